This design comes from an exercise in tuning for small area, a short achievable clock period and few clock cycles on the open sky130 flow, not from production work.
At most, simulation tests tie the RTL to the original design; equivalence was not proved.
Runs are listed by start time; runs that overlapped did not see each other's results, and the first one shown may already differ from the original design.
Some runs may be left out. An edit can pass the tests and still lose a function that they never use.
For runs 3 to 8, 14 and 15, only the layout was checked, not whether the RTL still works.
No activity file was given, so power comes from the tool's default toggle rates.

File: design/flow/config.mk
export PLATFORM = sky130hd
export DESIGN_NAME = bx8_quant
export DESIGN_NICKNAME = bx8_quant
export VERILOG_FILES = /design/flow/design.v
export SDC_FILE = /design/flow/constraint.sdc
export NUM_CORES = 4
export LEC_CHECK = 0
export CAP_MARGIN = 20
export CORE_MARGIN = 2
export CORE_UTILIZATION = 40
export PLACE_DENSITY = 0.6
export SLEW_MARGIN = 20
File: design/flow/constraint.sdc
create_clock -name core_clock -period 25.0 [get_ports {clk}]
set_input_delay 5.0000 -clock core_clock [delete_from_list [all_inputs] [get_ports {clk}]]
set_output_delay 5.0000 -clock core_clock [all_outputs]
set_load 0.01 [all_outputs]
File: design/flow/design.v
module bx8_elem_round (
    input  wire [31:0] x,
    input  wire [7:0]  e_blk,
    input  wire [1:0]  fmt,
    output reg  [7:0]  code,
    output reg         inexact,
    output reg         underflow,
    output reg         saturate
);
    localparam [1:0] FJ4  = 2'd1;
    localparam [1:0] FJ8A = 2'd2;
    localparam [1:0] FJ8G = 2'd3;
    reg  [1:0]         fbits;
    reg  signed [11:0] emin;
    reg  [6:0]         maxcode;
    always @* begin
        case (fmt)
            FJ4:     begin fbits = 2'd1; emin = 12'sd0;   maxcode = 7'h07; end
            FJ8G:    begin fbits = 2'd2; emin = -12'sd14; maxcode = 7'h7F; end
            default: begin fbits = 2'd3; emin = -12'sd6;  maxcode = 7'h7F; end
        endcase
    end
    wire        sign   = x[31];
    wire [7:0]  ex     = x[30:23];
    wire [23:0] sig    = {ex != 8'd0, x[22:0]};
    wire        is_zero = (sig == 24'd0);
    reg [4:0] lz;
    integer i;
    always @* begin
        lz = 5'd0;
        for (i = 0; i < 24; i = i + 1)
            if (sig[i]) lz = 5'd23 - i[4:0];
    end
    wire [23:0] sn = sig << lz;
    wire signed [11:0] e_src = (ex == 8'd0) ? -12'sd126 : ($signed({4'd0, ex}) - 12'sd127);
    wire signed [11:0] en    = e_src - $signed({7'd0, lz}) + 12'sd127 - $signed({4'd0, e_blk});
    wire               tiny = (en < emin);
    wire signed [11:0] shw = 12'sd23 - $signed({10'd0, fbits}) + (tiny ? (emin - en) : 12'sd0);
    wire [4:0]         sh  = (shw > 12'sd25) ? 5'd25 : shw[4:0];
    wire [25:0] sn_w   = {2'b00, sn};
    wire [25:0] kept   = sn_w >> sh;
    wire [25:0] below  = sn_w & ~({26{1'b1}} << sh);
    wire [25:0] half   = 26'd1 << (sh - 5'd1);
    wire        rbit   = |(below & half);
    wire        sticky = |(below & (half - 26'd1));
    wire [25:0] rounded = kept + {25'd0, rbit & (sticky | kept[0])};
    wire signed [11:0] base  = tiny ? 12'sd0 : (en - emin);
    wire [15:0]        cmag  = ({4'd0, base[11:0]} << fbits) + rounded[15:0];
    wire               sat   = (cmag > {9'd0, maxcode});
    wire [6:0]         mag   = sat ? maxcode : cmag[6:0];
    always @* begin
        if (is_zero) begin
            code = 8'h00; inexact = 1'b0; underflow = 1'b0; saturate = 1'b0;
        end else begin
            if (mag == 7'd0)
                code = 8'h00;
            else if (fmt == FJ4)
                code = {4'h0, sign, mag[2:0]};
            else
                code = {sign, mag};
            inexact   = rbit | sticky | sat;
            underflow = tiny & (rbit | sticky);
            saturate  = sat;
        end
    end
endmodule
module bx8_choose_scale (
    input  wire [30:0] amax,
    input  wire [1:0]  fmt,
    output reg  [7:0]  bx8
);
    reg signed [11:0] ef;
    reg [22:0]        gthr;
    always @* begin
        case (fmt)
            2'd1:    begin ef = 12'sd2;  gthr = 23'h400000; end
            2'd3:    begin ef = 12'sd16; gthr = 23'h600000; end
            default: begin ef = 12'sd8;  gthr = 23'h700000; end
        endcase
    end
    wire [7:0]  ex  = amax[30:23];
    wire [23:0] sig = {ex != 8'd0, amax[22:0]};
    reg [4:0] lz;
    integer i;
    always @* begin
        lz = 5'd0;
        for (i = 0; i < 24; i = i + 1)
            if (sig[i]) lz = 5'd23 - i[4:0];
    end
    wire [23:0] sn = sig << lz;
    wire signed [11:0] e = ((ex == 8'd0) ? -12'sd126 : ($signed({4'd0, ex}) - 12'sd127))
                           - $signed({7'd0, lz});
    wire signed [11:0] s0 = e - ef + ((sn[22:0] > gthr) ? 12'sd1 : 12'sd0);
    wire signed [11:0] s  = (s0 > 12'sd127) ? 12'sd127 : (s0 < -12'sd127) ? -12'sd127 : s0;
    always @* begin
        if (amax == 31'd0)
            bx8 = 8'h00;
        else
            bx8 = s[7:0] + 8'd127;
    end
endmodule
module bx8_quant (
    input  wire        clk,
    input  wire        rst,         
    input  wire        in_valid,
    output wire        in_ready,
    input  wire [31:0] in_data,     
    input  wire [1:0]  in_fmt,      
    input  wire        in_given,    
    input  wire [7:0]  in_scale,    
    output wire        out_valid,
    input  wire        out_ready,
    output wire [7:0]  out_code,    
    output wire [7:0]  out_bx8,     
    output wire        out_last,    
    output wire [3:0]  out_flags    
);
    localparam [1:0] S_LOAD  = 2'd0;
    localparam [1:0] S_SCALE = 2'd1;
    localparam [1:0] S_DRAIN = 2'd2;
    reg [1:0]  state;
    reg [5:0]  idx;
    reg [31:0] buf_mem [0:63];
    reg [1:0]  fmt;
    reg        given;
    reg [7:0]  given_scale;
    reg [30:0] amax;
    reg        nonfinite;
    reg [7:0]  bx8;
    reg [2:0]  flags_acc;        
    assign in_ready  = (state == S_LOAD);
    assign out_valid = (state == S_DRAIN);
    wire in_fire  = in_valid && in_ready;
    wire out_fire = out_valid && out_ready;
    wire [7:0] bx8_auto;
    bx8_choose_scale u_scale (
        .amax (amax),
        .fmt  (fmt),
        .bx8  (bx8_auto)
    );
    wire [7:0] el_code;
    wire       el_inexact, el_underflow, el_saturate;
    bx8_elem_round u_round (
        .x         (buf_mem[idx]),
        .e_blk     (bx8),
        .fmt       (fmt),
        .code      (el_code),
        .inexact   (el_inexact),
        .underflow (el_underflow),
        .saturate  (el_saturate)
    );
    wire       in_nonfin = (in_data[30:23] == 8'hFF);
    always @(posedge clk) begin
        if (rst) begin
            state     <= S_LOAD;
            idx       <= 6'd0;
            amax      <= 31'd0;
            nonfinite <= 1'b0;
            flags_acc <= 3'd0;
        end else begin
            case (state)
                S_LOAD: if (in_fire) begin
                    buf_mem[idx] <= in_data;
                    if (idx == 6'd0) begin
                        fmt         <= in_fmt;
                        given       <= in_given;
                        given_scale <= in_scale;
                        nonfinite   <= in_nonfin;
                        amax        <= in_nonfin ? 31'd0 : in_data[30:0];
                    end else begin
                        if (in_nonfin)
                            nonfinite <= 1'b1;
                        else if (in_data[30:0] > amax)
                            amax <= in_data[30:0];
                    end
                    idx <= idx + 6'd1;
                    if (idx == 6'd63)
                        state <= S_SCALE;
                end
                S_SCALE: begin
                    if (nonfinite)
                        bx8 <= 8'hFF;
                    else if (given)
                        bx8 <= given_scale;
                    else
                        bx8 <= bx8_auto;
                    flags_acc <= 3'd0;
                    state     <= S_DRAIN;
                end
                S_DRAIN: if (out_fire) begin
                    flags_acc <= flags_acc | {el_saturate, el_underflow, el_inexact};
                    idx <= idx + 6'd1;
                    if (idx == 6'd63)
                        state <= S_LOAD;
                end
                default: state <= S_LOAD;
            endcase
        end
    end
    wire nan_blk = nonfinite;
    assign out_code  = nan_blk ? ((fmt == 2'd1) ? 8'h00 : 8'h80) : el_code;
    assign out_bx8   = bx8;
    assign out_last  = (idx == 6'd63);
    assign out_flags = nan_blk ? 4'b1000
                               : {1'b0, flags_acc | {el_saturate, el_underflow, el_inexact}};
endmodule
File: design/flow/run.sh
#!/bin/bash
# synth_recipe.tcl (not shown) runs the flow's synth.tcl, then flattens the netlist and writes it again
# the make line also repeats each setting of config.mk as NAME=value (left out here)
make -C /OpenROAD-flow-scripts/flow DESIGN_CONFIG=/design/flow/config.mk WORK_HOME=/design/flow/orfs CLKGATE_MAP_FILE= SYNTH_SCRIPT=/design/flow/synth_recipe.tcl finish
==> impl_metrics.tcl, run 1 <==
set metrics [dict create \
    path_max_fanout 63 \
    largest_net_degree_at_the_start_of_global_routing 102 \
    setup_skew_after_layout_ns 0.0960 \
    cts-buffers-inserted 210 \
    flip_flop_and_latch_count_after_synthesis 2116 \
    clock_tree.htree_level_count 4 \
    synthDominantCellAreaShare 0.678 \
    via_count 54500 \
    worst_skew_pair_later_pin_latency_ns 0.87 \
    status "no timing/DRC/antenna violations" \
    dpl_cell_area_mm2 0.0969 \
    fillerInstances 19300 \
    final_setup_violation_count 0 \
    rsz0062_at_grt "false" \
    antenna_found_initial 8 \
    grt_first_pass_wirelength_um 408000 \
    placed_cells 8439 \
    critical_path.slowest_cell "a221oi_1" \
    mappedNetlistNets 5583 \
    final_antenna_net_count 0 \
    report.final.hold_viol_count 0 \
    setup-tns-final_ns 0 \
    vias_per_cell 6.17 \
    crit_required_ns 20.00 \
    slew_violations 0 \
    yosys_most_used_dff "edfxtp_1" \
    drc_errors 0 \
    numPortBuffers 69 \
    vertical_die_dimension_um 483 \
    mappedNetlistArea_mm2 0.0916 \
    worstPathArrival_ns 18.88 \
    hold-path-endpoint "flags_acc[0]" \
    hold-path-cell-count 2 \
    synth_sequential_area_ratio 0.688 \
    cts_tree "done" \
    final_weighted_congestion_in_routability_driven_placement 0.925 \
    drt-wirelength-per-cell_um 33.3 \
    fmax_mhz 41.9 \
    final.period_utilization 0.955 \
    area_delta_synth_final_pct 13.5 \
    finalNetCount 5826 \
    worst_path_most_repeated_cell "a21oi_1" \
    startpoint_type "register" \
    vdd_drop_max_v 0.000140 \
    yosysWarnings 3 \
    finalWirelength_um 294000 \
    syn_avg_cell_area_um2 16.9 \
    drv_cap 0 \
    slowest_delay_ns 0.88 \
    core_region_area_mm2 0.227 \
    synth.top_cells.by_area "edfxtp_1, mux4_2, mux2i_1" \
    drive_gt1_frac 0.200 \
    gr-total-overflow 0 \
    ff2ff_path_depth 71 \
    grt.total_usage 0.248 \
    leakage_nw 32.7 \
    grt_pass1_vias 52300 \
    drt-initial-drc-count 8224 \
    power.density_mw_per_mm2 96.7 \
    floorplan.die_area_mm2 0.233 \
    cts_root_buf "clkbuf_16" \
    pin_count 70 \
    path_class "reg2out" \
    worst_setup_hold_path_clk_slew_ns 0.06 \
    critPathCaptureType "primary output" \
    initial_utilization 0.403 \
    number_of_flops_mapped_to_enable_cells_by_yosys 2067 \
    netlist_instances 5406 \
    die_width_um 483 \
    final_cell_count_no_fill 8841 \
    detail_route.first_pass.iterations 8 \
    synth_cell_type_count 103 \
    hpwlAfterDp_um 180000 \
    worstMarginPinSlew_ns 1.11 \
    r2r_slack_ns 7.28 \
    postSynth.asyncResetShare 0 \
    std_cell_rows 175 \
    min_period_ns 23.88 \
    start_point_of_the_worst_hold_path "flags_acc[0]" \
    synth_largest_area_cell "edfxtp_1" \
    finished_cell_area_mm2 0.104 \
    cts.sinks 2116 \
    slew_headroom 0.236 \
    cts-root-to-sink-buffers 3 \
    timing.rr.end "flags_acc[0]" \
    worstHoldPathType "reg2reg" \
]
[metrics by stage]
stage	hold WS (ns)	power [W]	setup slack [ns]	utilization
global route	0.495	0.0104	0.0279	0.457
CTS	0.464	0.0100	0.552	0.456
global placement	0.462	0.00696	1.46	0.426
finish	0.470	0.0101	1.12	0.457
floorplan	0.439	0.00594	0.981	-
detailed placement	0.456	0.00691	1.51	0.426
[cells in the mapped netlist (all sizes together) (14+ instances only)]
master / count
a211oi: 46
a21o: 35
a21oi: 211
a221oi: 14
a22oi: 163
a31oi: 26
and2: 34
and3: 16
buf: 149
clkbuf: 137
dfxtp: 49
edfxtp: 2067
fa: 14
ha: 116
inv: 121
mux2: 35
mux2i: 354
mux4: 415
nand2: 261
nand2b: 30
nand3: 124
nand3b: 37
nand4: 50
nor2: 250
nor2b: 39
nor3: 70
nor3b: 14
nor4: 31
o211ai: 19
o21a: 17
o21ai: 111
o21bai: 21
o22ai: 32
or2: 15
or3: 17
xnor2: 41
xor2: 19
[power by group]
group          switching [W]  internal (W)  total, W
Clock                0.00139       0.00175   0.00314
Sequential         0.0000158       0.00390   0.00392
Combinational        0.00192       0.00107   0.00299
[sequential cells by signal (all words and copies together) (netlist names), named ones only]
signal       flops
nonfinite        1
state            2
buf_mem       2048
amax            31
flags_acc        3
idx              6
fmt              2
given_scale      8
given            1
bx8              8
[worst max-delay path by stage]
stage | to | slack [ns] | cells after the start
2_1_floorplan | out_code[3] | 0.98 | 84
3_3_place_gp | out_code[3] | 1.46 | 69
3_5_place_dp | out_code[3] | 1.51 | 68
4_1_cts | out_code[3] | 0.55 | 68
5_1_grt | out_code[3] | 0.03 | 73
6_report | out_code[7] | 1.12 | 72
[worst max-delay path: cells and delay by family (launching register included)]
family / cells / cell delay, ns
and+or+nand+nor: 19 / 3.04
buffers and inverters: 9 / 1.99
adders and majority gates: 11 / 3.99
AOI/OAI and AO/OA: 30 / 7.28
xor gates and xnor gates: 1 / 0.15
DFF: 1 / 0.60
muxes: 2 / 0.88
[cells in the final DEF, fill, tap and decap left out, types with 45 or more instances in the layout]
| master | netlist | final |
|---|---|---|
| mux4_2 | 415 | 415 |
| clkinv_1 | 3 | 49 |
| clkbuf_1 | 136 | 45 |
| clkbuf_16 | 0 | 213 |
| nor3_1 | 69 | 69 |
| buf_4 | 27 | 227 |
| edfxtp_1 | 2067 | 2067 |
| nand4_1 | 50 | 50 |
| ha_1 | 116 | 116 |
| nor2_1 | 250 | 183 |
| o21ai_0 | 108 | 108 |
| a22oi_1 | 163 | 163 |
| inv_1 | 120 | 118 |
| nor2_4 | 0 | 66 |
| a21oi_1 | 211 | 209 |
| nand3_1 | 124 | 123 |
| nand2_1 | 261 | 260 |
| mux2i_1 | 354 | 354 |
[per-layer routing]
metal  global-route usage  share of wire  vias up
li1                     -              -    22400
met1                0.348           0.40    28600
met2                0.394           0.47     2965
met3               0.0383          0.093      521
met4               0.0895          0.041        0
met5                    0              0        -
[cells by family (layout without fill, tap and decap cells)]
kind of cell / after synthesis / after routing / synth area share
XOR/XNOR: 60 / 60 / 0.00574
adder cells (fa/ha/maj): 130 / 130 / 0.0189
flip-flops: 2116 / 2116 / 0.688
other: 1 / 2 / 0.0000409
AND/OR/NAND/NOR: 1025 / 1025 / 0.0555
multiplexers: 804 / 804 / 0.145
AO/OA/AOI/OAI: 860 / 860 / 0.0645
buffers and inverters: 410 / 835 / 0.0219
[what timing repair did]
| item | in CTS | in global routing |
|---|---|---|
| setup buffers | 0 | 6 |
| endpoints found under the setup margin | 0 | 10 |
| hold buffers | 0 | 0 |
| resized for setup | 0 | 20 |
| hold endpoints to repair | 0 | 0 |
[final cells by class]
type / instances / area (um^2) / share of cell area
Sequential cell: 2116 / 63100 / 0.607
Multi-Input combinational cell: 2880 / 27200 / 0.261
Clock buffer: 257 / 5460 / 0.0525
Tap cell: 3009 / 3760 / 0.0362
Timing Repair Buffer: 317 / 2660 / 0.0256
Clock inverter: 137 / 1400 / 0.0134
Inverter: 124 / 468 / 0.00450
Antenna cell: 1 / 2.50 / 0.0000241
Testbench counts, summed over its fixed seeds: cycles 33,024.
==> inputs of run 2 (changes only) <==
==> design/flow/design.v (replaced) <==
module bx8_compress (
    input  wire [31:0] x,
    output wire [14:0] w
);
    wire [7:0]  ex = x[30:23];
    wire [22:0] f  = x[22:0];
    reg [4:0] lz;
    integer i;
    always @* begin
        lz = 5'd23;
        for (i = 0; i < 23; i = i + 1)
            if (f[i]) lz = 5'd22 - i[4:0];
    end
    wire [22:0] fs = f << lz;             
    wire [21:0] fsub = fs[21:0];          
    wire        nrm = (ex != 8'd0);
    wire [8:0]  e9  = nrm ? ({1'b0, ex} + 9'd23)
                    : ((f != 23'd0) ? (9'd23 - {4'd0, lz}) : 9'd0);
    wire [3:0]  fk  = nrm ? f[22:19] : fsub[21:18];
    wire        st  = nrm ? (|f[18:0]) : (|fsub[17:0]);
    assign w = {x[31], e9, fk, st};
endmodule
module bx8_elem_round (
    input  wire [14:0] w,
    input  wire [8:0]  k,
    input  wire [1:0]  fmt,
    output wire [7:0]  code,
    output wire        inexact,
    output wire        underflow,
    output wire        saturate
);
    wire       s    = w[14];
    wire [8:0] e9   = w[13:5];
    wire [3:0] f    = w[4:1];
    wire       st   = w[0];
    wire       zero = (e9 == 9'd0);
    wire       fj4  = (fmt == 2'd1);
    wire       fj8g = (fmt == 2'd3);
    wire [9:0] d  = {1'b0, e9} - {1'b0, k};       
    wire [9:0] nd = {1'b0, k} - {1'b0, e9};       
    wire       tiny = d[9];
    wire [2:0] t  = !tiny ? 3'd0 : ((nd[9:3] != 7'd0) || (nd[2:0] == 3'd7)) ? 3'd6 : nd[2:0];
    reg [4:0] ext;
    reg       sx;
    always @* begin
        if (fj4)       begin ext = {3'b001, f[3:2]};  sx = f[1] | f[0] | st; end
        else if (fj8g) begin ext = {2'b01, f[3:1]};   sx = f[0] | st;        end
        else           begin ext = {1'b1, f};         sx = st;               end
    end
    wire [10:0] sh      = {ext, 6'd0} >> t;
    wire [3:0]  kept    = sh[10:7];
    wire        rnd     = sh[6];
    wire        stk     = sx | (|sh[5:0]);
    wire [4:0]  rounded = {1'b0, kept} + {4'd0, rnd & (stk | kept[0])};
    reg [6:0] bsh;
    reg       big;
    always @* begin
        if (fj4)       begin bsh = {4'd0, d[1:0], 1'b0}; big = (d[8:2] != 7'd0); end
        else if (fj8g) begin bsh = {d[4:0], 2'b0};       big = (d[8:5] != 4'd0); end
        else           begin bsh = {d[3:0], 3'b0};       big = (d[8:4] != 5'd0); end
        if (tiny) begin bsh = 7'd0; big = 1'b0; end
    end
    wire [7:0] cmag = {1'b0, bsh} + {3'd0, rounded};
    wire       sat  = big | (fj4 ? (cmag[7:3] != 5'd0) : cmag[7]);
    wire [6:0] mag  = sat ? (fj4 ? 7'h07 : 7'h7F) : cmag[6:0];
    assign code      = (zero || mag == 7'd0) ? 8'h00
                     : fj4 ? {4'h0, s, mag[2:0]} : {s, mag};
    assign inexact   = !zero & (rnd | stk | sat);
    assign underflow = !zero & tiny & (rnd | stk);
    assign saturate  = !zero & sat;
endmodule
module bx8_choose_scale (
    input  wire [30:0] amax,
    input  wire [1:0]  fmt,
    output wire [7:0]  bx8
);
    wire [7:0]  ex = amax[30:23];
    wire [22:0] f  = amax[22:0];
    reg       gt;
    reg [4:0] ef;
    always @* begin
        case (fmt)
            2'd1:    begin ef = 5'd2;  gt = f[22] & (|f[21:0]); end
            2'd3:    begin ef = 5'd16; gt = (&f[22:21]) & (|f[20:0]); end
            default: begin ef = 5'd8;  gt = (&f[22:20]) & (|f[19:0]); end
        endcase
    end
    wire [8:0] t = {1'b0, ex} + {8'd0, gt} - {4'd0, ef};
    assign bx8 = ((ex == 8'd0) || t[8]) ? 8'h00 : t[7:0];
endmodule
module bx8_quant (
    input  wire        clk,
    input  wire        rst,         
    input  wire        in_valid,
    output wire        in_ready,
    input  wire [31:0] in_data,     
    input  wire [1:0]  in_fmt,      
    input  wire        in_given,    
    input  wire [7:0]  in_scale,    
    output wire        out_valid,
    input  wire        out_ready,
    output wire [7:0]  out_code,    
    output wire [7:0]  out_bx8,     
    output wire        out_last,    
    output wire [3:0]  out_flags    
);
    localparam integer N  = 68;     
    localparam integer RP = 65;     
    localparam integer W  = 15;     
    reg        in_ready_r;
    reg        rin_v;
    reg [31:0] rin_d;
    reg [1:0]  rin_fmt;
    reg        rin_given;
    reg [7:0]  rin_scale;
    assign in_ready = in_ready_r;
    wire fire = in_valid & in_ready_r;
    always @(posedge clk) begin
        rin_d     <= in_data;
        rin_fmt   <= in_fmt;
        rin_given <= in_given;
        rin_scale <= in_scale;
    end
    reg  [W*N-1:0] ring;
    wire [W-1:0]   comp;
    bx8_compress u_comp (.x(rin_d), .w(comp));
    always @(posedge clk)
        ring <= {ring[W*(N-1)-1:0], rin_v ? comp : ring[W*N-1 -: W]};
    wire [W-1:0] rword = ring[W*RP +: W];
    reg [5:0]  widx;               
    reg [30:0] amax;
    reg        nf_l;
    reg [1:0]  fmt_l;
    reg        giv_l;
    reg [7:0]  scl_l;
    reg        sc_v;               
    wire rin_nf = &rin_d[30:23];
    always @(posedge clk) begin
        if (rin_v) begin
            if (widx == 6'd0) begin
                amax  <= rin_d[30:0];
                nf_l  <= rin_nf;
                fmt_l <= rin_fmt;
                giv_l <= rin_given;
                scl_l <= rin_scale;
            end else begin
                if (rin_d[30:0] > amax)
                    amax <= rin_d[30:0];
                nf_l <= nf_l | rin_nf;
            end
        end
    end
    wire [7:0] e_auto;
    bx8_choose_scale u_scale (.amax(amax), .fmt(fmt_l), .bx8(e_auto));
    wire [7:0] e_blk = nf_l ? 8'hFF : giv_l ? scl_l : e_auto;
    reg        pn_v, pn_nf;        
    reg [7:0]  pn_e;
    reg [1:0]  pn_fmt;
    reg        pc_v, pc_nf;        
    reg [7:0]  pc_e;
    reg [1:0]  pc_fmt;
    reg [8:0]  pc_k;
    reg [6:0]  rdist;              
    reg [5:0]  ridx;               
    reg [2:0]  facc;               
    reg        ov;
    reg [7:0]  o_code, o_bx8;
    reg        o_last;
    reg [3:0]  o_flags;
    wire rcan    = (rdist == 7'd0) & pc_v;
    wire oload   = ~ov | out_ready;
    wire rd      = rcan & oload;
    wire rd_last = (ridx == 6'd63);
    wire xfer    = pn_v & (~pc_v | (rd & rd_last));
    wire [7:0] el_code;
    wire       el_inx, el_unf, el_sat;
    bx8_elem_round u_round (
        .w(rword), .k(pc_k), .fmt(pc_fmt),
        .code(el_code), .inexact(el_inx), .underflow(el_unf), .saturate(el_sat)
    );
    wire [2:0] el_fl = {el_sat, el_unf, el_inx};
    reg [6:0]  wd;                 
    reg [6:0]  cnt;                
    wire [6:0] cnt_n = cnt + {6'd0, fire} - {6'd0, rd};
    always @(posedge clk) begin
        if (rst) begin
            in_ready_r <= 1'b1;
            rin_v      <= 1'b0;
            wd         <= 7'd0;
            cnt        <= 7'd0;
            widx       <= 6'd0;
            sc_v       <= 1'b0;
            pn_v       <= 1'b0;
            pc_v       <= 1'b0;
            rdist      <= (RP + 2) % N;
            ridx       <= 6'd0;
            facc       <= 3'd0;
            ov         <= 1'b0;
        end else begin
            rin_v      <= fire;
            wd         <= fire ? 7'd0 : (wd == 7'd0) ? N - 1 : wd - 7'd1;
            cnt        <= cnt_n;
            in_ready_r <= (fire | (wd == 7'd1)) & (cnt_n < N);
            if (rin_v)
                widx <= widx + 6'd1;
            sc_v <= rin_v & (widx == 6'd63);
            if (sc_v)
                pn_v <= 1'b1;
            else if (xfer)
                pn_v <= 1'b0;
            if (xfer)
                pc_v <= 1'b1;
            else if (rd & rd_last)
                pc_v <= 1'b0;
            if (!rd)
                rdist <= (rdist == 7'd0) ? N - 1 : rdist - 7'd1;
            if (rd) begin
                ridx <= ridx + 6'd1;
                facc <= rd_last ? 3'd0 : (facc | el_fl);
            end
            if (oload)
                ov <= rcan;
        end
    end
    always @(posedge clk) begin
        if (sc_v) begin
            pn_e   <= e_blk;
            pn_fmt <= fmt_l;
            pn_nf  <= nf_l;
        end
        if (xfer) begin
            pc_e   <= pn_e;
            pc_fmt <= pn_fmt;
            pc_nf  <= pn_nf;
            case (pn_fmt)
                2'd1:    pc_k <= {1'b0, pn_e} + 9'd23;
                2'd3:    pc_k <= {1'b0, pn_e} + 9'd9;
                default: pc_k <= {1'b0, pn_e} + 9'd17;
            endcase
        end
        if (oload) begin
            o_code  <= pc_nf ? ((pc_fmt == 2'd1) ? 8'h00 : 8'h80) : el_code;
            o_bx8   <= pc_e;
            o_last  <= rd_last;
            o_flags <= pc_nf ? 4'b1000 : {1'b0, facc | el_fl};
        end
    end
    assign out_valid = ov;
    assign out_code  = o_code;
    assign out_bx8   = o_bx8;
    assign out_last  = o_last;
    assign out_flags = o_flags;
endmodule
==> run 2 against run 1 <==
Against the previous run: sequential power is 44% lower; die area is 66% lower; largest power group unchanged; worst hold slack worse by 0.16 ns; critical path type is now in2reg; synthesized cell count is 61% lower; via count is 72% lower; core utilization is 2.2 points higher; sequential share of layout area is 7.7 points higher; critical endpoint is now in_ready_r; first-iteration DRC count is 91% lower; clock-buffer cell count is 107 lower; routed wire length is 84% lower; non-clock buffer count is 240 lower.
==> impl_metrics.tcl, run 2 <==
set metrics [dict create \
    die_width_um 282 \
    critPathCaptureType "register" \
    flip_flop_and_latch_count_after_synthesis 1200 \
    power.switching_fraction 0.210 \
    yosys_most_used_dff "dfxtp_1" \
    synth_cell_type_count 79 \
    synthDominantCellAreaShare 0.716 \
    worstMarginPinSlew_ns 0.882 \
    worst_skew_pair_later_pin_latency_ns 0.67 \
    placed_cells 3191 \
    grt_first_pass_wirelength_um 79300 \
    cts_tree "done" \
    fmax_mhz 127 \
    power.net_switching_w 0.000838 \
    yosys.cell_count.top_type "dfxtp_1" \
    drt-initial-drc-count 777 \
    max_ffs_per_register 1020 \
    cts_root_buf "clkbuf_16" \
    worst_hold_slack_ns 0.307 \
    min_period_ns 7.86 \
    mostFrequentLayoutCells "dfxtp_1, clkbuf_16, nor2_1" \
    cts-root-to-sink-buffers 3 \
    multi_input_area_mm2 0.00542 \
    rsz0062_at_grt "false" \
    fillerInstances 6531 \
    startpoint_type "input pin" \
    core_region_area_mm2 0.0762 \
    hpwlAfterDp_um 30700 \
    report.final.hold_viol_count 0 \
    max_flop_register "ring" \
    mappedNetlistNets 2255 \
    drt-wirelength-per-cell_um 14.2 \
    drc_errors 0 \
    sequentialPowerShare 0.548 \
    synth.top_cells.by_area "dfxtp_1, edfxtp_1, ha_1" \
    postSynth.asyncResetShare 0 \
    final.period_utilization 0.314 \
    synth_largest_area_cell "dfxtp_1" \
    power.density_mw_per_mm2 109 \
    initial_utilization 0.405 \
    worstPathCellList "clkdlybuf4s50_1 -> nand2b_1 -> buf_4 -> nand3_1 -> clkinv_1 -> ha_1 -> inv_1 -> ha_1 -> inv_1 -> fa_1 -> inv_1 -> a21oi_1 -> o21bai_1 -> a21o_1 -> a21oi_1 -> xnor2_1 -> nor2_1 -> a21oi_1" \
    worst_setup_hold_path_clk_slew_ns 0.07 \
    via_count 15000 \
    cts-buffers-inserted 106 \
    vertical_die_dimension_um 282 \
    postCtsSetupBuffers 0 \
    synth_commonest_cells "dfxtp_1, nor2_1, edfxtp_1, inv_1, ha_1" \
    combinationalPowerShare 0.037 \
    largest_net_degree_at_the_start_of_global_routing 38 \
    critical_path.slowest_cell "fa_1" \
    slew_headroom 0.407 \
    area_delta_synth_final_pct 18.2 \
    vias_per_cell 4.42 \
    leading_cell_type_in_the_layout_fill_and_taps_excluded "dfxtp_1" \
    grt_pass1_vias 15300 \
    std_cell_rows 101 \
    clkPwrFrac 0.414 \
    number_of_flops_mapped_to_enable_cells_by_yosys 95 \
    final_antenna_net_count 0 \
    status "no timing/DRC/antenna violations" \
    slew_violations 0 \
    pin_count 70 \
    cts.sinks 1200 \
    antenna_found_initial 2 \
    syn_avg_cell_area_um2 14.6 \
    gr-total-overflow 0 \
    crit_required_ns 25.54 \
    setup_skew_after_layout_ns 0.0262 \
    mappedNetlistArea_mm2 0.0309 \
    leakage_nw 14.7 \
    synth_sequential_area_ratio 0.808 \
    floorplan.die_area_mm2 0.0795 \
    register_area_mm2 0.0250 \
    netlist_instances 2118 \
    finalNetCount 2406 \
    finalCoreUtilization 0.479 \
    detail_route.first_pass.iterations 5 \
    finalWirelength_um 48200 \
    yosysWarnings 4 \
    slowest_delay_ns 0.40 \
    vdd_drop_max_v 0.0000573 \
    worstPathArrival_ns 8.40 \
    path_max_fanout 23 \
    power.internal_w 0.00315 \
    hold_buffers 0 \
    grt.total_usage 0.125 \
    cts.repair.resized 0 \
    setup-tns-final_ns 0 \
    worstHoldPathType "reg2reg" \
    largestRegisters "ring: 1020 flops, rin_d: 32 flops, amax: 31 flops" \
    final_setup_violation_count 0 \
    final_weighted_congestion_in_routability_driven_placement 0.788 \
    clock_tree.htree_level_count 3 \
    numPortBuffers 69 \
    path_class "in2reg" \
    drive_gt1_frac 0.0894 \
    final_cell_count_no_fill 3392 \
    drv_cap 0 \
]
==> run 2: cell type report <==
type                            count  area share
Antenna cell                        1   0.0000685
Clock inverter                     50      0.0188
Tap cell                         1030      0.0353
Sequential cell                  1200       0.684
Inverter                          100      0.0103
Multi-Input combinational cell    784       0.148
Clock buffer                      150      0.0832
Timing Repair Buffer               77      0.0205
==> run 2: cell families (layout without fill, tap and decap cells) <==
group / Yosys count / in the layout / share of synthesized area
flip-flops: 1200 / 1200 / 0.808
AND/OR/NAND/NOR: 353 / 353 / 0.0574
AO/OA/AOI/OAI: 270 / 270 / 0.0584
buffers and inverters: 134 / 377 / 0.0167
adder cells (fa/ha/maj): 90 / 90 / 0.0377
XOR/XNOR: 47 / 47 / 0.0136
multiplexers: 24 / 24 / 0.00790
other: 0 / 1 / 0
==> run 2: worst max-delay path, delay by kind of cell <==
family	cells	cell delay [ns]
buf+inv	6	1.15
fa+ha+maj	3	0.94
compound gates	5	0.60
simple gates	3	0.57
xor+xnor	1	0.12
==> run 2: path summary, 6_finish.rpt <==
check | startpoint | to | cells after the start | slack (ns)
setup / recovery | out_ready | in_ready_r | 18 | 17.14
hold / removal | ring[43] | ring[58] | 0 | 0.31
setup reg to reg | pc_k[0] | o_flags[0] | 22 | 18.71
hold reg to reg | ring[43] | ring[58] | 0 | 0.31
==> run 2: layer usage <==
metal	track usage	share of wire	routed length, um
met1	0.170	0.49	23400
met2	0.191	0.43	20900
met3	0.0302	0.051	2440
met4	0.0498	0.030	1450
met5	0	0	0
==> run 2: power groups by stage <==
stage	clock, W	sequential, W	combinational [W]
CTS	0.00171	0.00219	0.000149
floorplan	0	0.00220	0.000109
finish	0.00165	0.00219	0.000150
global route	0.00178	0.00221	0.000169
detailed placement	0	0.00223	0.000148
global placement	0	0.00223	0.000140
==> run 2: stage by stage <==
stage,total power (W),area [um^2],setup WS (ns)
final,0.00399,36500,17.14
after global routing,0.00416,36500,16.94
after CTS,0.00405,36500,17.23
after detailed placement,0.00238,32800,16.51
after global placement,0.00237,32800,16.59
after floorplan,0.00231,30900,17.09
Testbench counts for the RTL of run 2, summed over its fixed seeds: cycles 16,928.
==> inputs of run 3 (changes only) <==
--- a/design/flow/design.v
+++ b/design/flow/design.v
@@ -21,7 +21,29 @@
     assign w = {x[31], e9, fk, st};
 endmodule
+module bx8_elem_pre (
+    input  wire [8:0]  e9,
+    input  wire [7:0]  e_blk,
+    input  wire [1:0]  fmt,
+    output wire [9:0]  pre
+);
+    wire [8:0] k = {1'b0, e_blk} + ((fmt == 2'd1) ? 9'd23 : (fmt == 2'd3) ? 9'd9 : 9'd17);
+    wire [9:0] d    = {1'b0, e9} - {1'b0, k};
+    wire [9:0] nd   = {1'b0, k} - {1'b0, e9};
+    wire       tiny = d[9];
+    wire [2:0] t    = !tiny ? 3'd0
+                    : ((nd[9:3] != 7'd0) || (nd[2:0] == 3'd7)) ? 3'd6 : nd[2:0];
+    reg big;
+    always @* begin
+        case (fmt)
+            2'd1:    big = (d[8:2] != 7'd0);
+            2'd3:    big = (d[8:5] != 4'd0);
+            default: big = (d[8:4] != 5'd0);
+        endcase
+    end
+    assign pre = {tiny, t, big & !tiny, d[4:0]};
+endmodule
 module bx8_elem_round (
     input  wire [14:0] w,
-    input  wire [8:0]  k,
+    input  wire [9:0]  pre,
     input  wire [1:0]  fmt,
     output wire [7:0]  code,
@@ -31,14 +53,13 @@
 );
     wire       s    = w[14];
-    wire [8:0] e9   = w[13:5];
+    wire       zero = (w[13:5] == 9'd0);
     wire [3:0] f    = w[4:1];
     wire       st   = w[0];
-    wire       zero = (e9 == 9'd0);
     wire       fj4  = (fmt == 2'd1);
     wire       fj8g = (fmt == 2'd3);
-    wire [9:0] d  = {1'b0, e9} - {1'b0, k};       
-    wire [9:0] nd = {1'b0, k} - {1'b0, e9};       
-    wire       tiny = d[9];
-    wire [2:0] t  = !tiny ? 3'd0 : ((nd[9:3] != 7'd0) || (nd[2:0] == 3'd7)) ? 3'd6 : nd[2:0];
+    wire       tiny = pre[9];
+    wire [2:0] t    = pre[8:6];
+    wire       big  = pre[5];
+    wire [4:0] d    = pre[4:0];
     reg [4:0] ext;
     reg       sx;
@@ -54,10 +75,9 @@
     wire [4:0]  rounded = {1'b0, kept} + {4'd0, rnd & (stk | kept[0])};
     reg [6:0] bsh;
-    reg       big;
-    always @* begin
-        if (fj4)       begin bsh = {4'd0, d[1:0], 1'b0}; big = (d[8:2] != 7'd0); end
-        else if (fj8g) begin bsh = {d[4:0], 2'b0};       big = (d[8:5] != 4'd0); end
-        else           begin bsh = {d[3:0], 3'b0};       big = (d[8:4] != 5'd0); end
-        if (tiny) begin bsh = 7'd0; big = 1'b0; end
+    always @* begin
+        if (tiny)      bsh = 7'd0;
+        else if (fj4)  bsh = {4'd0, d[1:0], 1'b0};
+        else if (fj8g) bsh = {d[4:0], 2'b0};
+        else           bsh = {d[3:0], 3'b0};
     end
     wire [7:0] cmag = {1'b0, bsh} + {3'd0, rounded};
@@ -105,20 +125,23 @@
     output wire [3:0]  out_flags    
 );
-    localparam integer N  = 68;     
-    localparam integer RP = 65;     
+    localparam integer N  = 67;     
+    localparam integer RP = 64;     
     localparam integer W  = 15;     
     reg        in_ready_r;
-    reg        rin_v;
-    reg [31:0] rin_d;
-    reg [1:0]  rin_fmt;
-    reg        rin_given;
-    reg [7:0]  rin_scale;
+    reg [5:0]  aidx;               
+    reg        rin_v, rin_first, rin_last;
+    reg [31:0] rin_d;              
+    reg [1:0]  fmt_l;              
+    reg        giv_l;
+    reg [7:0]  scl_l;
     assign in_ready = in_ready_r;
     wire fire = in_valid & in_ready_r;
     always @(posedge clk) begin
-        rin_d     <= in_data;
-        rin_fmt   <= in_fmt;
-        rin_given <= in_given;
-        rin_scale <= in_scale;
+        rin_d <= in_data;
+        if (fire & (aidx == 6'd0)) begin
+            fmt_l <= in_fmt;
+            giv_l <= in_given;
+            scl_l <= in_scale;
+        end
     end
     reg  [W*N-1:0] ring;
@@ -127,31 +150,18 @@
     always @(posedge clk)
         ring <= {ring[W*(N-1)-1:0], rin_v ? comp : ring[W*N-1 -: W]};
-    wire [W-1:0] rword = ring[W*RP +: W];
-    reg [5:0]  widx;               
-    reg [30:0] amax;
-    reg        nf_l;
-    reg [1:0]  fmt_l;
-    reg        giv_l;
-    reg [7:0]  scl_l;
-    reg        sc_v;               
-    wire rin_nf = &rin_d[30:23];
+    reg [7:0]  e_run;              
+    reg        nf_l;               
+    wire [7:0] e_x;
+    bx8_choose_scale u_scale (.amax(rin_d[30:0]), .fmt(fmt_l), .bx8(e_x));
+    wire       nf_x    = &rin_d[30:23];
+    wire [7:0] e_run_n = (rin_first || e_x > e_run) ? e_x : e_run;
+    wire       nf_n    = nf_x | (nf_l & ~rin_first);
+    wire [7:0] e_blk   = nf_n ? 8'hFF : giv_l ? scl_l : e_run_n;
     always @(posedge clk) begin
         if (rin_v) begin
-            if (widx == 6'd0) begin
-                amax  <= rin_d[30:0];
-                nf_l  <= rin_nf;
-                fmt_l <= rin_fmt;
-                giv_l <= rin_given;
-                scl_l <= rin_scale;
-            end else begin
-                if (rin_d[30:0] > amax)
-                    amax <= rin_d[30:0];
-                nf_l <= nf_l | rin_nf;
-            end
-        end
-    end
-    wire [7:0] e_auto;
-    bx8_choose_scale u_scale (.amax(amax), .fmt(fmt_l), .bx8(e_auto));
-    wire [7:0] e_blk = nf_l ? 8'hFF : giv_l ? scl_l : e_auto;
+            e_run <= e_run_n;
+            nf_l  <= nf_n;
+        end
+    end
     reg        pn_v, pn_nf;        
     reg [7:0]  pn_e;
@@ -160,5 +170,4 @@
     reg [7:0]  pc_e;
     reg [1:0]  pc_fmt;
-    reg [8:0]  pc_k;
     reg [6:0]  rdist;              
     reg [5:0]  ridx;               
@@ -173,8 +182,21 @@
     wire rd_last = (ridx == 6'd63);
     wire xfer    = pn_v & (~pc_v | (rd & rd_last));
+    wire [W-1:0] pword = ring[W*(RP-1) +: W];
+    wire [W-1:0] rword = ring[W*RP +: W];
+    wire [9:0]   pre_c, pre_n;
+    bx8_elem_pre u_pre_c (.e9(pword[13:5]), .e_blk(pc_e), .fmt(pc_fmt), .pre(pre_c));
+    bx8_elem_pre u_pre_n (.e9(pword[13:5]), .e_blk(pn_e), .fmt(pn_fmt), .pre(pre_n));
+    reg  [9:0]   s1c, s1n;
+    reg          sel1;
+    always @(posedge clk) begin
+        s1c  <= pre_c;
+        s1n  <= pre_n;
+        sel1 <= xfer;
+    end
+    wire [9:0] pre1 = sel1 ? s1n : s1c;
     wire [7:0] el_code;
     wire       el_inx, el_unf, el_sat;
     bx8_elem_round u_round (
-        .w(rword), .k(pc_k), .fmt(pc_fmt),
+        .w(rword), .pre(pre1), .fmt(pc_fmt),
         .code(el_code), .inexact(el_inx), .underflow(el_unf), .saturate(el_sat)
     );
@@ -182,13 +204,19 @@
     reg [6:0]  wd;                 
     reg [6:0]  cnt;                
-    wire [6:0] cnt_n = cnt + {6'd0, fire} - {6'd0, rd};
+    wire [6:0] cnt_p = cnt + 7'd1;
+    wire [6:0] cnt_m = cnt - 7'd1;
+    wire [6:0] cnt_n = fire ? (rd ? cnt : cnt_p) : (rd ? cnt_m : cnt);
+    wire       lt0   = (cnt < N);           
+    wire       lt1   = (cnt < N - 1);
+    wire       ok_n  = fire ? (rd ? lt0 : lt1) : (rd | lt0);
     always @(posedge clk) begin
         if (rst) begin
             in_ready_r <= 1'b1;
+            aidx       <= 6'd0;
             rin_v      <= 1'b0;
+            rin_first  <= 1'b0;
+            rin_last   <= 1'b0;
             wd         <= 7'd0;
             cnt        <= 7'd0;
-            widx       <= 6'd0;
-            sc_v       <= 1'b0;
             pn_v       <= 1'b0;
             pc_v       <= 1'b0;
@@ -199,11 +227,12 @@
         end else begin
             rin_v      <= fire;
+            rin_first  <= fire & (aidx == 6'd0);
+            rin_last   <= fire & (aidx == 6'd63);
+            if (fire)
+                aidx <= aidx + 6'd1;
             wd         <= fire ? 7'd0 : (wd == 7'd0) ? N - 1 : wd - 7'd1;
             cnt        <= cnt_n;
-            in_ready_r <= (fire | (wd == 7'd1)) & (cnt_n < N);
-            if (rin_v)
-                widx <= widx + 6'd1;
-            sc_v <= rin_v & (widx == 6'd63);
-            if (sc_v)
+            in_ready_r <= (fire | (wd == 7'd1)) & ok_n;
+            if (rin_last)
                 pn_v <= 1'b1;
             else if (xfer)
@@ -224,8 +253,8 @@
     end
     always @(posedge clk) begin
-        if (sc_v) begin
+        if (rin_last) begin
             pn_e   <= e_blk;
             pn_fmt <= fmt_l;
-            pn_nf  <= nf_l;
+            pn_nf  <= nf_n;
         end
         if (xfer) begin
@@ -233,9 +262,4 @@
             pc_fmt <= pn_fmt;
             pc_nf  <= pn_nf;
-            case (pn_fmt)
-                2'd1:    pc_k <= {1'b0, pn_e} + 9'd23;
-                2'd3:    pc_k <= {1'b0, pn_e} + 9'd9;
-                default: pc_k <= {1'b0, pn_e} + 9'd17;
-            endcase
         end
         if (oload) begin
==> run 3 against run 2 <==
Against the previous run: area after synthesis fell by 0.79%; highest routed layer unchanged; synthesized cell count up 2.3%; global-route usage grew 0.13 points; clock power shrank 3%; still clean on timing, DRC and antenna; sequential share of layout area decreased by 2.0 points.
==> impl_metrics.tcl, run 3 <==
set metrics [dict create \
    status "no timing/DRC/antenna violations" \
    setup_skew_after_layout_ns 0.0398 \
    cts_root_buf "clkbuf_16" \
    hpwlAfterDp_um 31500 \
    mappedNetlistNets 2306 \
    slew_headroom 0.351 \
    finalWirelength_um 48500 \
    report.final.hold_viol_count 0 \
    hold-path-endpoint "ring[884]" \
    worstPathArrival_ns 7.57 \
    cts-root-to-sink-buffers 3 \
    rsz0062_at_grt "false" \
    synthDominantCellAreaShare 0.719 \
    yosys_most_used_dff "dfxtp_1" \
    postCtsSetupBuffers 0 \
    r2r_slack_ns 18.39 \
    syn_avg_cell_area_um2 14.2 \
    final_critical_path_setup_slack_ns 17.71 \
    drt-initial-drc-count 717 \
    final_cell_count_no_fill 3415 \
    multi_input_area_mm2 0.00616 \
    vertical_die_dimension_um 281 \
    synth_cell_type_count 87 \
    max_flop_register "ring" \
    yosys.cell_count.top_type "dfxtp_1" \
    cts.sinks 1164 \
    mappedNetlistArea_mm2 0.0307 \
    yosysWarnings 5 \
    drive_gt1_frac 0.0960 \
    number_of_flops_mapped_to_enable_cells_by_yosys 63 \
    drt-wirelength-per-cell_um 14.2 \
    std_cell_rows 101 \
    initial_utilization 0.404 \
    drc_errors 0 \
    clock_tree.htree_level_count 3 \
    worst_setup_hold_path_clk_slew_ns 0.06 \
    floorplan.die_area_mm2 0.0789 \
    worstHoldPathType "reg2reg" \
    mostFrequentLayoutCells "dfxtp_1, nor2_1, clkbuf_16" \
    synth_sequential_area_ratio 0.781 \
    worst_r2r_startpoint "rin_d[13]" \
    core_region_area_mm2 0.0759 \
    register_area_mm2 0.0239 \
    postSynth.asyncResetShare 0 \
    largest_net_degree_at_the_start_of_global_routing 38 \
    finalNetCount 2439 \
    fmax_mhz 137 \
    grt_first_pass_wirelength_um 79600 \
    startpoint_type "input pin" \
    cts.repair.resized 0 \
    area_delta_synth_final_pct 17.6 \
    synth_largest_area_cell "dfxtp_1" \
    leakage_nw 14.7 \
    max_ffs_per_register 1005 \
    final.period_utilization 0.292 \
    grt_pass1_vias 15300 \
    hold_buffers 0 \
    critPathCaptureType "register" \
    numPortBuffers 69 \
    crit_required_ns 25.27 \
    path_class "in2reg" \
    placed_cells 3225 \
    detail_route.first_pass.iterations 5 \
    leading_cell_type_in_the_layout_fill_and_taps_excluded "dfxtp_1" \
    start_point_of_the_worst_hold_path "ring[869]" \
    fillerInstances 6566 \
    final_antenna_net_count 0 \
    grt.total_usage 0.126 \
    gr-total-overflow 0 \
    pin_count 70 \
    synth_commonest_cells "dfxtp_1, nor2_1, a21oi_1" \
    setup-tns-final_ns 0 \
    antenna_found_initial 2 \
    min_period_ns 7.29 \
    power.density_mw_per_mm2 105 \
    netlist_instances 2166 \
    worst_skew_pair_later_pin_latency_ns 0.66 \
    final_weighted_congestion_in_routability_driven_placement 0.832 \
    largestRegisters "ring: 1005 flops, rin_d: 32 flops" \
    cts-buffers-inserted 102 \
    hold-path-cell-count 0 \
    cts_tree "done" \
    final_setup_violation_count 0 \
    die_width_um 281 \
    worst_hold_slack_ns 0.303 \
    via_count 15000 \
    finalCoreUtilization 0.475 \
    vias_per_cell 4.38 \
    ff2ff_path_depth 27 \
    place_ws_ns 16.47 \
    synth.top_cells.by_area "dfxtp_1, edfxtp_1, ha_1" \
    worstMarginPinSlew_ns 0.974 \
    drv_cap 0 \
    slew_violations 0 \
    antennaDiodeCount 0 \
    path_max_fanout 24 \
    vdd_drop_max_v 0.0000648 \
    flip_flop_and_latch_count_after_synthesis 1164 \
    timing.rr.end "pn_e[1]" \
]
## run 3: worst max-delay path by stage
stage | startpoint | end | slack (ns)
finish | out_ready | pc_fmt[1] | 17.71
global route | out_ready | pc_e[0] | 17.47
CTS | out_ready | pc_e[0] | 17.18
detailed placement | out_ready | pc_e[7] | 16.47
global placement | out_ready | pc_e[5] | 16.61
floorplan | out_ready | pc_e[0] | 17.77
## run 3: report_power, final
group          total [W]  internal [W]  switching, W  leakage [nW]
sequential       0.00204       0.00200     0.0000414          9.65
clock            0.00160      0.000947      0.000656          1.77
combinational   0.000140     0.0000646     0.0000756          3.33
## run 3: kinds of logic after synthesis
kind of cell	after synthesis	share of synthesized area
flip-flops	1164	0.781
AND/OR/NAND/NOR	351	0.0558
buffers and inverters	136	0.0186
multiplexers	64	0.0231
adder cells (fa/ha/maj)	93	0.0399
AO/OA/AOI/OAI	293	0.0633
XOR/XNOR	65	0.0186
## run 3: routing by layer
layer  wire [um]  vias up  part of all wire  track usage
li1            -     7518                 -            -
met1       23600     7071              0.49        0.169
met2       21400      269              0.44        0.197
met3        2010      116             0.041       0.0295
met4        1540        0             0.032       0.0509
met5           0        -                 0            0
## run 3: through the flow
step | power (W) | cell area (um^2)
3_5_place_dp | 0.00222 | 32500
5_1_grt | 0.00395 | 36100
4_1_cts | 0.00384 | 36000
3_3_place_gp | 0.00221 | 32500
2_1_floorplan | 0.00217 | 30700
6_report | 0.00378 | 36100
## run 3: final cells by class
| cell class | instances | area share |
|---|---|---|
| Clock buffer | 148 | 0.0835 |
| Multi-Input combinational cell | 866 | 0.171 |
| Tap cell | 1030 | 0.0357 |
| Inverter | 91 | 0.00947 |
| Sequential cell | 1164 | 0.664 |
| Timing Repair Buffer | 74 | 0.0202 |
| Clock inverter | 42 | 0.0163 |
## run 3: critical path, stage by stage
cell	delay, ns
clkdlybuf4s50_1	0.45
nand2b_2	0.49
nand3_1	0.40
nor3_1	0.35
nor2b_1	0.13
nor2b_1	0.74
==> inputs of run 4 (changes only) <==
--- a/design/flow/design.v
+++ b/design/flow/design.v
@@ -23,9 +23,8 @@
 module bx8_elem_pre (
     input  wire [8:0]  e9,
-    input  wire [7:0]  e_blk,
+    input  wire [8:0]  k,
     input  wire [1:0]  fmt,
     output wire [9:0]  pre
 );
-    wire [8:0] k = {1'b0, e_blk} + ((fmt == 2'd1) ? 9'd23 : (fmt == 2'd3) ? 9'd9 : 9'd17);
     wire [9:0] d    = {1'b0, e9} - {1'b0, k};
     wire [9:0] nd   = {1'b0, k} - {1'b0, e9};
@@ -90,22 +89,33 @@
     assign saturate  = !zero & sat;
 endmodule
+module bx8_scale_key (
+    input  wire [30:0] x,
+    input  wire [1:0]  fmt,
+    output reg  [8:0]  key
+);
+    wire [22:0] f = x[22:0];
+    always @* begin
+        case (fmt)
+            2'd1:    key = {x[30:23], f[22] & (|f[21:0])};
+            2'd3:    key = {x[30:23], (&f[22:21]) & (|f[20:0])};
+            default: key = {x[30:23], (&f[22:20]) & (|f[19:0])};
+        endcase
+    end
+endmodule
 module bx8_choose_scale (
-    input  wire [30:0] amax,
+    input  wire [8:0]  key,
     input  wire [1:0]  fmt,
     output wire [7:0]  bx8
 );
-    wire [7:0]  ex = amax[30:23];
-    wire [22:0] f  = amax[22:0];
-    reg       gt;
-    reg [4:0] ef;
+    reg [4:0] c;                   
     always @* begin
         case (fmt)
-            2'd1:    begin ef = 5'd2;  gt = f[22] & (|f[21:0]); end
-            2'd3:    begin ef = 5'd16; gt = (&f[22:21]) & (|f[20:0]); end
-            default: begin ef = 5'd8;  gt = (&f[22:20]) & (|f[19:0]); end
+            2'd1:    c = key[0] ? 5'd1  : 5'd2;
+            2'd3:    c = key[0] ? 5'd15 : 5'd16;
+            default: c = key[0] ? 5'd7  : 5'd8;
         endcase
     end
-    wire [8:0] t = {1'b0, ex} + {8'd0, gt} - {4'd0, ef};
-    assign bx8 = ((ex == 8'd0) || t[8]) ? 8'h00 : t[7:0];
+    wire [8:0] t = {1'b0, key[8:1]} - {4'd0, c};
+    assign bx8 = t[8] ? 8'h00 : t[7:0];
 endmodule
 module bx8_quant (
@@ -125,6 +135,6 @@
     output wire [3:0]  out_flags    
 );
-    localparam integer N  = 67;     
-    localparam integer RP = 64;     
+    localparam integer N  = 68;     
+    localparam integer RP = 65;     
     localparam integer W  = 15;     
     reg        in_ready_r;
@@ -150,24 +160,52 @@
     always @(posedge clk)
         ring <= {ring[W*(N-1)-1:0], rin_v ? comp : ring[W*N-1 -: W]};
-    reg [7:0]  e_run;              
+    reg [8:0]  key_run;            
     reg        nf_l;               
-    wire [7:0] e_x;
-    bx8_choose_scale u_scale (.amax(rin_d[30:0]), .fmt(fmt_l), .bx8(e_x));
-    wire       nf_x    = &rin_d[30:23];
-    wire [7:0] e_run_n = (rin_first || e_x > e_run) ? e_x : e_run;
-    wire       nf_n    = nf_x | (nf_l & ~rin_first);
-    wire [7:0] e_blk   = nf_n ? 8'hFF : giv_l ? scl_l : e_run_n;
+    wire [8:0] key_x;
+    bx8_scale_key u_key (.x(rin_d[30:0]), .fmt(fmt_l), .key(key_x));
+    wire       nf_x      = &rin_d[30:23];
+    wire [8:0] key_run_n = (rin_first || key_x > key_run) ? key_x : key_run;
+    wire       nf_n      = nf_x | (nf_l & ~rin_first);
     always @(posedge clk) begin
         if (rin_v) begin
-            e_run <= e_run_n;
-            nf_l  <= nf_n;
-        end
-    end
-    reg        pn_v, pn_nf;        
-    reg [7:0]  pn_e;
-    reg [1:0]  pn_fmt;
-    reg        pc_v, pc_nf;        
-    reg [7:0]  pc_e;
-    reg [1:0]  pc_fmt;
+            key_run <= key_run_n;
+            nf_l    <= nf_n;
+        end
+    end
+    reg        wp;                 
+    reg        rb;                 
+    reg [1:0]  nrdy;               
+    reg [8:0]  p0_key, p1_key;     
+    reg        p0_giv, p1_giv;
+    reg [1:0]  p0_fmt, p1_fmt;
+    reg        p0_nf, p1_nf;
+    wire [8:0] key_blk = giv_l ? {1'b0, scl_l} : key_run_n;
+    always @(posedge clk) begin
+        if (rin_last & ~wp) begin
+            p0_key <= key_blk;
+            p0_giv <= giv_l;
+            p0_fmt <= fmt_l;
+            p0_nf  <= nf_n;
+        end
+        if (rin_last & wp) begin
+            p1_key <= key_blk;
+            p1_giv <= giv_l;
+            p1_fmt <= fmt_l;
+            p1_nf  <= nf_n;
+        end
+    end
+    wire [7:0] e_auto0, e_auto1;
+    bx8_choose_scale u_sc0 (.key(p0_key), .fmt(p0_fmt), .bx8(e_auto0));
+    bx8_choose_scale u_sc1 (.key(p1_key), .fmt(p1_fmt), .bx8(e_auto1));
+    wire [7:0] e0 = p0_giv ? p0_key[7:0] : e_auto0;
+    wire [7:0] e1 = p1_giv ? p1_key[7:0] : e_auto1;
+    reg  [8:0] k0, k1;
+    always @(posedge clk) begin
+        k0 <= {1'b0, e0} + ((p0_fmt == 2'd1) ? 9'd23 : (p0_fmt == 2'd3) ? 9'd9 : 9'd17);
+        k1 <= {1'b0, e1} + ((p1_fmt == 2'd1) ? 9'd23 : (p1_fmt == 2'd3) ? 9'd9 : 9'd17);
+    end
+    wire [7:0] rb_e   = rb ? e1 : e0;
+    wire [1:0] rb_fmt = rb ? p1_fmt : p0_fmt;
+    wire       rb_nf  = rb ? p1_nf : p0_nf;
     reg [6:0]  rdist;              
     reg [5:0]  ridx;               
@@ -177,26 +215,23 @@
     reg        o_last;
     reg [3:0]  o_flags;
-    wire rcan    = (rdist == 7'd0) & pc_v;
+    wire rcan    = (rdist == 7'd0) & (nrdy != 2'd0);
     wire oload   = ~ov | out_ready;
     wire rd      = rcan & oload;
     wire rd_last = (ridx == 6'd63);
-    wire xfer    = pn_v & (~pc_v | (rd & rd_last));
     wire [W-1:0] pword = ring[W*(RP-1) +: W];
     wire [W-1:0] rword = ring[W*RP +: W];
-    wire [9:0]   pre_c, pre_n;
-    bx8_elem_pre u_pre_c (.e9(pword[13:5]), .e_blk(pc_e), .fmt(pc_fmt), .pre(pre_c));
-    bx8_elem_pre u_pre_n (.e9(pword[13:5]), .e_blk(pn_e), .fmt(pn_fmt), .pre(pre_n));
-    reg  [9:0]   s1c, s1n;
-    reg          sel1;
-    always @(posedge clk) begin
-        s1c  <= pre_c;
-        s1n  <= pre_n;
-        sel1 <= xfer;
-    end
-    wire [9:0] pre1 = sel1 ? s1n : s1c;
+    wire [9:0]   pre0, pre1;
+    bx8_elem_pre u_pre0 (.e9(pword[13:5]), .k(k0), .fmt(p0_fmt), .pre(pre0));
+    bx8_elem_pre u_pre1 (.e9(pword[13:5]), .k(k1), .fmt(p1_fmt), .pre(pre1));
+    reg  [9:0]   s1_0, s1_1;
+    always @(posedge clk) begin
+        s1_0 <= pre0;
+        s1_1 <= pre1;
+    end
+    wire [9:0] pre_rb = rb ? s1_1 : s1_0;
     wire [7:0] el_code;
     wire       el_inx, el_unf, el_sat;
     bx8_elem_round u_round (
-        .w(rword), .pre(pre1), .fmt(pc_fmt),
+        .w(rword), .pre(pre_rb), .fmt(rb_fmt),
         .code(el_code), .inexact(el_inx), .underflow(el_unf), .saturate(el_sat)
     );
@@ -210,4 +245,7 @@
     wire       lt1   = (cnt < N - 1);
     wire       ok_n  = fire ? (rd ? lt0 : lt1) : (rd | lt0);
+    wire       bdone = rd & rd_last;
+    wire [1:0] nrdy_p = nrdy + 2'd1;
+    wire [1:0] nrdy_m = nrdy - 2'd1;
     always @(posedge clk) begin
         if (rst) begin
@@ -219,6 +257,7 @@
             wd         <= 7'd0;
             cnt        <= 7'd0;
-            pn_v       <= 1'b0;
-            pc_v       <= 1'b0;
+            wp         <= 1'b0;
+            rb         <= 1'b0;
+            nrdy       <= 2'd0;
             rdist      <= (RP + 2) % N;
             ridx       <= 6'd0;
@@ -235,11 +274,8 @@
             in_ready_r <= (fire | (wd == 7'd1)) & ok_n;
             if (rin_last)
-                pn_v <= 1'b1;
-            else if (xfer)
-                pn_v <= 1'b0;
-            if (xfer)
-                pc_v <= 1'b1;
-            else if (rd & rd_last)
-                pc_v <= 1'b0;
+                wp <= ~wp;
+            if (bdone)
+                rb <= ~rb;
+            nrdy <= rin_last ? (bdone ? nrdy : nrdy_p) : (bdone ? nrdy_m : nrdy);
             if (!rd)
                 rdist <= (rdist == 7'd0) ? N - 1 : rdist - 7'd1;
@@ -253,19 +289,9 @@
     end
     always @(posedge clk) begin
-        if (rin_last) begin
-            pn_e   <= e_blk;
-            pn_fmt <= fmt_l;
-            pn_nf  <= nf_n;
-        end
-        if (xfer) begin
-            pc_e   <= pn_e;
-            pc_fmt <= pn_fmt;
-            pc_nf  <= pn_nf;
-        end
         if (oload) begin
-            o_code  <= pc_nf ? ((pc_fmt == 2'd1) ? 8'h00 : 8'h80) : el_code;
-            o_bx8   <= pc_e;
+            o_code  <= rb_nf ? ((rb_fmt == 2'd1) ? 8'h00 : 8'h80) : el_code;
+            o_bx8   <= rb_nf ? 8'hFF : rb_e;
             o_last  <= rd_last;
-            o_flags <= pc_nf ? 4'b1000 : {1'b0, facc | el_fl};
+            o_flags <= rb_nf ? 4'b1000 : {1'b0, facc | el_fl};
         end
     end
==> run 4 against run 3 <==
Against the previous run: combinational power fell by 27%; clock skew is 0.017 ns higher; routed wire length is 11% higher; critical path depth grew 6; clock-buffer cell count up 7; sequential cell count up 39; register-to-register slack better by 1.3 ns; die area is 4.3% higher; core utilization decreased by 0.056 points; sequential power grew 2%; worst hold slack got worse by 0.012 ns; first-iteration DRC count rose by 14%; critical path type unchanged.
==> impl_metrics.tcl, run 4 <==
set metrics [dict create \
    drc_errors 0 \
    worstMarginPinSlew_ns 0.900 \
    core_region_area_mm2 0.0791 \
    pin_count 70 \
    synth_commonest_cells "dfxtp_1, nor2_1, inv_1" \
    leakage_nw 15.1 \
    status "no timing/DRC/antenna violations" \
    multi_input_area_mm2 0.00663 \
    min_period_ns 7.21 \
    max_ffs_per_register 1020 \
    number_of_flops_mapped_to_enable_cells_by_yosys 68 \
    vias_per_cell 4.48 \
    mappedNetlistNets 2424 \
    register_area_mm2 0.0248 \
    yosys_most_used_dff "dfxtp_1" \
    area_delta_synth_final_pct 17.3 \
    rsz0062_at_grt "false" \
    finished_cell_area_mm2 0.0375 \
    finalWirelength_um 53800 \
    synth.top_cells.by_area "dfxtp_1, edfxtp_1, ha_1" \
    final_cell_count_no_fill 3565 \
    timing.rr.end "o_code[7]" \
    path_max_fanout 11 \
    antenna_found_initial 8 \
    initial_utilization 0.404 \
    routed-wl-met3_um 2540 \
    worst_skew_pair_later_pin_latency_ns 0.67 \
    postCtsSetupBuffers 0 \
    cts_root_buf "clkbuf_16" \
    total_power_w 0.00384 \
    detail_route.first_pass.iterations 5 \
    setup_skew_after_layout_ns 0.0566 \
    largestRegisters "ring: 1020 flops, rin_d: 32 flops" \
    slew_headroom 0.400 \
    setup-tns-final_ns 0 \
    synth_largest_area_cell "dfxtp_1" \
    grt_pass1_vias 16000 \
    hpwlAfterDp_um 35900 \
    numPortBuffers 69 \
    drt-initial-drc-count 816 \
    final_weighted_congestion_in_routability_driven_placement 0.829 \
    yosys.cell_count.top_type "dfxtp_1" \
    final_antenna_net_count 0 \
    floorplan.die_area_mm2 0.0822 \
    fillerInstances 6917 \
    slew_violations 0 \
    critPathCaptureType "register" \
    startpoint "in_valid" \
    mappedNetlistArea_mm2 0.0320 \
    synth_sequential_area_ratio 0.774 \
    cts.sinks 1203 \
    max_flop_register "ring" \
    final_setup_violation_count 0 \
    placed_cells 3367 \
    largest_net_degree_at_the_start_of_global_routing 41 \
    report.final.hold_viol_count 0 \
    drt-wirelength-per-cell_um 15.1 \
    synthDominantCellAreaShare 0.711 \
    grt_first_pass_wirelength_um 86500 \
    top_layer_used "met5" \
    postSynth.asyncResetShare 0 \
    via_count 16000 \
    syn_avg_cell_area_um2 14.0 \
    cts-root-to-sink-buffers 3 \
    grt.total_usage 0.133 \
    worst_setup_hold_path_clk_slew_ns 0.06 \
    final.period_utilization 0.289 \
    die_width_um 287 \
    dpl_cell_area_mm2 0.0338 \
    flip_flop_and_latch_count_after_synthesis 1203 \
    startpoint_type "input pin" \
    ff2ff_path_depth 16 \
    drive_gt1_frac 0.0927 \
    worstHoldPathType "reg2reg" \
    cts_tree "done" \
    mostFrequentLayoutCells "dfxtp_1, nor2_1, clkbuf_16" \
    worstPathArrival_ns 7.74 \
    start_point_of_the_worst_hold_path "ring[463]" \
    gr-total-overflow 0 \
    r2r_slack_ns 19.66 \
    cts.repair.resized 0 \
    clock_tree.htree_level_count 3 \
    finalNetCount 2564 \
    hold-path-cell-count 0 \
    vertical_die_dimension_um 287 \
    hold-path-endpoint "ring[478]" \
    worst_r2r_startpoint "rb" \
    drv_cap 0 \
    dr_wl_met2_um 22900 \
    netlist_instances 2285 \
    leading_cell_type_in_the_layout_fill_and_taps_excluded "dfxtp_1" \
    yosysWarnings 6 \
    synth_cell_type_count 82 \
    std_cell_rows 103 \
    path_class "in2reg" \
    wl_met1_um 26600 \
    fmax_mhz 139 \
    cts-buffers-inserted 106 \
    power.density_mw_per_mm2 102 \
    vdd_drop_max_v 0.0000723 \
    crit_required_ns 25.52 \
    hold_buffers 0 \
]
## run 4: changes by cell type after synthesis, moves of 8 or more
cell      delta
dfxtp_1     +34
o21ai_0     +23
nand2_1     +18
a21oi_1     -17
nand2b_1    +12
o21bai_1    -12
buf_2       -10
inv_1       +10
nor2_1       +8
o22ai_1      +8
## run 4: kinds of logic (layout without fill, tap and decap cells)
logic type               Yosys count  in the layout  synth area share
flip-flops                      1203           1203             0.774
XOR/XNOR                          71             71            0.0194
AND/OR/NAND/NOR                  384            384            0.0574
other                              0              2                 0
multiplexers                      74             74            0.0256
AO/OA/AOI/OAI                    319            319            0.0665
buffers and inverters            142            370            0.0183
adder cells (fa/ha/maj)           92             92            0.0383
## run 4: layout make-up
cell class	count	share of cell area
multi-input cells	940	0.177
diodes	2	0.000133
flip-flops and latches	1203	0.660
well taps	1050	0.0350
inverters	99	0.00990
clock buffers	155	0.0830
clock inverters	41	0.0155
repair buffers	75	0.0196
## run 4: stage by stage
stage / hold slack [ns] / utilization / worst slack, ns
global route: 0.299 / 0.474 / 17.55
detailed placement: 0.312 / 0.427 / 17.14
global placement: 0.311 / 0.427 / 17.10
CTS: 0.296 / 0.474 / 17.83
finish: 0.290 / 0.474 / 17.79
floorplan: 0.310 / - / 17.82
## run 4: power breakdown
part / internal [W] / switching, W
clock network: 0.000958 / 0.000691
logic: 0.0000484 / 0.0000538
registers: 0.00205 / 0.0000395
total: 0.00306 / 0.000784
## run 4: how the worst max path moves through the flow
| stage | slack (ns) | endpoint |
|---|---|---|
| after floorplan | 17.82 | cnt[6] |
| after global placement | 17.10 | cnt[6] |
| after detailed placement | 17.14 | cnt[6] |
| after CTS | 17.83 | cnt[6] |
| after global routing | 17.55 | cnt[6] |
| final | 17.79 | cnt[6] |
## run 4: worst max-delay path, cell delays in order
cell,delay [ns]
clkdlybuf4s50_1,0.45
and2_1,0.38
inv_1,0.32
fa_1,0.52
a21o_1,0.17
a21oi_1,0.22
o21bai_1,0.09
a21oi_1,0.18
nand3_1,0.09
o21ai_0,0.12
xnor2_1,0.14
nor2_1,0.05
## run 4: metal layers
layer | up-vias | GRT usage
met2 | 311 | 0.197
met5 | - | 0
li1 | 7946 | -
met1 | 7597 | 0.187
met3 | 119 | 0.0318
met4 | 2 | 0.0526
==> inputs of run 5 (changes only) <==
--- a/design/flow/config.mk
+++ b/design/flow/config.mk
@@ -8,5 +8,6 @@
 export CAP_MARGIN = 20
 export CORE_MARGIN = 2
-export CORE_UTILIZATION = 40
-export PLACE_DENSITY = 0.6
+export CORE_UTILIZATION = 60
+export CTS_BUF_LIST = sky130_fd_sc_hd__clkbuf_4 sky130_fd_sc_hd__clkbuf_8
+export PLACE_DENSITY = 0.75
 export SLEW_MARGIN = 20
==> run 5 against run 4 <==
Against the previous run: clock-buffer cell count increased by 108; global-route usage increased by 6.9 points; critical path depth unchanged; core utilization is 23 points higher; sequential cell count stayed put; area after synthesis unchanged; total power down 2.3%; sequential power barely moved; final area down 1.6%; clock power is 5% lower; register-to-register slack improved by 0.14 ns; worst hold slack gained 0.014 ns; largest cell class unchanged.
==> impl_metrics.tcl, run 5 <==
set metrics [dict create \
    mostFrequentLayoutCells "dfxtp_1, clkbuf_8, nor2_1" \
    leading_cell_type_in_the_layout_fill_and_taps_excluded "dfxtp_1" \
    critPathCaptureType "register" \
    status "no timing/DRC/antenna violations" \
    vdd_drop_max_v 0.0000838 \
    slew_headroom 0.446 \
    worstMarginPinSlew_ns 0.831 \
    min_period_ns 7.23 \
    synth_cell_type_count 82 \
    slew_violations 0 \
    final_antenna_net_count 0 \
    wl_met1_um 24700 \
    dr_wl_met2_um 25200 \
    flip_flop_and_latch_count_after_synthesis 1203 \
    total_power_w 0.00375 \
    antenna_found_initial 6 \
    max_flop_register "ring" \
    netlist_instances 2285 \
    worstPathArrival_ns 7.86 \
    crit_required_ns 25.63 \
    start_point_of_the_worst_hold_path "ring[997]" \
    finalWirelength_um 54300 \
    initial_utilization 0.607 \
    detail_route.first_pass.iterations 5 \
    setup-tns-final_ns 0 \
    largestRegisters "ring: 1020 flops, rin_d: 32 flops" \
    yosys_most_used_dff "dfxtp_1" \
    grt_pass1_vias 16900 \
    syn_avg_cell_area_um2 14.0 \
    core_region_area_mm2 0.0527 \
    final_setup_violation_count 0 \
    antennaDiodeCount 0 \
    rsz0062_at_grt "false" \
    finalCoreUtilization 0.701 \
    startpoint_type "input pin" \
    grt_first_pass_wirelength_um 88200 \
    synth.top_cells.by_area "dfxtp_1, edfxtp_1, ha_1" \
    worstHoldPathType "reg2reg" \
    final.period_utilization 0.289 \
    ff2ff_path_depth 16 \
    startpoint "in_valid" \
    area_delta_synth_final_pct 15.5 \
    r2r_slack_ns 19.80 \
    postSynth.asyncResetShare 0 \
    vias_per_cell 4.96 \
    synth_largest_area_cell "dfxtp_1" \
    cts.repair.resized 0 \
    vertical_die_dimension_um 235 \
    path_max_fanout 11 \
    cts_tree "done" \
    worst_setup_path_endpoint "cnt[6]" \
    synth_sequential_area_ratio 0.774 \
    max_ffs_per_register 1020 \
    drt-wirelength-per-cell_um 16.5 \
    cts-buffers-inserted 165 \
    synthDominantCellAreaShare 0.711 \
    power.density_mw_per_mm2 102 \
    drc_errors 0 \
    numPortBuffers 69 \
    mappedNetlistNets 2424 \
    via_count 16400 \
    number_of_flops_mapped_to_enable_cells_by_yosys 68 \
    drt-initial-drc-count 989 \
    pin_count 70 \
    routed-wl-met3_um 2930 \
    worst_r2r_startpoint "rb" \
    cts.sinks 1203 \
    fmax_mhz 138 \
    yosys.cell_count.top_type "dfxtp_1" \
    report.final.hold_viol_count 0 \
    cts-root-to-sink-buffers 3 \
    clock_tree.htree_level_count 4 \
    worst_setup_hold_path_clk_slew_ns 0.06 \
    floorplan.die_area_mm2 0.0552 \
    postCtsSetupBuffers 0 \
    drv_cap 0 \
    finalNetCount 2623 \
    largest_net_degree_at_the_start_of_global_routing 41 \
    cts_root_buf "clkbuf_8" \
    leakage_nw 15.2 \
    setup_skew_after_layout_ns 0.0432 \
    drive_gt1_frac 0.136 \
    path_class "in2reg" \
    gr-total-overflow 0 \
    timing.rr.end "o_code[7]" \
    worst_skew_pair_later_pin_latency_ns 0.79 \
    yosysWarnings 6 \
    mappedNetlistArea_mm2 0.0320 \
    std_cell_rows 84 \
    synth_commonest_cells "dfxtp_1, nor2_1, inv_1" \
    hold_buffers 0 \
    top_layer_used "met5" \
    die_width_um 235 \
    final_weighted_congestion_in_routability_driven_placement 0.869 \
    grt.total_usage 0.202 \
    hpwlAfterDp_um 33600 \
]
## run 5: cell counts after synthesis
Identical to the previous run, type by type.
## run 5: report_power, final
group	switching (W)	internal [W]	total [W]
clock	0.000698	0.000858	0.00156
sequential	0.0000429	0.00205	0.00209
combinational	0.0000551	0.0000483	0.000103
total	0.000796	0.00296	0.00375
## run 5: worst max-delay path, stage by stage
cell	delay, ns
clkdlybuf4s50_1	0.52
and2_1	0.41
inv_1	0.31
fa_1	0.52
a21o_1	0.17
a21oi_1	0.24
o21bai_1	0.10
a21oi_1	0.19
nand3_1	0.09
o21ai_0	0.12
xnor2_1	0.14
nor2_1	0.06
## run 5: cell type report
type / instances / area, um^2
Clock inverter: 30 / 332
Timing Repair Buffer: 75 / 736
Multi-Input combinational cell: 940 / 6630
Sequential cell: 1203 / 24800
Inverter: 99 / 372
Tap cell: 688 / 861
Clock buffer: 263 / 3230
Fill cell: 3383 / 15700
## run 5: cell families (layout without fill, tap and decap cells)
family | Yosys count | in the layout | synth area share
and+or+nand+nor | 384 | 384 | 0.0574
AOI/OAI and AO/OA | 319 | 319 | 0.0665
buffers and inverters | 142 | 467 | 0.0183
adders and majority gates | 92 | 92 | 0.0383
muxes | 74 | 74 | 0.0256
DFF | 1203 | 1203 | 0.774
xor gates and xnor gates | 71 | 71 | 0.0194
## run 5: how the worst min path moves through the flow
stage / endpoint / slack, ns / cells after the start
floorplan: ring[1005] / 0.31 / 0
global placement: ring[915] / 0.31 / 0
detailed placement: ring[291] / 0.31 / 0
CTS: ring[533] / 0.30 / 0
global route: ring[720] / 0.31 / 0
finish: ring[1012] / 0.30 / 0
## run 5: routing by layer
layer  up-vias  GRT usage
met5         -          0
met4         2     0.0846
met3       106     0.0537
met2       404      0.318
met1      7777      0.266
li1       8085          -
## run 5: stage by stage
| stage | area [um^2] | instances | worst slack [ns] | hold slack, ns |
|---|---|---|---|---|
| 3_5_place_dp | 33400 | 3005 | 17.01 | 0.312 |
| 3_3_place_gp | 33400 | 3005 | 17.03 | 0.311 |
| 5_1_grt | 36900 | 3298 | 17.60 | 0.308 |
| 6_report | 36900 | 3298 | 17.77 | 0.304 |
| 4_1_cts | 36900 | 3298 | 17.87 | 0.303 |
| 2_1_floorplan | 32000 | 2285 | 17.82 | 0.310 |
==> inputs of run 6 (changes only) <==
--- a/design/flow/design.v
+++ b/design/flow/design.v
@@ -21,28 +21,7 @@
     assign w = {x[31], e9, fk, st};
 endmodule
-module bx8_elem_pre (
-    input  wire [8:0]  e9,
-    input  wire [8:0]  k,
-    input  wire [1:0]  fmt,
-    output wire [9:0]  pre
-);
-    wire [9:0] d    = {1'b0, e9} - {1'b0, k};
-    wire [9:0] nd   = {1'b0, k} - {1'b0, e9};
-    wire       tiny = d[9];
-    wire [2:0] t    = !tiny ? 3'd0
-                    : ((nd[9:3] != 7'd0) || (nd[2:0] == 3'd7)) ? 3'd6 : nd[2:0];
-    reg big;
-    always @* begin
-        case (fmt)
-            2'd1:    big = (d[8:2] != 7'd0);
-            2'd3:    big = (d[8:5] != 4'd0);
-            default: big = (d[8:4] != 5'd0);
-        endcase
-    end
-    assign pre = {tiny, t, big & !tiny, d[4:0]};
-endmodule
 module bx8_elem_round (
     input  wire [14:0] w,
-    input  wire [9:0]  pre,
+    input  wire [8:0]  k,
     input  wire [1:0]  fmt,
     output wire [7:0]  code,
@@ -52,13 +31,14 @@
 );
     wire       s    = w[14];
-    wire       zero = (w[13:5] == 9'd0);
+    wire [8:0] e9   = w[13:5];
     wire [3:0] f    = w[4:1];
     wire       st   = w[0];
+    wire       zero = (e9 == 9'd0);
     wire       fj4  = (fmt == 2'd1);
     wire       fj8g = (fmt == 2'd3);
-    wire       tiny = pre[9];
-    wire [2:0] t    = pre[8:6];
-    wire       big  = pre[5];
-    wire [4:0] d    = pre[4:0];
+    wire [9:0] d  = {1'b0, e9} - {1'b0, k};       
+    wire [9:0] nd = {1'b0, k} - {1'b0, e9};       
+    wire       tiny = d[9];
+    wire [2:0] t  = !tiny ? 3'd0 : ((nd[9:3] != 7'd0) || (nd[2:0] == 3'd7)) ? 3'd6 : nd[2:0];
     reg [4:0] ext;
     reg       sx;
@@ -74,9 +54,10 @@
     wire [4:0]  rounded = {1'b0, kept} + {4'd0, rnd & (stk | kept[0])};
     reg [6:0] bsh;
-    always @* begin
-        if (tiny)      bsh = 7'd0;
-        else if (fj4)  bsh = {4'd0, d[1:0], 1'b0};
-        else if (fj8g) bsh = {d[4:0], 2'b0};
-        else           bsh = {d[3:0], 3'b0};
+    reg       big;
+    always @* begin
+        if (fj4)       begin bsh = {4'd0, d[1:0], 1'b0}; big = (d[8:2] != 7'd0); end
+        else if (fj8g) begin bsh = {d[4:0], 2'b0};       big = (d[8:5] != 4'd0); end
+        else           begin bsh = {d[3:0], 3'b0};       big = (d[8:4] != 5'd0); end
+        if (tiny) begin bsh = 7'd0; big = 1'b0; end
     end
     wire [7:0] cmag = {1'b0, bsh} + {3'd0, rounded};
@@ -135,10 +116,24 @@
     output wire [3:0]  out_flags    
 );
-    localparam integer N  = 68;     
-    localparam integer RP = 65;     
+    localparam integer N  = 67;     
+    localparam integer RP = 64;     
     localparam integer W  = 15;     
+    function [6:0] inc7(input [6:0] x);
+        reg c; integer i;
+        begin
+            c = 1'b1;
+            for (i = 0; i < 7; i = i + 1) begin inc7[i] = x[i] ^ c; c = c & x[i]; end
+        end
+    endfunction
+    function [6:0] dec7(input [6:0] x);
+        reg b; integer i;
+        begin
+            b = 1'b1;
+            for (i = 0; i < 7; i = i + 1) begin dec7[i] = x[i] ^ b; b = b & ~x[i]; end
+        end
+    endfunction
     reg        in_ready_r;
     reg [5:0]  aidx;               
-    reg        rin_v, rin_first, rin_last;
+    reg        rin_v, rin_first, rin_last, rin_last_d;
     reg [31:0] rin_d;              
     reg [1:0]  fmt_l;              
@@ -200,9 +195,4 @@
     wire [7:0] e0 = p0_giv ? p0_key[7:0] : e_auto0;
     wire [7:0] e1 = p1_giv ? p1_key[7:0] : e_auto1;
-    reg  [8:0] k0, k1;
-    always @(posedge clk) begin
-        k0 <= {1'b0, e0} + ((p0_fmt == 2'd1) ? 9'd23 : (p0_fmt == 2'd3) ? 9'd9 : 9'd17);
-        k1 <= {1'b0, e1} + ((p1_fmt == 2'd1) ? 9'd23 : (p1_fmt == 2'd3) ? 9'd9 : 9'd17);
-    end
     wire [7:0] rb_e   = rb ? e1 : e0;
     wire [1:0] rb_fmt = rb ? p1_fmt : p0_fmt;
@@ -219,19 +209,16 @@
     wire rd      = rcan & oload;
     wire rd_last = (ridx == 6'd63);
-    wire [W-1:0] pword = ring[W*(RP-1) +: W];
+    wire bdone   = rd & rd_last;
+    wire       rb_n = bdone ? ~rb : rb;
+    wire [8:0] k0   = {1'b0, e0} + ((p0_fmt == 2'd1) ? 9'd23 : (p0_fmt == 2'd3) ? 9'd9 : 9'd17);
+    wire [8:0] k1   = {1'b0, e1} + ((p1_fmt == 2'd1) ? 9'd23 : (p1_fmt == 2'd3) ? 9'd9 : 9'd17);
+    reg  [8:0] kc;
+    always @(posedge clk)
+        kc <= rb_n ? k1 : k0;
     wire [W-1:0] rword = ring[W*RP +: W];
-    wire [9:0]   pre0, pre1;
-    bx8_elem_pre u_pre0 (.e9(pword[13:5]), .k(k0), .fmt(p0_fmt), .pre(pre0));
-    bx8_elem_pre u_pre1 (.e9(pword[13:5]), .k(k1), .fmt(p1_fmt), .pre(pre1));
-    reg  [9:0]   s1_0, s1_1;
-    always @(posedge clk) begin
-        s1_0 <= pre0;
-        s1_1 <= pre1;
-    end
-    wire [9:0] pre_rb = rb ? s1_1 : s1_0;
     wire [7:0] el_code;
     wire       el_inx, el_unf, el_sat;
     bx8_elem_round u_round (
-        .w(rword), .pre(pre_rb), .fmt(rb_fmt),
+        .w(rword), .k(kc), .fmt(rb_fmt),
         .code(el_code), .inexact(el_inx), .underflow(el_unf), .saturate(el_sat)
     );
@@ -239,13 +226,16 @@
     reg [6:0]  wd;                 
     reg [6:0]  cnt;                
-    wire [6:0] cnt_p = cnt + 7'd1;
-    wire [6:0] cnt_m = cnt - 7'd1;
+    wire [6:0] cnt_p = inc7(cnt);
+    wire [6:0] cnt_m = dec7(cnt);
+    wire [6:0] aidx_x = inc7({1'b0, aidx});
+    wire [6:0] ridx_x = inc7({1'b0, ridx});
+    wire [5:0] aidx_p = aidx_x[5:0];
+    wire [5:0] ridx_p = ridx_x[5:0];
     wire [6:0] cnt_n = fire ? (rd ? cnt : cnt_p) : (rd ? cnt_m : cnt);
     wire       lt0   = (cnt < N);           
     wire       lt1   = (cnt < N - 1);
     wire       ok_n  = fire ? (rd ? lt0 : lt1) : (rd | lt0);
-    wire       bdone = rd & rd_last;
-    wire [1:0] nrdy_p = nrdy + 2'd1;
-    wire [1:0] nrdy_m = nrdy - 2'd1;
+    wire [1:0] nrdy_p = {nrdy[1] ^ nrdy[0], ~nrdy[0]};
+    wire [1:0] nrdy_m = {nrdy[1] ^ ~nrdy[0], ~nrdy[0]};
     always @(posedge clk) begin
         if (rst) begin
@@ -255,4 +245,5 @@
             rin_first  <= 1'b0;
             rin_last   <= 1'b0;
+            rin_last_d <= 1'b0;
             wd         <= 7'd0;
             cnt        <= 7'd0;
@@ -268,7 +259,8 @@
             rin_first  <= fire & (aidx == 6'd0);
             rin_last   <= fire & (aidx == 6'd63);
+            rin_last_d <= rin_last;
             if (fire)
-                aidx <= aidx + 6'd1;
-            wd         <= fire ? 7'd0 : (wd == 7'd0) ? N - 1 : wd - 7'd1;
+                aidx <= aidx_p;
+            wd         <= fire ? 7'd0 : (wd == 7'd0) ? N - 1 : dec7(wd);
             cnt        <= cnt_n;
             in_ready_r <= (fire | (wd == 7'd1)) & ok_n;
@@ -277,9 +269,9 @@
             if (bdone)
                 rb <= ~rb;
-            nrdy <= rin_last ? (bdone ? nrdy : nrdy_p) : (bdone ? nrdy_m : nrdy);
+            nrdy <= rin_last_d ? (bdone ? nrdy : nrdy_p) : (bdone ? nrdy_m : nrdy);
             if (!rd)
-                rdist <= (rdist == 7'd0) ? N - 1 : rdist - 7'd1;
+                rdist <= (rdist == 7'd0) ? N - 1 : dec7(rdist);
             if (rd) begin
-                ridx <= ridx + 6'd1;
+                ridx <= ridx_p;
                 facc <= rd_last ? 3'd0 : (facc | el_fl);
             end
--- a/design/flow/config.mk
+++ b/design/flow/config.mk
@@ -9,5 +9,6 @@
 export CORE_MARGIN = 2
 export CORE_UTILIZATION = 60
-export CTS_BUF_LIST = sky130_fd_sc_hd__clkbuf_4 sky130_fd_sc_hd__clkbuf_8
+export CTS_CLUSTER_DIAMETER = 60
+export CTS_CLUSTER_SIZE = 30
 export PLACE_DENSITY = 0.75
 export SLEW_MARGIN = 20
==> run 6 against run 5 <==
Against the previous run: first-iteration DRC count shrank 3.6%; combinational power decreased by 14%; non-clock buffer count did not move; final area down 9.3%; routed wire length decreased by 11%; synthesized cell count is 7.2% lower; core utilization down 3.1 points; final cell count decreased by 12%; sequential cell count decreased by 43; clock power shrank 34%; via count shrank 12%; critical endpoint is now cnt[5].
==> impl_metrics.tcl, run 6 <==
set metrics [dict create \
    status "no timing/DRC/antenna violations" \
    hold_buffers 0 \
    pin_count 70 \
    critPathCaptureType "register" \
    synth_sequential_area_ratio 0.790 \
    cts.repair.resized 0 \
    postSynth.asyncResetShare 0 \
    hpwlAfterDp_um 31200 \
    cts.sinks 1160 \
    mappedNetlistArea_mm2 0.0303 \
    finalWirelength_um 48100 \
    cts_tree "done" \
    vdd_drop_max_v 0.0000861 \
    vias_per_cell 4.98 \
    detail_route.first_pass.iterations 5 \
    largest_net_degree_at_the_start_of_global_routing 39 \
    drive_gt1_frac 0.0595 \
    grt_first_pass_wirelength_um 78100 \
    initial_utilization 0.606 \
    final_critical_path_setup_slack_ns 17.97 \
    gr-usage-met3 0.0346 \
    via_count 14500 \
    gr-total-overflow 0 \
    fillerInstances 3414 \
    floorplan.die_area_mm2 0.0522 \
    main_combinational_cell_family_by_area_after_synthesis "compound AO/OA/AOI/OAI gates" \
    max_flop_register "ring" \
    drc_errors 0 \
    synth_commonest_cells "dfxtp_1, nor2_1, inv_1" \
    crit_required_ns 25.52 \
    worst_skew_pair_later_pin_latency_ns 0.64 \
    area_delta_synth_final_pct 10.7 \
    final_setup_violation_count 0 \
    place_ws_ns 17.37 \
    setup-tns-final_ns 0 \
    postCtsSetupBuffers 0 \
    report.final.hold_viol_count 0 \
    drt-initial-drc-count 953 \
    antenna_found_initial 4 \
    worst_hold_slack_ns 0.322 \
    max_ffs_per_register 1005 \
    adder_cell_share_of_the_synthesized_area 0.0340 \
    final_weighted_congestion_in_routability_driven_placement 0.838 \
    finalCoreUtilization 0.670 \
    numPortBuffers 69 \
    synth.top_cells.by_area "dfxtp_1, edfxtp_1, ha_1" \
    worst_setup_hold_path_clk_slew_ns 0.10 \
    mappedNetlistNets 2246 \
    core_region_area_mm2 0.0500 \
    grt_pass1_vias 14600 \
    cts-root-to-sink-buffers 3 \
    yosysWarnings 5 \
    slew_violations 0 \
    rsz0062_at_grt "false" \
    path_class "in2reg" \
    synthDominantCellAreaShare 0.722 \
    worstHoldPathType "reg2reg" \
    synthXorXnorAreaFrac 0.0150 \
    final_antenna_net_count 0 \
    drt-wirelength-per-cell_um 16.5 \
    worstPathCellList "clkdlybuf4s50_1 -> nand2b_1 -> buf_4 -> nor2b_1 -> nand3_1 -> o22ai_1 -> xnor2_1 -> nor2_1" \
    grt.total_usage 0.188 \
    synth_compound_gate_area_share 0.0616 \
    final.period_utilization 0.281 \
    synth_largest_area_cell "dfxtp_1" \
    fmax_mhz 142 \
    yosys.cell_count.top_type "dfxtp_1" \
    mostFrequentLayoutCells "dfxtp_1, nor2_1, inv_1" \
    number_of_flops_mapped_to_enable_cells_by_yosys 68 \
    slowest_delay_ns 0.76 \
    finalNetCount 2337 \
    synth_cell_type_count 85 \
    worstPathArrival_ns 7.55 \
    leading_cell_type_in_the_layout_fill_and_taps_excluded "dfxtp_1" \
    grt_use_met2 0.303 \
    drv_cap 0 \
    min_period_ns 7.03 \
    worstMarginPinSlew_ns 1.03 \
    grt.busiest_layer "met2" \
    setup_skew_after_layout_ns 0.0234 \
    netlist_instances 2121 \
    r2r_slack_ns 19.32 \
    yosys-mux-area-fraction 0.0250 \
    cts-buffers-inserted 53 \
    slew_headroom 0.314 \
    die_width_um 229 \
    startpoint_type "input pin" \
    power.density_mw_per_mm2 93.6 \
    globalRouteMet1Util 0.265 \
    vertical_die_dimension_um 229 \
    clock_tree.htree_level_count 2 \
    flip_flop_and_latch_count_after_synthesis 1160 \
    yosys.area_share.simple 0.0572 \
    std_cell_rows 82 \
    largestRegisters "ring: 1005 flops, rin_d: 32 flops" \
    critical_path.slowest_cell "nor2b_1" \
    yosys_most_used_dff "dfxtp_1" \
    syn_avg_cell_area_um2 14.3 \
    path_max_fanout 24 \
    cts_root_buf "clkbuf_16" \
    leakage_nw 13.5 \
]
-- run 6: worst max-delay path, delay by kind of cell --
| kind | cells | cell delay, ns |
|---|---|---|
| simple gates | 4 | 1.23 |
| compound gates | 1 | 0.34 |
| buf+inv | 2 | 0.80 |
| xor+xnor | 1 | 0.17 |
-- run 6: metal layers --
metal  routed length (um)  vias up
met3                 2300       63
met2                22300      261
met1                22600     6911
li1                     -     7246
met4                  881        2
met5                   13        -
-- run 6: layout make-up --
type / count / area (um^2) / share of cell area
clock buffer: 57 / 1380 / 0.0413
multi-input combinational: 834 / 5880 / 0.175
tap: 672 / 841 / 0.0251
inverter: 88 / 330 / 0.00986
antenna: 1 / 2.50 / 0.0000747
sequential: 1160 / 23900 / 0.714
timing repair buffer: 75 / 736 / 0.0220
clock inverter: 21 / 424 / 0.0127
-- run 6: power by group --
group	internal, W	switching (W)
clock network	0.000441	0.000585
registers	0.00198	0.0000387
logic	0.0000405	0.0000477
total	0.00246	0.000672
-- run 6: per-stage QoR --
| step | power (W) | std cells | cell area [um^2] |
|---|---|---|---|
| after global routing | 0.00325 | 2907 | 33500 |
| final | 0.00313 | 2908 | 33500 |
| after CTS | 0.00316 | 2907 | 33500 |
| after global placement | 0.00214 | 2829 | 31700 |
| after floorplan | 0.00211 | 2121 | 30300 |
| after detailed placement | 0.00215 | 2829 | 31700 |
-- run 6: worst paths after layout --
check / startpoint / depth (start not counted) / endpoint
worst max-delay path: out_ready / 8 / cnt[5]
worst min-delay path: ring[821] / 0 / ring[836]
worst max register to register: ring[967] / 22 / o_code[3]
worst min register to register: ring[821] / 0 / ring[836]
-- run 6: cells by family (layout without fill, tap and decap cells) --
kind of cell	Yosys count	in the layout
and+or+nand+nor	352	352
muxes	73	73
other	0	1
xor gates and xnor gates	51	51
buffers and inverters	127	241
adders and majority gates	78	78
AOI/OAI and AO/OA	280	280
DFF	1160	1160
==> inputs of run 7 (changes only) <==
==> design/flow/flow/run.sh (new file) <==
#!/bin/bash
# The standard layout, with the port buffers the standard flow's flow adds made from
# buf_4 cells instead of the resizer's default pick (a delay cell).
set -euo pipefail
export BUFFER_PORTS_ARGS="-buffer_cell sky130_fd_sc_hd__buf_4"
bash standard.sh > standard.log 2>&1
==> design/flow/standard.sh (new file) <==
#!/bin/bash
# synth_recipe.tcl (not shown) runs the flow's synth.tcl, then flattens the netlist and writes it again
# the make line also repeats each setting of config.mk as NAME=value (left out here)
make -C /OpenROAD-flow-scripts/flow DESIGN_CONFIG=/design/flow/config.mk WORK_HOME=/design/flow/orfs CLKGATE_MAP_FILE= SYNTH_SCRIPT=/design/flow/synth_recipe.tcl "${@:-finish}"
removed: design/flow/run.sh
==> run 7 against run 6 <==
Against the previous run: still clean; core utilization fell by 0.59 points; final cell count barely moved; maximum frequency rose by 8.4%; area after synthesis did not move; routed wire length rose by 2.1%; critical path type unchanged; critical endpoint is now cnt[4]; largest power group unchanged.
==> impl_metrics.tcl, run 7 <==
set metrics [dict create \
    via_count 14500 \
    max_flop_register "ring" \
    initial_utilization 0.606 \
    grt_pass1_vias 14800 \
    mappedNetlistArea_mm2 0.0303 \
    netlist_instances 2121 \
    core_region_area_mm2 0.0500 \
    status "no timing/DRC/antenna violations" \
    ff2ff_path_depth 22 \
    cts-root-to-sink-buffers 3 \
    detail_route.first_pass.iterations 4 \
    grt.total_usage 0.190 \
    critPathBufInv 2 \
    drive_gt1_frac 0.0883 \
    cts.repair.resized 0 \
    gr-total-overflow 0 \
    setup-tns-final_ns 0 \
    grt_first_pass_wirelength_um 79000 \
    vdd_drop_max_v 0.0000701 \
    report.final.hold_viol_count 0 \
    yosys_most_used_dff "dfxtp_1" \
    vias_per_cell 4.99 \
    worst_setup_hold_path_clk_slew_ns 0.10 \
    critical_path.top_delay_family "simple AND/OR/NAND/NOR gates" \
    flip_flop_and_latch_count_after_synthesis 1160 \
    std_cell_rows 82 \
    drt-initial-drc-count 819 \
    synth_largest_area_cell "dfxtp_1" \
    fillerInstances 3518 \
    power.density_mw_per_mm2 93.3 \
    slew_violations 0 \
    finalNetCount 2335 \
    finalCoreUtilization 0.665 \
    fmax_mhz 154 \
    critical_path.slowest_cell "nor2b_1" \
    cts-buffers-inserted 51 \
    cts.sinks 1160 \
    path_class "in2reg" \
    number_of_flops_mapped_to_enable_cells_by_yosys 68 \
    cts_root_buf "clkbuf_16" \
    synth_commonest_cells "dfxtp_1, nor2_1, inv_1" \
    synth_sequential_area_ratio 0.790 \
    numPortBuffers 69 \
    worstMarginPinSlew_ns 1.03 \
    drv_cap 0 \
    slowest_delay_ns 0.68 \
    cts_tree "done" \
    worst_skew_pair_later_pin_latency_ns 0.64 \
    critical_path_cell_count 8 \
    largestRegisters "ring: 1005 flops, rin_d: 32 flops" \
    worstHoldPathType "reg2reg" \
    final_setup_violation_count 0 \
    hold-path-cell-count 0 \
    multi_input_area_mm2 0.00587 \
    max_ffs_per_register 1005 \
    critPathCaptureType "register" \
    final_cell_count_no_fill 2906 \
    final_antenna_net_count 0 \
    hpwlAfterDp_um 31600 \
    worst_path_most_repeated_cell "buf_4" \
    pin_count 70 \
    yosys.cell_count.top_type "dfxtp_1" \
    vertical_die_dimension_um 229 \
    min_period_ns 6.49 \
    finalWirelength_um 49100 \
    leakage_nw 13.5 \
    worstPathCellList "buf_4 -> nand2b_1 -> buf_4 -> nor2b_1 -> nand3_1 -> o32ai_1 -> xnor2_1 -> nor2_1" \
    mostFrequentLayoutCells "dfxtp_1, nor2_1, inv_1" \
    postSynth.asyncResetShare 0 \
    hold_buffers 0 \
    startpoint_type "input pin" \
    final_weighted_congestion_in_routability_driven_placement 0.810 \
    final.period_utilization 0.260 \
    rsz0062_at_grt "false" \
    yosysWarnings 5 \
    floorplan.die_area_mm2 0.0522 \
    synth.top_cells.by_area "dfxtp_1, edfxtp_1, ha_1" \
    area_delta_synth_final_pct 9.73 \
    clock_tree.htree_level_count 2 \
    syn_avg_cell_area_um2 14.3 \
    drt-wirelength-per-cell_um 16.9 \
    drc_errors 0 \
    setup_skew_after_layout_ns 0.0371 \
    place_ws_ns 17.84 \
    placed_cells 2829 \
    register_area_mm2 0.0239 \
    synth_cell_type_count 85 \
    postCtsSetupBuffers 0 \
    mappedNetlistNets 2246 \
    slew_headroom 0.313 \
    path_max_fanout 24 \
    leading_cell_type_in_the_layout_fill_and_taps_excluded "dfxtp_1" \
    antenna_found_initial 6 \
    synthDominantCellAreaShare 0.722 \
    die_width_um 229 \
    final_critical_path_setup_slack_ns 18.51 \
    largest_net_degree_at_the_start_of_global_routing 39 \
    crit_required_ns 25.50 \
    worstPathArrival_ns 7.00 \
]
run 7: cell counts after synthesis:
Identical to the previous run, type by type.
run 7: where the power goes:
group | switching [W] | internal [W] | leakage (nW)
clock network | 0.000567 | 0.000420 | 0.804
logic | 0.0000494 | 0.0000392 | 3.10
registers | 0.0000392 | 0.00198 | 9.62
total | 0.000655 | 0.00244 | 13.5
run 7: metrics by stage:
step / cell area [um^2] / total power, W / hold WS, ns
6_report: 33200 / 0.00310 / 0.322
2_1_floorplan: 30300 / 0.00211 / 0.310
4_1_cts: 33200 / 0.00313 / 0.322
5_1_grt: 33200 / 0.00321 / 0.330
3_3_place_gp: 31500 / 0.00214 / 0.309
3_5_place_dp: 31500 / 0.00214 / 0.312
run 7: layout make-up:
type                       instances  share of cell area
sequential                      1160               0.720
clock buffer                      54              0.0391
antenna                            2            0.000151
multi-input combinational        834               0.177
timing repair buffer              75              0.0170
inverter                          88             0.00995
tap                              672              0.0253
clock inverter                    21              0.0117
run 7: worst reg2reg max path, stage by stage (launching register included):
cell      delay [ns]
dfxtp_1         0.39
ha_1            0.26
fa_1            0.43
nand2b_2        0.22
a211oi_2        0.34
o2111a_1        0.26
o22a_1          0.27
nand2_1         0.14
nor3_1          0.49
nor2_1          0.09
a21oi_1         0.15
nor3_1          0.07
ha_1            0.39
a21oi_1         0.25
nor2_1          0.07
nor2_1          0.11
a211oi_1        0.08
and3_1          0.21
a41o_1          0.20
a21oi_2         0.40
o41ai_1         0.16
a21oi_1         0.34
a21oi_1         0.12
run 7: metal layers:
layer,up-vias,GRT usage,share of wire
met1,6925,0.260,0.47
met4,2,0.0629,0.026
met5,-,0,0.00029
met3,79,0.0328,0.041
li1,7239,-,-
met2,253,0.310,0.46
run 7: cell families after synthesis:
family / Yosys count / synth area share
AND/OR/NAND/NOR: 352 / 0.0572
flip-flops: 1160 / 0.790
XOR/XNOR: 51 / 0.0150
buffers and inverters: 127 / 0.0172
multiplexers: 73 / 0.0250
AO/OA/AOI/OAI: 280 / 0.0616
adder cells (fa/ha/maj): 78 / 0.0340
run 7: path summary, 6_finish.rpt:
kind	from	to	slack (ns)
setup / recovery	out_ready	cnt[4]	18.51
hold / removal	ring[582]	ring[597]	0.32
setup reg to reg	ring[965]	o_code[3]	19.30
hold reg to reg	ring[582]	ring[597]	0.32
==> inputs of run 8 (changes only) <==
==> design/flow/flow/run.sh (replaced) <==
#!/bin/bash
# The standard layout, with the port buffers made from buf_4 cells instead of
# the resizer's default pick (a delay cell), and the resizer's timing repair
# asked to keep extra setup slack, so that it also works on paths that meet
# the clock period already.
set -euo pipefail
export BUFFER_PORTS_ARGS="-buffer_cell sky130_fd_sc_hd__buf_4"
export SETUP_SLACK_MARGIN=18.9
bash standard.sh > standard.log 2>&1
==> run 8 against run 7 <==
Against the previous run: sequential power about the same; non-clock buffer count unchanged; critical path depth decreased by 7; final cell count about the same; largest cell class unchanged; first-iteration DRC count increased by 13%; still clean; clock skew decreased by 0.0071 ns; worst setup slack improved by 0.29 ns; routed wire length decreased by 2.1%; register-to-register slack improved by 0.04 ns.
==> impl_metrics.tcl, run 8 <==
set metrics [dict create \
    area_delta_synth_final_pct 10.2 \
    startpoint_type "register" \
    pin_count 70 \
    yosysWarnings 5 \
    yosys_most_used_dff "dfxtp_1" \
    power.switching_fraction 0.215 \
    cts_tree "done" \
    critPathBufInv 1 \
    power.net_switching_w 0.000669 \
    setup_skew_after_layout_ns 0.0300 \
    leading_cell_type_in_the_layout_fill_and_taps_excluded "dfxtp_1" \
    synth_cell_type_count 85 \
    cts-buffers-inserted 53 \
    top_layer_used "met5" \
    mappedNetlistArea_mm2 0.0303 \
    antenna_found_initial 3 \
    worst_skew_pair_later_pin_latency_ns 0.64 \
    die_width_um 229 \
    largest_net_degree_at_the_start_of_global_routing 39 \
    worst_hold_slack_ns 0.310 \
    numPortBuffers 69 \
    worstPathCellList "buf_6" \
    max_ffs_per_register 1005 \
    report.final.hold_viol_count 0 \
    cts-root-to-sink-buffers 3 \
    crit_required_ns 20.00 \
    core_region_area_mm2 0.0500 \
    synth_commonest_cells "dfxtp_1, nor2_1, inv_1" \
    grt_first_pass_wirelength_um 77000 \
    largestRegisters "ring: 1005 flops, rin_d: 32 flops" \
    cts_root_buf "clkbuf_16" \
    min_period_ns 6.20 \
    initial_utilization 0.606 \
    clock_tree.htree_level_count 2 \
    fmax_mhz 161 \
    netlist_instances 2121 \
    postSynth.asyncResetShare 0 \
    power.density_mw_per_mm2 93.2 \
    synth.top_cells.by_area "dfxtp_1, edfxtp_1, ha_1" \
    grt_pass1_vias 14400 \
    routed-wl-met3_um 2070 \
    sequentialPowerShare 0.649 \
    critical_path.slowest_cell "edfxtp_1" \
    vertical_die_dimension_um 229 \
    wl_met1_um 24000 \
    syn_avg_cell_area_um2 14.3 \
    drive_gt1_frac 0.0923 \
    drt-initial-drc-count 925 \
    critPathCaptureType "primary output" \
    hold_buffers 0 \
    critical_path.top_delay_family "flip-flops" \
    slew_headroom 0.327 \
    finalNetCount 2338 \
    drt-wirelength-per-cell_um 16.6 \
    drv_cap 0 \
    dr_wl_met2_um 20800 \
    clkPwrFrac 0.324 \
    flip_flop_and_latch_count_after_synthesis 1160 \
    detail_route.first_pass.iterations 5 \
    hpwlAfterDp_um 30300 \
    combinationalPowerShare 0.028 \
    synth_largest_area_cell "dfxtp_1" \
    path_class "reg2out" \
    slowest_delay_ns 0.43 \
    synthDominantCellAreaShare 0.722 \
    slew_violations 0 \
    floorplan.die_area_mm2 0.0522 \
    final.period_utilization 0.248 \
    path_max_fanout 1 \
    setup-tns-final_ns 0 \
    grt.total_usage 0.185 \
    leakage_nw 13.6 \
    final_setup_violation_count 0 \
    status "no timing/DRC/antenna violations" \
    drc_errors 0 \
    rsz0062_at_grt "true" \
    finalWirelength_um 48100 \
    mostFrequentLayoutCells "dfxtp_1, nor2_1, inv_1" \
    worstMarginPinSlew_ns 1.01 \
    antennaDiodeCount 0 \
    final_antenna_net_count 0 \
    worstHoldPathType "reg2reg" \
    max_flop_register "ring" \
    number_of_flops_mapped_to_enable_cells_by_yosys 68 \
    worst_setup_hold_path_clk_slew_ns 0.10 \
    yosys.cell_count.top_type "dfxtp_1" \
    power.internal_w 0.00244 \
    cts.sinks 1160 \
    vias_per_cell 5.02 \
    final_weighted_congestion_in_routability_driven_placement 0.831 \
    worstPathArrival_ns 1.20 \
    via_count 14600 \
    vdd_drop_max_v 0.0000915 \
    mappedNetlistNets 2246 \
    synth_sequential_area_ratio 0.790 \
    std_cell_rows 82 \
    gr-total-overflow 0 \
]
[run 8: worst paths after layout]
path	from	to	slack, ns	cells past startpoint
max	o_flags[2]	out_flags[2]	18.80	1
min	ring[88]	ring[103]	0.31	0
max reg2reg	ring[966]	o_flags[0]	19.34	20
min reg2reg	ring[88]	ring[103]	0.31	0
[run 8: power by group through the flow]
stage	sequential, W	clock (W)	combinational (W)
after floorplan	0.00204	0	0.0000617
after global placement	0.00206	0	0.0000811
after detailed placement	0.00206	0	0.0000854
after CTS	0.00202	0.00104	0.0000864
after global routing	0.00203	0.00110	0.0000975
final	0.00202	0.00101	0.0000859
[run 8: metal layers]
metal  global-route usage  vias to the layer above
met4               0.0639                        2
met3               0.0272                       85
li1                     -                     7253
met5                    0                        -
met2                0.280                      304
met1                0.276                     6939
[run 8: timing repair]
action | 4_1_cts | 5_1_grt
gates resized for setup | 15 | 8
cloned | 0 | 1
endpoints found under the setup margin | 25 | 25
pin swaps | 1 | 0
setup buffers | 2 | 0
[run 8: through the flow]
| step | setup WS, ns | cells | power (W) | instance area (um^2) | util |
|---|---|---|---|---|---|
| after global placement | 18.27 | 2827 | 0.00214 | 31500 | 0.631 |
| after detailed placement | 18.16 | 2827 | 0.00214 | 31500 | 0.631 |
| after CTS | 18.75 | 2903 | 0.00315 | 33300 | 0.667 |
| after global routing | 18.74 | 2904 | 0.00323 | 33400 | 0.668 |
| final | 18.80 | 2904 | 0.00311 | 33400 | 0.668 |
| after floorplan | 18.57 | 2121 | 0.00211 | 30300 | - |
[run 8: area by class of cell]
| type | count | area (um^2) |
|---|---|---|
| Sequential cell | 1160 | 23900 |
| Timing Repair Buffer | 75 | 634 |
| Clock inverter | 19 | 379 |
| Fill cell | 3499 | 16600 |
| Multi-Input combinational cell | 835 | 5920 |
| Inverter | 88 | 330 |
| Tap cell | 672 | 841 |
| Clock buffer | 55 | 1340 |
[run 8: cell families (layout without fill, tap and decap cells)]
| group | Yosys count | in the layout | share of synthesized area |
|---|---|---|---|
| flops | 1160 | 1160 | 0.790 |
| simple gates | 352 | 353 | 0.0572 |
| compound gates | 280 | 280 | 0.0616 |
| buf+inv | 127 | 237 | 0.0172 |
| fa+ha+maj | 78 | 78 | 0.0340 |
| mux | 73 | 73 | 0.0250 |
| xor+xnor | 51 | 51 | 0.0150 |
==> inputs of run 9 (changes only) <==
--- a/design/flow/design.v
+++ b/design/flow/design.v
@@ -198,6 +198,10 @@
     wire [1:0] rb_fmt = rb ? p1_fmt : p0_fmt;
     wire       rb_nf  = rb ? p1_nf : p0_nf;
-    reg [6:0]  rdist;              
-    reg [5:0]  ridx;               
+    reg [6:0]  wd;                 
+    reg [6:0]  cnt;                
+    wire [6:0] cnt_p = inc7(cnt);
+    wire [6:0] cnt_m = dec7(cnt);
+    wire [6:0] aidx_x = inc7({1'b0, aidx});
+    wire [5:0] aidx_p = aidx_x[5:0];
     reg [2:0]  facc;               
     reg        ov;
@@ -205,8 +209,10 @@
     reg        o_last;
     reg [3:0]  o_flags;
-    wire rcan    = (rdist == 7'd0) & (nrdy != 2'd0);
+    wire [6:0] wd_m  = (wd == 7'd0) ? N - 1 : dec7(wd);
+    wire       ralign = (cnt == wd_m) | ((cnt == N) & (wd == 7'd1));
+    wire rcan    = ralign & (nrdy != 2'd0);
     wire oload   = ~ov | out_ready;
     wire rd      = rcan & oload;
-    wire rd_last = (ridx == 6'd63);
+    wire rd_last = (cnt[5:0] == aidx_p);
     wire bdone   = rd & rd_last;
     wire       rb_n = bdone ? ~rb : rb;
@@ -224,12 +230,4 @@
     );
     wire [2:0] el_fl = {el_sat, el_unf, el_inx};
-    reg [6:0]  wd;                 
-    reg [6:0]  cnt;                
-    wire [6:0] cnt_p = inc7(cnt);
-    wire [6:0] cnt_m = dec7(cnt);
-    wire [6:0] aidx_x = inc7({1'b0, aidx});
-    wire [6:0] ridx_x = inc7({1'b0, ridx});
-    wire [5:0] aidx_p = aidx_x[5:0];
-    wire [5:0] ridx_p = ridx_x[5:0];
     wire [6:0] cnt_n = fire ? (rd ? cnt : cnt_p) : (rd ? cnt_m : cnt);
     wire       lt0   = (cnt < N);           
@@ -251,6 +249,4 @@
             rb         <= 1'b0;
             nrdy       <= 2'd0;
-            rdist      <= (RP + 2) % N;
-            ridx       <= 6'd0;
             facc       <= 3'd0;
             ov         <= 1'b0;
@@ -270,10 +266,6 @@
                 rb <= ~rb;
             nrdy <= rin_last_d ? (bdone ? nrdy : nrdy_p) : (bdone ? nrdy_m : nrdy);
-            if (!rd)
-                rdist <= (rdist == 7'd0) ? N - 1 : dec7(rdist);
-            if (rd) begin
-                ridx <= ridx_p;
+            if (oload & rcan)
                 facc <= rd_last ? 3'd0 : (facc | el_fl);
-            end
             if (oload)
                 ov <= rcan;
==> run 9 against run 8 <==
Against the previous run: area after synthesis down 0.39%; still clean; largest cell class unchanged; clock-buffer cell count up 2; total power up 1.5%.
==> impl_metrics.tcl, run 9 <==
set metrics [dict create \
    status "no timing/DRC/antenna violations" \
    largest_net_degree_at_the_start_of_global_routing 38 \
    mappedNetlistNets 2258 \
    cts-root-to-sink-buffers 3 \
    postSynth.asyncResetShare 0 \
    cts_root_buf "clkbuf_16" \
    power.density_mw_per_mm2 94.8 \
    critPathBufInv 1 \
    cts.sinks 1147 \
    worst_skew_pair_later_pin_latency_ns 0.64 \
    rsz0062_at_grt "true" \
    core_region_area_mm2 0.0499 \
    leakage_nw 13.5 \
    cts-buffers-inserted 52 \
    synth_sequential_area_ratio 0.784 \
    yosys.cell_count.top_type "dfxtp_1" \
    hpwlAfterDp_um 31000 \
    floorplan.die_area_mm2 0.0520 \
    total_power_w 0.00316 \
    min_period_ns 6.19 \
    slew_violations 0 \
    antenna_found_initial 4 \
    detail_route.first_pass.iterations 5 \
    number_of_flops_mapped_to_enable_cells_by_yosys 68 \
    finalWirelength_um 48600 \
    max_ffs_per_register 1005 \
    yosysWarnings 5 \
    syn_avg_cell_area_um2 14.1 \
    grt.total_usage 0.188 \
    synth_cell_type_count 90 \
    path_class "reg2out" \
    worstMarginPinSlew_ns 1.06 \
    finalNetCount 2340 \
    yosys_most_used_dff "dfxtp_1" \
    hold-path-cell-count 0 \
    r2r_slack_ns 19.36 \
    grt_first_pass_wirelength_um 78300 \
    final.period_utilization 0.248 \
    startpoint_type "register" \
    report.final.hold_viol_count 0 \
    drc_errors 0 \
    drt-wirelength-per-cell_um 16.6 \
    synth_largest_area_cell "dfxtp_1" \
    critical_path.slowest_cell "edfxtp_1" \
    via_count 14800 \
    slew_headroom 0.294 \
    pin_count 70 \
    vertical_die_dimension_um 228 \
    setup-tns-final_ns 0 \
    synth_commonest_cells "dfxtp_1, nand2_1, nor2_1" \
    gr-total-overflow 0 \
    antennaDiodeCount 0 \
    worstPathCellList "buf_6" \
    leading_cell_type_in_the_layout_fill_and_taps_excluded "dfxtp_1" \
    drive_gt1_frac 0.0996 \
    mostFrequentLayoutCells "dfxtp_1, nand2_1, nor2_1" \
    drt-initial-drc-count 962 \
    final_antenna_net_count 0 \
    area_delta_synth_final_pct 10.5 \
    crit_required_ns 20.00 \
    flip_flop_and_latch_count_after_synthesis 1147 \
    worstPathArrival_ns 1.19 \
    worstHoldPathType "reg2reg" \
    clock_tree.htree_level_count 2 \
    setup_skew_after_layout_ns 0.0244 \
    critical_path_cell_count 1 \
    hold_buffers 0 \
    finished_cell_area_mm2 0.0333 \
    final_setup_violation_count 0 \
    die_width_um 228 \
    grt_pass1_vias 14800 \
    ff2ff_path_depth 20 \
    mappedNetlistArea_mm2 0.0301 \
    synth.top_cells.by_area "dfxtp_1, edfxtp_1, ha_1" \
    worst_setup_hold_path_clk_slew_ns 0.10 \
    critPathCaptureType "primary output" \
    critical_path.top_delay_family "flip-flops" \
    largestRegisters "ring: 1005 flops, rin_d: 32 flops" \
    numPortBuffers 69 \
    path_max_fanout 1 \
    vdd_drop_max_v 0.0000803 \
    slowest_delay_ns 0.41 \
    fmax_mhz 161 \
    cts_tree "done" \
    initial_utilization 0.605 \
    dpl_cell_area_mm2 0.0314 \
    final_weighted_congestion_in_routability_driven_placement 0.828 \
    std_cell_rows 82 \
    netlist_instances 2142 \
    vias_per_cell 5.08 \
    max_flop_register "ring" \
    drv_cap 0 \
    synthDominantCellAreaShare 0.717 \
]
## run 9: changes by cell type after synthesis, sizes merged, moves of 10 or more
| cell | previous run | this run |
|---|---|---|
| clkbuf | 19 | 38 |
| dfxtp | 1092 | 1079 |
| inv | 88 | 78 |
| mux2i | 52 | 24 |
| nand2 | 81 | 101 |
| nand3 | 18 | 29 |
| nor2 | 115 | 94 |
| xor2 | 16 | 26 |
## run 9: routing by layer
layer / wire, um / vias to the layer above / GRT usage / part of all wire
met5: 11 / - / 0 / 0.00023
met2: 22300 / 326 / 0.305 / 0.46
met1: 22800 / 7088 / 0.261 / 0.47
li1: - / 7327 / - / -
met3: 2160 / 88 / 0.0296 / 0.044
met4: 1320 / 2 / 0.0617 / 0.027
## run 9: cell type report
type,instances,area [um^2]
fillers,3536,16600
inverters,78,295
flip-flops and latches,1147,23600
well taps,672,841
clock inverters,23,417
multi-input cells,864,6050
clock buffers,57,1350
repair buffers,81,699
## run 9: logic make-up after synthesis
group	share of synthesized area
flops	0.784
buf+inv	0.0173
xor+xnor	0.0183
simple gates	0.0615
fa+ha+maj	0.0304
compound gates	0.0720
mux	0.0162
## run 9: path summary, 6_finish.rpt
| path | from | endpoint |
|---|---|---|
| setup / recovery | o_bx8[0] | out_bx8[0] |
| hold / removal | ring[84] | ring[99] |
| setup reg to reg | ring[971] | o_code[2] |
| hold reg to reg | ring[84] | ring[99] |
## run 9: repair_timing
item                                    4_1_cts  5_1_grt
endpoints found under the setup margin       23       33
setup buffers                                 1        5
resized for setup                            16        8
## run 9: power breakdown
part | switching (W) | internal, W
Sequential | 0.0000430 | 0.00196
Combinational | 0.0000764 | 0.0000588
Clock | 0.000584 | 0.000431
## run 9: per-stage QoR
step / utilization / setup WS, ns / std cells / hold slack, ns
finish: 0.668 / 18.81 / 2922 / 0.318
CTS: 0.666 / 18.76 / 2917 / 0.316
floorplan: - / 18.68 / 2142 / 0.310
global route: 0.668 / 18.76 / 2922 / 0.316
detailed placement: 0.630 / 18.27 / 2836 / 0.312
global placement: 0.630 / 18.35 / 2836 / 0.310
Testbench counts for the RTL of run 9, summed over its fixed seeds: cycles 16,920.
==> inputs of run 10 (changes only) <==
--- a/design/flow/config.mk
+++ b/design/flow/config.mk
@@ -8,7 +8,7 @@
 export CAP_MARGIN = 20
 export CORE_MARGIN = 2
-export CORE_UTILIZATION = 60
-export CTS_CLUSTER_DIAMETER = 60
-export CTS_CLUSTER_SIZE = 30
-export PLACE_DENSITY = 0.75
+export CORE_UTILIZATION = 80
+export CTS_CLUSTER_DIAMETER = 70
+export CTS_CLUSTER_SIZE = 35
+export PLACE_DENSITY = 0.9
 export SLEW_MARGIN = 20
==> run 10 against run 9 <==
Against the previous run: the flow now stops in global routing (5_1_grt); area after synthesis stayed put; synthesized cell count stayed put.
==> impl_metrics.tcl, run 10 <==
set metrics [dict create \
    pin_count 70 \
    mappedNetlistNets 2258 \
    synth_largest_area_cell "dfxtp_1" \
    synth_sequential_area_ratio 0.784 \
    syn_avg_cell_area_um2 14.1 \
    cts.sinks 1147 \
    hpwlAfterDp_um 46400 \
    cts-buffers-inserted 41 \
    clock_tree.htree_level_count 2 \
    vertical_die_dimension_um 198 \
    cts_root_buf "clkbuf_16" \
    netlist_instances 2142 \
    error "[ERROR GRT-0232] Routing congestion too high. Check the congestion heatmap in the GUI." \
    grt-worst-endpoint "out_code[2]" \
    synth_cell_type_count 90 \
    synth.top_cells.by_area "dfxtp_1, edfxtp_1, ha_1" \
    yosysWarnings 5 \
    synthDominantCellAreaShare 0.717 \
    flip_flop_and_latch_count_after_synthesis 1147 \
    initial_utilization 0.806 \
    numPortBuffers 69 \
    number_of_flops_mapped_to_enable_cells_by_yosys 68 \
    die_width_um 198 \
    final_weighted_congestion_in_routability_driven_placement 0.909 \
    yosys_most_used_dff "dfxtp_1" \
    status "did not finish" \
    synth_commonest_cells "dfxtp_1, nand2_1, nor2_1" \
    timing.repair.worst_endpoint_type "top-level output" \
    grt.total_usage 0.498 \
    haltStage "global routing (5_1_grt)" \
    cts-root-to-sink-buffers 3 \
    gr-total-overflow 31 \
    postSynth.asyncResetShare 0 \
    mappedNetlistArea_mm2 0.0301 \
    yosys.cell_count.top_type "dfxtp_1" \
    std_cell_rows 71 \
    largest_net_degree_at_the_start_of_global_routing 38 \
]
-- run 10: cell counts after synthesis --
Identical to the previous run, type by type.
-- run 10: per-layer routing --
metal | GRT overflow | global-route usage
met3 | 2 | 0.312
met4 | 15 | 0.413
met5 | 0 | 0.0562
met2 | 14 | 0.693
met1 | 0 | 0.528
-- run 10: cells by family after synthesis --
| kind of cell | after synthesis | share of synthesized area |
|---|---|---|
| xor+xnor | 63 | 0.0183 |
| mux | 44 | 0.0162 |
| compound gates | 316 | 0.0720 |
| simple gates | 372 | 0.0615 |
| fa+ha+maj | 69 | 0.0304 |
| flops | 1147 | 0.784 |
| buf+inv | 131 | 0.0173 |
-- run 10: worst max path at each step --
stage / endpoint / slack [ns] / startpoint / cells after the start
after floorplan: kc[0] / 18.68 / out_ready / 8
after global placement: kc[1] / 18.38 / out_ready / 6
after detailed placement: facc[0] / 18.22 / out_ready / 7
after CTS: out_code[1] / 18.72 / o_code[1] / 1
-- run 10: timing repair --
item	in CTS
cloned	0
setup buffers	3
gates resized for setup	24
hold buffers	0
setup endpoints to repair	45
-- run 10: through the flow --
step | total power [W] | setup WS, ns | area (um^2) | std cells
floorplan | 0.00213 | 18.68 | 30200 | 2142
global placement | 0.00217 | 18.38 | 31200 | 2675
detailed placement | 0.00221 | 18.22 | 31200 | 2675
CTS | 0.00306 | 18.72 | 32500 | 2736
-- run 10: power by group through the flow --
| stage | clock network (W) | logic [W] | registers (W) |
|---|---|---|---|
| 4_1_cts | 0.000868 | 0.000165 | 0.00203 |
| 3_5_place_dp | 0 | 0.000148 | 0.00206 |
| 3_3_place_gp | 0 | 0.000127 | 0.00204 |
| 2_1_floorplan | 0 | 0.000102 | 0.00203 |
==> inputs of run 11 (changes only) <==
--- a/design/flow/design.v
+++ b/design/flow/design.v
@@ -3,25 +3,29 @@
     output wire [14:0] w
 );
-    wire [7:0]  ex = x[30:23];
-    wire [22:0] f  = x[22:0];
+    wire [7:0]  ex  = x[30:23];
+    wire        nrm = (ex != 8'd0);
+    wire [23:0] sig = {nrm, x[22:0]};
+    reg [23:0] pre;
+    integer i;
+    always @* begin
+        pre[23] = sig[23];
+        for (i = 22; i >= 0; i = i - 1)
+            pre[i] = pre[i+1] | sig[i];
+    end
     reg [4:0] lz;
-    integer i;
-    always @* begin
-        lz = 5'd23;
-        for (i = 0; i < 23; i = i + 1)
-            if (f[i]) lz = 5'd22 - i[4:0];
-    end
-    wire [22:0] fs = f << lz;             
-    wire [21:0] fsub = fs[21:0];          
-    wire        nrm = (ex != 8'd0);
-    wire [8:0]  e9  = nrm ? ({1'b0, ex} + 9'd23)
-                    : ((f != 23'd0) ? (9'd23 - {4'd0, lz}) : 9'd0);
-    wire [3:0]  fk  = nrm ? f[22:19] : fsub[21:18];
-    wire        st  = nrm ? (|f[18:0]) : (|fsub[17:0]);
+    always @* begin
+        lz = 5'd0;
+        for (i = 0; i < 24; i = i + 1)
+            if (sig[i]) lz = 5'd23 - i[4:0];
+    end
+    wire [23:0] ss = sig << lz;           
+    wire [8:0]  e9 = nrm ? {1'b0, ex} : pre[0] ? (9'd1 - {4'd0, lz}) : 9'h1E1;
+    wire [3:0]  fk = ss[22:19];
+    wire        st = |(sig[18:0] & pre[23:5]);    
     assign w = {x[31], e9, fk, st};
 endmodule
 module bx8_elem_round (
     input  wire [14:0] w,
-    input  wire [8:0]  k,
+    input  wire [9:0]  k,
     input  wire [1:0]  fmt,
     output wire [7:0]  code,
@@ -34,11 +38,24 @@
     wire [3:0] f    = w[4:1];
     wire       st   = w[0];
-    wire       zero = (e9 == 9'd0);
+    wire       zero = (e9 == 9'h1E1);
     wire       fj4  = (fmt == 2'd1);
     wire       fj8g = (fmt == 2'd3);
-    wire [9:0] d  = {1'b0, e9} - {1'b0, k};       
-    wire [9:0] nd = {1'b0, k} - {1'b0, e9};       
+    wire [9:0] d    = {e9[8], e9} - k;            
     wire       tiny = d[9];
-    wire [2:0] t  = !tiny ? 3'd0 : ((nd[9:3] != 7'd0) || (nd[2:0] == 3'd7)) ? 3'd6 : nd[2:0];
+    reg  [2:0] t;
+    always @* begin
+        if (!tiny)
+            t = 3'd0;
+        else if (d[8:3] != 6'h3F)
+            t = 3'd6;
+        else case (d[2:0])
+            3'd7:    t = 3'd1;
+            3'd6:    t = 3'd2;
+            3'd5:    t = 3'd3;
+            3'd4:    t = 3'd4;
+            3'd3:    t = 3'd5;
+            default: t = 3'd6;
+        endcase
+    end
     reg [4:0] ext;
     reg       sx;
@@ -217,7 +234,7 @@
     wire bdone   = rd & rd_last;
     wire       rb_n = bdone ? ~rb : rb;
-    wire [8:0] k0   = {1'b0, e0} + ((p0_fmt == 2'd1) ? 9'd23 : (p0_fmt == 2'd3) ? 9'd9 : 9'd17);
-    wire [8:0] k1   = {1'b0, e1} + ((p1_fmt == 2'd1) ? 9'd23 : (p1_fmt == 2'd3) ? 9'd9 : 9'd17);
-    reg  [8:0] kc;
+    wire [9:0] k0   = {2'd0, e0} - ((p0_fmt == 2'd1) ? 10'd0 : (p0_fmt == 2'd3) ? 10'd14 : 10'd6);
+    wire [9:0] k1   = {2'd0, e1} - ((p1_fmt == 2'd1) ? 10'd0 : (p1_fmt == 2'd3) ? 10'd14 : 10'd6);
+    reg  [9:0] kc;
     always @(posedge clk)
         kc <= rb_n ? k1 : k0;
--- a/design/flow/config.mk
+++ b/design/flow/config.mk
@@ -8,7 +8,7 @@
 export CAP_MARGIN = 20
 export CORE_MARGIN = 2
-export CORE_UTILIZATION = 80
+export CORE_UTILIZATION = 67
 export CTS_CLUSTER_DIAMETER = 70
-export CTS_CLUSTER_SIZE = 35
-export PLACE_DENSITY = 0.9
+export CTS_CLUSTER_SIZE = 36
+export PLACE_DENSITY = 0.8
 export SLEW_MARGIN = 20
==> run 11 against run 10 <==
Against the previous run: the run now finishes clean; synthesized cell count shrank 5.2%; area after synthesis shrank 2.2%.
==> impl_metrics.tcl, run 11 <==
set metrics [dict create \
    status "no timing/DRC/antenna violations" \
    gr-total-overflow 0 \
    grt.total_usage 0.238 \
    mostFrequentLayoutCells "dfxtp_1, nor2_1, nand2_1" \
    slowest_delay_ns 0.45 \
    startpoint_type "register" \
    yosysWarnings 5 \
    leading_cell_type_in_the_layout_fill_and_taps_excluded "dfxtp_1" \
    rsz0062_at_grt "true" \
    synthDominantCellAreaShare 0.733 \
    critPathCaptureType "primary output" \
    area_delta_synth_final_pct 8.95 \
    vdd_drop_max_v 0.0000839 \
    antenna_found_initial 1 \
    worstPathArrival_ns 1.20 \
    drv_cap 0 \
    grt_pass1_vias 14500 \
    grt.busiest_layer "met2" \
    via_count 14400 \
    worstMarginPinSlew_ns 0.789 \
    vias_per_cell 5.31 \
    vertical_die_dimension_um 214 \
    finalWirelength_um 53300 \
    fillerInstances 2596 \
    path_max_fanout 1 \
    cts-root-to-sink-buffers 3 \
    drc_errors 0 \
    setup_skew_after_layout_ns 0.0542 \
    final_critical_path_setup_slack_ns 18.80 \
    netlist_instances 2030 \
    critical_path.top_delay_family "flip-flops" \
    hpwlAfterDp_um 33900 \
    clock_tree.htree_level_count 2 \
    start_point_of_the_worst_hold_path "ring[98]" \
    gr-usage-met3 0.0350 \
    pin_count 70 \
    synth.top_cells.by_area "dfxtp_1, edfxtp_1, ha_1" \
    cts.sinks 1147 \
    final_antenna_net_count 0 \
    crit_required_ns 20.00 \
    initial_utilization 0.681 \
    flip_flop_and_latch_count_after_synthesis 1147 \
    grt_use_met2 0.406 \
    core_region_area_mm2 0.0433 \
    power.density_mw_per_mm2 93.1 \
    worst_hold_slack_ns 0.322 \
    globalRouteMet1Util 0.314 \
    final.period_utilization 0.248 \
    register_area_mm2 0.0236 \
    cts-buffers-inserted 42 \
    setup-tns-final_ns 0 \
    synth_cell_type_count 88 \
    drive_gt1_frac 0.0949 \
    worst_r2r_startpoint "ring[965]" \
    std_cell_rows 76 \
    worst_skew_pair_later_pin_latency_ns 0.62 \
    worstHoldPathType "reg2reg" \
    synth_largest_area_cell "dfxtp_1" \
    numPortBuffers 69 \
    slew_violations 0 \
    startpoint "o_bx8[0]" \
    final_cell_count_no_fill 2704 \
    syn_avg_cell_area_um2 14.5 \
    final_weighted_congestion_in_routability_driven_placement 0.863 \
    worstPathCellList "buf_6" \
    final_setup_violation_count 0 \
    grt_first_pass_wirelength_um 81900 \
    largest_net_degree_at_the_start_of_global_routing 38 \
    max_ffs_per_register 1005 \
    antennaDiodeCount 0 \
    critical_path.slowest_cell "edfxtp_1" \
    synth_commonest_cells "dfxtp_1, nor2_1, nand2_1" \
    floorplan.die_area_mm2 0.0457 \
    drt-initial-drc-count 1203 \
    multi_input_area_mm2 0.00549 \
    finalNetCount 2206 \
    mappedNetlistNets 2132 \
    max_flop_register "ring" \
    placed_cells 2638 \
    fmax_mhz 161 \
    number_of_flops_mapped_to_enable_cells_by_yosys 68 \
    total_power_w 0.00299 \
    place_ws_ns 18.29 \
    cts_tree "done" \
    report.final.hold_viol_count 0 \
    yosys_most_used_dff "dfxtp_1" \
    detail_route.first_pass.iterations 6 \
    largestRegisters "ring: 1005 flops, rin_d: 32 flops" \
    drt-wirelength-per-cell_um 19.7 \
    critPathBufInv 1 \
    leakage_nw 12.9 \
    cts_root_buf "clkbuf_16" \
    mappedNetlistArea_mm2 0.0295 \
    path_class "reg2out" \
    synth_sequential_area_ratio 0.802 \
    worst_setup_hold_path_clk_slew_ns 0.13 \
    slew_headroom 0.474 \
    min_period_ns 6.20 \
    postSynth.asyncResetShare 0 \
    die_width_um 214 \
    yosys.cell_count.top_type "dfxtp_1" \
]
run 11: cell types whose count changed after synthesis, moves of 10 or more:
| cell | change |
|---|---|
| o21ai_0 | -13 |
| inv_1 | -20 |
| nand3_1 | -10 |
| nand2_1 | -12 |
| o21a_1 | -10 |
| a21oi_1 | -14 |
| ha_1 | -13 |
run 11: per-layer routing:
metal,routed length [um],part of all wire,vias to the layer above
met1,23400,0.44,6849
met3,2500,0.047,122
met5,0,0,-
met2,25600,0.48,438
li1,-,-,6943
met4,1730,0.032,0
run 11: final timing paths:
path           endpoint  slack [ns]  cells after the start
min reg2reg   ring[113]        0.32                      0
max          out_bx8[0]       18.80                      1
min           ring[113]        0.32                      0
max reg2reg   o_code[0]       19.32                     26
run 11: layout make-up:
class                   count  share of cell area
flip-flops and latches   1147               0.737
multi-input cells         775               0.171
inverters                  58             0.00678
clock buffers              45              0.0338
clock inverters            14             0.00725
well taps                 585              0.0228
repair buffers             80              0.0218
run 11: cells by family after synthesis:
family	share of synthesized area
buf+inv	0.0147
compound gates	0.0671
fa+ha+maj	0.0249
xor+xnor	0.0181
flops	0.802
mux	0.0194
simple gates	0.0535
run 11: what timing repair did:
| item | 4_1_cts | 5_1_grt |
|---|---|---|
| hold buffers | 0 | 0 |
| gates resized for setup | 22 | 11 |
| setup buffers | 1 | 6 |
| pin swaps | 0 | 3 |
| setup endpoints to repair | 34 | 35 |
run 11: power by group:
group | switching, W | internal, W | total [W]
sequential | 0.0000441 | 0.00195 | 0.00199
clock | 0.000550 | 0.000335 | 0.000885
combinational | 0.0000609 | 0.0000517 | 0.000113
total | 0.000654 | 0.00233 | 0.00299
run 11: through the flow:
step | utilization | instance area (um^2)
floorplan | - | 29500
global placement | 0.707 | 30600
detailed placement | 0.707 | 30600
CTS | 0.739 | 32000
global route | 0.742 | 32100
finish | 0.742 | 32100
Testbench counts for the RTL of run 11, summed over its fixed seeds: cycles 16,920.
==> inputs of run 12 (changes only) <==
--- a/design/flow/config.mk
+++ b/design/flow/config.mk
@@ -8,7 +8,7 @@
 export CAP_MARGIN = 20
 export CORE_MARGIN = 2
-export CORE_UTILIZATION = 67
-export CTS_CLUSTER_DIAMETER = 70
-export CTS_CLUSTER_SIZE = 36
-export PLACE_DENSITY = 0.8
+export CORE_UTILIZATION = 60
+export CTS_CLUSTER_DIAMETER = 60
+export CTS_CLUSTER_SIZE = 30
+export PLACE_DENSITY = 0.75
 export SLEW_MARGIN = 20
==> run 12 against run 11 <==
Against the previous run: clock skew down 0.019 ns; largest power group unchanged; still clean; core utilization down 7.6 points; final cell count up 3.6%; global-route usage down 5.2 points; highest routed layer unchanged; synthesized cell count unchanged; largest cell class unchanged; sequential cell count unchanged; non-clock buffer count down 1; final area up 1.1%; combinational power about the same; maximum frequency up 0.28%; critical endpoint is now out_last; sequential power about the same.
==> impl_metrics.tcl, run 12 <==
set metrics [dict create \
    drv_cap 0 \
    gr-total-overflow 0 \
    status "no timing/DRC/antenna violations" \
    netlist_instances 2030 \
    number_of_flops_mapped_to_enable_cells_by_yosys 68 \
    postSynth.asyncResetShare 0 \
    yosys.cell_count.top_type "dfxtp_1" \
    yosys_most_used_dff "dfxtp_1" \
    ff2ff_path_depth 25 \
    cts-root-to-sink-buffers 3 \
    antenna_found_initial 3 \
    total_power_w 0.00305 \
    numPortBuffers 69 \
    slowest_delay_ns 0.43 \
    slew_headroom 0.284 \
    cts_root_buf "clkbuf_16" \
    worst_skew_pair_later_pin_latency_ns 0.63 \
    synth_commonest_cells "dfxtp_1, nor2_1, nand2_1" \
    worstPathCellList "buf_6" \
    drt-initial-drc-count 949 \
    mappedNetlistNets 2132 \
    power.density_mw_per_mm2 93.8 \
    fillerInstances 3397 \
    synth_sequential_area_ratio 0.802 \
    grt.total_usage 0.186 \
    finalWirelength_um 46400 \
    combinationalPowerShare 0.036 \
    worst_r2r_startpoint "ring[965]" \
    mostFrequentLayoutCells "dfxtp_1, nor2_1, nand2_1" \
    critPathCaptureType "primary output" \
    synth_cell_type_count 88 \
    report.final.hold_viol_count 0 \
    synth.top_cells.by_area "dfxtp_1, edfxtp_1, ha_1" \
    vias_per_cell 4.99 \
    power.net_switching_w 0.000650 \
    largestRegisters "ring: 1005 flops, rin_d: 32 flops" \
    flip_flop_and_latch_count_after_synthesis 1147 \
    area_delta_synth_final_pct 10.2 \
    final_setup_violation_count 0 \
    worst_setup_path_endpoint "out_last" \
    critical_path.top_delay_family "flip-flops" \
    multi_input_area_mm2 0.00549 \
    largest_net_degree_at_the_start_of_global_routing 37 \
    vdd_drop_max_v 0.0000670 \
    std_cell_rows 81 \
    cts-buffers-inserted 50 \
    worst_hold_slack_ns 0.309 \
    final_weighted_congestion_in_routability_driven_placement 0.834 \
    leakage_nw 13.1 \
    syn_avg_cell_area_um2 14.5 \
    worstHoldPathType "reg2reg" \
    synthDominantCellAreaShare 0.733 \
    initial_utilization 0.604 \
    sequentialPowerShare 0.651 \
    yosysWarnings 5 \
    placed_cells 2717 \
    worstMarginPinSlew_ns 1.07 \
    final_antenna_net_count 0 \
    clkPwrFrac 0.312 \
    grt_pass1_vias 13600 \
    drt-wirelength-per-cell_um 16.6 \
    final_cell_count_no_fill 2800 \
    drc_errors 0 \
    setup-tns-final_ns 0 \
    via_count 14000 \
    slew_violations 0 \
    max_flop_register "ring" \
    power.switching_fraction 0.213 \
    path_max_fanout 1 \
    path_class "reg2out" \
    r2r_slack_ns 19.34 \
    hpwlAfterDp_um 30000 \
    worstPathArrival_ns 1.18 \
    rsz0062_at_grt "true" \
    detail_route.first_pass.iterations 5 \
    critical_path_cell_count 1 \
    vertical_die_dimension_um 226 \
    hold_buffers 0 \
    startpoint_type "register" \
    setup_skew_after_layout_ns 0.0357 \
    max_ffs_per_register 1005 \
    register_area_mm2 0.0237 \
    startpoint "o_last" \
    power.internal_w 0.00240 \
    cts.sinks 1147 \
    die_width_um 226 \
    cts_tree "done" \
    mappedNetlistArea_mm2 0.0295 \
    pin_count 70 \
    leading_cell_type_in_the_layout_fill_and_taps_excluded "dfxtp_1" \
    min_period_ns 6.18 \
    final.period_utilization 0.247 \
    fmax_mhz 162 \
    core_region_area_mm2 0.0487 \
    crit_required_ns 20.00 \
    grt_first_pass_wirelength_um 73600 \
    clock_tree.htree_level_count 2 \
    worst_setup_hold_path_clk_slew_ns 0.11 \
    critical_path.slowest_cell "edfxtp_1" \
    finalNetCount 2213 \
    critPathBufInv 1 \
    floorplan.die_area_mm2 0.0509 \
    timing.rr.end "o_code[0]" \
    drive_gt1_frac 0.0988 \
    synth_largest_area_cell "dfxtp_1" \
]
## run 12: cell counts after synthesis
Identical to the previous run, type by type.
## run 12: layer usage
metal	part of all wire	wire length, um	up-vias	track usage
met1	0.49	22900	6636	0.277
met3	0.041	1890	76	0.0255
met5	0	0	-	0
met2	0.44	20400	298	0.281
li1	-	-	6972	-
met4	0.027	1240	0	0.0639
## run 12: power groups by stage
stage,logic (W),registers [W],clock network (W)
after floorplan,0.0000841,0.00201,0
after global routing,0.000124,0.00200,0.00104
after CTS,0.000110,0.00199,0.000978
after detailed placement,0.000109,0.00203,0
after global placement,0.000105,0.00202,0
final,0.000110,0.00198,0.000952
## run 12: area by class of cell
class | instances | share of cell area
flip-flops and latches | 1147 | 0.728
multi-input cells | 775 | 0.169
clock buffers | 59 | 0.0405
well taps | 664 | 0.0256
repair buffers | 79 | 0.0213
clock inverters | 17 | 0.00840
inverters | 58 | 0.00671
diodes | 1 | 0.0000771
## run 12: per-stage QoR
step / area [um^2] / setup slack, ns / util
after floorplan: 29500 / 18.50 / -
after global placement: 30700 / 18.33 / 0.629
after detailed placement: 30700 / 18.28 / 0.629
after CTS: 32300 / 18.75 / 0.664
after global routing: 32500 / 18.77 / 0.666
final: 32500 / 18.82 / 0.666
## run 12: kinds of logic after synthesis
logic type,Yosys count,synth area share
buffers and inverters,108,0.0147
xor gates and xnor gates,60,0.0181
AOI/OAI and AO/OA,277,0.0671
and+or+nand+nor,329,0.0535
muxes,54,0.0194
adders and majority gates,55,0.0249
DFF,1147,0.802
## run 12: how the worst min path moves through the flow
stage | startpoint | end | slack (ns) | depth (start not counted)
6_report | ring[943] | ring[958] | 0.31 | 0
5_1_grt | ring[943] | ring[958] | 0.31 | 0
4_1_cts | ring[943] | ring[958] | 0.32 | 0
3_5_place_dp | ring[100] | ring[115] | 0.31 | 0
3_3_place_gp | ring[268] | ring[283] | 0.31 | 0
2_1_floorplan | ring[985] | ring[1000] | 0.31 | 0
## run 12: worst reg2reg max path: stages, from the launching register on
cell and delay (ns):
dfxtp_1 0.34, inv_1 0.06, ha_1 0.15, inv_1 0.05, fa_1 0.49, a211oi_2 0.32, nor3_1 0.13, or4_1 0.46
nand3_2 0.20, nor2_2 0.11, a21oi_2 0.27, a21oi_1 0.07, o22ai_1 0.27, a2111oi_4 0.10, fa_1 0.47, a21o_1 0.17
a21oi_1 0.31, nor2_1 0.10, nand2_1 0.11, xor2_1 0.14, nor2_1 0.05, nor2_1 0.08, a21oi_1 0.07, a2bb2oi_2 0.21
o41ai_4 0.50, a21oi_1 0.15
## run 12: what timing repair did
item / CTS / global route
setup endpoints to repair: 31 / 36
gates cloned: 0 / 0
pin swaps: 0 / 2
gates resized for setup: 21 / 13
setup buffers: 0 / 6
==> inputs of run 13 (changes only) <==
==> design/flow/flow/run.sh (replaced) <==
#!/bin/bash
# The standard layout, with two changes:
# - the port buffers come from flow/ports.tcl (buf_2 on inputs, buf_4 on
#   outputs) instead of the resizer's default pick, a delay cell;
# - the resizer's timing repair is asked to keep extra setup slack, so that
#   it also works on paths that meet the clock period already.
set -euo pipefail
export DONT_BUFFER_PORTS=1
export PRE_GLOBAL_PLACE_TCL="$(pwd)/flow/ports.tcl"
export SETUP_SLACK_MARGIN=18.9
bash standard.sh > standard.log 2>&1
==> design/flow/flow/ports.tcl (new file) <==
# Port buffers (run before global placement in place of ORFS's buffer_ports):
# small buffers on the inputs, which each drive one or two gates, and
# stronger ones on the outputs, which drive the pin load.
buffer_ports -inputs -buffer_cell sky130_fd_sc_hd__buf_2
buffer_ports -outputs -buffer_cell sky130_fd_sc_hd__buf_4
--- a/design/flow/config.mk
+++ b/design/flow/config.mk
@@ -8,7 +8,7 @@
 export CAP_MARGIN = 20
 export CORE_MARGIN = 2
-export CORE_UTILIZATION = 60
-export CTS_CLUSTER_DIAMETER = 60
-export CTS_CLUSTER_SIZE = 30
-export PLACE_DENSITY = 0.75
+export CORE_UTILIZATION = 67
+export CTS_CLUSTER_DIAMETER = 64
+export CTS_CLUSTER_SIZE = 32
+export PLACE_DENSITY = 0.8
 export SLEW_MARGIN = 20
==> run 13 against run 12 <==
Against the previous run: still clean on timing, DRC and antenna; area after synthesis is the same; die area is 10% lower; first-iteration DRC count shrank 2.2%; clock power fell by 5.7%; routed wire length rose by 10%; synthesized cell count stayed put; global-route usage grew 4.7 points; final cell count down 5.8%; sequential share of layout area increased by 2.2 points; worst setup slack improved by 0.084 ns; critical endpoint is now out_bx8[5]; largest power group unchanged.
==> impl_metrics.tcl, run 13 <==
set metrics [dict create \
    number_of_flops_mapped_to_enable_cells_by_yosys 68 \
    numPortBuffers 68 \
    mappedNetlistArea_mm2 0.0295 \
    worst_setup_hold_path_clk_slew_ns 0.11 \
    final_weighted_congestion_in_routability_driven_placement 0.866 \
    vias_per_cell 5.30 \
    vertical_die_dimension_um 214 \
    min_period_ns 6.10 \
    slew_violations 0 \
    final_antenna_net_count 0 \
    flip_flop_and_latch_count_after_synthesis 1147 \
    antennaDiodeCount 0 \
    synth_commonest_cells "dfxtp_1, nor2_1, nand2_1" \
    cts_root_buf "clkbuf_16" \
    path_class "reg2out" \
    fillerInstances 2636 \
    multi_input_area_mm2 0.00549 \
    die_width_um 214 \
    hpwlAfterDp_um 32100 \
    syn_avg_cell_area_um2 14.5 \
    finished_cell_area_mm2 0.0315 \
    netlist_instances 2030 \
    antenna_found_initial 3 \
    max_flop_register "ring" \
    grt_first_pass_wirelength_um 80500 \
    status "no timing/DRC/antenna violations" \
    floorplan.die_area_mm2 0.0457 \
    pin_count 70 \
    critPathCaptureType "primary output" \
    core_region_area_mm2 0.0433 \
    std_cell_rows 76 \
    worstHoldPathType "reg2reg" \
    max_ffs_per_register 1005 \
    setup_skew_after_layout_ns 0.0292 \
    worstPathArrival_ns 1.10 \
    cts-buffers-inserted 45 \
    report.final.hold_viol_count 0 \
    dpl_cell_area_mm2 0.0301 \
    drt-initial-drc-count 928 \
    gr-total-overflow 0 \
    detail_route.first_pass.iterations 6 \
    grt.total_usage 0.232 \
    clock_tree.htree_level_count 2 \
    fmax_mhz 164 \
    cts-root-to-sink-buffers 3 \
    path_max_fanout 1 \
    drt-wirelength-per-cell_um 19.4 \
    via_count 14000 \
    largest_net_degree_at_the_start_of_global_routing 37 \
    finalWirelength_um 51100 \
    cts.sinks 1147 \
    largestRegisters "ring: 1005 flops, rin_d: 32 flops" \
    synthDominantCellAreaShare 0.733 \
    postSynth.asyncResetShare 0 \
    yosysWarnings 5 \
    finalNetCount 2137 \
    vdd_drop_max_v 0.0000846 \
    grt_pass1_vias 14300 \
    mappedNetlistNets 2132 \
    drv_cap 0 \
    hold_buffers 0 \
    finalCoreUtilization 0.728 \
    initial_utilization 0.681 \
    slew_headroom 0.445 \
    cts_tree "done" \
    startpoint_type "register" \
    mostFrequentLayoutCells "dfxtp_1, nor2_1, nand2_1" \
    synth.top_cells.by_area "dfxtp_1, edfxtp_1, ha_1" \
    final_setup_violation_count 0 \
    worstMarginPinSlew_ns 0.832 \
    crit_required_ns 20.00 \
    synth_largest_area_cell "dfxtp_1" \
    leakage_nw 12.6 \
    power.density_mw_per_mm2 94.8 \
    r2r_slack_ns 19.30 \
    drc_errors 0 \
    yosys_most_used_dff "dfxtp_1" \
    setup-tns-final_ns 0 \
    rsz0062_at_grt "true" \
    yosys.cell_count.top_type "dfxtp_1" \
    final.period_utilization 0.244 \
    leading_cell_type_in_the_layout_fill_and_taps_excluded "dfxtp_1" \
    area_delta_synth_final_pct 6.94 \
    worst_skew_pair_later_pin_latency_ns 0.62 \
    synth_sequential_area_ratio 0.802 \
    synth_cell_type_count 88 \
    register_area_mm2 0.0236 \
    drive_gt1_frac 0.0638 \
]
==> run 13: routing by layer <==
layer | vias up | GRT usage | part of all wire
li1 | 6809 | - | -
met3 | 91 | 0.0308 | 0.045
met4 | 2 | 0.0702 | 0.023
met5 | - | 0 | 0.00014
met1 | 6691 | 0.317 | 0.45
met2 | 373 | 0.392 | 0.48
==> run 13: worst paths after layout <==
path              cells past startpoint      start    endpoint
setup reg to reg                     26  ring[965]   o_code[0]
hold / removal                        0  ring[355]   ring[370]
hold reg to reg                       0  ring[355]   ring[370]
setup / recovery                      0   o_bx8[5]  out_bx8[5]
==> run 13: layout make-up <==
| type | count | area share |
|---|---|---|
| clock inverter | 13 | 0.00635 |
| sequential | 1147 | 0.750 |
| tap | 585 | 0.0232 |
| multi-input combinational | 775 | 0.174 |
| inverter | 58 | 0.00691 |
| clock buffer | 51 | 0.0371 |
| timing repair buffer | 8 | 0.00191 |
==> run 13: timing repair <==
item,4_1_cts,5_1_grt
gates resized for setup,2,6
pin swaps,0,2
setup buffers,0,4
setup endpoints to repair,16,28
==> run 13: cell families after synthesis <==
family                     after synthesis  share of synthesized area
and+or+nand+nor                        329                     0.0535
buffers and inverters                  108                     0.0147
AOI/OAI and AO/OA                      277                     0.0671
DFF                                   1147                      0.802
muxes                                   54                     0.0194
adders and majority gates               55                     0.0249
xor gates and xnor gates                60                     0.0181
==> run 13: power by group <==
part           total [W]  internal, W  switching, W  leakage (nW)
Sequential       0.00199      0.00195     0.0000431          9.50
Combinational  0.0000989    0.0000452     0.0000537          2.43
Clock           0.000898     0.000354      0.000545         0.665
==> run 13: stage by stage <==
step           hold slack (ns)  total power, W  std cells  setup slack, ns
6_report                 0.328         0.00299       2637            18.90
5_1_grt                  0.330         0.00308       2637            18.86
4_1_cts                  0.323         0.00300       2633            18.86
3_5_place_dp             0.312         0.00213       2569            18.41
3_3_place_gp             0.310         0.00212       2569            18.44
2_1_floorplan            0.310         0.00209       2030            18.50
==> inputs of run 14 (changes only) <==
--- a/design/flow/design.v
+++ b/design/flow/design.v
@@ -289,10 +289,20 @@
         end
     end
+    reg  [7:0] oh_code, oh_bx8;
+    reg        oh_last;
+    reg  [3:0] oh_flags;
+    wire [7:0] on_code  = rb_nf ? ((rb_fmt == 2'd1) ? 8'h00 : 8'h80) : el_code;
+    wire [7:0] on_bx8   = rb_nf ? 8'hFF : rb_e;
+    wire [3:0] on_flags = rb_nf ? 4'b1000 : {1'b0, facc | el_fl};
     always @(posedge clk) begin
+        o_code  <= oload ? on_code  : ~oh_code;
+        o_bx8   <= oload ? on_bx8   : ~oh_bx8;
+        o_last  <= oload ? rd_last  : ~oh_last;
+        o_flags <= oload ? on_flags : ~oh_flags;
         if (oload) begin
-            o_code  <= rb_nf ? ((rb_fmt == 2'd1) ? 8'h00 : 8'h80) : el_code;
-            o_bx8   <= rb_nf ? 8'hFF : rb_e;
-            o_last  <= rd_last;
-            o_flags <= rb_nf ? 4'b1000 : {1'b0, facc | el_fl};
+            oh_code  <= ~on_code;
+            oh_bx8   <= ~on_bx8;
+            oh_last  <= ~rd_last;
+            oh_flags <= ~on_flags;
         end
     end
==> run 14 against run 13 <==
Against the previous run: still clean; first-iteration DRC count is 11% higher; die area increased by 1.4%; sequential power is essentially flat; final cell count rose by 2.2%; register-to-register slack lost 0.06 ns; worst setup slack better by 0.059 ns; clock power increased by 3.9%; total power up 1.8%; critical endpoint is now out_code[7].
==> impl_metrics.tcl, run 14 <==
set metrics [dict create \
    core_region_area_mm2 0.0441 \
    power.net_switching_w 0.000638 \
    yosys_most_used_dff "dfxtp_1" \
    finalCoreUtilization 0.728 \
    synth_cell_type_count 77 \
    initial_utilization 0.677 \
    report.final.hold_viol_count 0 \
    setup-tns-final_ns 0 \
    antennaDiodeCount 0 \
    mappedNetlistNets 2165 \
    final_setup_violation_count 0 \
    drt-wirelength-per-cell_um 17.5 \
    vias_per_cell 5.17 \
    via_count 13900 \
    drc_errors 0 \
    finalNetCount 2184 \
    mostFrequentLayoutCells "dfxtp_1, nor2_1, nand2_1" \
    dr_wl_met2_um 21600 \
    synthDominantCellAreaShare 0.737 \
    top_layer_used "met4" \
    final_antenna_net_count 0 \
    setup_skew_after_layout_ns 0.0260 \
    crit_required_ns 20.00 \
    startpoint_type "register" \
    leakage_nw 12.9 \
    std_cell_rows 77 \
    combinationalPowerShare 0.030 \
    leading_cell_type_in_the_layout_fill_and_taps_excluded "dfxtp_1" \
    hold_buffers 0 \
    drv_cap 0 \
    rsz0062_at_grt "true" \
    vertical_die_dimension_um 215 \
    total_power_w 0.00304 \
    mappedNetlistArea_mm2 0.0299 \
    largest_net_degree_at_the_start_of_global_routing 48 \
    clock_tree.htree_level_count 2 \
    grt_pass1_vias 13600 \
    sequentialPowerShare 0.663 \
    min_period_ns 6.04 \
    final_weighted_congestion_in_routability_driven_placement 0.867 \
    yosys.cell_count.top_type "dfxtp_1" \
    register_area_mm2 0.0241 \
    cts-buffers-inserted 47 \
    grt_first_pass_wirelength_um 73900 \
    fillerInstances 2848 \
    worstMarginPinSlew_ns 0.984 \
    final_critical_path_setup_slack_ns 18.96 \
    syn_avg_cell_area_um2 14.5 \
    cts_root_buf "clkbuf_16" \
    drt-initial-drc-count 1027 \
    synth_largest_area_cell "dfxtp_1" \
    max_flop_register "ring" \
    max_ffs_per_register 1005 \
    multi_input_area_mm2 0.00550 \
    path_class "reg2out" \
    worstHoldPathType "reg2reg" \
    clkPwrFrac 0.307 \
    cts.sinks 1168 \
    hpwlAfterDp_um 30300 \
    worstPathArrival_ns 1.04 \
    synth.top_cells.by_area "dfxtp_1, edfxtp_1, ha_1" \
    place_ws_ns 18.26 \
    power.internal_w 0.00240 \
    worst_hold_slack_ns 0.316 \
    netlist_instances 2063 \
    postSynth.asyncResetShare 0 \
    synth_commonest_cells "dfxtp_1, nor2_1, nand2_1" \
    synth_sequential_area_ratio 0.805 \
    yosysWarnings 5 \
    floorplan.die_area_mm2 0.0463 \
    worst_skew_pair_later_pin_latency_ns 0.62 \
    number_of_flops_mapped_to_enable_cells_by_yosys 68 \
    cts-root-to-sink-buffers 3 \
    slew_violations 0 \
    power.density_mw_per_mm2 94.7 \
    detail_route.first_pass.iterations 5 \
    cts_tree "done" \
    finalWirelength_um 47100 \
    flip_flop_and_latch_count_after_synthesis 1168 \
    die_width_um 215 \
    status "no timing/DRC/antenna violations" \
    path_max_fanout 1 \
    power.switching_fraction 0.210 \
    gr-total-overflow 0 \
    antenna_found_initial 3 \
    slew_headroom 0.344 \
    drive_gt1_frac 0.0646 \
    wl_met1_um 22000 \
    pin_count 70 \
    critPathCaptureType "primary output" \
    numPortBuffers 69 \
    final.period_utilization 0.242 \
    routed-wl-met3_um 2510 \
    area_delta_synth_final_pct 7.46 \
    worst_setup_hold_path_clk_slew_ns 0.10 \
    largestRegisters "ring: 1005 flops, rin_d: 32 flops" \
    vdd_drop_max_v 0.0000958 \
    grt.total_usage 0.204 \
    fmax_mhz 166 \
]
## run 14: area by class of cell
type | count | share of cell area
Clock buffer | 58 | 0.0402
Clock inverter | 13 | 0.00619
Multi-Input combinational cell | 787 | 0.171
Sequential cell | 1168 | 0.750
Tap cell | 592 | 0.0231
Timing Repair Buffer | 5 | 0.00117
Inverter | 73 | 0.00869
## run 14: timing repair
item,in CTS,in global routing
endpoints found under the setup margin,5,23
setup buffers,0,2
endpoints found under the hold margin,0,0
pin swaps,0,3
gates resized for setup,5,5
cloned,0,1
## run 14: path summary, 6_finish.rpt
check | startpoint | slack [ns] | end | cells past startpoint
setup / recovery | o_code[7] | 18.96 | out_code[7] | 0
setup reg to reg | ring[965] | 19.24 | oh_code[0] | 19
hold / removal | ring[446] | 0.32 | ring[461] | 0
hold reg to reg | ring[446] | 0.32 | ring[461] | 0
## run 14: cells by family after synthesis
group	synth area share
compound gates	0.0586
xor+xnor	0.0170
fa+ha+maj	0.0245
buf+inv	0.0140
flops	0.805
mux	0.0264
simple gates	0.0543
## run 14: power by group through the flow
| stage | clock network [W] | registers, W | logic (W) |
|---|---|---|---|
| global route | 0.00101 | 0.00203 | 0.000103 |
| detailed placement | 0 | 0.00206 | 0.0000888 |
| CTS | 0.000953 | 0.00202 | 0.0000917 |
| global placement | 0 | 0.00205 | 0.0000834 |
| finish | 0.000933 | 0.00202 | 0.0000918 |
| floorplan | 0 | 0.00204 | 0.0000713 |
## run 14: layer usage
layer,vias up,global-route usage
met5,-,0
met4,0,0.0582
met3,72,0.0403
met2,312,0.328
met1,6620,0.284
li1,6926,-
## run 14: stage by stage
step / instances / cell area [um^2]
4_1_cts: 2693 / 32100
5_1_grt: 2696 / 32100
3_3_place_gp: 2622 / 30600
3_5_place_dp: 2622 / 30600
6_report: 2696 / 32100
2_1_floorplan: 2063 / 30000
==> inputs of run 15 (changes only) <==
==> design/flow/flow/run.sh (replaced) <==
#!/bin/bash
# The standard layout, with the port buffers made from buf_4 cells instead of
# the resizer's default pick (a delay cell), and the resizer's timing repair
# asked to keep extra setup slack, so that it also works on paths that meet
# the clock period already.
set -euo pipefail
export BUFFER_PORTS_ARGS="-buffer_cell sky130_fd_sc_hd__buf_4"
export SETUP_SLACK_MARGIN=18.9
bash standard.sh > standard.log 2>&1
removed: design/flow/flow/ports.tcl
==> run 15 against run 14 <==
Against the previous run: still clean on timing, DRC and antenna; sequential power about the same; worst hold slack worse by 0.0014 ns; critical path depth rose by 1; via count is 3.5% higher; sequential share of layout area shrank 1.4 points; sequential cell count unchanged; register-to-register slack better by 0.12 ns; non-clock buffer count rose by 71; critical path type unchanged; largest cell class unchanged; largest power group unchanged.
==> impl_metrics.tcl, run 15 <==
set metrics [dict create \
    worst_skew_pair_later_pin_latency_ns 0.62 \
    drive_gt1_frac 0.101 \
    power.density_mw_per_mm2 93.4 \
    syn_avg_cell_area_um2 14.5 \
    die_width_um 215 \
    detail_route.first_pass.iterations 5 \
    area_delta_synth_final_pct 9.60 \
    grt_use_met2 0.354 \
    dpl_cell_area_mm2 0.0311 \
    vias_per_cell 5.20 \
    leakage_nw 13.3 \
    drt-initial-drc-count 1042 \
    mostFrequentLayoutCells "dfxtp_1, nor2_1, nand2_1" \
    floorplan.die_area_mm2 0.0463 \
    pin_count 70 \
    worstMarginPinSlew_ns 0.960 \
    placed_cells 2693 \
    antenna_found_initial 2 \
    clock_tree.htree_level_count 2 \
    path_class "reg2out" \
    cts_tree "done" \
    worstPathCellList "buf_6" \
    slowest_delay_ns 0.41 \
    min_period_ns 6.13 \
    finalNetCount 2255 \
    max_ffs_per_register 1005 \
    initial_utilization 0.677 \
    drv_cap 0 \
    yosys_most_used_dff "dfxtp_1" \
    final_cell_count_no_fill 2771 \
    final_weighted_congestion_in_routability_driven_placement 0.832 \
    synth_largest_area_cell "dfxtp_1" \
    cts-root-to-sink-buffers 3 \
    gr-usage-met3 0.0314 \
    final.period_utilization 0.245 \
    number_of_flops_mapped_to_enable_cells_by_yosys 68 \
    startpoint_type "register" \
    synth_sequential_area_ratio 0.805 \
    postSynth.asyncResetShare 0 \
    finalWirelength_um 49500 \
    via_count 14400 \
    critical_path.top_delay_family "flip-flops" \
    netlist_instances 2063 \
    fillerInstances 2798 \
    mappedNetlistNets 2165 \
    setup-tns-final_ns 0 \
    fmax_mhz 163 \
    cts-buffers-inserted 48 \
    cts.sinks 1168 \
    leading_cell_type_in_the_layout_fill_and_taps_excluded "dfxtp_1" \
    slew_violations 0 \
    largest_net_degree_at_the_start_of_global_routing 48 \
    yosysWarnings 5 \
    synth_commonest_cells "dfxtp_1, nor2_1, nand2_1" \
    critPathCaptureType "primary output" \
    yosys.cell_count.top_type "dfxtp_1" \
    std_cell_rows 77 \
    numPortBuffers 69 \
    finished_cell_area_mm2 0.0328 \
    hpwlAfterDp_um 31400 \
    mappedNetlistArea_mm2 0.0299 \
    slew_headroom 0.360 \
    final_antenna_net_count 0 \
    crit_required_ns 20.00 \
    synthDominantCellAreaShare 0.737 \
    hold_buffers 0 \
    core_region_area_mm2 0.0441 \
    worstHoldPathType "reg2reg" \
    synth.top_cells.by_area "dfxtp_1, edfxtp_1, ha_1" \
    vdd_drop_max_v 0.000100 \
    flip_flop_and_latch_count_after_synthesis 1168 \
    gr-total-overflow 0 \
    drc_errors 0 \
    drt-wirelength-per-cell_um 17.9 \
    path_max_fanout 3 \
    worstPathArrival_ns 1.13 \
    final_setup_violation_count 0 \
    vertical_die_dimension_um 215 \
    synth_cell_type_count 77 \
    grt_first_pass_wirelength_um 77800 \
    setup_skew_after_layout_ns 0.0351 \
    largestRegisters "ring: 1005 flops, rin_d: 32 flops" \
    cts_root_buf "clkbuf_16" \
    critPathBufInv 1 \
    grt_pass1_vias 14400 \
    status "no timing/DRC/antenna violations" \
    grt.total_usage 0.214 \
    finalCoreUtilization 0.742 \
    rsz0062_at_grt "true" \
    worst_setup_hold_path_clk_slew_ns 0.11 \
    globalRouteMet1Util 0.296 \
    max_flop_register "ring" \
    report.final.hold_viol_count 0 \
    grt.busiest_layer "met2" \
    critical_path.slowest_cell "dfxtp_4" \
]
-- run 15: cell counts after synthesis --
No cell type changed its count.
-- run 15: area by class of cell --
class / count / area [um^2] / area share
clock inverters: 18 / 274 / 0.00837
repair buffers: 76 / 647 / 0.0198
clock buffers: 55 / 1230 / 0.0375
inverters: 73 / 282 / 0.00860
flip-flops and latches: 1168 / 24100 / 0.736
well taps: 592 / 741 / 0.0226
multi-input cells: 786 / 5480 / 0.167
diodes: 3 / 7.51 / 0.000229
-- run 15: power breakdown --
| part | internal (W) | switching (W) | total, W | leakage [nW] |
|---|---|---|---|---|
| Sequential | 0.00198 | 0.0000379 | 0.00202 | 9.67 |
| Combinational | 0.0000453 | 0.0000599 | 0.000105 | 2.89 |
| Clock | 0.000376 | 0.000560 | 0.000936 | 0.723 |
| Total | 0.00240 | 0.000658 | 0.00306 | 13.3 |
-- run 15: cells by family after synthesis --
| kind of cell | after synthesis | share of synthesized area |
|---|---|---|
| flip-flops | 1168 | 0.805 |
| AND/OR/NAND/NOR | 336 | 0.0543 |
| AO/OA/AOI/OAI | 263 | 0.0586 |
| buffers and inverters | 109 | 0.0140 |
| multiplexers | 74 | 0.0264 |
| XOR/XNOR | 58 | 0.0170 |
| adder cells (fa/ha/maj) | 55 | 0.0245 |
-- run 15: what timing repair did --
item | 4_1_cts | 5_1_grt
setup endpoints to repair | 17 | 35
resized for setup | 33 | 10
setup buffers | 2 | 0
hold endpoints to repair | 0 | 0
pin swaps | 1 | 1
-- run 15: path summary, 6_finish.rpt --
path                            slack (ns)  cells past startpoint  startpoint          end
worst max-delay path                 18.87                      1  in_ready_r     in_ready
worst max register to register       19.36                     24   ring[965]  oh_flags[0]
worst min-delay path                  0.32                      0   ring[576]    ring[591]
worst min register to register        0.32                      0   ring[576]    ring[591]
-- run 15: routing by layer --
| metal | vias to the layer above | part of all wire |
|---|---|---|
| met5 | - | 0 |
| met3 | 87 | 0.043 |
| met2 | 350 | 0.47 |
| li1 | 7065 | - |
| met1 | 6910 | 0.46 |
| met4 | 0 | 0.025 |
-- run 15: metrics by stage --
stage	hold WS, ns	setup slack [ns]	power, W
4_1_cts	0.321	18.84	0.00308
5_1_grt	0.322	18.83	0.00316
6_report	0.315	18.87	0.00306
3_5_place_dp	0.312	18.12	0.00216
3_3_place_gp	0.309	18.21	0.00214
2_1_floorplan	0.310	18.62	0.00211
==> inputs of run 16 (changes only) <==
--- a/design/flow/design.v
+++ b/design/flow/design.v
@@ -289,20 +289,10 @@
         end
     end
-    reg  [7:0] oh_code, oh_bx8;
-    reg        oh_last;
-    reg  [3:0] oh_flags;
-    wire [7:0] on_code  = rb_nf ? ((rb_fmt == 2'd1) ? 8'h00 : 8'h80) : el_code;
-    wire [7:0] on_bx8   = rb_nf ? 8'hFF : rb_e;
-    wire [3:0] on_flags = rb_nf ? 4'b1000 : {1'b0, facc | el_fl};
     always @(posedge clk) begin
-        o_code  <= oload ? on_code  : ~oh_code;
-        o_bx8   <= oload ? on_bx8   : ~oh_bx8;
-        o_last  <= oload ? rd_last  : ~oh_last;
-        o_flags <= oload ? on_flags : ~oh_flags;
         if (oload) begin
-            oh_code  <= ~on_code;
-            oh_bx8   <= ~on_bx8;
-            oh_last  <= ~rd_last;
-            oh_flags <= ~on_flags;
+            o_code  <= rb_nf ? ((rb_fmt == 2'd1) ? 8'h00 : 8'h80) : el_code;
+            o_bx8   <= rb_nf ? 8'hFF : rb_e;
+            o_last  <= rd_last;
+            o_flags <= rb_nf ? 4'b1000 : {1'b0, facc | el_fl};
         end
     end
==> run 16 against run 15 <==
Against the previous run: sequential cell count decreased by 21; clock-buffer cell count decreased by 3; largest cell class unchanged; combinational power increased by 8%; first-iteration DRC count increased by 21%; final area decreased by 1.9%; non-clock buffer count increased by 4; highest routed layer unchanged; still clean; core utilization increased by 0.070 points.
==> impl_metrics.tcl, run 16 <==
set metrics [dict create \
    status "no timing/DRC/antenna violations" \
    leading_cell_type_in_the_layout_fill_and_taps_excluded "dfxtp_1" \
    worst_setup_hold_path_clk_slew_ns 0.11 \
    pin_count 70 \
    drv_cap 0 \
    slew_headroom 0.477 \
    slowest_delay_ns 0.45 \
    synthDominantCellAreaShare 0.733 \
    cts_tree "done" \
    max_ffs_per_register 1005 \
    drive_gt1_frac 0.0952 \
    critPathBufInv 1 \
    grt.total_usage 0.242 \
    syn_avg_cell_area_um2 14.5 \
    final_setup_violation_count 0 \
    synth_largest_area_cell "dfxtp_1" \
    grt_first_pass_wirelength_um 83100 \
    final_weighted_congestion_in_routability_driven_placement 0.863 \
    path_max_fanout 1 \
    cts.sinks 1147 \
    largest_net_degree_at_the_start_of_global_routing 37 \
    report.final.hold_viol_count 0 \
    std_cell_rows 76 \
    setup_skew_after_layout_ns 0.0328 \
    cts-root-to-sink-buffers 3 \
    dpl_cell_area_mm2 0.0306 \
    worstMarginPinSlew_ns 0.785 \
    yosysWarnings 5 \
    fmax_mhz 162 \
    antennaDiodeCount 0 \
    final_antenna_net_count 0 \
    mostFrequentLayoutCells "dfxtp_1, nor2_1, nand2_1" \
    core_region_area_mm2 0.0433 \
    yosys_most_used_dff "dfxtp_1" \
    netlist_instances 2030 \
    numPortBuffers 69 \
    flip_flop_and_latch_count_after_synthesis 1147 \
    finalNetCount 2209 \
    cts-buffers-inserted 45 \
    critical_path.slowest_cell "edfxtp_1" \
    floorplan.die_area_mm2 0.0457 \
    main_combinational_cell_family_by_area_after_synthesis "compound AO/OA/AOI/OAI gates" \
    total_power_w 0.00300 \
    yosys.cell_count.top_type "dfxtp_1" \
    grt_pass1_vias 14600 \
    slew_violations 0 \
    place_ws_ns 18.29 \
    final.period_utilization 0.248 \
    cts_root_buf "clkbuf_16" \
    min_period_ns 6.19 \
    area_delta_synth_final_pct 9.09 \
    drc_errors 0 \
    largestRegisters "ring: 1005 flops, rin_d: 32 flops" \
    drt-initial-drc-count 1262 \
    vdd_drop_max_v 0.0000870 \
    initial_utilization 0.681 \
    synth_commonest_cells "dfxtp_1, nor2_1, nand2_1" \
    mappedNetlistArea_mm2 0.0295 \
    synth_cell_type_count 88 \
    worstHoldPathType "reg2reg" \
    vertical_die_dimension_um 214 \
    finished_cell_area_mm2 0.0321 \
    worstPathCellList "buf_6" \
    die_width_um 214 \
    adder_cell_share_of_the_synthesized_area 0.0249 \
    power.density_mw_per_mm2 93.4 \
    leakage_nw 13.0 \
    synth.top_cells.by_area "dfxtp_1, edfxtp_1, ha_1" \
    via_count 14600 \
    number_of_flops_mapped_to_enable_cells_by_yosys 68 \
    worst_skew_pair_later_pin_latency_ns 0.62 \
    drt-wirelength-per-cell_um 20.0 \
    yosys.area_share.simple 0.0535 \
    clock_tree.htree_level_count 2 \
    vias_per_cell 5.38 \
    max_flop_register "ring" \
    setup-tns-final_ns 0 \
    fillerInstances 2588 \
    critical_path.top_delay_family "flip-flops" \
    mappedNetlistNets 2132 \
    detail_route.first_pass.iterations 8 \
    rsz0062_at_grt "true" \
    finalCoreUtilization 0.743 \
    startpoint_type "register" \
    synth_compound_gate_area_share 0.0671 \
    finalWirelength_um 54200 \
    path_class "reg2out" \
    hpwlAfterDp_um 33900 \
    synthXorXnorAreaFrac 0.0181 \
    postSynth.asyncResetShare 0 \
    final_critical_path_setup_slack_ns 18.81 \
    critPathCaptureType "primary output" \
    crit_required_ns 20.00 \
    yosys-mux-area-fraction 0.0194 \
    antenna_found_initial 1 \
    gr-total-overflow 0 \
    synth_sequential_area_ratio 0.802 \
    worstPathArrival_ns 1.19 \
]
==> run 16: cell count changes after synthesis, sizes merged, moves of 6 or more <==
cell and delta:
and3 -7, mux2i -14, inv -16, nor2 -7, a31o -7, o31ai +7, or2 +7, dfxtp -21
o21ai -10, clkbuf +14, nor4 +6
==> run 16: layout make-up <==
cell class / instances / area, um^2 / share of cell area
clock buffers: 52 / 1180 / 0.0368
clock inverters: 10 / 175 / 0.00545
inverters: 58 / 218 / 0.00677
multi-input cells: 775 / 5490 / 0.171
flip-flops and latches: 1147 / 23600 / 0.736
well taps: 585 / 732 / 0.0228
repair buffers: 80 / 696 / 0.0216
==> run 16: logic make-up (layout without fill, tap and decap cells) <==
logic type               Yosys count  after routing
AO/OA/AOI/OAI                    277            277
XOR/XNOR                          60             60
flip-flops                      1147           1147
multiplexers                      54             54
adder cells (fa/ha/maj)           55             55
buffers and inverters            108            200
AND/OR/NAND/NOR                  329            329
==> run 16: per-stage QoR <==
| step | std cells | hold WS, ns |
|---|---|---|
| final | 2707 | 0.323 |
| after global routing | 2707 | 0.330 |
| after CTS | 2701 | 0.327 |
| after detailed placement | 2638 | 0.312 |
| after global placement | 2638 | 0.310 |
| after floorplan | 2030 | 0.310 |
==> run 16: layer usage <==
metal | vias to the layer above | track usage | wire [um]
li1 | 6941 | - | -
met1 | 6970 | 0.317 | 23200
met5 | - | 0 | 0
met4 | 0 | 0.0764 | 1690
met3 | 136 | 0.0318 | 2650
met2 | 516 | 0.422 | 26600
==> run 16: power by group <==
part / internal, W / total (W) / switching, W
logic: 0.0000517 / 0.000113 / 0.0000614
clock network: 0.000356 / 0.000898 / 0.000542
registers: 0.00195 / 0.00199 / 0.0000441
total: 0.00235 / 0.00300 / 0.000647
==> run 16: what timing repair did <==
action,CTS,global route
endpoints found under the hold margin,0,0
gates resized for setup,21,12
setup buffers,1,6
endpoints found under the setup margin,34,35
cloned,0,0
pin swaps,0,3
hold buffers,0,0
==> run 16: path summary, 6_finish.rpt <==
kind	from	end	slack [ns]	depth (start not counted)
max	o_bx8[5]	out_bx8[5]	18.81	1
min reg2reg	ring[55]	ring[70]	0.32	0
min	ring[55]	ring[70]	0.32	0
max reg2reg	ring[965]	o_code[0]	19.40	26
Testbench counts for the RTL of run 16, summed over its fixed seeds: cycles 16,920.
==> inputs of run 17 (changes only) <==
==> design/flow/flow/run.sh (replaced) <==
#!/bin/bash
# The standard layout, with these changes:
# - the port buffers are made from buf_4 cells instead of the resizer's
#   default pick (a delay cell), and after global placement the data-input
#   ones, which drive one flip-flop each, become buf_1 (flow/small_inbuf.tcl);
# - the resizer's timing repair is asked to keep extra setup slack, so that
#   it also works on paths that meet the clock period already.
set -euo pipefail
export BUFFER_PORTS_ARGS="-buffer_cell sky130_fd_sc_hd__buf_4"
export POST_GLOBAL_PLACE_TCL="$(pwd)/flow/small_inbuf.tcl"
export SETUP_SLACK_MARGIN=18.9
bash standard.sh > standard.log 2>&1
==> design/flow/flow/small_inbuf.tcl (new file) <==
# After global placement: the port buffers of the data inputs, which each
# drive a single flip-flop, are made buf_1 instead of buf_4. The handshake
# and reset inputs keep theirs. The resizer's later repair still sizes any
# of them up if timing needs it.
foreach p [get_ports {in_data* in_fmt* in_given in_scale*}] {
  foreach pin [get_pins -of_objects [get_nets -of_objects $p]] {
    set inst [get_cells -of_objects $pin]
    if { [get_property $inst ref_name] == "sky130_fd_sc_hd__buf_4" } {
      replace_cell $inst sky130_fd_sc_hd__buf_1
    }
  }
}
==> run 17 against run 16 <==
Against the previous run: the run now fails in global placement (3_3_place_gp); synthesized cell count is the same; area after synthesis unchanged.
==> impl_metrics.tcl, run 17 <==
set metrics [dict create \
    status "did not finish" \
    haltStage "global placement (3_3_place_gp)" \
    error "[ERROR STA-0100] unsupported object type Port." \
    std_cell_rows 76 \
    mappedNetlistNets 2132 \
    die_width_um 214 \
    yosysWarnings 5 \
    mappedNetlistArea_mm2 0.0295 \
    pin_count 70 \
    vertical_die_dimension_um 214 \
    synth_cell_type_count 88 \
    yosys.cell_count.top_type "dfxtp_1" \
    synth_commonest_cells "dfxtp_1, nor2_1, nand2_1" \
    initial_utilization 0.681 \
    flip_flop_and_latch_count_after_synthesis 1147 \
    synth.top_cells.by_area "dfxtp_1, edfxtp_1, ha_1" \
    syn_avg_cell_area_um2 14.5 \
    synth_sequential_area_ratio 0.802 \
    synthDominantCellAreaShare 0.733 \
    yosys_most_used_dff "dfxtp_1" \
    synth_largest_area_cell "dfxtp_1" \
    netlist_instances 2030 \
    postSynth.asyncResetShare 0 \
    numPortBuffers 69 \
    number_of_flops_mapped_to_enable_cells_by_yosys 68 \
]
run 17: cell counts after synthesis:
Identical to the previous run, type by type.
run 17: kinds of logic after synthesis:
| group | Yosys count | share of synthesized area |
|---|---|---|
| buffers and inverters | 108 | 0.0147 |
| adders and majority gates | 55 | 0.0249 |
| muxes | 54 | 0.0194 |
| AOI/OAI and AO/OA | 277 | 0.0671 |
| DFF | 1147 | 0.802 |
| and+or+nand+nor | 329 | 0.0535 |
| xor gates and xnor gates | 60 | 0.0181 |
==> inputs of run 18 (changes only) <==
==> design/flow/flow/small_inbuf.tcl (replaced) <==
# After global placement: the port buffers of the data inputs, which each
# drive a single flip-flop, are made buf_1 instead of buf_4. The handshake
# and reset inputs keep theirs. The resizer's later repair still sizes any
# of them up if timing needs it.
set n_small 0
foreach inst [get_cells input*] {
  if { [get_property $inst ref_name] != "sky130_fd_sc_hd__buf_4" } { continue }
  set a [get_pins -of_objects $inst -filter "direction == input"]
  set net [get_full_name [get_nets -of_objects $a]]
  if { [regexp {^(in_data|in_fmt|in_given|in_scale)} $net] } {
    replace_cell $inst sky130_fd_sc_hd__buf_1
    incr n_small
  }
}
puts "small_inbuf: $n_small input buffers made buf_1"
==> run 18 against run 17 <==
Against the previous run: the run now finishes clean; synthesized cell count unchanged; area after synthesis unchanged.
==> impl_metrics.tcl, run 18 <==
set metrics [dict create \
    grt_first_pass_wirelength_um 82800 \
    startpoint_type "register" \
    cts-buffers-inserted 45 \
    worst_hold_slack_ns 0.322 \
    drive_gt1_frac 0.0745 \
    cts_root_buf "clkbuf_16" \
    vertical_die_dimension_um 214 \
    final.period_utilization 0.248 \
    cts.sinks 1147 \
    yosys_most_used_dff "dfxtp_1" \
    critical_path.slowest_cell "edfxtp_1" \
    path_class "reg2out" \
    yosys.cell_count.top_type "dfxtp_1" \
    number_of_flops_mapped_to_enable_cells_by_yosys 68 \
    antenna_found_initial 2 \
    crit_required_ns 20.00 \
    min_period_ns 6.20 \
    final_setup_violation_count 0 \
    critical_path_cell_count 1 \
    worst_setup_hold_path_clk_slew_ns 0.11 \
    worst_skew_pair_later_pin_latency_ns 0.63 \
    hold_buffers 0 \
    worstHoldPathType "reg2reg" \
    vdd_drop_max_v 0.0000797 \
    via_count 14300 \
    slowest_delay_ns 0.44 \
    floorplan.die_area_mm2 0.0457 \
    largestRegisters "ring: 1005 flops, rin_d: 32 flops" \
    pin_count 70 \
    syn_avg_cell_area_um2 14.5 \
    fmax_mhz 161 \
    synthDominantCellAreaShare 0.733 \
    drt-initial-drc-count 1004 \
    numPortBuffers 69 \
    hpwlAfterDp_um 33800 \
    finalNetCount 2208 \
    total_power_w 0.00300 \
    core_region_area_mm2 0.0433 \
    max_flop_register "ring" \
    ff2ff_path_depth 25 \
    drv_cap 0 \
    setup_skew_after_layout_ns 0.0222 \
    r2r_slack_ns 19.27 \
    grt.total_usage 0.242 \
    synth_sequential_area_ratio 0.802 \
    worst_r2r_startpoint "ring[965]" \
    place_ws_ns 18.28 \
    antennaDiodeCount 0 \
    drc_errors 0 \
    worstPathArrival_ns 1.20 \
    timing.rr.end "o_code[0]" \
    critical_path.top_delay_family "flip-flops" \
    mappedNetlistArea_mm2 0.0295 \
    synth_largest_area_cell "dfxtp_1" \
    path_max_fanout 1 \
    leakage_nw 12.8 \
    status "no timing/DRC/antenna violations" \
    report.final.hold_viol_count 0 \
    cts-root-to-sink-buffers 3 \
    hold-path-cell-count 0 \
    clock_tree.htree_level_count 2 \
    worstPathCellList "buf_6" \
    final_critical_path_setup_slack_ns 18.80 \
    slew_headroom 0.469 \
    worstMarginPinSlew_ns 0.796 \
    setup-tns-final_ns 0 \
    cts_tree "done" \
    mostFrequentLayoutCells "dfxtp_1, nor2_1, nand2_1" \
    power.density_mw_per_mm2 94.0 \
    synth_cell_type_count 88 \
    final_antenna_net_count 0 \
    std_cell_rows 76 \
    flip_flop_and_latch_count_after_synthesis 1147 \
    yosysWarnings 5 \
    synth.top_cells.by_area "dfxtp_1, edfxtp_1, ha_1" \
    detail_route.first_pass.iterations 6 \
    area_delta_synth_final_pct 8.42 \
    initial_utilization 0.681 \
    start_point_of_the_worst_hold_path "ring[224]" \
    netlist_instances 2030 \
    grt_pass1_vias 14600 \
    gr-total-overflow 0 \
    die_width_um 214 \
    finalWirelength_um 54000 \
    critPathBufInv 1 \
    vias_per_cell 5.28 \
    critPathCaptureType "primary output" \
    rsz0062_at_grt "true" \
    synth_commonest_cells "dfxtp_1, nor2_1, nand2_1" \
    hold-path-endpoint "ring[239]" \
    postSynth.asyncResetShare 0 \
    slew_violations 0 \
    max_ffs_per_register 1005 \
    largest_net_degree_at_the_start_of_global_routing 37 \
    leading_cell_type_in_the_layout_fill_and_taps_excluded "dfxtp_1" \
    mappedNetlistNets 2132 \
    drt-wirelength-per-cell_um 20.0 \
]
run 18: cell counts after synthesis:
Identical to the previous run, type by type.
run 18: how the worst max path moves through the flow:
| stage | slack [ns] | end | from |
|---|---|---|---|
| after floorplan | 18.50 | kc[0] | out_ready |
| after global placement | 18.31 | kc[0] | out_ready |
| after detailed placement | 18.28 | kc[0] | out_ready |
| after CTS | 18.76 | out_bx8[0] | o_bx8[0] |
| after global routing | 18.76 | out_bx8[6] | o_bx8[6] |
| final | 18.80 | out_bx8[6] | o_bx8[6] |
run 18: cell type report:
| type | instances | area, um^2 |
|---|---|---|
| fill | 2593 | 11300 |
| inverter | 58 | 218 |
| sequential | 1147 | 23600 |
| timing repair buffer | 79 | 527 |
| multi-input combinational | 775 | 5490 |
| tap | 585 | 732 |
| clock buffer | 50 | 1150 |
| clock inverter | 12 | 180 |
run 18: cells by family after synthesis:
logic type / count (synthesis) / synth area share
DFF: 1147 / 0.802
and+or+nand+nor: 329 / 0.0535
AOI/OAI and AO/OA: 277 / 0.0671
buffers and inverters: 108 / 0.0147
xor gates and xnor gates: 60 / 0.0181
adders and majority gates: 55 / 0.0249
muxes: 54 / 0.0194
run 18: where the power goes:
part / internal (W) / total (W) / switching [W]
clock network: 0.000351 / 0.000902 / 0.000550
logic: 0.0000490 / 0.000110 / 0.0000606
registers: 0.00195 / 0.00199 / 0.0000442
run 18: layer usage:
metal  track usage  part of all wire
met1         0.316              0.43
met2         0.418              0.49
met3        0.0401             0.049
met4        0.0735             0.028
met5             0           0.00031
run 18: stage by stage:
stage               instances  cell area, um^2   util
finish                   2706            31900  0.738
detailed placement       2638            30400  0.703
global route             2706            31900  0.738
CTS                      2701            31800  0.736
global placement         2638            30600  0.707
floorplan                2030            29500      -
run 18: what timing repair did:
item	4_1_cts	5_1_grt
setup buffers	1	5
endpoints found under the setup margin	34	36
resized for setup	21	10
pin swaps	0	3
endpoints found under the hold margin	0	0
==> inputs of run 19 (changes only) <==
--- a/design/flow/design.v
+++ b/design/flow/design.v
@@ -188,28 +188,22 @@
     reg        rb;                 
     reg [1:0]  nrdy;               
-    reg [8:0]  p0_key, p1_key;     
-    reg        p0_giv, p1_giv;
+    reg [7:0]  e0, e1;             
     reg [1:0]  p0_fmt, p1_fmt;
     reg        p0_nf, p1_nf;
-    wire [8:0] key_blk = giv_l ? {1'b0, scl_l} : key_run_n;
+    wire [7:0] e_auto;
+    bx8_choose_scale u_sc (.key(key_run_n), .fmt(fmt_l), .bx8(e_auto));
+    wire [7:0] e_blk = nf_n ? 8'hFF : giv_l ? scl_l : e_auto;
     always @(posedge clk) begin
         if (rin_last & ~wp) begin
-            p0_key <= key_blk;
-            p0_giv <= giv_l;
+            e0     <= e_blk;
             p0_fmt <= fmt_l;
             p0_nf  <= nf_n;
         end
         if (rin_last & wp) begin
-            p1_key <= key_blk;
-            p1_giv <= giv_l;
+            e1     <= e_blk;
             p1_fmt <= fmt_l;
             p1_nf  <= nf_n;
         end
     end
-    wire [7:0] e_auto0, e_auto1;
-    bx8_choose_scale u_sc0 (.key(p0_key), .fmt(p0_fmt), .bx8(e_auto0));
-    bx8_choose_scale u_sc1 (.key(p1_key), .fmt(p1_fmt), .bx8(e_auto1));
-    wire [7:0] e0 = p0_giv ? p0_key[7:0] : e_auto0;
-    wire [7:0] e1 = p1_giv ? p1_key[7:0] : e_auto1;
     wire [7:0] rb_e   = rb ? e1 : e0;
     wire [1:0] rb_fmt = rb ? p1_fmt : p0_fmt;
@@ -292,5 +286,5 @@
         if (oload) begin
             o_code  <= rb_nf ? ((rb_fmt == 2'd1) ? 8'h00 : 8'h80) : el_code;
-            o_bx8   <= rb_nf ? 8'hFF : rb_e;
+            o_bx8   <= rb_e;
             o_last  <= rd_last;
             o_flags <= rb_nf ? 4'b1000 : {1'b0, facc | el_fl};
==> design/flow/flow/run.sh (replaced) <==
#!/bin/bash
# The standard layout, with the port buffers made from buf_4 cells instead of
# the resizer's default pick (a delay cell), and the resizer's timing repair
# asked to keep extra setup slack, so that it also works on paths that meet
# the clock period already.
set -euo pipefail
export BUFFER_PORTS_ARGS="-buffer_cell sky130_fd_sc_hd__buf_4"
export SETUP_SLACK_MARGIN=18.9
bash standard.sh > standard.log 2>&1
removed: design/flow/flow/small_inbuf.tcl
==> run 19 against run 18 <==
Against the previous run: global-route usage fell by 1.7 points; sequential power barely moved; non-clock buffer count did not move; still clean on timing, DRC and antenna; critical endpoint is now out_code[0].
==> impl_metrics.tcl, run 19 <==
set metrics [dict create \
    status "no timing/DRC/antenna violations" \
    worstPathArrival_ns 1.18 \
    setup_skew_after_layout_ns 0.0339 \
    worstHoldPathType "reg2reg" \
    slowest_delay_ns 0.43 \
    largest_net_degree_at_the_start_of_global_routing 37 \
    drv_cap 0 \
    grt_first_pass_wirelength_um 77800 \
    worstPathCellList "buf_6" \
    largestRegisters "ring: 1005 flops, rin_d: 32 flops" \
    mostFrequentLayoutCells "dfxtp_1, nor2_1, nand2_1" \
    synth_largest_area_cell "dfxtp_1" \
    ff2ff_path_depth 24 \
    drc_errors 0 \
    total_power_w 0.00307 \
    fillerInstances 2559 \
    report.final.hold_viol_count 0 \
    leakage_nw 13.0 \
    synth.top_cells.by_area "dfxtp_1, edfxtp_1, ha_1" \
    startpoint "o_code[0]" \
    setup-tns-final_ns 0 \
    critical_path_cell_count 1 \
    pin_count 70 \
    vertical_die_dimension_um 213 \
    hold-path-cell-count 0 \
    path_max_fanout 1 \
    critical_path.slowest_cell "edfxtp_1" \
    postSynth.asyncResetShare 0 \
    mappedNetlistNets 2117 \
    antenna_found_initial 1 \
    initial_utilization 0.678 \
    critPathCaptureType "primary output" \
    cts_tree "done" \
    start_point_of_the_worst_hold_path "ring[174]" \
    synth_commonest_cells "dfxtp_1, nor2_1, nand2_1" \
    netlist_instances 2021 \
    synth_cell_type_count 84 \
    drt-wirelength-per-cell_um 18.5 \
    mappedNetlistArea_mm2 0.0292 \
    worst_r2r_startpoint "ring[965]" \
    gr-total-overflow 0 \
    clock_tree.htree_level_count 2 \
    cts-root-to-sink-buffers 3 \
    startpoint_type "register" \
    area_delta_synth_final_pct 9.67 \
    hold_buffers 0 \
    numPortBuffers 69 \
    yosysWarnings 5 \
    worst_skew_pair_later_pin_latency_ns 0.62 \
    floorplan.die_area_mm2 0.0453 \
    max_ffs_per_register 1005 \
    final_weighted_congestion_in_routability_driven_placement 0.844 \
    worst_setup_hold_path_clk_slew_ns 0.11 \
    slew_violations 0 \
    std_cell_rows 76 \
    final_cell_count_no_fill 2710 \
    drive_gt1_frac 0.0993 \
    slew_headroom 0.393 \
    vdd_drop_max_v 0.0000847 \
    synthDominantCellAreaShare 0.740 \
    worst_hold_slack_ns 0.305 \
    placed_cells 2640 \
    min_period_ns 6.18 \
    yosys_most_used_dff "dfxtp_1" \
    cts-buffers-inserted 46 \
    cts.sinks 1143 \
    grt.total_usage 0.225 \
    flip_flop_and_latch_count_after_synthesis 1143 \
    number_of_flops_mapped_to_enable_cells_by_yosys 64 \
    final_antenna_net_count 0 \
    syn_avg_cell_area_um2 14.4 \
    yosys.cell_count.top_type "dfxtp_1" \
    antennaDiodeCount 0 \
    fmax_mhz 162 \
    max_flop_register "ring" \
    crit_required_ns 20.00 \
    rsz0062_at_grt "true" \
    via_count 14100 \
    finalNetCount 2203 \
    synth_sequential_area_ratio 0.806 \
    core_region_area_mm2 0.0431 \
    hpwlAfterDp_um 32300 \
    critical_path.top_delay_family "flip-flops" \
    power.density_mw_per_mm2 95.9 \
    worstMarginPinSlew_ns 0.910 \
    final_setup_violation_count 0 \
    detail_route.first_pass.iterations 5 \
    finalCoreUtilization 0.743 \
    leading_cell_type_in_the_layout_fill_and_taps_excluded "dfxtp_1" \
    critPathBufInv 1 \
    cts_root_buf "clkbuf_16" \
    grt_pass1_vias 14300 \
    finalWirelength_um 50200 \
    drt-initial-drc-count 1152 \
    vias_per_cell 5.22 \
    path_class "reg2out" \
    final.period_utilization 0.247 \
    die_width_um 213 \
]
-- run 19: path summary, 6_finish.rpt --
check / slack [ns] / endpoint
worst max-delay path: 18.82 / out_code[0]
worst min-delay path: 0.31 / ring[189]
worst max register to register: 19.24 / o_code[3]
worst min register to register: 0.31 / ring[189]
-- run 19: cells by family after synthesis --
group / count (synthesis) / synth area share
fa+ha+maj: 49 / 0.0223
mux: 57 / 0.0211
xor+xnor: 53 / 0.0162
simple gates: 353 / 0.0586
compound gates: 267 / 0.0628
flops: 1143 / 0.806
buf+inv: 99 / 0.0132
-- run 19: power breakdown --
group	internal [W]	switching (W)
Clock	0.000375	0.000545
Sequential	0.00195	0.0000462
Combinational	0.0000673	0.0000826
-- run 19: timing repair --
item	4_1_cts	5_1_grt
pin swaps	0	1
endpoints found under the hold margin	0	0
resized for setup	18	16
setup buffers	3	1
setup endpoints to repair	37	52
-- run 19: stage by stage --
stage	area (um^2)	setup slack, ns
after floorplan	29300	18.64
after global placement	30400	18.26
after detailed placement	30400	18.23
after CTS	31900	18.77
after global routing	32000	18.77
final	32000	18.82
-- run 19: metal layers --
metal / global-route usage / share of wire / vias up
met2: 0.373 / 0.48 / 365
met5: 0 / 0 / -
met3: 0.0307 / 0.043 / 88
met4: 0.0714 / 0.026 / 0
met1: 0.310 / 0.46 / 6758
li1: - / - / 6934
-- run 19: worst reg2reg max path, delay by kind of cell (launching register included) --
kind / cells / cell delay [ns]
compound gates: 10 / 2.50
fa+ha+maj: 3 / 0.99
buf+inv: 3 / 0.18
flops: 1 / 0.34
simple gates: 8 / 1.51
-- run 19: cell type report --
cell class,count,area (um^2),share of cell area
inverters,58,218,0.00680
repair buffers,79,672,0.0210
clock inverters,14,224,0.00700
clock buffers,52,1240,0.0386
well taps,585,732,0.0229
multi-input cells,779,5410,0.169
flip-flops and latches,1143,23500,0.735
Testbench counts for the RTL of run 19, summed over its fixed seeds: cycles 16,920.
==> inputs of run 20 (changes only) <==
==> design/flow/flow/run.sh (replaced) <==
#!/bin/bash
# The standard layout, with these changes:
# - the port buffers are made from buf_4 cells instead of the resizer's
#   default pick (a delay cell), and after global placement the data-input
#   ones, which drive one flip-flop each, become buf_1 (flow/small_inbuf.tcl);
# - the resizer's timing repair is asked to keep extra setup slack, so that
#   it also works on paths that meet the clock period already.
set -euo pipefail
export BUFFER_PORTS_ARGS="-buffer_cell sky130_fd_sc_hd__buf_4"
export POST_GLOBAL_PLACE_TCL="$(pwd)/flow/small_inbuf.tcl"
export SETUP_SLACK_MARGIN=18.9
bash standard.sh > standard.log 2>&1
==> design/flow/flow/small_inbuf.tcl (new file) <==
# After global placement: the port buffers of the data inputs, which each
# drive a single flip-flop, are made buf_1 instead of buf_4. The handshake
# and reset inputs keep theirs. The resizer's later repair still sizes any
# of them up if timing needs it.
set n_small 0
foreach inst [get_cells input*] {
  if { [get_property $inst ref_name] != "sky130_fd_sc_hd__buf_4" } { continue }
  set a [get_pins -of_objects $inst -filter "direction == input"]
  set net [get_full_name [get_nets -of_objects $a]]
  if { [regexp {^(in_data|in_fmt|in_given|in_scale)} $net] } {
    replace_cell $inst sky130_fd_sc_hd__buf_1
    incr n_small
  }
}
puts "small_inbuf: $n_small input buffers made buf_1"
--- a/design/flow/config.mk
+++ b/design/flow/config.mk
@@ -8,7 +8,7 @@
 export CAP_MARGIN = 20
 export CORE_MARGIN = 2
-export CORE_UTILIZATION = 67
+export CORE_UTILIZATION = 72
 export CTS_CLUSTER_DIAMETER = 64
 export CTS_CLUSTER_SIZE = 32
-export PLACE_DENSITY = 0.8
+export PLACE_DENSITY = 0.85
 export SLEW_MARGIN = 20
==> run 20 against run 19 <==
Against the previous run: synthesized cell count did not move; final area down 0.36%; sequential share of layout area up 0.27 points; register-to-register slack worse by 0.11 ns; largest cell class unchanged.
==> impl_metrics.tcl, run 20 <==
set metrics [dict create \
    status "no timing/DRC/antenna violations" \
    area_delta_synth_final_pct 9.28 \
    vdd_drop_max_v 0.0000833 \
    worst_skew_pair_later_pin_latency_ns 0.64 \
    drv_cap 0 \
    setup_skew_after_layout_ns 0.0246 \
    via_count 15000 \
    worst_r2r_startpoint "ring[969]" \
    fmax_mhz 160 \
    mostFrequentLayoutCells "dfxtp_1, nor2_1, nand2_1" \
    final_setup_violation_count 0 \
    combinationalPowerShare 0.049 \
    critPathBufInv 1 \
    grt_first_pass_wirelength_um 90500 \
    worstPathArrival_ns 1.24 \
    floorplan.die_area_mm2 0.0422 \
    slew_violations 0 \
    final_cell_count_no_fill 2664 \
    setup-tns-final_ns 0 \
    power.net_switching_w 0.000689 \
    cts_tree "done" \
    pin_count 70 \
    synth_largest_area_cell "dfxtp_1" \
    worstHoldPathType "reg2reg" \
    synth.top_cells.by_area "dfxtp_1, edfxtp_1, ha_1" \
    hpwlAfterDp_um 36600 \
    largestRegisters "ring: 1005 flops, rin_d: 32 flops" \
    antenna_found_initial 4 \
    vertical_die_dimension_um 205 \
    initial_utilization 0.731 \
    yosysWarnings 5 \
    worst_setup_hold_path_clk_slew_ns 0.11 \
    drt-initial-drc-count 1496 \
    worst_hold_slack_ns 0.316 \
    netlist_instances 2021 \
    finalWirelength_um 59300 \
    ff2ff_path_depth 22 \
    numPortBuffers 69 \
    grt_pass1_vias 15400 \
    critical_path.top_delay_family "flip-flops" \
    report.final.hold_viol_count 0 \
    rsz0062_at_grt "true" \
    drive_gt1_frac 0.0861 \
    gr-total-overflow 0 \
    std_cell_rows 73 \
    cts.sinks 1143 \
    synth_sequential_area_ratio 0.806 \
    max_flop_register "ring" \
    die_width_um 205 \
    start_point_of_the_worst_hold_path "ring[814]" \
    power.internal_w 0.00240 \
    number_of_flops_mapped_to_enable_cells_by_yosys 64 \
    drt-wirelength-per-cell_um 22.3 \
    final.period_utilization 0.250 \
    startpoint_type "register" \
    power.switching_fraction 0.223 \
    worstMarginPinSlew_ns 1.05 \
    worstPathCellList "buf_6" \
    max_ffs_per_register 1005 \
    hold-path-cell-count 0 \
    clock_tree.htree_level_count 2 \
    core_region_area_mm2 0.0399 \
    slowest_delay_ns 0.47 \
    hold-path-endpoint "ring[829]" \
    path_class "reg2out" \
    final_antenna_net_count 0 \
    vias_per_cell 5.64 \
    synth_commonest_cells "dfxtp_1, nor2_1, nand2_1" \
    crit_required_ns 20.00 \
    r2r_slack_ns 19.13 \
    yosys.cell_count.top_type "dfxtp_1" \
    flip_flop_and_latch_count_after_synthesis 1143 \
    placed_cells 2580 \
    finalNetCount 2216 \
    leakage_nw 12.9 \
    drc_errors 0 \
    leading_cell_type_in_the_layout_fill_and_taps_excluded "dfxtp_1" \
    timing.rr.end "o_code[7]" \
    synth_cell_type_count 84 \
    critPathCaptureType "primary output" \
    grt.total_usage 0.288 \
    min_period_ns 6.24 \
    clkPwrFrac 0.302 \
    cts-root-to-sink-buffers 3 \
    critical_path.slowest_cell "edfxtp_1" \
    mappedNetlistNets 2117 \
    power.density_mw_per_mm2 96.8 \
    mappedNetlistArea_mm2 0.0292 \
    yosys_most_used_dff "dfxtp_1" \
    path_max_fanout 1 \
    detail_route.first_pass.iterations 5 \
    cts-buffers-inserted 45 \
    sequentialPowerShare 0.649 \
    cts_root_buf "clkbuf_16" \
    largest_net_degree_at_the_start_of_global_routing 37 \
    synthDominantCellAreaShare 0.740 \
    postSynth.asyncResetShare 0 \
    slew_headroom 0.300 \
    syn_avg_cell_area_um2 14.4 \
]
[run 20: cell counts after synthesis]
No cell type changed its count.
[run 20: worst max-delay path by stage]
stage,start,endpoint,cells after the start
6_report,o_bx8[2],out_bx8[2],1
5_1_grt,o_bx8[2],out_bx8[2],1
4_1_cts,o_bx8[2],out_bx8[2],1
3_5_place_dp,ring[965],o_code[7],27
2_1_floorplan,out_ready,kc[0],6
3_3_place_gp,out_ready,kc[2],6
[run 20: power groups by stage]
stage | combinational [W] | clock, W | sequential (W)
after floorplan | 0.000111 | 0 | 0.00201
after global placement | 0.000144 | 0 | 0.00203
after detailed placement | 0.000145 | 0 | 0.00204
after CTS | 0.000150 | 0.000942 | 0.00201
after global routing | 0.000170 | 0.000998 | 0.00201
final | 0.000152 | 0.000932 | 0.00200
[run 20: timing repair]
action,CTS,global route
setup endpoints to repair,51,51
hold buffers,0,0
pin swaps,1,4
setup buffers,3,15
resized for setup,28,16
[run 20: cells by family after synthesis]
family	share of synthesized area
AO/OA/AOI/OAI	0.0628
AND/OR/NAND/NOR	0.0586
multiplexers	0.0211
adder cells (fa/ha/maj)	0.0223
flip-flops	0.806
XOR/XNOR	0.0162
buffers and inverters	0.0132
[run 20: layer usage]
metal  global-route usage  routed length [um]
met1                0.364               23400
met2                0.494               29400
met3               0.0497                3700
met4                0.116                2730
met5                    0                  27
[run 20: layout make-up]
| cell class | instances | area (um^2) |
|---|---|---|
| clock buffers | 52 | 1220 |
| multi-input cells | 779 | 5450 |
| diodes | 1 | 2.50 |
| fillers | 2041 | 8020 |
| inverters | 58 | 218 |
| clock inverters | 13 | 208 |
| well taps | 525 | 657 |
| repair buffers | 93 | 623 |
| flip-flops and latches | 1143 | 23500 |
[run 20: through the flow]
step | area [um^2] | setup WS [ns] | util | power, W
finish | 31900 | 18.76 | 0.799 | 0.00309
CTS | 31700 | 18.74 | 0.794 | 0.00310
global placement | 30300 | 18.26 | 0.760 | 0.00217
floorplan | 29300 | 18.64 | - | 0.00213
detailed placement | 30200 | 18.17 | 0.755 | 0.00219
global route | 31900 | 18.72 | 0.799 | 0.00318
==> inputs of run 21 (changes only) <==
--- a/design/flow/config.mk
+++ b/design/flow/config.mk
@@ -8,7 +8,7 @@
 export CAP_MARGIN = 20
 export CORE_MARGIN = 2
-export CORE_UTILIZATION = 72
+export CORE_UTILIZATION = 67
 export CTS_CLUSTER_DIAMETER = 64
 export CTS_CLUSTER_SIZE = 32
-export PLACE_DENSITY = 0.85
+export PLACE_DENSITY = 0.8
 export SLEW_MARGIN = 20
==> run 21 against run 20 <==
Against the previous run: critical endpoint is now out_code[0]; worst setup slack better by 0.040 ns; sequential share of layout area is 0.18 points higher; routed wire length shrank 16%; total power decreased by 1.5%; final cell count grew 1.9%; clock skew grew 0.0088 ns; still clean; maximum frequency increased by 0.64%; synthesized cell count unchanged; area after synthesis unchanged.
==> impl_metrics.tcl, run 21 <==
set metrics [dict create \
    vias_per_cell 5.20 \
    cts_root_buf "clkbuf_16" \
    via_count 14100 \
    drive_gt1_frac 0.0794 \
    rsz0062_at_grt "true" \
    finished_cell_area_mm2 0.0318 \
    slew_violations 0 \
    critical_path.slowest_cell "edfxtp_1" \
    final_antenna_net_count 0 \
    antenna_found_initial 3 \
    critical_path.top_delay_family "flip-flops" \
    pin_count 70 \
    postSynth.asyncResetShare 0 \
    worst_hold_slack_ns 0.309 \
    mappedNetlistArea_mm2 0.0292 \
    hold-path-cell-count 0 \
    number_of_flops_mapped_to_enable_cells_by_yosys 64 \
    hpwlAfterDp_um 32300 \
    critPathBufInv 1 \
    max_flop_register "ring" \
    setup_skew_after_layout_ns 0.0335 \
    cts.sinks 1143 \
    finalNetCount 2207 \
    ff2ff_path_depth 27 \
    power.internal_w 0.00238 \
    critPathCaptureType "primary output" \
    crit_required_ns 20.00 \
    detail_route.first_pass.iterations 5 \
    worst_setup_hold_path_clk_slew_ns 0.11 \
    worstPathArrival_ns 1.20 \
    grt.total_usage 0.224 \
    synth_cell_type_count 84 \
    synth_sequential_area_ratio 0.806 \
    vdd_drop_max_v 0.0000782 \
    cts_tree "done" \
    std_cell_rows 76 \
    grt_pass1_vias 14300 \
    clock_tree.htree_level_count 2 \
    die_width_um 213 \
    fillerInstances 2593 \
    setup-tns-final_ns 0 \
    slew_headroom 0.367 \
    yosys_most_used_dff "dfxtp_1" \
    largest_net_degree_at_the_start_of_global_routing 37 \
    path_max_fanout 1 \
    final_setup_violation_count 0 \
    power.net_switching_w 0.000668 \
    slowest_delay_ns 0.44 \
    mappedNetlistNets 2117 \
    cts-root-to-sink-buffers 3 \
    clkPwrFrac 0.295 \
    largestRegisters "ring: 1005 flops, rin_d: 32 flops" \
    cts-buffers-inserted 45 \
    synth_commonest_cells "dfxtp_1, nor2_1, nand2_1" \
    drc_errors 0 \
    power.density_mw_per_mm2 95.6 \
    leading_cell_type_in_the_layout_fill_and_taps_excluded "dfxtp_1" \
    mostFrequentLayoutCells "dfxtp_1, nor2_1, nand2_1" \
    finalWirelength_um 49900 \
    critical_path_cell_count 1 \
    combinationalPowerShare 0.048 \
    core_region_area_mm2 0.0431 \
    worstPathCellList "buf_6" \
    hold_buffers 0 \
    leakage_nw 12.8 \
    power.switching_fraction 0.219 \
    status "no timing/DRC/antenna violations" \
    yosys.cell_count.top_type "dfxtp_1" \
    min_period_ns 6.20 \
    initial_utilization 0.678 \
    total_power_w 0.00304 \
    synth_largest_area_cell "dfxtp_1" \
    gr-total-overflow 0 \
    grt_first_pass_wirelength_um 78100 \
    worst_skew_pair_later_pin_latency_ns 0.63 \
    area_delta_synth_final_pct 9.01 \
    vertical_die_dimension_um 213 \
    synthDominantCellAreaShare 0.740 \
    drv_cap 0 \
    drt-wirelength-per-cell_um 18.4 \
    worstMarginPinSlew_ns 0.948 \
    startpoint_type "register" \
    floorplan.die_area_mm2 0.0453 \
    fmax_mhz 161 \
    final.period_utilization 0.248 \
    netlist_instances 2021 \
    yosysWarnings 5 \
    max_ffs_per_register 1005 \
    drt-initial-drc-count 1073 \
    worstHoldPathType "reg2reg" \
    dpl_cell_area_mm2 0.0302 \
    sequentialPowerShare 0.657 \
    flip_flop_and_latch_count_after_synthesis 1143 \
    path_class "reg2out" \
    finalCoreUtilization 0.739 \
    synth.top_cells.by_area "dfxtp_1, edfxtp_1, ha_1" \
    numPortBuffers 69 \
    syn_avg_cell_area_um2 14.4 \
    report.final.hold_viol_count 0 \
]
[run 21: cell counts after synthesis]
No cell type changed its count.
[run 21: timing repair]
item | CTS | global route
setup endpoints to repair | 36 | 40
pin swaps | 0 | 1
resized for setup | 20 | 16
setup buffers | 4 | 4
[run 21: layer usage]
layer | up-vias | routed length (um) | part of all wire | GRT usage
met5 | - | 0 | 0 | 0
met4 | 0 | 1160 | 0.023 | 0.0690
met3 | 69 | 2260 | 0.045 | 0.0354
met2 | 340 | 23500 | 0.47 | 0.366
met1 | 6761 | 22900 | 0.46 | 0.313
li1 | 6939 | - | - | -
[run 21: worst paths after layout]
check / startpoint / end / slack [ns]
setup / recovery: o_code[0] / out_code[0] / 18.80
hold / removal: ring[8] / ring[23] / 0.31
setup reg to reg: ring[965] / o_code[7] / 19.24
hold reg to reg: ring[8] / ring[23] / 0.31
[run 21: power groups by stage]
stage          Sequential [W]  Clock, W  Combinational (W)
5_1_grt               0.00201  0.000974           0.000166
2_1_floorplan         0.00201         0           0.000111
3_3_place_gp          0.00203         0           0.000144
4_1_cts               0.00200  0.000915           0.000146
3_5_place_dp          0.00204         0           0.000144
6_report              0.00200  0.000897           0.000147
[run 21: layout make-up]
type	instances	area, um^2	area share
clock inverters	15	223	0.00700
multi-input cells	779	5430	0.171
diodes	1	2.50	0.0000786
repair buffers	84	548	0.0172
clock buffers	49	1140	0.0359
flip-flops and latches	1143	23500	0.739
well taps	585	732	0.0230
inverters	58	218	0.00684
[run 21: logic make-up after synthesis]
family | count (synthesis) | share of synthesized area
xor gates and xnor gates | 53 | 0.0162
muxes | 57 | 0.0211
buffers and inverters | 99 | 0.0132
DFF | 1143 | 0.806
AOI/OAI and AO/OA | 267 | 0.0628
adders and majority gates | 49 | 0.0223
and+or+nand+nor | 353 | 0.0586
[run 21: through the flow]
stage	std cells	setup slack (ns)
after floorplan	2021	18.64
after global placement	2640	18.26
after detailed placement	2640	18.23
after CTS	2708	18.77
after global routing	2713	18.75
final	2714	18.80
==> inputs of run 22 (changes only) <==
--- a/design/flow/flow/run.sh
+++ b/design/flow/flow/run.sh
@@ -9,4 +9,4 @@
 export BUFFER_PORTS_ARGS="-buffer_cell sky130_fd_sc_hd__buf_4"
 export POST_GLOBAL_PLACE_TCL="$(pwd)/flow/small_inbuf.tcl"
-export SETUP_SLACK_MARGIN=18.9
+export SETUP_SLACK_MARGIN=18.5
 bash standard.sh > standard.log 2>&1
==> run 22 against run 21 <==
Against the previous run: worst hold slack worse by 0.0020 ns; maximum frequency is 1.2% lower; global-route usage is 0.59 points higher; final cell count is 0.41% lower; clock power is 1% higher; core utilization is 0.49 points lower; total power is 0.16% higher; still clean; clock skew is 0.00085 ns lower.
==> impl_metrics.tcl, run 22 <==
set metrics [dict create \
    status "no timing/DRC/antenna violations" \
    area_delta_synth_final_pct 8.29 \
    synth.top_cells.by_area "dfxtp_1, edfxtp_1, ha_1" \
    grt_pass1_vias 14100 \
    worstPathArrival_ns 1.28 \
    path_max_fanout 1 \
    synth_sequential_area_ratio 0.806 \
    final_setup_violation_count 0 \
    critPathBufInv 1 \
    crit_required_ns 20.00 \
    yosysWarnings 5 \
    max_ffs_per_register 1005 \
    gr-total-overflow 0 \
    detail_route.first_pass.iterations 6 \
    synthDominantCellAreaShare 0.740 \
    hpwlAfterDp_um 32400 \
    core_region_area_mm2 0.0431 \
    grt_first_pass_wirelength_um 79300 \
    mappedNetlistArea_mm2 0.0292 \
    initial_utilization 0.678 \
    finalWirelength_um 51300 \
    floorplan.die_area_mm2 0.0453 \
    drv_cap 0 \
    worst_skew_pair_later_pin_latency_ns 0.63 \
    drc_errors 0 \
    largestRegisters "ring: 1005 flops, rin_d: 32 flops" \
    die_width_um 213 \
    synth_commonest_cells "dfxtp_1, nor2_1, nand2_1" \
    grt.total_usage 0.230 \
    number_of_flops_mapped_to_enable_cells_by_yosys 64 \
    rsz0062_at_grt "true" \
    drt-initial-drc-count 1277 \
    leading_cell_type_in_the_layout_fill_and_taps_excluded "dfxtp_1" \
    antennaDiodeCount 0 \
    yosys.cell_count.top_type "dfxtp_1" \
    synth_largest_area_cell "dfxtp_1" \
    report.final.hold_viol_count 0 \
    worstMarginPinSlew_ns 1.07 \
    drive_gt1_frac 0.0703 \
    largest_net_degree_at_the_start_of_global_routing 37 \
    std_cell_rows 76 \
    finalCoreUtilization 0.734 \
    vdd_drop_max_v 0.0000842 \
    worstHoldPathType "reg2reg" \
    setup_skew_after_layout_ns 0.0326 \
    slew_headroom 0.282 \
    cts.sinks 1143 \
    antenna_found_initial 2 \
    power.density_mw_per_mm2 96.4 \
    finished_cell_area_mm2 0.0316 \
    setup-tns-final_ns 0 \
    cts-buffers-inserted 46 \
    startpoint_type "register" \
    dpl_cell_area_mm2 0.0302 \
    fmax_mhz 159 \
    final_antenna_net_count 0 \
    numPortBuffers 69 \
    leakage_nw 12.7 \
    register_area_mm2 0.0235 \
    critical_path.slowest_cell "edfxtp_1" \
    max_flop_register "ring" \
    mostFrequentLayoutCells "dfxtp_1, nor2_1, nand2_1" \
    worstPathCellList "buf_4" \
    clock_tree.htree_level_count 2 \
    critical_path.top_delay_family "flip-flops" \
    cts_root_buf "clkbuf_16" \
    via_count 14200 \
    fillerInstances 2636 \
    finalNetCount 2198 \
    pin_count 70 \
    cts-root-to-sink-buffers 3 \
    slew_violations 0 \
    path_class "reg2out" \
    slowest_delay_ns 0.48 \
    vertical_die_dimension_um 213 \
    final.period_utilization 0.251 \
    netlist_instances 2021 \
    postSynth.asyncResetShare 0 \
    worst_setup_hold_path_clk_slew_ns 0.11 \
    mappedNetlistNets 2117 \
    synth_cell_type_count 84 \
    cts_tree "done" \
    yosys_most_used_dff "dfxtp_1" \
    multi_input_area_mm2 0.00534 \
    syn_avg_cell_area_um2 14.4 \
    drt-wirelength-per-cell_um 19.0 \
    vias_per_cell 5.27 \
    flip_flop_and_latch_count_after_synthesis 1143 \
    min_period_ns 6.28 \
    critPathCaptureType "primary output" \
]
==> run 22: changes by cell type in the layout (fill, tap and decap cells not counted), sizes merged <==
cell,delta
buf,-10
clkbuf,+2
bufinv,-1
clkinv,+1
clkinvlp,-1
diode,-1
inv,-1
==> run 22: layout make-up <==
type,count,area share
sequential,1143,0.744
multi-input combinational,779,0.169
clock buffer,51,0.0370
clock inverter,13,0.00744
timing repair buffer,74,0.0125
tap,585,0.0232
inverter,58,0.00689
==> run 22: kinds of logic (layout without fill, tap and decap cells) <==
family / Yosys count / after routing / share of synthesized area
compound gates: 267 / 267 / 0.0628
xor+xnor: 53 / 53 / 0.0162
fa+ha+maj: 49 / 49 / 0.0223
buf+inv: 99 / 196 / 0.0132
flops: 1143 / 1143 / 0.806
mux: 57 / 57 / 0.0211
simple gates: 353 / 353 / 0.0586
==> run 22: what timing repair did <==
action / CTS / global route
gates cloned: 0 / 0
hold buffers: 0 / 0
resized for setup: 3 / 5
setup endpoints to repair: 18 / 14
setup buffers: 0 / 0
==> run 22: worst paths after layout <==
path | to | depth (start not counted) | startpoint | slack, ns
worst max-delay path | out_bx8[1] | 1 | o_bx8[1] | 18.72
worst min-delay path | ring[38] | 0 | ring[23] | 0.31
worst max register to register | o_code[7] | 25 | ring[965] | 18.80
worst min register to register | ring[38] | 0 | ring[23] | 0.31
==> run 22: layer usage <==
| metal | routed length [um] | vias up | track usage |
|---|---|---|---|
| met5 | 13 | - | 0 |
| met4 | 1250 | 2 | 0.0694 |
| met3 | 2190 | 103 | 0.0354 |
| met2 | 24700 | 396 | 0.387 |
| met1 | 23100 | 6817 | 0.311 |
| li1 | - | 6915 | - |
==> run 22: metrics by stage <==
step	power, W	std cells	worst slack (ns)	hold WS [ns]
2_1_floorplan	0.00212	2021	18.53	0.310
5_1_grt	0.00315	2703	18.47	0.317
3_5_place_dp	0.00218	2639	17.58	0.312
4_1_cts	0.00307	2703	18.53	0.318
6_report	0.00305	2703	18.72	0.307
3_3_place_gp	0.00217	2639	17.67	0.310
==> run 22: where the power goes <==
part	total, W	leakage (nW)	internal [W]	switching, W
registers	0.00200	9.48	0.00195	0.0000471
logic	0.000141	2.56	0.0000620	0.0000790
clock network	0.000906	0.678	0.000358	0.000548
==> inputs of run 23 (changes only) <==
--- a/design/flow/flow/run.sh
+++ b/design/flow/flow/run.sh
@@ -9,4 +9,4 @@
 export BUFFER_PORTS_ARGS="-buffer_cell sky130_fd_sc_hd__buf_4"
 export POST_GLOBAL_PLACE_TCL="$(pwd)/flow/small_inbuf.tcl"
-export SETUP_SLACK_MARGIN=18.5
+export SETUP_SLACK_MARGIN=18.2
 bash standard.sh > standard.log 2>&1
==> run 23 against run 22 <==
Against the previous run: clock power rose by 0.8%; critical path depth rose by 5; routed wire length rose by 0.72%; critical path type is now in2reg; largest cell class unchanged.
==> impl_metrics.tcl, run 23 <==
set metrics [dict create \
    status "no timing/DRC/antenna violations" \
    antenna_found_initial 3 \
    adder_cell_share_of_the_synthesized_area 0.0223 \
    netlist_instances 2021 \
    hpwlAfterDp_um 32900 \
    gr-total-overflow 0 \
    worst_setup_hold_path_clk_slew_ns 0.11 \
    vdd_drop_max_v 0.0000913 \
    die_width_um 213 \
    clock_tree.htree_level_count 2 \
    final.period_utilization 0.260 \
    mostFrequentLayoutCells "dfxtp_1, nor2_1, nand2_1" \
    synth_cell_type_count 84 \
    initial_utilization 0.678 \
    mappedNetlistNets 2117 \
    max_flop_register "ring" \
    leading_cell_type_in_the_layout_fill_and_taps_excluded "dfxtp_1" \
    yosysWarnings 5 \
    leakage_nw 12.7 \
    largestRegisters "ring: 1005 flops, rin_d: 32 flops" \
    finalCoreUtilization 0.734 \
    finalNetCount 2198 \
    crit_required_ns 25.50 \
    drive_gt1_frac 0.0699 \
    via_count 14100 \
    synthXorXnorAreaFrac 0.0162 \
    placed_cells 2639 \
    grt_first_pass_wirelength_um 80200 \
    final_antenna_net_count 0 \
    vertical_die_dimension_um 213 \
    area_delta_synth_final_pct 8.29 \
    detail_route.first_pass.iterations 5 \
    synth.top_cells.by_area "dfxtp_1, edfxtp_1, ha_1" \
    yosys.area_share.simple 0.0586 \
    ff2ff_path_depth 27 \
    main_combinational_cell_family_by_area_after_synthesis "compound AO/OA/AOI/OAI gates" \
    synth_sequential_area_ratio 0.806 \
    postSynth.asyncResetShare 0 \
    floorplan.die_area_mm2 0.0453 \
    worstMarginPinSlew_ns 1.08 \
    cts_tree "done" \
    path_max_fanout 23 \
    std_cell_rows 76 \
    flip_flop_and_latch_count_after_synthesis 1143 \
    setup_skew_after_layout_ns 0.0316 \
    setup-tns-final_ns 0 \
    globalRouteMet1Util 0.310 \
    syn_avg_cell_area_um2 14.4 \
    drc_errors 0 \
    core_region_area_mm2 0.0431 \
    drv_cap 0 \
    largest_net_degree_at_the_start_of_global_routing 37 \
    startpoint "out_ready" \
    grt_pass1_vias 14300 \
    drt-wirelength-per-cell_um 19.1 \
    max_ffs_per_register 1005 \
    report.final.hold_viol_count 0 \
    cts_root_buf "clkbuf_16" \
    rsz0062_at_grt "false" \
    power.density_mw_per_mm2 96.7 \
    fmax_mhz 154 \
    cts.sinks 1143 \
    vias_per_cell 5.23 \
    synthDominantCellAreaShare 0.740 \
    mappedNetlistArea_mm2 0.0292 \
    grt.busiest_layer "met2" \
    worst_skew_pair_later_pin_latency_ns 0.62 \
    grt.total_usage 0.234 \
    worstHoldPathType "reg2reg" \
    total_power_w 0.00306 \
    pin_count 70 \
    min_period_ns 6.50 \
    yosys.cell_count.top_type "dfxtp_1" \
    postCtsSetupBuffers 0 \
    synth_compound_gate_area_share 0.0628 \
    critPathCaptureType "register" \
    grt_use_met2 0.394 \
    cts-root-to-sink-buffers 3 \
    start_point_of_the_worst_hold_path "ring[170]" \
    finalWirelength_um 51700 \
    final_cell_count_no_fill 2704 \
    hold-path-cell-count 0 \
    slew_headroom 0.274 \
    yosys_most_used_dff "dfxtp_1" \
    worst_r2r_startpoint "ring[965]" \
    synth_commonest_cells "dfxtp_1, nor2_1, nand2_1" \
    numPortBuffers 69 \
    cts-buffers-inserted 46 \
    slew_violations 0 \
    gr-usage-met3 0.0421 \
    yosys-mux-area-fraction 0.0211 \
    worst_hold_slack_ns 0.315 \
    startpoint_type "input pin" \
    path_class "in2reg" \
    synth_largest_area_cell "dfxtp_1" \
    final_setup_violation_count 0 \
    drt-initial-drc-count 1208 \
    worstPathArrival_ns 7.01 \
    number_of_flops_mapped_to_enable_cells_by_yosys 64 \
]
## run 23: changes by cell type in the layout (fill, tap and decap cells not counted), sizes merged
cell	delta
clkinv	-1
diode	+1
inv	+1
## run 23: final timing paths
path               end  slack, ns
max              kc[2]      18.50
min          ring[185]       0.31
max reg2reg  o_code[7]      18.97
min reg2reg  ring[185]       0.31
## run 23: through the flow
| step | cell area, um^2 | setup WS, ns |
|---|---|---|
| after global routing | 31600 | 18.32 |
| after floorplan | 29200 | 18.21 |
| after global placement | 30300 | 17.40 |
| after detailed placement | 30200 | 17.33 |
| final | 31600 | 18.50 |
| after CTS | 31600 | 18.22 |
## run 23: what timing repair did
item	in CTS	in global routing
endpoints found under the setup margin	9	14
endpoints found under the hold margin	0	0
gates cloned	0	0
pin swaps	0	0
hold buffers	0	0
gates resized for setup	2	5
## run 23: per-layer routing
layer  vias up  wire [um]
met1      6753      22600
met3        97       2530
li1       6913          -
met2       371      25000
met4         0       1520
met5         -          0
## run 23: cells by family (layout without fill, tap and decap cells)
logic type,Yosys count,count (layout)
flip-flops,1143,1143
XOR/XNOR,53,53
multiplexers,57,57
adder cells (fa/ha/maj),49,49
AO/OA/AOI/OAI,267,267
buffers and inverters,99,196
AND/OR/NAND/NOR,353,353
other,0,1
## run 23: layout make-up
type	count	area, um^2
Sequential cell	1143	23500
Fill cell	2644	11500
Clock buffer	51	1190
Multi-Input combinational cell	779	5320
Timing Repair Buffer	74	394
Clock inverter	13	229
Inverter	58	218
Antenna cell	1	2.50
Tap cell	585	732
## run 23: report_power, final
part	leakage (nW)	total [W]	internal (W)	switching, W
clock network	0.687	0.000913	0.000364	0.000550
registers	9.48	0.00200	0.00195	0.0000476
logic	2.55	0.000142	0.0000620	0.0000799
total	12.7	0.00306	0.00238	0.000677
## run 23: worst max-delay path, stage by stage
cell and delay, ns:
buf_4 0.08, nand2b_4 0.33, nor2b_2 0.46, nand2_1 0.28
xor2_4 0.47, mux2_2 0.39
==> inputs of run 24 (changes only) <==
--- a/design/flow/flow/run.sh
+++ b/design/flow/flow/run.sh
@@ -9,4 +9,4 @@
 export BUFFER_PORTS_ARGS="-buffer_cell sky130_fd_sc_hd__buf_4"
 export POST_GLOBAL_PLACE_TCL="$(pwd)/flow/small_inbuf.tcl"
-export SETUP_SLACK_MARGIN=18.2
+export SETUP_SLACK_MARGIN=18.75
 bash standard.sh > standard.log 2>&1
==> run 24 against run 23 <==
Against the previous run: die area stayed put; core utilization grew 0.27 points; still clean on timing, DRC and antenna; critical path type is now reg2out; worst setup slack improved by 0.31 ns; area after synthesis did not move; clock-buffer cell count fell by 2.
==> impl_metrics.tcl, run 24 <==
set metrics [dict create \
    startpoint "o_bx8[1]" \
    fillerInstances 2618 \
    drt-wirelength-per-cell_um 19.6 \
    crit_required_ns 20.00 \
    leading_cell_type_in_the_layout_fill_and_taps_excluded "dfxtp_1" \
    drive_gt1_frac 0.0754 \
    largest_net_degree_at_the_start_of_global_routing 37 \
    critPathCaptureType "primary output" \
    worstHoldPathType "reg2reg" \
    setup-tns-final_ns 0 \
    worst_skew_pair_later_pin_latency_ns 0.63 \
    setup_skew_after_layout_ns 0.0418 \
    status "no timing/DRC/antenna violations" \
    startpoint_type "register" \
    numPortBuffers 69 \
    finalWirelength_um 53000 \
    worstPathCellList "buf_4" \
    rsz0062_at_grt "false" \
    synth_sequential_area_ratio 0.806 \
    slew_violations 0 \
    dpl_cell_area_mm2 0.0302 \
    initial_utilization 0.678 \
    power.density_mw_per_mm2 96.7 \
    floorplan.die_area_mm2 0.0453 \
    number_of_flops_mapped_to_enable_cells_by_yosys 64 \
    cts-buffers-inserted 46 \
    finalNetCount 2202 \
    netlist_instances 2021 \
    report.final.hold_viol_count 0 \
    antennaDiodeCount 0 \
    cts-root-to-sink-buffers 3 \
    std_cell_rows 76 \
    critPathBufInv 1 \
    slowest_delay_ns 0.41 \
    grt_pass1_vias 14300 \
    slew_headroom 0.237 \
    via_count 14100 \
    vias_per_cell 5.21 \
    finished_cell_area_mm2 0.0317 \
    critical_path.top_delay_family "flip-flops" \
    synthDominantCellAreaShare 0.740 \
    die_width_um 213 \
    final.period_utilization 0.248 \
    mappedNetlistArea_mm2 0.0292 \
    drv_cap 0 \
    final_setup_violation_count 0 \
    pin_count 70 \
    fmax_mhz 161 \
    vdd_drop_max_v 0.0000800 \
    largestRegisters "ring: 1005 flops, rin_d: 32 flops" \
    final_cell_count_no_fill 2707 \
    hpwlAfterDp_um 33700 \
    placed_cells 2640 \
    hold_buffers 0 \
    core_region_area_mm2 0.0431 \
    grt_first_pass_wirelength_um 81900 \
    max_ffs_per_register 1005 \
    worst_setup_hold_path_clk_slew_ns 0.12 \
    mappedNetlistNets 2117 \
    multi_input_area_mm2 0.00540 \
    synth_largest_area_cell "dfxtp_1" \
    worstPathArrival_ns 1.20 \
    yosys_most_used_dff "dfxtp_1" \
    antenna_found_initial 1 \
    final_antenna_net_count 0 \
    clock_tree.htree_level_count 2 \
    critical_path.slowest_cell "edfxtp_1" \
    postSynth.asyncResetShare 0 \
    syn_avg_cell_area_um2 14.4 \
    area_delta_synth_final_pct 8.68 \
    yosys.cell_count.top_type "dfxtp_1" \
    register_area_mm2 0.0235 \
    worst_hold_slack_ns 0.307 \
    grt.total_usage 0.241 \
    worst_r2r_startpoint "ring[965]" \
    cts.sinks 1143 \
    cts_tree "done" \
    drt-initial-drc-count 1303 \
    total_power_w 0.00307 \
    detail_route.first_pass.iterations 8 \
    mostFrequentLayoutCells "dfxtp_1, nor2_1, nand2_1" \
    start_point_of_the_worst_hold_path "ring[218]" \
    min_period_ns 6.20 \
    synth_commonest_cells "dfxtp_1, nor2_1, nand2_1" \
    synth_cell_type_count 84 \
    flip_flop_and_latch_count_after_synthesis 1143 \
    synth.top_cells.by_area "dfxtp_1, edfxtp_1, ha_1" \
    worstMarginPinSlew_ns 1.14 \
    path_class "reg2out" \
    yosysWarnings 5 \
    cts_root_buf "clkbuf_16" \
    max_flop_register "ring" \
    vertical_die_dimension_um 213 \
    gr-total-overflow 0 \
    path_max_fanout 1 \
    drc_errors 0 \
    leakage_nw 12.8 \
]
[run 24: area by class of cell]
type / instances / area share
timing repair buffer: 78 / 0.0135
sequential: 1143 / 0.742
clock inverter: 15 / 0.00742
clock buffer: 49 / 0.0373
multi-input combinational: 779 / 0.170
inverter: 58 / 0.00686
tap: 585 / 0.0231
[run 24: logic make-up after synthesis]
logic type	synth area share
compound gates	0.0628
xor+xnor	0.0162
fa+ha+maj	0.0223
buf+inv	0.0132
flops	0.806
mux	0.0211
simple gates	0.0586
[run 24: report_power, final]
| group | internal (W) | switching [W] |
|---|---|---|
| logic | 0.0000638 | 0.0000898 |
| registers | 0.00195 | 0.0000471 |
| clock network | 0.000363 | 0.000552 |
| total | 0.00238 | 0.000689 |
[run 24: worst reg2reg max path, delay by kind of cell, from the launching register on]
family	cells	cell delay (ns)
adder cells (fa/ha/maj)	3	1.08
flip-flops	1	0.35
buffers and inverters	2	0.11
AO/OA/AOI/OAI	12	2.39
AND/OR/NAND/NOR	10	1.69
[run 24: layer usage]
metal	track usage	wire [um]	vias to the layer above
met5	0	0	-
met4	0.0731	1420	0
met3	0.0474	2820	92
met2	0.403	25700	367
met1	0.320	23100	6707
li1	-	-	6947
[run 24: worst paths after layout]
kind              cells past startpoint  slack [ns]    endpoint
hold / removal                        0        0.31   ring[233]
hold reg to reg                       0        0.31   ring[233]
setup reg to reg                     27       19.11   o_code[7]
setup / recovery                      1       18.80  out_bx8[1]
[run 24: metrics by stage]
| stage | setup slack, ns | utilization |
|---|---|---|
| finish | 18.80 | 0.736 |
| global placement | 17.94 | 0.705 |
| detailed placement | 17.90 | 0.701 |
| global route | 18.73 | 0.736 |
| floorplan | 18.64 | - |
| CTS | 18.76 | 0.734 |
[run 24: repair_timing]
item                                    4_1_cts  5_1_grt
cloned                                        0        0
endpoints found under the setup margin       21       34
resized for setup                             4       13
setup buffers                                 0        3
pin swaps                                     0        1

-- port drivers added, routing unchanged --
How much do the figures lean on ideal ports? The routed layouts below were timed once more, with nothing changed but the port constraints. Step 1 assumes that a clkbuf_16 drives the clock port and a buf_2 every other input. Step 2 moves the port delays by t, midway between the first and last clock arrival at a register: inputs arrive t later, outputs are due t later. That takes back most of the time a late clock gives input paths. Three values: no drivers, after step 1, after step 2; two values: the first two.
run	t (ns)	slack for setup (ns)	worst hold slack (ns)	worst register clock-pin slew, ns	worst slew at a driven data input, ns
run 1	0.918	1.120 / 1.028 / 1.947	0.470 / 0.470 / 0.470	0.07 / 0.07	0.08
run 2	0.716	17.139 / 17.177 / 16.462	0.307 / 0.307 / 0.307	0.07 / 0.07	0.04
run 3	0.698	17.706 / 17.740 / 17.042	0.303 / 0.303 / 0.303	0.07 / 0.07	0.04
run 4	0.706	17.787 / 17.826 / 17.121	0.290 / 0.290 / 0.290	0.07 / 0.07	0.05
run 5	0.820	17.771 / 17.797 / 16.978	0.304 / 0.304 / 0.304	0.07 / 0.07	0.04
run 6	0.688	17.965 / 17.996 / 17.308	0.322 / 0.322 / 0.322	0.11 / 0.11	0.07
run 7	0.679	18.510 / 18.539 / 17.860	0.322 / 0.322 / 0.322	0.11 / 0.11	0.08
run 8	0.685	18.797 / 18.737 / 18.387	0.310 / 0.310 / 0.310	0.11 / 0.11	0.08
run 9	0.695	18.806 / 18.750 / 18.375	0.318 / 0.318 / 0.318	0.11 / 0.11	0.10
run 11	0.657	18.799 / 18.742 / 18.324	0.322 / 0.322 / 0.322	0.13 / 0.13	0.06
run 12	0.674	18.816 / 18.756 / 18.364	0.309 / 0.309 / 0.309	0.11 / 0.11	0.05
run 13	0.669	18.900 / 18.839 / 18.423	0.328 / 0.328 / 0.328	0.12 / 0.12	0.57
run 14	0.659	18.959 / 18.906 / 18.335	0.316 / 0.316 / 0.316	0.11 / 0.11	0.64
run 15	0.662	18.867 / 18.813 / 18.381	0.315 / 0.315 / 0.315	0.12 / 0.12	0.10
run 16	0.659	18.810 / 18.753 / 18.350	0.323 / 0.323 / 0.323	0.12 / 0.12	0.06
run 18	0.672	18.804 / 18.748 / 18.304	0.322 / 0.322 / 0.322	0.12 / 0.12	0.07
run 19	0.660	18.817 / 18.762 / 18.420	0.305 / 0.305 / 0.305	0.12 / 0.12	0.04
run 20	0.675	18.756 / 18.700 / 18.342	0.316 / 0.316 / 0.316	0.12 / 0.12	0.04
run 21	0.663	18.796 / 18.742 / 18.352	0.309 / 0.309 / 0.309	0.11 / 0.11	0.04
run 22	0.672	18.720 / 18.661 / 18.071	0.307 / 0.307 / 0.307	0.12 / 0.12	0.04
run 23	0.663	18.496 / 18.528 / 17.865	0.315 / 0.315 / 0.315	0.11 / 0.11	0.06
run 24	0.665	18.803 / 18.747 / 18.272	0.307 / 0.307 / 0.307	0.12 / 0.12	0.05
After both steps setup and hold are still met in every run listed. For run 5, which loses most, drivers alone change the setup slack by +0.026 ns; drivers and shift together by -0.793 ns.
